This design comes from an exercise in tuning for small area, a short achievable clock period and few clock cycles per item on the open sky130 flow, not from production work. RTL that was checked went through simulation tests only; none was proved equivalent to the original. The runs stand in the order in which they began. Some may have run side by side, so a run need not build on the results above it, and the first need not be the original design. Not every run is shown, and edits may drop behaviour that the tests do not exercise. Only the layout flow was run in runs 5, 9, 12, 14, 15, 17, 18 and 21; the RTL was not checked for function there.

<file path="design/flow/run.sh">
#!/bin/bash
# synth_recipe.tcl (not shown) runs the flow's synth.tcl, then flattens the netlist and writes it again
# the make line also repeats each setting of config.mk as NAME=value (left out here)
make -C /OpenROAD-flow-scripts/flow DESIGN_CONFIG=/design/flow/config.mk WORK_HOME=/design/flow/orfs CLKGATE_MAP_FILE= SYNTH_SCRIPT=/design/flow/synth_recipe.tcl finish
</file>
<file path="design/flow/config.mk">
export PLATFORM = sky130hd
export DESIGN_NAME = mx_encoder
export DESIGN_NICKNAME = mx_encoder
export VERILOG_FILES = /design/flow/design.v
export SDC_FILE = /design/flow/constraint.sdc
export NUM_CORES = 8
export LEC_CHECK = 0
export CAP_MARGIN = 20
export CORE_MARGIN = 2
export CORE_UTILIZATION = 40
export GPL_TIMING_DRIVEN = 0
export SLEW_MARGIN = 20
</file>
<file path="design/flow/constraint.sdc">
create_clock -name core_clock -period 250.0 [get_ports {clk}]
set_input_delay 50.0000 -clock core_clock [delete_from_list [all_inputs] [get_ports {clk}]]
set_output_delay 50.0000 -clock core_clock [all_outputs]
set_load 0.01 [all_outputs]
</file>
<file path="design/flow/design.v">
module mx_encoder (
    input  wire          clk,
    input  wire          rst,           
    input  wire          in_valid,
    output wire          in_ready,
    input  wire [3:0]    in_fmt,        
    input  wire [1023:0] in_data,       
    output reg           out_valid,
    input  wire          out_ready,
    output reg  [263:0]  out_block      
);
    reg              fmt_ok;
    reg  [1:0]       man_bits;      
    reg  signed [9:0] emin;         
    reg  signed [9:0] emax;         
    reg  [6:0]       max_mag;       
    reg  [3:0]       width;         
    always @(*) begin
        fmt_ok   = 1'b1;
        man_bits = 2'd3; emin = -10'sd6;  emax = 10'sd8;  max_mag = 7'h7E; width = 4'd8;
        case (in_fmt)
            4'h5: begin man_bits = 2'd3; emin = -10'sd6;  emax = 10'sd8;  max_mag = 7'h7E; width = 4'd8; end  
            4'h6: begin man_bits = 2'd2; emin = -10'sd14; emax = 10'sd15; max_mag = 7'h7B; width = 4'd8; end  
            4'h7: begin man_bits = 2'd2; emin = -10'sd2;  emax = 10'sd4;  max_mag = 7'h1F; width = 4'd6; end  
            4'h8: begin man_bits = 2'd3; emin = 10'sd0;   emax = 10'sd2;  max_mag = 7'h1F; width = 4'd6; end  
            4'h9: begin man_bits = 2'd1; emin = 10'sd0;   emax = 10'sd2;  max_mag = 7'h07; width = 4'd4; end  
            default: fmt_ok = 1'b0;
        endcase
    end
    reg        any_special;         
    reg [30:0] amax;
    integer i;
    always @(*) begin
        any_special = 1'b0;
        amax = 31'd0;
        for (i = 0; i < 32; i = i + 1) begin
            if (in_data[32*i+23 +: 8] == 8'hFF)
                any_special = 1'b1;
            if (in_data[32*i +: 31] > amax)
                amax = in_data[32*i +: 31];
        end
    end
    reg signed [9:0] amax_log2;
    integer b;
    always @(*) begin
        if (amax[30:23] != 8'd0) begin
            amax_log2 = $signed({2'b00, amax[30:23]}) - 10'sd127;
        end else begin
            amax_log2 = -10'sd150;
            for (b = 0; b < 23; b = b + 1)
                if (amax[b]) amax_log2 = b - 149;
        end
    end
    wire signed [9:0] x_raw = amax_log2 - emax;
    wire signed [9:0] x     = (x_raw < -10'sd127) ? -10'sd127 : x_raw;
    reg [7:0] scale;
    always @(*) begin
        if (any_special)        scale = 8'hFF;
        else if (amax == 31'd0) scale = 8'h00;
        else                    scale = x[7:0] + 8'd127;
    end
    function [7:0] encode_elem;
        input [31:0]       v;
        input signed [9:0] xs;
        input [1:0]        m;
        input signed [9:0] e_min;
        input [6:0]        mag_max;
        reg        [23:0]  sig;
        reg signed [9:0]   e, ep, under;
        reg        [5:0]   sh;
        reg        [48:0]  wide;
        reg        [23:0]  kept;
        reg                rnd, sticky;
        reg        [5:0]   r;
        reg        [9:0]   mag;
        reg signed [9:0]   efield;
        integer            k;
        begin
            if (v[30:23] != 8'd0) begin
                sig = {1'b1, v[22:0]};
                e   = $signed({2'b00, v[30:23]}) - 10'sd127;
            end else begin
                sig = {1'b0, v[22:0]};
                e   = -10'sd126;
                for (k = 0; k < 23; k = k + 1) begin
                    if (v[k]) begin
                        sig = {1'b0, v[22:0]} << (23 - k);
                        e   = k - 149;
                    end
                end
            end
            ep  = e - xs;
            under = e_min - ep;
            if (under > 10'sd0) begin
                if (under > 10'sd25) sh = 6'd25;
                else                 sh = 6'd23 - {4'd0, m} + under[5:0];
            end else begin
                sh = 6'd23 - {4'd0, m};
            end
            if (sh > 6'd25) sh = 6'd25;
            wide   = {sig, 25'd0} >> sh;
            kept   = wide[48:25];
            rnd    = wide[24];
            sticky = |wide[23:0];
            r      = kept[5:0] + {5'd0, rnd & (sticky | kept[0])};
            efield = (ep > e_min) ? (ep - e_min) : 10'sd0;
            mag    = (efield[9:0] << m) + {4'd0, r};
            if (sig == 24'd0)
                mag = 10'd0;
            if (mag > {3'd0, mag_max})
                mag = {3'd0, mag_max};
            encode_elem = {v[31], mag[6:0]};
        end
    endfunction
    reg [263:0] block;
    reg [7:0]   code;
    always @(*) begin
        block = 264'd0;
        if (fmt_ok) begin
            block[7:0] = scale;
            if (!any_special) begin
                for (i = 0; i < 32; i = i + 1) begin
                    code = encode_elem(in_data[32*i +: 32], x, man_bits, emin, max_mag);
                    case (width)
                        4'd8:    block[8 + 8*i +: 8] = code;
                        4'd6:    block[8 + 6*i +: 6] = {code[7], code[4:0]};
                        default: block[8 + 4*i +: 4] = {code[7], code[2:0]};
                    endcase
                end
            end
        end
    end
    assign in_ready = !out_valid || out_ready;
    wire accept = in_valid && in_ready;
    always @(posedge clk) begin
        if (rst)
            out_valid <= 1'b0;
        else if (accept)
            out_valid <= 1'b1;
        else if (out_ready)
            out_valid <= 1'b0;
    end
    always @(posedge clk) begin
        if (accept)
            out_block <= block;
    end
endmodule
</file>
==> impl_metrics.env, run 1 <==
export IMPL_slowest_delay_ns=1.02
export IMPL_wirelength_mm=1480
export IMPL_crit_required_ns=250.37
export IMPL_synthCells=39356
export IMPL_die_x_um=794
export IMPL_clkLatencyLatePin_ns=0.79
export IMPL_hp_start="out_valid"
export IMPL_place_inst=49044
export IMPL_ys_seq_elements=265
export IMPL_post_cts_resized=0
export IMPL_holdCritPathClass="reg2reg"
export IMPL_synthToLayoutAreaGrowth_pct=11.5
export IMPL_synth_comb_area_leader="compound AO/OA/AOI/OAI gates"
export IMPL_synth_main_ff_cell="edfxtp_1"
export IMPL_arrival_ns=198.51
export IMPL_final_setup_tns_ns=0
export IMPL_num_rows=290
export IMPL_cts_sinks=265
export IMPL_ys_seq_area_frac=0.0318
export IMPL_pin_count=1298
export IMPL_die_area_sq_um=630000
export IMPL_final_max_slew_viol_count=0
export IMPL_synthSimpleGateAreaFrac=0.226
export IMPL_dieHeight_um=794
export IMPL_layout_drive_gt1_share=0.0439
export IMPL_dp_hpwl_mm=1220
export IMPL_cts_buffer_depth=3
export IMPL_clk_pin_slew_ns=0.07
export IMPL_post_drt_wl_per_cell_um=30.1
export IMPL_cts_buffers=42
export IMPL_ys_types=195
export IMPL_setup_worst_path_end_class="flop"
export IMPL_antenna_found_initial=237
export IMPL_regToRegStartpoint="out_valid"
export IMPL_clock_skew_ns=0.0700
export IMPL_rsz0062_at_grt="no"
export IMPL_design_area_sq_um=278000
export IMPL_finalSetupViolCount=0
export IMPL_netlist_area_sq_um=250000
export IMPL_finalWorstSetupSlack_ns=51.86
export IMPL_cap_viol_max_count=0
export IMPL_grt_use_total=0.439
export IMPL_drt_initial_drc_count=42595
export IMPL_cts_max_level=2
export IMPL_synth_compound_area_share=0.392
export IMPL_post_place_ws_ns=56.27
export IMPL_finalHoldViolCount=0
export IMPL_crit_type="in2reg"
export IMPL_detail_route_antenna_nets=0
export IMPL_initial_core_util=0.401
export IMPL_critPathLaunch="in_data[2]"
export IMPL_final_cells=49351
export IMPL_grt_pass1_vias=296629
export IMPL_avgSynthCellArea_sq_um=6.34
export IMPL_grt_first_pass_wirelength_mm=2100
export IMPL_viasPerCell=6.64
export IMPL_core_sq_um=623000
export IMPL_async_reset_ff_frac=0
export IMPL_tightest_slew_ns=1.40
export IMPL_drt_pass1_iter_count=14
export IMPL_outcome="complete, no violations"
export IMPL_crit_slowest_cell="o21ai_0"
export IMPL_layout_nets=44157
export IMPL_cts_tree="done"
export IMPL_gp_congestion=1.06
export IMPL_fmax_mhz=5.05
export IMPL_period_minus_slack_ns=198.14
export IMPL_cts_setup_buffers=0
export IMPL_crit_top_cell="clkbuf_1"
export IMPL_via_count=327774
export IMPL_grt_max_degree=75
export IMPL_place_area_sq_um=276000
export IMPL_crit_fanout=21
export IMPL_synthMuxAreaShare=0.0865
export IMPL_cts_root_buf="clkbuf_16"
export IMPL_start_kind="input port"
export IMPL_synthAdderAreaFrac=0.126
export IMPL_portBuffers=1155
export IMPL_hold_buffers=0
export IMPL_post_route_period_util=0.793
export IMPL_synth_edf_count=264
export IMPL_grt_overflow=0
export IMPL_synth_warnings=1
export IMPL_slew_headroom=0.0607
export IMPL_drcViolationCount=0
export IMPL_synth_xor_area_frac=0.0475
cell usage in the layout (no fill, tap or decap), types with 108 or more instances in the layout:
| cell | synthesis | final |
|---|---|---|
| fa_1 | 161 | 161 |
| nor2_1 | 4677 | 4663 |
| o2111ai_1 | 189 | 189 |
| o31ai_1 | 200 | 197 |
| nand2b_1 | 203 | 200 |
| nor4_1 | 228 | 227 |
| nand4_1 | 370 | 370 |
| mux2_2 | 520 | 520 |
| a22oi_1 | 227 | 226 |
| o211ai_1 | 371 | 371 |
| and3_1 | 403 | 401 |
| nand3_1 | 691 | 691 |
| o221ai_1 | 108 | 108 |
| and2_1 | 225 | 224 |
| a221oi_1 | 215 | 214 |
| mux2i_1 | 1505 | 1505 |
| o22ai_1 | 325 | 320 |
| a211o_1 | 123 | 123 |
| nor2b_1 | 434 | 433 |
| nand2_1 | 3490 | 3489 |
| inv_1 | 1668 | 1661 |
| buf_1 | 551 | 521 |
| a21o_1 | 699 | 699 |
| a21oi_1 | 5005 | 4987 |
| buf_6 | 99 | 108 |
| clkdlybuf4s50_1 | 1 | 1152 |
| o21bai_1 | 336 | 336 |
| o21ai_0 | 2630 | 2587 |
| edfxtp_1 | 264 | 264 |
| nor3_1 | 896 | 895 |
| a31oi_1 | 313 | 313 |
| or2_2 | 133 | 133 |
| xor2_1 | 554 | 554 |
| clkbuf_1 | 3002 | 2905 |
| ha_1 | 2195 | 2195 |
| o21ai_1 | 91 | 122 |
| o21a_1 | 154 | 154 |
| a211oi_1 | 3162 | 3157 |
| diode_2 | 0 | 227 |
| xnor2_1 | 794 | 794 |
synthesized netlist by cell type (325+ instances only):
cell type / number / area (sq um)
a21oi_1: 5005 / 25000
nor2_1: 4677 / 17600
nand2_1: 3490 / 13100
a211oi_1: 3162 / 23700
clkbuf_1: 3002 / 11300
o21ai_0: 2630 / 13200
ha_1: 2195 / 27500
inv_1: 1668 / 6260
mux2i_1: 1505 / 15100
nor3_1: 896 / 4480
xnor2_1: 794 / 6950
a21o_1: 699 / 5250
nand3_1: 691 / 3460
xor2_1: 554 / 4850
buf_1: 551 / 2070
mux2_2: 520 / 5860
nor2b_1: 434 / 2720
and3_1: 403 / 2520
o211ai_1: 371 / 2790
nand4_1: 370 / 2310
o21bai_1: 336 / 2520
o22ai_1: 325 / 2030
sequential cells by signal, indices dropped and copies added (netlist names):
register and flops:
out_block 264, out_valid 1
routing by layer:
layer  global-route usage  routed length (um)  vias to the layer above
li1                     -                   -                   148229
met1                0.549              586000                   156219
met2                0.646              605000                    19288
met3                0.122              164000                     3936
met4                0.313              128000                      102
met5              0.00174                1020                        -
logic make-up after synthesis:
group                    Yosys count
AO/OA/AOI/OAI                  15291
adder cells (fa/ha/maj)         2423
buffers and inverters           5560
flip-flops                       265
multiplexers                    2068
other                              1
AND/OR/NAND/NOR                12398
XOR/XNOR                        1350
worst paths after layout:
check                                 endpoint  slack [ns]  cells after the start
worst min-delay path                 out_valid        1.53                      2
worst max register to register  out_block[140]      246.09                      7
worst max-delay path             out_block[52]       51.86                    562
worst min register to register       out_valid        1.53                      2
per-stage QoR:
stage                     utilization  hold WS [ns]
after CTS                       0.446          1.49
after global placement          0.436          1.48
final                           0.447          1.53
after detailed placement        0.443          1.47
after floorplan                     -         0.593
after global routing            0.446          1.49
worst max-delay path: cells and delay by family:
kind	cells	cell delay [ns]
fa+ha+maj	42	14.44
buf+inv	134	38.92
simple gates	188	37.65
mux	8	3.86
xor+xnor	3	0.98
compound gates	187	51.98
layout make-up:
class | count | area, sq um
diodes | 227 | 568
plain buffers | 3765 | 15800
clock buffers | 46 | 1090
clock inverters | 31 | 405
fillers | 67219 | 344000
inverters | 1795 | 6780
multi-input cells | 33562 | 220000
flip-flops and latches | 265 | 7950
well taps | 8322 | 10400
repair buffers | 1338 | 15400
Testbench counts, summed over its fixed seeds: cycles 3,208, items 3,200.
Power of run 1 is not shown: default switching activity piles up to over one toggle a cycle in this logic, so the estimate is an artifact.
==> run 2, diff against run 1 <==
==> design/flow/design.v (replaced) <==
module mx_elem (
    input  wire [31:0] v,
    input  wire [9:0]  nK,       
    input  wire        m3,       
    input  wire        m2,       
    input  wire        e4m3,
    input  wire        e5m2,
    input  wire        e3m2,
    input  wire [7:0]  maxext,   
    output wire [7:0]  code
);
    wire [7:0]  ef = v[30:23];
    wire [22:0] f  = v[22:0];
    wire        h  = |ef;
    wire        s16 = ~|{h, f[22:8]};
    wire [23:4] x1  = {s16 ? f[7:0] : {h, f[22:16]}, f[15:8], f[7:4] & {4{~s16}}};
    wire        k1  = ~s16 & |f[3:0];
    wire        s8  = ~|x1[23:16];
    wire [23:12] x2 = s8 ? x1[15:4] : x1[23:12];
    wire        k2  = k1 | (~s8 & |x1[11:4]);
    wire        s4  = ~|x2[23:20];
    wire [23:16] x3 = s4 ? x2[19:12] : x2[23:16];
    wire        k3  = k2 | (~s4 & |x2[15:12]);
    wire        s2  = ~|x3[23:22];
    wire [23:18] x4 = s2 ? x3[21:16] : x3[23:18];
    wire        k4  = k3 | (~s2 & |x3[17:16]);
    wire        s1  = ~x4[23];
    wire [22:19] x5 = s1 ? x4[21:18] : x4[22:19];
    wire        stk = k4 | (~s1 & x4[18]);
    wire [4:0]  lz  = {s16, s8, s4, s2, s1};
    wire [4:0]  V   = {x4[23] | x4[22], x5};
    wire [2:0]  mn0 = m3 ? V[3:1] : (m2 ? {V[3:2], 1'b1} : {V[3], 2'b11});
    wire        R0  = m3 ? V[0] : (m2 ? V[1] : V[2]);
    wire        c0  = R0 & (&mn0);           
    wire [4:0]  nl;                           
    wire [5:0]  nc;
    assign nc[0] = 1'b0;
    genvar i;
    generate for (i = 0; i < 5; i = i + 1) begin : neg
        wire a = ~lz[i];
        wire b = (i == 1);
        assign nl[i]   = a ^ b ^ nc[i];
        assign nc[i+1] = (a & b) | (nc[i] & (a ^ b));
    end endgenerate
    wire        sx = ~h & (|lz[4:1]);
    wire [9:0]  A  = {sx, sx, ef[7:5] | {3{sx}}, ef[4:0] | ({5{~h}} & nl)};
    wire [9:0]  T;
    wire [10:0] tc;
    assign tc[0] = c0;
    generate for (i = 0; i < 10; i = i + 1) begin : add
        assign T[i]    = A[i] ^ nK[i] ^ tc[i];
        assign tc[i+1] = (A[i] & nK[i]) | (tc[i] & (A[i] ^ nK[i]));
    end endgenerate
    wire        Z   = ~|T[9:2];
    wire        O   = &T[9:2];
    wire        Ta  = Z & (T[1:0] == 2'd0);       
    wire        Tb  = Z & (T[1:0] == 2'd1);       
    wire        Tc  = O & (T[1:0] == 2'd3);       
    wire        Td  = O & (T[1:0] == 2'd2);       
    wire        Te  = O & (T[1:0] == 2'd1);       
    wire        pos = ~T[9] & ~Ta & ~(Tb & c0);
    wire        q1  = c0 ? Tb : Ta;               
    wire        q2  = c0 ? Ta : Tc;               
    wire        q3  = c0 ? Tc : Td;               
    wire        q4  = c0 ? Td : Te;               
    wire [8:0]  Vx  = {4'd0, V};
    wire [4:0]  W;
    generate for (i = 0; i < 5; i = i + 1) begin : shr
        assign W[i] = (pos & Vx[i]) | (q1 & Vx[i+1]) | (q2 & Vx[i+2]) | (q3 & Vx[i+3]) | (q4 & Vx[i+4]);
    end endgenerate
    wire        out = (q1 & V[0]) | (q2 & |V[1:0]) | (q3 & |V[2:0]) | (q4 & |V[3:0]);
    wire        st0 = stk | out;
    wire [3:0]  kept = m3 ? W[4:1] : (m2 ? {W[4:2], 1'b1} : {W[4:3], 2'b11});
    wire        R    = m3 ? W[0]   : (m2 ? W[1] : W[2]);
    wire        St   = st0 | (m3 ? 1'b0 : (m2 ? W[0] : |W[1:0]));
    wire        L    = m3 ? W[1]   : (m2 ? W[2] : W[3]);
    wire        inc  = R & (St | L);
    wire [3:0]  ki;
    wire [4:0]  kc;
    assign kc[0] = inc;
    generate for (i = 0; i < 4; i = i + 1) begin : rnd
        assign ki[i]   = kept[i] ^ kc[i];
        assign kc[i+1] = kept[i] & kc[i];
    end endgenerate
    wire        sat  = e4m3 ? (T[4] | (&T[3:0] & &ki[2:0])) :
                       e5m2 ? &T[4:0] : e3m2 ? T[3] : T[2];
    assign code = pos ? (sat ? maxext : {T[4:0], ki[2:0]}) : {4'd0, ki};
endmodule
module mx_encoder (
    input  wire          clk,
    input  wire          rst,           
    input  wire          in_valid,
    output wire          in_ready,
    input  wire [3:0]    in_fmt,
    input  wire [1023:0] in_data,
    output reg           out_valid,
    input  wire          out_ready,
    output reg  [263:0]  out_block
);
    wire f5 = in_fmt == 4'h5;    
    wire f6 = in_fmt == 4'h6;    
    wire f7 = in_fmt == 4'h7;    
    wire f8 = in_fmt == 4'h8;    
    wire f9 = in_fmt == 4'h9;    
    wire fmt_ok = f5 | f6 | f7 | f8 | f9;
    wire m3 = f5 | f8;
    wire m2 = f6 | f7;
    wire [7:0] emax   = f5 ? 8'd8  : f6 ? 8'd15 : f7 ? 8'd4 : 8'd2;
    wire [7:0] B      = f5 ? 8'd15 : f6 ? 8'd30 : f7 ? 8'd7 : 8'd3;
    wire [7:0] maxext = f5 ? 8'h7E : f6 ? 8'hF7 : f7 ? 8'h3F : 8'h1F;
    function [7:0] emx;
        input [7:0] a, b;
        reg [7:0] g, e;
        reg [3:0] g1, e1;
        reg [1:0] g2, e2;
        integer k;
        begin
            g = a & ~b;
            e = ~(a ^ b);
            for (k = 0; k < 4; k = k + 1) begin
                g1[k] = g[2*k+1] | (e[2*k+1] & g[2*k]);
                e1[k] = e[2*k+1] & e[2*k];
            end
            for (k = 0; k < 2; k = k + 1) begin
                g2[k] = g1[2*k+1] | (e1[2*k+1] & g1[2*k]);
                e2[k] = e1[2*k+1] & e1[2*k];
            end
            emx = (g2[1] | (e2[1] & g2[0])) ? a : b;
        end
    endfunction
    wire [7:0] lv [0:62];
    genvar g;
    generate
        for (g = 0; g < 32; g = g + 1) begin : lf
            assign lv[g] = in_data[32*g+23 +: 8];
        end
        for (g = 0; g < 31; g = g + 1) begin : nd
            assign lv[32+g] = emx(lv[2*g], lv[2*g+1]);
        end
    endgenerate
    wire [7:0] efmax   = lv[62];
    wire       special = &efmax;             
    wire [8:0] d1 = {1'b0, efmax} - {1'b0, emax};
    wire       big = ~d1[8] & (|d1[7:0]);
    wire [7:0] scale = special ? 8'hFF : (big ? d1[7:0] : 8'd0);
    wire [9:0] nKf = {2'b0, B} - {2'b0, efmax};
    wire [9:0] nKe = {2'b0, B} - {2'b0, emax};
    wire [9:0] nK  = big ? nKf : nKe;
    wire       kill = special | ~fmt_ok;
    wire [7:0] c [0:31];
    generate for (g = 0; g < 32; g = g + 1) begin : el
        mx_elem u (.v(in_data[32*g +: 32]), .nK(nK), .m3(m3), .m2(m2), .e4m3(f5),
                   .e5m2(f6), .e3m2(f7), .maxext(maxext), .code(c[g]));
    end endgenerate
    reg         full1;
    reg [263:0] skid;
    wire        use_new = ~kill & ~full1;
    wire        s5 = f5 & use_new, s6 = f6 & use_new, s7 = f7 & use_new,
                s8 = f8 & use_new, s9 = f9 & use_new;
    reg [263:0] b5, b6, b7, b8, b9;
    integer k;
    always @(*) begin
        b5 = 264'd0; b6 = 264'd0; b7 = 264'd0; b8 = 264'd0; b9 = 264'd0;
        for (k = 0; k < 32; k = k + 1) begin
            b5[8 + 8*k +: 8] = {in_data[32*k+31], c[k][6:0]};
            b6[8 + 8*k +: 8] = {in_data[32*k+31], c[k][7:1]};
            b7[8 + 6*k +: 6] = {in_data[32*k+31], c[k][5:1]};
            b8[8 + 6*k +: 6] = {in_data[32*k+31], c[k][4:0]};
            b9[8 + 4*k +: 4] = {in_data[32*k+31], c[k][4:2]};
        end
    end
    wire [263:0] nxt = ({264{full1}} & skid) | ({264{s5}} & b5) | ({264{s6}} & b6) |
                       ({264{s7}} & b7) | ({264{s8}} & b8) | ({264{s9}} & b9) |
                       {256'd0, (fmt_ok & ~full1) ? scale : 8'd0};
    assign in_ready = ~full1;
    wire accept = in_valid & ~full1;
    wire r0_free = ~out_valid | out_ready;
    always @(posedge clk) begin
        if (rst) begin
            out_valid <= 1'b0;
            full1     <= 1'b0;
        end else if (r0_free) begin
            out_valid <= full1 | accept;
            full1     <= 1'b0;
        end else if (accept) begin
            full1     <= 1'b1;
        end
    end
    always @(posedge clk) begin
        if (r0_free && (full1 || accept))
            out_block <= nxt;
        if (!r0_free && accept)
            skid <= nxt;
    end
endmodule
==> design/flow/flow/run.sh (new file) <==
#!/bin/bash
# Own layout flow: the standard ORFS flow (standard.sh), with two changes
# to how the layout is made:
#  - Yosys maps the logic with an area-recovering ABC script (flow/abc.script,
#    Yosys's own default ABC script) instead of ORFS's delay-driven one;
#  - port buffers are sky130_fd_sc_hd__buf_1 cells (every port still gets one).
# Each tool's full output stays in this folder: make's in flow_make.log, and
# ORFS's per-step logs under orfs/logs/.
set -euo pipefail
here=$(pwd)
rm -rf "$here/scripts_mod"
cp -r "$FLOW_HOME/scripts" "$here/scripts_mod"
cp "$here/flow/abc.script" "$here/scripts_mod/abc_speed.script"
bash "$here/standard.sh" SCRIPTS_DIR="$here/scripts_mod" \
    BUFFER_PORTS_ARGS="-buffer_cell sky130_fd_sc_hd__buf_1" finish \
    > "$here/flow_make.log" 2>&1
test -f "$here/out/final.def"
==> design/flow/flow/abc.script (new file) <==
strash
&get -n
&fraig -x
&put
scorr
dc2
dretime
strash
&get -n
&dch -f
&nf
&put
==> design/flow/standard.sh (new file) <==
#!/bin/bash
# synth_recipe.tcl (not shown) runs the flow's synth.tcl, then flattens the netlist and writes it again
# the make line also repeats each setting of config.mk as NAME=value (left out here)
make -C /OpenROAD-flow-scripts/flow DESIGN_CONFIG=/design/flow/config.mk WORK_HOME=/design/flow/orfs CLKGATE_MAP_FILE= SYNTH_SCRIPT=/design/flow/synth_recipe.tcl "${@:-finish}"
removed: design/flow/run.sh
==> impl_metrics.env, run 2 <==
export IMPL_drt_initial_drc_count=8671
export IMPL_synth_largest_area_cell="edfxtp_1"
export IMPL_final_setup_tns_ns=0
export IMPL_grt_max_degree=63
export IMPL_regToRegStartpoint="full1"
export IMPL_post_cts_resized=0
export IMPL_netlist_area_sq_um=67700
export IMPL_setup_worst_path_end_class="flop"
export IMPL_slowest_delay_ns=0.99
export IMPL_cts_sinks=530
export IMPL_fillers=17007
export IMPL_cts_setup_buffers=0
export IMPL_mostFrequentLayoutCells="1447 x nand2_1, 1297 x buf_1, 1000 x a21oi_1, 805 x nor2_1, 567 x o21ai_0"
export IMPL_ys_types=67
export IMPL_met1_usage=0.460
export IMPL_synthSimpleGateAreaFrac=0.242
export IMPL_crit_type="in2reg"
export IMPL_grt_first_pass_wirelength_mm=505
export IMPL_synth_warnings=1
export IMPL_r2r_end="out_block[43]"
export IMPL_hold_buffers=0
export IMPL_drcViolationCount=0
export IMPL_layout_commonest_cell="nand2_1"
export IMPL_synth_xor_area_frac=0.00142
export IMPL_synth_top_area_share=0.234
export IMPL_synth_main_ff_cell="edfxtp_1"
export IMPL_async_reset_ff_frac=0
export IMPL_crit_slowest_cell="nor2_1"
export IMPL_antenna_found_initial=47
export IMPL_post_route_period_util=0.285
export IMPL_outcome="complete, no violations"
export IMPL_arrival_ns=71.73
export IMPL_grt_util_met3=0.0768
export IMPL_clock_skew_ns=0.0496
export IMPL_tightest_slew_ns=1.31
export IMPL_ys_seq_area_frac=0.235
export IMPL_dieHeight_um=416
export IMPL_viasPerCell=6.42
export IMPL_initial_core_util=0.401
export IMPL_die_area_sq_um=173000
export IMPL_top_regs="out_block x264, skid x264"
export IMPL_grt_overflow=0
export IMPL_clk_pin_slew_ns=0.06
export IMPL_final_max_slew_viol_count=0
export IMPL_start_kind="input port"
export IMPL_gp_congestion=1.02
export IMPL_period_minus_slack_ns=71.36
export IMPL_wirelength_mm=354
export IMPL_cts_root_buf="clkbuf_16"
export IMPL_cts_max_level=3
export IMPL_detail_route_antenna_nets=0
export IMPL_die_x_um=416
export IMPL_via_count=80118
export IMPL_portBuffers=1297
export IMPL_finalSetupViolCount=0
export IMPL_dp_hpwl_mm=291
export IMPL_synth_comb_area_leader="compound AO/OA/AOI/OAI gates"
export IMPL_holdPathStages=2
export IMPL_num_rows=151
export IMPL_ys_seq_elements=530
export IMPL_slew_headroom=0.115
export IMPL_synth_most_common_cell="nand2_1"
export IMPL_rsz0062_at_grt="no"
export IMPL_synth_compound_area_share=0.263
export IMPL_synthMuxAreaShare=0.0705
export IMPL_cap_viol_max_count=0
export IMPL_crit_required_ns=250.37
export IMPL_core_sq_um=169000
export IMPL_drt_pass1_iter_count=8
export IMPL_worst_r2r_cell_count=14
export IMPL_synthAdderAreaFrac=0.159
export IMPL_grt_busiest_layer="met2"
export IMPL_layout_drive_gt1_share=0.0406
export IMPL_crit_fanout=23
export IMPL_grt_use_total=0.389
export IMPL_cts_buffers=68
export IMPL_clkLatencyLatePin_ns=0.67
export IMPL_avgSynthCellArea_sq_um=7.86
export IMPL_fmax_mhz=14.0
export IMPL_synthTopCellsByArea="edfxtp_1 23%, fa_1 9.0%, nand2_1 8.1%, a21oi_1 7.4%, ha_1 7.0%"
export IMPL_ff2ff_setup_slack_ns=244.38
export IMPL_ys_top_cells_by_count="1455 x nand2_1, 1004 x a21oi_1, 822 x nor2_1, 618 x o21ai_0, 528 x edfxtp_1"
export IMPL_layout_nets=11890
export IMPL_synthCells=8621
export IMPL_finalHoldViolCount=0
export IMPL_grt_pass1_vias=76082
export IMPL_holdCritPathClass="reg2reg"
export IMPL_met2_usage=0.627
export IMPL_hold_end="out_block[217]"
export IMPL_synthToLayoutAreaGrowth_pct=20.2
export IMPL_cts_tree="done"
export IMPL_pin_count=1298
export IMPL_cts_buffer_depth=3
export IMPL_synth_edf_count=528
export IMPL_post_drt_wl_per_cell_um=28.4
export IMPL_hp_start="skid[217]"
[run 2: cell count changes after synthesis, sizes merged, moves of 1107 or more]
cell and change:
nand2 -2056, a211oi -3128, clkbuf -3030, o21ai -2125, mux2i -1107, nor2 -3875
ha -1817, inv -1691, a21oi -4026
[run 2: metal layers]
| layer | share of wire | vias up |
|---|---|---|
| met5 | 0.00041 | - |
| met4 | 0.087 | 22 |
| met3 | 0.088 | 942 |
| met2 | 0.45 | 4460 |
| met1 | 0.37 | 38596 |
| li1 | - | 36098 |
[run 2: cell families (layout without fill, tap and decap cells)]
logic type	count (synthesis)	after routing
compound gates	2877	2877
xor+xnor	11	11
fa+ha+maj	681	681
buf+inv	522	2132
flops	530	530
mux	470	470
other cells	0	34
simple gates	3530	3530
[run 2: worst max-delay path by stage]
stage	start	to	slack (ns)
final	in_data[184]	skid[134]	178.64
after global routing	in_data[184]	out_block[105]	177.41
after CTS	in_data[952]	out_block[108]	177.86
after detailed placement	in_data[952]	out_block[134]	177.29
after global placement	in_fmt[2]	out_block[126]	155.37
after floorplan	in_data[120]	out_block[74]	179.24
[run 2: cell type report]
type	count	area [sq um]	share of cell area
Timing Repair Buffer	1486	7730	0.0950
Sequential cell	530	15900	0.195
Tap cell	2218	2780	0.0341
Clock buffer	82	1750	0.0215
Antenna cell	34	85.1	0.00105
Clock inverter	42	632	0.00776
Inverter	522	1970	0.0241
Multi-Input combinational cell	7569	50600	0.621
[run 2: stage by stage]
| stage | hold WS, ns | util | cells | setup slack (ns) | instance area (sq um) |
|---|---|---|---|---|---|
| CTS | 0.538 | 0.481 | 12444 | 177.86 | 81200 |
| floorplan | 0.504 | - | 8621 | 179.24 | 67700 |
| global placement | 0.522 | 0.447 | 12136 | 155.37 | 75400 |
| finish | 0.536 | 0.483 | 12483 | 178.64 | 81400 |
| global route | 0.566 | 0.482 | 12472 | 177.41 | 81400 |
| detailed placement | 0.528 | 0.467 | 12320 | 177.29 | 78800 |
[run 2: critical path, delay by kind of cell]
family                   cells  cell delay, ns
AO/OA/AOI/OAI               32            8.65
XOR/XNOR                     1            0.13
AND/OR/NAND/NOR             15            3.93
multiplexers                 2            1.08
buffers and inverters       11            1.91
adder cells (fa/ha/maj)     18            5.98
Testbench counts for the RTL of run 2, summed over its fixed seeds: cycles 3,208, items 3,200.
Power of run 2 is left out for the same reason.
==> run 3, diff against run 2 <==
==> design/flow/config.mk (replaced) <==
export PLATFORM = sky130hd
export DESIGN_NAME = mx_encoder
export DESIGN_NICKNAME = mx_encoder
export VERILOG_FILES = /design/flow/design.v
export SDC_FILE = /design/flow/constraint.sdc
export NUM_CORES = 8
export LEC_CHECK = 0
export CAP_MARGIN = 0
export CORE_MARGIN = 2
export CORE_UTILIZATION = 60
export CTS_BUF_LIST = sky130_fd_sc_hd__clkbuf_4
export GPL_TIMING_DRIVEN = 1
export SLEW_MARGIN = 0
==> impl_metrics.env, run 3 <==
export IMPL_avgSynthCellArea_sq_um=7.86
export IMPL_ys_top_cells_by_count="1455 x nand2_1, 1004 x a21oi_1, 822 x nor2_1, 618 x o21ai_0, 528 x edfxtp_1"
export IMPL_async_reset_ff_frac=0
export IMPL_synthCells=8621
export IMPL_synth_main_ff_cell="edfxtp_1"
export IMPL_ys_seq_area_frac=0.235
export IMPL_die_x_um=340
export IMPL_netlist_area_sq_um=67700
export IMPL_synth_most_common_cell="nand2_1"
export IMPL_synth_edf_count=528
export IMPL_stop_stage="I/O pin placement"
export IMPL_synthTopCellsByArea="edfxtp_1 23%, fa_1 9.0%, nand2_1 8.1%, a21oi_1 7.4%, ha_1 7.0%"
export IMPL_dieHeight_um=340
export IMPL_num_rows=123
export IMPL_outcome="aborted with a tool error"
export IMPL_ys_seq_elements=530
export IMPL_initial_core_util=0.604
export IMPL_ys_types=67
export IMPL_synth_top_area_share=0.234
export IMPL_synth_largest_area_cell="edfxtp_1"
export IMPL_synth_warnings=1
export IMPL_toolErrorMsg="[ERROR PPL-0024] Number of IO pins (1298) exceeds maximum number of available positions (1228). Increase the die perimeter from 1359.98um to 1765.28um."
run 3: kinds of logic after synthesis:
| kind of cell | share of synthesized area |
|---|---|
| simple gates | 0.242 |
| compound gates | 0.263 |
| fa+ha+maj | 0.159 |
| flops | 0.235 |
| buf+inv | 0.0289 |
| mux | 0.0705 |
| xor+xnor | 0.00142 |
==> run 4, diff against run 3 <==
--- a/design/flow/config.mk
+++ b/design/flow/config.mk
@@ -7,7 +7,7 @@
 export LEC_CHECK = 0
 export CAP_MARGIN = 0
 export CORE_MARGIN = 2
-export CORE_UTILIZATION = 60
+export CORE_UTILIZATION = 40
 export CTS_BUF_LIST = sky130_fd_sc_hd__clkbuf_4
-export GPL_TIMING_DRIVEN = 1
+export GPL_TIMING_DRIVEN = 0
 export SLEW_MARGIN = 0
==> impl_metrics.env, run 4 <==
export IMPL_crit_slowest_cell="nor2_1"
export IMPL_slew_headroom=-0.0984
export IMPL_r2r_end="out_block[118]"
export IMPL_finalHoldViolCount=0
export IMPL_synth_main_ff_cell="edfxtp_1"
export IMPL_rsz0062_at_grt="no"
export IMPL_layout_nets=11925
export IMPL_core_sq_um=169000
export IMPL_cts_setup_buffers=0
export IMPL_setup_worst_path_end_class="flop"
export IMPL_grt_pass1_vias=76183
export IMPL_antenna_found_initial=59
export IMPL_synth_top_area_share=0.234
export IMPL_portBuffers=1297
export IMPL_synth_edf_count=528
export IMPL_dieHeight_um=416
export IMPL_worst_r2r_cell_count=11
export IMPL_crit_fanout=23
export IMPL_crit_required_ns=250.77
export IMPL_grt_overflow=0
export IMPL_pin_count=1298
export IMPL_grt_first_pass_wirelength_mm=504
export IMPL_viasPerCell=6.42
export IMPL_cts_buffers=155
export IMPL_initial_core_util=0.401
export IMPL_synthTopCellsByArea="edfxtp_1 23%, fa_1 9.0%, nand2_1 8.1%, a21oi_1 7.4%, ha_1 7.0%"
export IMPL_synthMuxAreaShare=0.0705
export IMPL_post_cts_resized=0
export IMPL_ys_seq_area_frac=0.235
export IMPL_holdPathStages=2
export IMPL_grt_max_degree=77
export IMPL_critPathLaunch="in_data[952]"
export IMPL_final_setup_tns_ns=0
export IMPL_finalWorstSetupSlack_ns=177.45
export IMPL_holdCritPathClass="reg2reg"
export IMPL_drcViolationCount=0
export IMPL_layout_commonest_cell="nand2_1"
export IMPL_via_count=80804
export IMPL_regToRegStartpoint="full1"
export IMPL_post_route_period_util=0.290
export IMPL_cts_sinks=530
export IMPL_clock_skew_ns=0.0545
export IMPL_cts_buffer_depth=3
export IMPL_fmax_mhz=13.8
export IMPL_die_x_um=416
export IMPL_synth_warnings=1
export IMPL_design_area_sq_um=80200
export IMPL_crit_type="in2reg"
export IMPL_ys_types=67
export IMPL_layout_drive_gt1_share=0.0448
export IMPL_start_kind="input port"
export IMPL_cap_viol_max_count=3
export IMPL_clk_pin_slew_ns=0.07
export IMPL_tightest_slew_ns=1.63
export IMPL_async_reset_ff_frac=0
export IMPL_fillers=17225
export IMPL_post_place_ws_ns=176.55
export IMPL_cts_root_buf="clkbuf_4"
export IMPL_wl_met1_mm=130
export IMPL_dp_hpwl_mm=287
export IMPL_drt_initial_drc_count=8884
export IMPL_detail_route_antenna_nets=0
export IMPL_place_area_sq_um=78100
export IMPL_synthAdderAreaFrac=0.159
export IMPL_ff2ff_setup_slack_ns=244.63
export IMPL_synth_most_common_cell="nand2_1"
export IMPL_cts_tree="done"
export IMPL_post_drt_wl_per_cell_um=28.2
export IMPL_ys_top_cells_by_count="1455 x nand2_1, 1004 x a21oi_1, 822 x nor2_1, 618 x o21ai_0, 528 x edfxtp_1"
export IMPL_route_met2_wl_mm=161
export IMPL_mostFrequentLayoutCells="1447 x nand2_1, 1297 x buf_1, 1003 x a21oi_1, 815 x nor2_1, 587 x o21ai_0"
export IMPL_wirelength_mm=354
export IMPL_synthToLayoutAreaGrowth_pct=18.4
export IMPL_outcome="complete, but fails checks"
export IMPL_endpoint="out_block[89]"
export IMPL_top_regs="out_block x264, skid x264"
export IMPL_grt_use_total=0.389
export IMPL_netlist_area_sq_um=67700
export IMPL_cts_max_level=4
export IMPL_clkLatencyLatePin_ns=1.08
export IMPL_avgSynthCellArea_sq_um=7.86
export IMPL_top_layer_used="met5"
export IMPL_ys_seq_elements=530
export IMPL_utilization=0.475
export IMPL_hold_buffers=0
export IMPL_wl_met3_mm=33.1
export IMPL_synthCells=8621
export IMPL_synth_largest_area_cell="edfxtp_1"
export IMPL_arrival_ns=73.32
export IMPL_synth_xor_area_frac=0.00142
export IMPL_drt_pass1_iter_count=9
export IMPL_period_minus_slack_ns=72.55
export IMPL_violations="capacitance limit, slew limit"
export IMPL_final_max_slew_viol_count=12
export IMPL_synthSimpleGateAreaFrac=0.242
export IMPL_slowest_delay_ns=1.08
export IMPL_die_area_sq_um=173000
export IMPL_finalSetupViolCount=0
export IMPL_synth_comb_area_leader="compound AO/OA/AOI/OAI gates"
export IMPL_synth_compound_area_share=0.263
export IMPL_gp_congestion=1.02
export IMPL_num_rows=151
run 4: cell counts after synthesis:
No cell type changed its count.
run 4: layer usage:
| layer | up-vias | global-route usage |
|---|---|---|
| met5 | - | 0 |
| met3 | 978 | 0.0846 |
| met2 | 4664 | 0.631 |
| met1 | 38902 | 0.453 |
| li1 | 36234 | - |
| met4 | 26 | 0.287 |
run 4: worst max-delay path: cells and delay by family:
family / cells / cell delay (ns)
AO/OA/AOI/OAI: 32 / 9.35
XOR/XNOR: 1 / 0.20
adder cells (fa/ha/maj): 18 / 5.83
buffers and inverters: 8 / 0.95
multiplexers: 2 / 0.90
AND/OR/NAND/NOR: 18 / 5.99
run 4: cell type report:
class,count,area (sq um),share of cell area
inverter,522,1970,0.0245
timing repair buffer,1434,7110,0.0886
tap,2218,2780,0.0346
clock inverter,43,293,0.00365
multi-input combinational,7569,50400,0.628
antenna,44,110,0.00137
clock buffer,226,1700,0.0212
sequential,530,15900,0.198
run 4: worst min-delay path by stage:
stage / start / endpoint
final: skid[163] / out_block[163]
after CTS: skid[163] / out_block[163]
after global routing: skid[163] / out_block[163]
after global placement: skid[193] / skid[193]
after floorplan: skid[163] / out_block[163]
after detailed placement: skid[219] / out_block[219]
run 4: cell families after synthesis:
kind of cell | Yosys count
AO/OA/AOI/OAI | 2877
AND/OR/NAND/NOR | 3530
XOR/XNOR | 11
adder cells (fa/ha/maj) | 681
flip-flops | 530
multiplexers | 470
buffers and inverters | 522
run 4: stage by stage:
stage | std cells | hold WS (ns)
after floorplan | 8621 | 0.504
after global placement | 12136 | 0.522
after detailed placement | 12272 | 0.528
after CTS | 12541 | 0.541
after global routing | 12572 | 0.548
final | 12586 | 0.520
Power of run 4 is left out for the same reason.
==> run 5, diff against run 4 <==
--- a/design/flow/design.v
+++ b/design/flow/design.v
@@ -108,37 +108,20 @@
     wire [7:0] emax   = f5 ? 8'd8  : f6 ? 8'd15 : f7 ? 8'd4 : 8'd2;
     wire [7:0] B      = f5 ? 8'd15 : f6 ? 8'd30 : f7 ? 8'd7 : 8'd3;
     wire [7:0] maxext = f5 ? 8'h7E : f6 ? 8'hF7 : f7 ? 8'h3F : 8'h1F;
-    function [7:0] emx;
-        input [7:0] a, b;
-        reg [7:0] g, e;
-        reg [3:0] g1, e1;
-        reg [1:0] g2, e2;
-        integer k;
-        begin
-            g = a & ~b;
-            e = ~(a ^ b);
-            for (k = 0; k < 4; k = k + 1) begin
-                g1[k] = g[2*k+1] | (e[2*k+1] & g[2*k]);
-                e1[k] = e[2*k+1] & e[2*k];
-            end
-            for (k = 0; k < 2; k = k + 1) begin
-                g2[k] = g1[2*k+1] | (e1[2*k+1] & g1[2*k]);
-                e2[k] = e1[2*k+1] & e1[2*k];
-            end
-            emx = (g2[1] | (e2[1] & g2[0])) ? a : b;
+    reg [7:0]  efmax;
+    reg [31:0] alive;
+    integer j, n;
+    always @(*) begin
+        alive = {32{1'b1}};
+        for (n = 7; n >= 0; n = n - 1) begin
+            efmax[n] = 1'b0;
+            for (j = 0; j < 32; j = j + 1)
+                efmax[n] = efmax[n] | (alive[j] & in_data[32*j+23+n]);
+            for (j = 0; j < 32; j = j + 1)
+                alive[j] = alive[j] & (in_data[32*j+23+n] | ~efmax[n]);
         end
-    endfunction
-    wire [7:0] lv [0:62];
+    end
     genvar g;
-    generate
-        for (g = 0; g < 32; g = g + 1) begin : lf
-            assign lv[g] = in_data[32*g+23 +: 8];
-        end
-        for (g = 0; g < 31; g = g + 1) begin : nd
-            assign lv[32+g] = emx(lv[2*g], lv[2*g+1]);
-        end
-    endgenerate
-    wire [7:0] efmax   = lv[62];
     wire       special = &efmax;             
     wire [8:0] d1 = {1'b0, efmax} - {1'b0, emax};
     wire       big = ~d1[8] & (|d1[7:0]);
==> impl_metrics.env, run 5 <==
export IMPL_top_regs="out_block x264, skid x264"
export IMPL_ys_seq_area_frac=0.248
export IMPL_grt_first_pass_wirelength_mm=537
export IMPL_final_max_slew_viol_count=20
export IMPL_crit_type="in2reg"
export IMPL_start_kind="input port"
export IMPL_cts_buffers=159
export IMPL_top_layer_used="met5"
export IMPL_synthToLayoutAreaGrowth_pct=20.3
export IMPL_holdCritPathClass="reg2reg"
export IMPL_gp_congestion=1.10
export IMPL_clkLatencyLatePin_ns=1.26
export IMPL_grt_overflow=0
export IMPL_regArea_sq_um=15900
export IMPL_route_met2_wl_mm=162
export IMPL_final_setup_tns_ns=0
export IMPL_cts_setup_buffers=0
export IMPL_async_reset_ff_frac=0
export IMPL_via_count=81273
export IMPL_viasPerCell=6.75
export IMPL_antenna_found_initial=145
export IMPL_drt_initial_drc_count=12476
export IMPL_clk_pin_slew_ns=0.06
export IMPL_crit_fanout=61
export IMPL_worst_r2r_cell_count=15
export IMPL_layout_drive_gt1_share=0.0543
export IMPL_fmax_mhz=11.9
export IMPL_crit_required_ns=251.06
export IMPL_portBuffers=1297
export IMPL_wirelength_mm=392
export IMPL_tightest_slew_ns=1.61
export IMPL_synth_edf_count=528
export IMPL_dp_hpwl_mm=320
export IMPL_place_area_sq_um=74800
export IMPL_avgSynthCellArea_sq_um=7.93
export IMPL_ff2ff_setup_slack_ns=244.47
export IMPL_drcViolationCount=0
export IMPL_fillers=16087
export IMPL_arrival_ns=85.41
export IMPL_detail_route_antenna_nets=0
export IMPL_die_area_sq_um=164000
export IMPL_wl_met3_mm=51.5
export IMPL_cts_buffer_depth=3
export IMPL_ys_seq_elements=530
export IMPL_cts_root_buf="clkbuf_4"
export IMPL_synth_most_common_cell="nand2_1"
export IMPL_wl_met1_mm=137
export IMPL_grt_pass1_vias=74861
export IMPL_synthTopCellsByArea="edfxtp_1 25%, fa_1 9.5%, nand2_1 7.7%, a21oi_1 6.4%, mux2i_1 5.4%"
export IMPL_rsz0062_at_grt="no"
export IMPL_synthCells=8091
export IMPL_num_rows=146
export IMPL_cts_max_level=4
export IMPL_holdPathStages=2
export IMPL_die_x_um=404
export IMPL_pin_count=1298
export IMPL_setup_worst_path_end_class="flop"
export IMPL_layout_nets=11267
export IMPL_ys_types=71
export IMPL_initial_core_util=0.404
export IMPL_drt_pass1_iter_count=11
export IMPL_cts_tree="done"
export IMPL_netlist_area_sq_um=64100
export IMPL_violations="capacitance limit, slew limit"
export IMPL_grt_max_degree=72
export IMPL_synth_warnings=1
export IMPL_clock_skew_ns=0.104
export IMPL_slew_headroom=-0.0745
export IMPL_hold_buffers=0
export IMPL_multi_input_area_sq_um=46900
export IMPL_design_area_sq_um=77100
export IMPL_cap_viol_max_count=4
export IMPL_synth_main_ff_cell="edfxtp_1"
export IMPL_post_drt_wl_per_cell_um=32.5
export IMPL_cts_sinks=530
export IMPL_post_route_period_util=0.337
export IMPL_core_sq_um=159000
export IMPL_synth_top_area_share=0.247
export IMPL_crit_top_cell="fa_1"
export IMPL_mostFrequentLayoutCells="1312 x nand2_1, 1296 x buf_1, 818 x a21oi_1, 715 x nor2_1, 528 x edfxtp_1"
export IMPL_dieHeight_um=404
export IMPL_finalHoldViolCount=0
export IMPL_crit_slowest_cell="a211oi_1"
export IMPL_ys_top_cells_by_count="1315 x nand2_1, 822 x a21oi_1, 720 x nor2_1, 528 x edfxtp_1, 510 x o21ai_0"
export IMPL_synth_largest_area_cell="edfxtp_1"
export IMPL_finalSetupViolCount=0
export IMPL_layout_commonest_cell="nand2_1"
export IMPL_post_cts_resized=0
export IMPL_grt_use_total=0.456
export IMPL_outcome="complete, but fails checks"
export IMPL_slowest_delay_ns=1.29
export IMPL_period_minus_slack_ns=84.35
-- run 5: changes by cell type after synthesis, moves of 108 or more --
| cell | previous run | this run |
|---|---|---|
| nand2_1 | 1455 | 1315 |
| a22oi_1 | 65 | 310 |
| ha_1 | 378 | 169 |
| o21ai_0 | 618 | 510 |
| o22ai_1 | 340 | 161 |
| a21oi_1 | 1004 | 822 |
-- run 5: critical path: cells and delay by family --
kind	cells	cell delay, ns
buffers and inverters	15	4.31
xor gates and xnor gates	1	0.17
adders and majority gates	13	5.10
and+or+nand+nor	37	14.23
AOI/OAI and AO/OA	21	11.31
-- run 5: area by class of cell --
| class | instances | share of cell area |
|---|---|---|
| Clock buffer | 222 | 0.0216 |
| Sequential cell | 530 | 0.206 |
| Clock inverter | 58 | 0.00462 |
| Multi-Input combinational cell | 7073 | 0.608 |
| Tap cell | 2072 | 0.0336 |
| Antenna cell | 92 | 0.00298 |
| Timing Repair Buffer | 1510 | 0.0995 |
| Inverter | 488 | 0.0240 |
-- run 5: per-layer routing --
| layer | vias to the layer above | global-route usage |
|---|---|---|
| li1 | 34912 | - |
| met4 | 80 | 0.402 |
| met3 | 1544 | 0.169 |
| met2 | 6114 | 0.659 |
| met5 | - | 0 |
| met1 | 38623 | 0.528 |
-- run 5: cell families after synthesis --
family,count (synthesis),synth area share
adders and majority gates,473,0.128
buffers and inverters,488,0.0286
muxes,381,0.0602
DFF,530,0.248
and+or+nand+nor,3490,0.260
AOI/OAI and AO/OA,2722,0.275
xor gates and xnor gates,7,0.000956
-- run 5: through the flow --
| stage | utilization | hold slack (ns) | setup slack, ns | instances |
|---|---|---|---|---|
| floorplan | - | 0.504 | 167.14 | 8091 |
| global placement | 0.451 | 0.523 | 111.91 | 11460 |
| detailed placement | 0.471 | 0.527 | 167.72 | 11672 |
| CTS | 0.484 | 0.536 | 168.85 | 11952 |
| global route | 0.485 | 0.568 | 166.33 | 12018 |
| finish | 0.486 | 0.531 | 165.65 | 12045 |
-- run 5: path summary, 6_finish.rpt --
path,startpoint,end
hold reg to reg,skid[248],out_block[248]
setup reg to reg,full1,out_block[103]
hold / removal,skid[248],out_block[248]
setup / recovery,in_data[670],out_block[218]
Power of run 5 is not shown: the default activity estimate is doubtful for this run.
==> run 6, diff against run 5 <==
--- a/design/flow/design.v
+++ b/design/flow/design.v
@@ -108,20 +108,37 @@
     wire [7:0] emax   = f5 ? 8'd8  : f6 ? 8'd15 : f7 ? 8'd4 : 8'd2;
     wire [7:0] B      = f5 ? 8'd15 : f6 ? 8'd30 : f7 ? 8'd7 : 8'd3;
     wire [7:0] maxext = f5 ? 8'h7E : f6 ? 8'hF7 : f7 ? 8'h3F : 8'h1F;
-    reg [7:0]  efmax;
-    reg [31:0] alive;
-    integer j, n;
-    always @(*) begin
-        alive = {32{1'b1}};
-        for (n = 7; n >= 0; n = n - 1) begin
-            efmax[n] = 1'b0;
-            for (j = 0; j < 32; j = j + 1)
-                efmax[n] = efmax[n] | (alive[j] & in_data[32*j+23+n]);
-            for (j = 0; j < 32; j = j + 1)
-                alive[j] = alive[j] & (in_data[32*j+23+n] | ~efmax[n]);
+    function [7:0] emx;
+        input [7:0] a, b;
+        reg [7:0] g, e;
+        reg [3:0] g1, e1;
+        reg [1:0] g2, e2;
+        integer k;
+        begin
+            g = a & ~b;
+            e = ~(a ^ b);
+            for (k = 0; k < 4; k = k + 1) begin
+                g1[k] = g[2*k+1] | (e[2*k+1] & g[2*k]);
+                e1[k] = e[2*k+1] & e[2*k];
+            end
+            for (k = 0; k < 2; k = k + 1) begin
+                g2[k] = g1[2*k+1] | (e1[2*k+1] & g1[2*k]);
+                e2[k] = e1[2*k+1] & e1[2*k];
+            end
+            emx = (g2[1] | (e2[1] & g2[0])) ? a : b;
         end
-    end
+    endfunction
+    wire [7:0] lv [0:62];
     genvar g;
+    generate
+        for (g = 0; g < 32; g = g + 1) begin : lf
+            assign lv[g] = in_data[32*g+23 +: 8];
+        end
+        for (g = 0; g < 31; g = g + 1) begin : nd
+            assign lv[32+g] = emx(lv[2*g], lv[2*g+1]);
+        end
+    endgenerate
+    wire [7:0] efmax   = lv[62];
     wire       special = &efmax;             
     wire [8:0] d1 = {1'b0, efmax} - {1'b0, emax};
     wire       big = ~d1[8] & (|d1[7:0]);
==> design/flow/config.mk (replaced) <==
export PLATFORM = sky130hd
export DESIGN_NAME = mx_encoder
export DESIGN_NICKNAME = mx_encoder
export VERILOG_FILES = /design/flow/design.v
export SDC_FILE = /design/flow/constraint.sdc
export NUM_CORES = 8
export LEC_CHECK = 0
export CAP_MARGIN = 10
export CORE_MARGIN = 2
export CORE_UTILIZATION = 40
export CTS_BUF_LIST = sky130_fd_sc_hd__clkbuf_4
export GPL_TIMING_DRIVEN = 1
export SLEW_MARGIN = 10
==> impl_metrics.env, run 6 <==
export IMPL_die_x_um=416
export IMPL_antenna_found_initial=54
export IMPL_crit_required_ns=250.93
export IMPL_core_sq_um=169000
export IMPL_cap_viol_max_count=0
export IMPL_synth_largest_area_cell="edfxtp_1"
export IMPL_route_met2_wl_mm=164
export IMPL_synthCells=8621
export IMPL_clkLatencyLatePin_ns=1.22
export IMPL_grt_overflow=0
export IMPL_ys_top_cells_by_count="1455 x nand2_1, 1004 x a21oi_1, 822 x nor2_1, 618 x o21ai_0, 528 x edfxtp_1"
export IMPL_layout_nets=11931
export IMPL_synth_edf_count=528
export IMPL_rsz0062_at_grt="no"
export IMPL_post_drt_wl_per_cell_um=28.8
export IMPL_finalHoldViolCount=0
export IMPL_crit_slowest_cell="a31oi_1"
export IMPL_async_reset_ff_frac=0
export IMPL_ys_types=67
export IMPL_final_max_slew_viol_count=0
export IMPL_cts_setup_buffers=0
export IMPL_top_layer_used="met5"
export IMPL_top_regs="out_block x264, skid x264"
export IMPL_hold_end="out_block[217]"
export IMPL_clock_skew_ns=0.115
export IMPL_cts_buffers=159
export IMPL_grt_max_degree=152
export IMPL_wirelength_mm=362
export IMPL_drt_initial_drc_count=9493
export IMPL_cts_tree="done"
export IMPL_portBuffers=1297
export IMPL_ys_seq_elements=530
export IMPL_wl_met3_mm=33.1
export IMPL_tightest_slew_ns=1.36
export IMPL_synth_warnings=1
export IMPL_final_setup_tns_ns=0
export IMPL_start_kind="input port"
export IMPL_netlist_area_sq_um=67700
export IMPL_regToRegStartpoint="full1"
export IMPL_via_count=81262
export IMPL_synth_most_common_cell="nand2_1"
export IMPL_drt_pass1_iter_count=9
export IMPL_cts_buffer_depth=3
export IMPL_finalSetupViolCount=0
export IMPL_pin_count=1298
export IMPL_crit_fanout=17
export IMPL_layout_commonest_cell="nand2_1"
export IMPL_arrival_ns=72.22
export IMPL_period_minus_slack_ns=71.29
export IMPL_drcViolationCount=0
export IMPL_holdCritPathClass="reg2reg"
export IMPL_holdPathStages=2
export IMPL_r2r_end="skid[126]"
export IMPL_gp_congestion=1.05
export IMPL_synth_top_area_share=0.234
export IMPL_setup_worst_path_end_class="flop"
export IMPL_ys_seq_area_frac=0.235
export IMPL_dp_hpwl_mm=285
export IMPL_worst_r2r_cell_count=10
export IMPL_grt_use_total=0.400
export IMPL_fmax_mhz=14.0
export IMPL_mostFrequentLayoutCells="1447 x nand2_1, 1297 x buf_1, 998 x a21oi_1, 816 x nor2_1, 590 x o21ai_0"
export IMPL_outcome="complete, no violations"
export IMPL_avgSynthCellArea_sq_um=7.86
export IMPL_grt_first_pass_wirelength_mm=516
export IMPL_ff2ff_setup_slack_ns=244.99
export IMPL_post_cts_resized=0
export IMPL_synthTopCellsByArea="edfxtp_1 23%, fa_1 9.0%, nand2_1 8.1%, a21oi_1 7.4%, ha_1 7.0%"
export IMPL_crit_type="in2reg"
export IMPL_num_rows=151
export IMPL_viasPerCell=6.45
export IMPL_synthToLayoutAreaGrowth_pct=16.6
export IMPL_synth_main_ff_cell="edfxtp_1"
export IMPL_hp_start="skid[217]"
export IMPL_die_area_sq_um=173000
export IMPL_wl_met1_mm=134
export IMPL_cts_max_level=4
export IMPL_hold_buffers=0
export IMPL_cts_root_buf="clkbuf_4"
export IMPL_clk_pin_slew_ns=0.07
export IMPL_initial_core_util=0.401
export IMPL_slew_headroom=0.0641
export IMPL_layout_drive_gt1_share=0.0444
export IMPL_cts_sinks=530
export IMPL_dieHeight_um=416
export IMPL_grt_pass1_vias=76966
export IMPL_detail_route_antenna_nets=0
export IMPL_slowest_delay_ns=0.90
export IMPL_post_route_period_util=0.285
-- run 6: cell type report --
cell class | instances | area, sq um
fillers | 17366 | 89700
multi-input cells | 7569 | 50300
flip-flops and latches | 530 | 15900
repair buffers | 1436 | 5960
well taps | 2218 | 2780
inverters | 522 | 1960
clock buffers | 222 | 1670
clock inverters | 55 | 333
diodes | 42 | 105
-- run 6: metrics by stage --
step	hold slack, ns	worst slack, ns	area [sq um]	cells	utilization
after global placement	0.521	178.29	76900	12274	0.456
after floorplan	0.504	179.24	67700	8621	-
after CTS	0.458	179.21	78900	12551	0.467
after global routing	0.522	177.33	79000	12581	0.468
after detailed placement	0.533	177.99	76900	12274	0.456
final	0.482	178.71	79000	12594	0.468
-- run 6: kinds of logic after synthesis --
logic type	after synthesis	share of synthesized area
adders and majority gates	681	0.159
DFF	530	0.235
AOI/OAI and AO/OA	2877	0.263
buffers and inverters	522	0.0289
muxes	470	0.0705
xor gates and xnor gates	11	0.00142
and+or+nand+nor	3530	0.242
-- run 6: per-layer routing --
layer,GRT usage,vias to the layer above
li1,-,36306
met1,0.475,38994
met2,0.646,4858
met3,0.0777,1076
met4,0.290,28
met5,0,-
-- run 6: how the worst max path moves through the flow --
stage | slack [ns] | start | endpoint | cells after the start
after floorplan | 179.24 | in_data[120] | out_block[74] | 72
after global placement | 178.29 | in_data[952] | out_block[89] | 81
after detailed placement | 177.99 | in_data[952] | out_block[89] | 81
after CTS | 179.21 | in_data[952] | out_block[89] | 81
after global routing | 177.33 | in_data[952] | out_block[89] | 81
final | 178.71 | in_data[952] | out_block[89] | 81
-- run 6: critical path: cells and delay by family --
kind | cells | cell delay (ns)
compound gates | 31 | 7.88
xor+xnor | 1 | 0.17
fa+ha+maj | 17 | 5.41
buf+inv | 10 | 2.23
mux | 3 | 1.29
simple gates | 19 | 5.18
Testbench counts for the RTL of run 6, summed over its fixed seeds: cycles 3,208, items 3,200.
Power of run 6 is not shown: default switching activity piles up to over one toggle a cycle in this logic, so the estimate is an artifact.
==> run 7, diff against run 6 <==
--- a/design/flow/config.mk
+++ b/design/flow/config.mk
@@ -5,9 +5,9 @@
 export SDC_FILE = /design/flow/constraint.sdc
 export NUM_CORES = 8
 export LEC_CHECK = 0
-export CAP_MARGIN = 10
+export CAP_MARGIN = 20
 export CORE_MARGIN = 2
 export CORE_UTILIZATION = 40
 export CTS_BUF_LIST = sky130_fd_sc_hd__clkbuf_4
 export GPL_TIMING_DRIVEN = 1
-export SLEW_MARGIN = 10
+export SLEW_MARGIN = 20
==> impl_metrics.env, run 7 <==
export IMPL_die_x_um=416
export IMPL_rsz0062_at_grt="no"
export IMPL_drcViolationCount=0
export IMPL_whs_ns=0.527
export IMPL_final_cells=12595
export IMPL_detail_route_antenna_nets=0
export IMPL_viasPerCell=6.45
export IMPL_fmax_mhz=14.1
export IMPL_synth_warnings=1
export IMPL_dp_hpwl_mm=285
export IMPL_place_inst=12274
export IMPL_crit_type="in2reg"
export IMPL_ys_seq_area_frac=0.235
export IMPL_mostFrequentLayoutCells="1447 x nand2_1, 1297 x buf_1, 998 x a21oi_1, 814 x nor2_1, 586 x o21ai_0"
export IMPL_grt_pass1_vias=76716
export IMPL_outcome="complete, no violations"
export IMPL_synth_comb_area_leader="compound AO/OA/AOI/OAI gates"
export IMPL_crit_slowest_cell="a31oi_1"
export IMPL_synth_largest_area_cell="edfxtp_1"
export IMPL_synthMuxAreaShare=0.0705
export IMPL_post_route_period_util=0.283
export IMPL_hold_buffers=0
export IMPL_cts_buffers=160
export IMPL_crit_fanout=17
export IMPL_synthAdderAreaFrac=0.159
export IMPL_grt_first_pass_wirelength_mm=515
export IMPL_num_rows=151
export IMPL_cts_setup_buffers=0
export IMPL_grt_max_degree=152
export IMPL_arrival_ns=71.74
export IMPL_synth_main_ff_cell="edfxtp_1"
export IMPL_async_reset_ff_frac=0
export IMPL_ys_seq_elements=530
export IMPL_final_max_slew_viol_count=0
export IMPL_synth_top_area_share=0.234
export IMPL_cts_max_level=4
export IMPL_slowest_delay_ns=0.83
export IMPL_synth_compound_area_share=0.263
export IMPL_synth_edf_count=528
export IMPL_layout_nets=11936
export IMPL_antenna_found_initial=50
export IMPL_grt_use_total=0.400
export IMPL_via_count=81237
export IMPL_synthTopCellsByArea="edfxtp_1 23%, fa_1 9.0%, nand2_1 8.1%, a21oi_1 7.4%, ha_1 7.0%"
export IMPL_finalHoldViolCount=0
export IMPL_cts_buffer_depth=3
export IMPL_clkLatencyLatePin_ns=1.21
export IMPL_crit_required_ns=250.91
export IMPL_initial_core_util=0.401
export IMPL_period_minus_slack_ns=70.84
export IMPL_synthSimpleGateAreaFrac=0.242
export IMPL_cap_viol_max_count=0
export IMPL_slew_headroom=0.127
export IMPL_portBuffers=1297
export IMPL_layout_commonest_cell="nand2_1"
export IMPL_gp_congestion=1.05
export IMPL_ys_types=67
export IMPL_core_sq_um=169000
export IMPL_synthToLayoutAreaGrowth_pct=16.7
export IMPL_grt_util_met3=0.0763
export IMPL_netlist_area_sq_um=67700
export IMPL_cts_tree="done"
export IMPL_grt_busiest_layer="met2"
export IMPL_met2_usage=0.644
export IMPL_setup_worst_path_end_class="flop"
export IMPL_start_kind="input port"
export IMPL_pin_count=1298
export IMPL_drt_pass1_iter_count=8
export IMPL_synth_xor_area_frac=0.00142
export IMPL_final_setup_tns_ns=0
export IMPL_met1_usage=0.475
export IMPL_tightest_slew_ns=1.30
export IMPL_utilization=0.469
export IMPL_synth_most_common_cell="nand2_1"
export IMPL_drt_initial_drc_count=9429
export IMPL_synthCells=8621
export IMPL_dieHeight_um=416
export IMPL_finalSetupViolCount=0
export IMPL_grt_overflow=0
export IMPL_avgSynthCellArea_sq_um=7.86
export IMPL_die_area_sq_um=173000
export IMPL_wirelength_mm=363
export IMPL_post_cts_resized=0
export IMPL_clock_skew_ns=0.106
export IMPL_cts_sinks=530
export IMPL_cts_root_buf="clkbuf_4"
export IMPL_top_regs="out_block x264, skid x264"
export IMPL_post_drt_wl_per_cell_um=28.8
export IMPL_ys_top_cells_by_count="1455 x nand2_1, 1004 x a21oi_1, 822 x nor2_1, 618 x o21ai_0, 528 x edfxtp_1"
export IMPL_layout_drive_gt1_share=0.0463
export IMPL_clk_pin_slew_ns=0.07
export IMPL_holdCritPathClass="reg2reg"
==> run 7: cells by family after synthesis <==
group | count (synthesis)
adders and majority gates | 681
AOI/OAI and AO/OA | 2877
DFF | 530
xor gates and xnor gates | 11
muxes | 470
and+or+nand+nor | 3530
buffers and inverters | 522
==> run 7: final timing paths <==
kind | startpoint | to | slack [ns] | cells past startpoint
setup / recovery | in_data[952] | out_block[89] | 179.16 | 81
hold / removal | skid[217] | out_block[217] | 0.53 | 2
setup reg to reg | full1 | skid[78] | 244.89 | 9
hold reg to reg | skid[217] | out_block[217] | 0.53 | 2
==> run 7: worst max-delay path, delay by kind of cell <==
kind | cells | cell delay [ns]
buffers and inverters | 10 | 2.26
and+or+nand+nor | 18 | 4.99
xor gates and xnor gates | 1 | 0.17
adders and majority gates | 17 | 5.40
muxes | 3 | 1.27
AOI/OAI and AO/OA | 32 | 7.61
==> run 7: per-layer routing <==
| metal | part of all wire | up-vias |
|---|---|---|
| li1 | - | 36277 |
| met1 | 0.37 | 39056 |
| met2 | 0.45 | 4814 |
| met3 | 0.092 | 1062 |
| met4 | 0.085 | 28 |
| met5 | 0.00044 | - |
==> run 7: metrics by stage <==
stage          worst slack [ns]  cell area, sq um
2_1_floorplan            179.24             67700
5_1_grt                  177.91             79000
4_1_cts                  179.12             78800
3_3_place_gp             178.29             76900
6_report                 179.16             79000
3_5_place_dp             177.89             76900
==> run 7: final cells by class <==
class / count / area [sq um]
multi-input cells: 7569 / 50400
diodes: 43 / 108
clock buffers: 216 / 1620
fillers: 17356 / 89700
well taps: 2218 / 2780
clock inverters: 57 / 317
inverters: 522 / 1960
flip-flops and latches: 530 / 15900
repair buffers: 1440 / 5980
Power of run 7 is left out for the same reason.
==> run 8, diff against run 7 <==
--- a/design/flow/design.v
+++ b/design/flow/design.v
@@ -108,6 +108,32 @@
     wire [7:0] emax   = f5 ? 8'd8  : f6 ? 8'd15 : f7 ? 8'd4 : 8'd2;
     wire [7:0] B      = f5 ? 8'd15 : f6 ? 8'd30 : f7 ? 8'd7 : 8'd3;
     wire [7:0] maxext = f5 ? 8'h7E : f6 ? 8'hF7 : f7 ? 8'h3F : 8'h1F;
+    function [7:0] gmax8;
+        input [63:0] e;
+        reg [7:0] alive, r;
+        reg       g1, g2, g3;
+        reg [1:0] dg;
+        integer j, n;
+        begin
+            alive = 8'hFF;
+            for (n = 3; n >= 0; n = n - 1) begin
+                g1 = 1'b0; g2 = 1'b0; g3 = 1'b0;
+                for (j = 0; j < 8; j = j + 1) begin
+                    dg = e[8*j+2*n +: 2];
+                    g1 = g1 | (alive[j] & (dg[1] | dg[0]));
+                    g2 = g2 | (alive[j] & dg[1]);
+                    g3 = g3 | (alive[j] & dg[1] & dg[0]);
+                end
+                r[2*n+1] = g2;
+                r[2*n]   = g3 | (g1 & ~g2);
+                for (j = 0; j < 8; j = j + 1) begin
+                    dg = e[8*j+2*n +: 2];
+                    alive[j] = alive[j] & (dg[1] | ~r[2*n+1]) & (dg[0] | ~r[2*n]);
+                end
+            end
+            gmax8 = r;
+        end
+    endfunction
     function [7:0] emx;
         input [7:0] a, b;
         reg [7:0] g, e;
@@ -128,17 +154,17 @@
             emx = (g2[1] | (e2[1] & g2[0])) ? a : b;
         end
     endfunction
-    wire [7:0] lv [0:62];
+    wire [7:0] gm [0:3];
     genvar g;
-    generate
-        for (g = 0; g < 32; g = g + 1) begin : lf
-            assign lv[g] = in_data[32*g+23 +: 8];
-        end
-        for (g = 0; g < 31; g = g + 1) begin : nd
-            assign lv[32+g] = emx(lv[2*g], lv[2*g+1]);
-        end
-    endgenerate
-    wire [7:0] efmax   = lv[62];
+    generate for (g = 0; g < 4; g = g + 1) begin : grp
+        wire [63:0] ev;
+        genvar q;
+        for (q = 0; q < 8; q = q + 1) begin : el
+            assign ev[8*q +: 8] = in_data[32*(8*g+q)+23 +: 8];
+        end
+        assign gm[g] = gmax8(ev);
+    end endgenerate
+    wire [7:0] efmax = emx(emx(gm[0], gm[1]), emx(gm[2], gm[3]));
     wire       special = &efmax;             
     wire [8:0] d1 = {1'b0, efmax} - {1'b0, emax};
     wire       big = ~d1[8] & (|d1[7:0]);
==> impl_metrics.env, run 8 <==
export IMPL_crit_top_cell="fa_1"
export IMPL_top_regs="out_block x264, skid x264"
export IMPL_dieHeight_um=408
export IMPL_grt_use_total=0.423
export IMPL_slowest_delay_ns=0.93
export IMPL_drcViolationCount=0
export IMPL_start_kind="input port"
export IMPL_holdCritPathClass="reg2reg"
export IMPL_hold_buffers=0
export IMPL_grt_overflow=0
export IMPL_layout_drive_gt1_share=0.0444
export IMPL_outcome="complete, no violations"
export IMPL_ys_types=69
export IMPL_finalSetupViolCount=0
export IMPL_die_area_sq_um=166000
export IMPL_synth_edf_count=528
export IMPL_finalHoldViolCount=0
export IMPL_synthMuxAreaShare=0.0556
export IMPL_cts_max_level=4
export IMPL_dp_hpwl_mm=296
export IMPL_initial_core_util=0.402
export IMPL_antenna_found_initial=76
export IMPL_detail_route_antenna_nets=0
export IMPL_cts_tree="done"
export IMPL_drt_initial_drc_count=10328
export IMPL_place_inst=11884
export IMPL_setup_worst_path_end_class="flop"
export IMPL_synth_compound_area_share=0.289
export IMPL_cts_buffer_depth=3
export IMPL_layout_nets=11384
export IMPL_num_rows=148
export IMPL_cts_root_buf="clkbuf_4"
export IMPL_synth_comb_area_leader="compound AO/OA/AOI/OAI gates"
export IMPL_arrival_ns=73.22
export IMPL_crit_fanout=19
export IMPL_viasPerCell=6.63
export IMPL_synth_most_common_cell="nand2_1"
export IMPL_avgSynthCellArea_sq_um=7.89
export IMPL_place_area_sq_um=74300
export IMPL_grt_max_degree=165
export IMPL_post_route_period_util=0.290
export IMPL_core_sq_um=162000
export IMPL_layout_commonest_cell="buf_1"
export IMPL_synthTopCellsByArea="edfxtp_1 24%, fa_1 9.3%, nand2_1 7.3%, a21oi_1 6.7%, o21ai_0 5.0%"
export IMPL_die_x_um=408
export IMPL_cts_buffers=146
export IMPL_via_count=80902
export IMPL_grt_first_pass_wirelength_mm=523
export IMPL_clk_pin_slew_ns=0.08
export IMPL_ys_seq_elements=530
export IMPL_pin_count=1298
export IMPL_regArea_sq_um=15900
export IMPL_netlist_area_sq_um=65200
export IMPL_synth_main_ff_cell="edfxtp_1"
export IMPL_wirelength_mm=370
export IMPL_ys_top_cells_by_count="1267 x nand2_1, 877 x a21oi_1, 815 x nor2_1, 651 x o21ai_0, 528 x edfxtp_1"
export IMPL_fmax_mhz=13.8
export IMPL_final_setup_tns_ns=0
export IMPL_mostFrequentLayoutCells="1297 x buf_1, 1262 x nand2_1, 871 x a21oi_1, 799 x nor2_1, 619 x o21ai_0"
export IMPL_grt_pass1_vias=76322
export IMPL_gp_congestion=1.04
export IMPL_critPathBufInv=14
export IMPL_post_cts_resized=0
export IMPL_drt_pass1_iter_count=8
export IMPL_period_minus_slack_ns=72.48
export IMPL_tightest_slew_ns=1.25
export IMPL_synthToLayoutAreaGrowth_pct=17.2
export IMPL_synthCells=8263
export IMPL_fillers=16804
export IMPL_crit_type="in2reg"
export IMPL_slew_headroom=0.148
export IMPL_cap_viol_max_count=0
export IMPL_final_max_slew_viol_count=0
export IMPL_synth_warnings=1
export IMPL_cts_sinks=530
export IMPL_synth_top_area_share=0.243
export IMPL_async_reset_ff_frac=0
export IMPL_rsz0062_at_grt="no"
export IMPL_portBuffers=1297
export IMPL_cts_setup_buffers=0
export IMPL_crit_required_ns=250.74
export IMPL_synthAdderAreaFrac=0.130
export IMPL_final_cells=12196
export IMPL_synthSimpleGateAreaFrac=0.254
export IMPL_post_drt_wl_per_cell_um=30.3
export IMPL_clock_skew_ns=0.0592
export IMPL_multi_input_area_sq_um=47900
export IMPL_synth_xor_area_frac=0.000672
export IMPL_synth_largest_area_cell="edfxtp_1"
export IMPL_design_area_sq_um=76400
export IMPL_crit_slowest_cell="a221o_1"
export IMPL_ys_seq_area_frac=0.244
export IMPL_critPathTopFamily="compound AO/OA/AOI/OAI gates"
export IMPL_clkLatencyLatePin_ns=1.12
[run 8: cell count changes after synthesis, sizes merged, moves of 64 or more]
cell / change
mux2i: -100
a21oi: -127
o221ai: +69
nand2: -188
ha: -188
a211oi: +64
[run 8: path summary, 6_finish.rpt]
check / startpoint / end / slack, ns / cells after the start
max: in_data[574] / out_block[166] / 177.52 / 79
max reg2reg: full1 / out_block[69] / 246.29 / 7
min: skid[226] / out_block[226] / 0.54 / 2
min reg2reg: skid[226] / out_block[226] / 0.54 / 2
[run 8: worst min-delay path, delay by kind of cell (launching register included)]
kind             cells  cell delay, ns
DFF                  1            0.33
and+or+nand+nor      2            0.13
[run 8: routing by layer]
layer / up-vias / routed length, um / GRT usage
met5: - / 247 / 0
met4: 40 / 38300 / 0.366
met3: 1271 / 37900 / 0.0979
met2: 5403 / 162000 / 0.657
met1: 38692 / 131000 / 0.494
li1: 35496 / - / -
[run 8: cells by family after synthesis]
family	count (synthesis)
buffers and inverters	467
flip-flops	530
AND/OR/NAND/NOR	3453
multiplexers	357
adder cells (fa/ha/maj)	494
XOR/XNOR	5
AO/OA/AOI/OAI	2957
[run 8: area by class of cell]
class,count,share of cell area
clock buffer,198,0.0195
inverter,467,0.0230
sequential,530,0.208
multi-input combinational,7266,0.628
tap,2175,0.0356
clock inverter,56,0.00485
timing repair buffer,1447,0.0793
antenna,57,0.00187
[run 8: per-stage QoR]
stage                     utilization  hold WS, ns  setup slack (ns)
after floorplan                     -        0.504            175.74
after global placement          0.458        0.524            176.59
after detailed placement        0.458        0.531            177.23
after CTS                       0.470        0.536            178.28
after global routing            0.471        0.580            176.46
final                           0.471        0.539            177.52
Testbench counts for the RTL of run 8, summed over its fixed seeds: cycles 3,208, items 3,200.
Power of run 8 is not shown: the default activity estimate is doubtful for this run.
==> run 9, diff against run 8 <==
--- a/design/flow/design.v
+++ b/design/flow/design.v
@@ -44,21 +44,27 @@
     end endgenerate
     wire        sx = ~h & (|lz[4:1]);
     wire [9:0]  A  = {sx, sx, ef[7:5] | {3{sx}}, ef[4:0] | ({5{~h}} & nl)};
-    wire [9:0]  T;
-    wire [10:0] tc;
+    wire [4:0]  Tl, U0;
+    wire [5:0]  tc, uc;
     assign tc[0] = c0;
-    generate for (i = 0; i < 10; i = i + 1) begin : add
-        assign T[i]    = A[i] ^ nK[i] ^ tc[i];
+    assign uc[0] = 1'b0;
+    generate for (i = 0; i < 5; i = i + 1) begin : add
+        assign Tl[i]   = A[i] ^ nK[i] ^ tc[i];
         assign tc[i+1] = (A[i] & nK[i]) | (tc[i] & (A[i] ^ nK[i]));
-    end endgenerate
-    wire        Z   = ~|T[9:2];
-    wire        O   = &T[9:2];
+        assign U0[i]   = A[i+5] ^ nK[i+5] ^ uc[i];
+        assign uc[i+1] = (A[i+5] & nK[i+5]) | (uc[i] & (A[i+5] ^ nK[i+5]));
+    end endgenerate
+    wire        c5  = tc[5];
+    wire [4:0]  T   = Tl;
+    wire        tneg = U0[4] ^ (c5 & (&U0[3:0]));        
+    wire        Z   = (c5 ? (&U0) : ~|U0) & ~|Tl[4:2];                   
+    wire        O   = (c5 ? (U0 == 5'h1E) : (&U0)) & (&Tl[4:2]);        
     wire        Ta  = Z & (T[1:0] == 2'd0);       
     wire        Tb  = Z & (T[1:0] == 2'd1);       
     wire        Tc  = O & (T[1:0] == 2'd3);       
     wire        Td  = O & (T[1:0] == 2'd2);       
     wire        Te  = O & (T[1:0] == 2'd1);       
-    wire        pos = ~T[9] & ~Ta & ~(Tb & c0);
+    wire        pos = ~tneg & ~Ta & ~(Tb & c0);
     wire        q1  = c0 ? Tb : Ta;               
     wire        q2  = c0 ? Ta : Tc;               
     wire        q3  = c0 ? Tc : Td;               
@@ -108,32 +114,6 @@
     wire [7:0] emax   = f5 ? 8'd8  : f6 ? 8'd15 : f7 ? 8'd4 : 8'd2;
     wire [7:0] B      = f5 ? 8'd15 : f6 ? 8'd30 : f7 ? 8'd7 : 8'd3;
     wire [7:0] maxext = f5 ? 8'h7E : f6 ? 8'hF7 : f7 ? 8'h3F : 8'h1F;
-    function [7:0] gmax8;
-        input [63:0] e;
-        reg [7:0] alive, r;
-        reg       g1, g2, g3;
-        reg [1:0] dg;
-        integer j, n;
-        begin
-            alive = 8'hFF;
-            for (n = 3; n >= 0; n = n - 1) begin
-                g1 = 1'b0; g2 = 1'b0; g3 = 1'b0;
-                for (j = 0; j < 8; j = j + 1) begin
-                    dg = e[8*j+2*n +: 2];
-                    g1 = g1 | (alive[j] & (dg[1] | dg[0]));
-                    g2 = g2 | (alive[j] & dg[1]);
-                    g3 = g3 | (alive[j] & dg[1] & dg[0]);
-                end
-                r[2*n+1] = g2;
-                r[2*n]   = g3 | (g1 & ~g2);
-                for (j = 0; j < 8; j = j + 1) begin
-                    dg = e[8*j+2*n +: 2];
-                    alive[j] = alive[j] & (dg[1] | ~r[2*n+1]) & (dg[0] | ~r[2*n]);
-                end
-            end
-            gmax8 = r;
-        end
-    endfunction
     function [7:0] emx;
         input [7:0] a, b;
         reg [7:0] g, e;
@@ -154,24 +134,29 @@
             emx = (g2[1] | (e2[1] & g2[0])) ? a : b;
         end
     endfunction
-    wire [7:0] gm [0:3];
+    wire [7:0] lv [0:62];
     genvar g;
-    generate for (g = 0; g < 4; g = g + 1) begin : grp
-        wire [63:0] ev;
-        genvar q;
-        for (q = 0; q < 8; q = q + 1) begin : el
-            assign ev[8*q +: 8] = in_data[32*(8*g+q)+23 +: 8];
-        end
-        assign gm[g] = gmax8(ev);
-    end endgenerate
-    wire [7:0] efmax = emx(emx(gm[0], gm[1]), emx(gm[2], gm[3]));
+    generate
+        for (g = 0; g < 32; g = g + 1) begin : lf
+            assign lv[g] = in_data[32*g+23 +: 8];
+        end
+        for (g = 0; g < 30; g = g + 1) begin : nd
+            assign lv[32+g] = emx(lv[2*g], lv[2*g+1]);
+        end
+    endgenerate
+    wire [7:0] ma = lv[60], mb = lv[61];
+    wire       gab = ma > mb;
+    wire       gae = ma > emax;
+    wire       gbe = mb > emax;
+    wire [7:0] efmax   = gab ? ma : mb;
     wire       special = &efmax;             
     wire [8:0] d1 = {1'b0, efmax} - {1'b0, emax};
     wire       big = ~d1[8] & (|d1[7:0]);
     wire [7:0] scale = special ? 8'hFF : (big ? d1[7:0] : 8'd0);
-    wire [9:0] nKf = {2'b0, B} - {2'b0, efmax};
+    wire [9:0] nKa = {2'b0, B} - {2'b0, ma};
+    wire [9:0] nKb = {2'b0, B} - {2'b0, mb};
     wire [9:0] nKe = {2'b0, B} - {2'b0, emax};
-    wire [9:0] nK  = big ? nKf : nKe;
+    wire [9:0] nK  = (gab & gae) ? nKa : ((~gab & gbe) ? nKb : nKe);
     wire       kill = special | ~fmt_ok;
     wire [7:0] c [0:31];
     generate for (g = 0; g < 32; g = g + 1) begin : el
==> impl_metrics.env, run 9 <==
export IMPL_cts_buffers=162
export IMPL_crit_type="in2reg"
export IMPL_drt_pass1_iter_count=13
export IMPL_synth_top_area_share=0.227
export IMPL_clk_pin_slew_ns=0.07
export IMPL_num_rows=153
export IMPL_post_cts_resized=0
export IMPL_dieHeight_um=422
export IMPL_layout_drive_gt1_share=0.0438
export IMPL_cts_tree="done"
export IMPL_synthTopCellsByArea="edfxtp_1 23%, nand2_1 8.1%, fa_1 7.8%, ha_1 7.5%, a21oi_1 7.2%"
export IMPL_period_minus_slack_ns=68.27
export IMPL_fmax_mhz=14.6
export IMPL_layout_nets=12305
export IMPL_synth_main_ff_cell="edfxtp_1"
export IMPL_final_setup_tns_ns=0
export IMPL_dp_hpwl_mm=302
export IMPL_grt_overflow=0
export IMPL_crit_slowest_cell="o31ai_1"
export IMPL_final_max_slew_viol_count=0
export IMPL_fillers=17912
export IMPL_rsz0062_at_grt="no"
export IMPL_pin_count=1298
export IMPL_setup_worst_path_end_class="flop"
export IMPL_viasPerCell=6.41
export IMPL_holdCritPathClass="reg2reg"
export IMPL_tightest_slew_ns=1.24
export IMPL_post_drt_wl_per_cell_um=29.1
export IMPL_synthToLayoutAreaGrowth_pct=16.6
export IMPL_initial_core_util=0.402
export IMPL_synth_most_common_cell="nand2_1"
export IMPL_finalSetupViolCount=0
export IMPL_synth_compound_area_share=0.262
export IMPL_clock_skew_ns=0.0923
export IMPL_synth_xor_area_frac=0.00539
export IMPL_grt_max_degree=140
export IMPL_synthMuxAreaShare=0.0662
export IMPL_grt_use_total=0.406
export IMPL_holdPathStages=2
export IMPL_hold_buffers=0
export IMPL_post_route_period_util=0.273
export IMPL_slowest_delay_ns=0.98
export IMPL_regToRegStartpoint="full1"
export IMPL_critPathLaunch="in_data[408]"
export IMPL_drt_initial_drc_count=9904
export IMPL_synth_edf_count=528
export IMPL_portBuffers=1297
export IMPL_synth_comb_area_leader="compound AO/OA/AOI/OAI gates"
export IMPL_arrival_ns=69.29
export IMPL_gp_congestion=1.04
export IMPL_finalHoldViolCount=0
export IMPL_synth_warnings=1
export IMPL_cts_sinks=530
export IMPL_ys_seq_elements=530
export IMPL_antenna_found_initial=67
export IMPL_outcome="complete, no violations"
export IMPL_top_regs="out_block x264, skid x264"
export IMPL_synthSimpleGateAreaFrac=0.253
export IMPL_ys_top_cells_by_count="1503 x nand2_1, 999 x a21oi_1, 838 x nor2_1, 603 x clkinv_1, 531 x o21ai_0"
export IMPL_mostFrequentLayoutCells="1499 x nand2_1, 1297 x buf_1, 994 x a21oi_1, 828 x nor2_1, 636 x clkinv_1"
export IMPL_cts_setup_buffers=0
export IMPL_ys_seq_area_frac=0.228
export IMPL_cts_root_buf="clkbuf_4"
export IMPL_grt_pass1_vias=78554
export IMPL_detail_route_antenna_nets=0
export IMPL_crit_fanout=17
export IMPL_grt_first_pass_wirelength_mm=537
export IMPL_async_reset_ff_frac=0
export IMPL_ys_types=73
export IMPL_crit_required_ns=251.02
export IMPL_layout_commonest_cell="nand2_1"
export IMPL_r2r_end="skid[163]"
export IMPL_via_count=83971
export IMPL_crit_top_cell="o21ai_0"
export IMPL_core_sq_um=174000
export IMPL_endpoint="skid[57]"
export IMPL_cap_viol_max_count=0
export IMPL_cts_buffer_depth=3
export IMPL_die_x_um=422
export IMPL_synthAdderAreaFrac=0.153
export IMPL_die_area_sq_um=178000
export IMPL_slew_headroom=0.171
export IMPL_cts_max_level=4
export IMPL_wirelength_mm=381
export IMPL_synthCells=8980
export IMPL_drcViolationCount=0
export IMPL_ff2ff_setup_slack_ns=245.55
export IMPL_worst_r2r_cell_count=5
export IMPL_start_kind="input port"
export IMPL_netlist_area_sq_um=69900
export IMPL_synth_largest_area_cell="edfxtp_1"
export IMPL_avgSynthCellArea_sq_um=7.78
export IMPL_clkLatencyLatePin_ns=1.22
-- run 9: layout make-up --
class,instances,area [sq um],share of cell area
clock buffer,217,1630,0.0200
timing repair buffer,1439,5990,0.0735
inverter,603,2280,0.0279
tap,2325,2910,0.0357
antenna,67,168,0.00206
sequential,530,15900,0.195
multi-input combinational,7847,52200,0.640
clock inverter,73,459,0.00564
-- run 9: stage by stage --
| step | util | instance area [sq um] | instances | hold WS (ns) | setup slack [ns] |
|---|---|---|---|---|---|
| 3_5_place_dp | 0.456 | 79100 | 12740 | 0.536 | 180.88 |
| 5_1_grt | 0.469 | 81400 | 13081 | 0.566 | 180.50 |
| 2_1_floorplan | - | 69900 | 8980 | 0.504 | 179.51 |
| 4_1_cts | 0.468 | 81200 | 13030 | 0.524 | 182.00 |
| 3_3_place_gp | 0.456 | 79100 | 12740 | 0.525 | 180.90 |
| 6_report | 0.469 | 81500 | 13101 | 0.543 | 181.73 |
-- run 9: how the worst min path moves through the flow --
stage	slack, ns	startpoint	to
2_1_floorplan	0.50	skid[203]	out_block[203]
3_3_place_gp	0.53	skid[203]	out_block[203]
3_5_place_dp	0.54	skid[227]	skid[227]
4_1_cts	0.52	skid[119]	out_block[119]
5_1_grt	0.57	skid[82]	out_block[82]
6_report	0.54	skid[250]	out_block[250]
-- run 9: logic make-up (layout without fill, tap and decap cells) --
group,Yosys count,count (layout)
AO/OA/AOI/OAI,2864,2864
XOR/XNOR,43,43
adder cells (fa/ha/maj),690,690
buffers and inverters,603,2332
flip-flops,530,530
multiplexers,454,454
other,0,67
AND/OR/NAND/NOR,3796,3796
-- run 9: routing by layer --
| metal | up-vias | share of wire | track usage |
|---|---|---|---|
| li1 | 37674 | - | - |
| met1 | 40195 | 0.37 | 0.487 |
| met2 | 5026 | 0.45 | 0.635 |
| met3 | 1060 | 0.092 | 0.0847 |
| met4 | 16 | 0.087 | 0.318 |
| met5 | - | 0.00030 | 0 |
-- run 9: worst max-delay path: cells and delay by family --
kind / cells / cell delay [ns]
buffers and inverters: 6 / 1.15
and+or+nand+nor: 14 / 3.67
AOI/OAI and AO/OA: 32 / 9.05
muxes: 2 / 0.98
xor gates and xnor gates: 1 / 0.25
adders and majority gates: 12 / 4.17
Power of run 9 is not shown: default switching activity piles up to over one toggle a cycle in this logic, so the estimate is an artifact.
==> run 10, diff against run 9 <==
==> design/flow/design.v: back to that of run 2 <==
--- a/design/flow/config.mk
+++ b/design/flow/config.mk
@@ -10,4 +10,5 @@
 export CORE_UTILIZATION = 40
 export CTS_BUF_LIST = sky130_fd_sc_hd__clkbuf_4
 export GPL_TIMING_DRIVEN = 1
+export PLACE_DENSITY = 0.75
 export SLEW_MARGIN = 20
==> impl_metrics.env, run 10 <==
export IMPL_final_max_slew_viol_count=0
export IMPL_cap_viol_max_count=0
export IMPL_hold_end="out_block[258]"
export IMPL_crit_slowest_cell="a31oi_1"
export IMPL_rsz0062_at_grt="no"
export IMPL_cts_setup_buffers=0
export IMPL_initial_core_util=0.401
export IMPL_via_count=82495
export IMPL_crit_required_ns=250.84
export IMPL_cts_buffer_depth=3
export IMPL_ff2ff_setup_slack_ns=245.27
export IMPL_post_route_period_util=0.284
export IMPL_r2r_end="skid[33]"
export IMPL_die_x_um=416
export IMPL_antenna_found_initial=59
export IMPL_hold_buffers=0
export IMPL_avgSynthCellArea_sq_um=7.86
export IMPL_ys_seq_elements=530
export IMPL_grt_first_pass_wirelength_mm=522
export IMPL_ys_types=67
export IMPL_crit_fanout=23
export IMPL_grt_use_total=0.405
export IMPL_core_sq_um=169000
export IMPL_finalHoldViolCount=0
export IMPL_slowest_delay_ns=0.84
export IMPL_die_area_sq_um=173000
export IMPL_ys_top_cells_by_count="1455 x nand2_1, 1004 x a21oi_1, 822 x nor2_1, 618 x o21ai_0, 528 x edfxtp_1"
export IMPL_synthTopCellsByArea="edfxtp_1 23%, fa_1 9.0%, nand2_1 8.1%, a21oi_1 7.4%, ha_1 7.0%"
export IMPL_post_cts_resized=0
export IMPL_period_minus_slack_ns=71.08
export IMPL_clkLatencyLatePin_ns=1.15
export IMPL_top_regs="out_block x264, skid x264"
export IMPL_viasPerCell=6.55
export IMPL_dieHeight_um=416
export IMPL_synth_main_ff_cell="edfxtp_1"
export IMPL_crit_type="in2reg"
export IMPL_ys_seq_area_frac=0.235
export IMPL_layout_drive_gt1_share=0.0468
export IMPL_regToRegStartpoint="full1"
export IMPL_fmax_mhz=14.1
export IMPL_worst_r2r_cell_count=10
export IMPL_synth_warnings=1
export IMPL_final_cells=12600
export IMPL_setup_worst_path_end_class="flop"
export IMPL_slew_headroom=0.193
export IMPL_drcViolationCount=0
export IMPL_pin_count=1298
export IMPL_grt_max_degree=147
export IMPL_portBuffers=1297
export IMPL_cts_sinks=530
export IMPL_gp_congestion=1.03
export IMPL_route_met2_wl_mm=163
export IMPL_async_reset_ff_frac=0
export IMPL_wl_met3_mm=39.2
export IMPL_synthToLayoutAreaGrowth_pct=16.9
export IMPL_finalSetupViolCount=0
export IMPL_holdCritPathClass="reg2reg"
export IMPL_outcome="complete, no violations"
export IMPL_cts_tree="done"
export IMPL_holdPathStages=2
export IMPL_clock_skew_ns=0.112
export IMPL_tightest_slew_ns=1.21
export IMPL_place_inst=12285
export IMPL_dp_hpwl_mm=288
export IMPL_mostFrequentLayoutCells="1447 x nand2_1, 1296 x buf_1, 998 x a21oi_1, 807 x nor2_1, 582 x o21ai_0"
export IMPL_fillers=17168
export IMPL_drt_pass1_iter_count=9
export IMPL_post_drt_wl_per_cell_um=29.2
export IMPL_num_rows=151
export IMPL_grt_pass1_vias=78025
export IMPL_arrival_ns=71.92
export IMPL_wirelength_mm=367
export IMPL_synth_most_common_cell="nand2_1"
export IMPL_top_layer_used="met5"
export IMPL_cts_buffers=154
export IMPL_wl_met1_mm=132
export IMPL_clk_pin_slew_ns=0.07
export IMPL_cts_max_level=4
export IMPL_layout_nets=11942
export IMPL_netlist_area_sq_um=67700
export IMPL_synth_top_area_share=0.234
export IMPL_utilization=0.469
export IMPL_detail_route_antenna_nets=0
export IMPL_final_setup_tns_ns=0
export IMPL_synthCells=8621
export IMPL_synth_largest_area_cell="edfxtp_1"
export IMPL_layout_commonest_cell="nand2_1"
export IMPL_drt_initial_drc_count=10514
export IMPL_synth_edf_count=528
export IMPL_start_kind="input port"
export IMPL_hp_start="skid[258]"
export IMPL_cts_root_buf="clkbuf_4"
export IMPL_grt_overflow=0
==> run 10: critical path: cells and delay by family <==
kind                     cells  cell delay, ns
buffers and inverters       12            2.36
multiplexers                 2            0.63
AND/OR/NAND/NOR             13            4.00
AO/OA/AOI/OAI               32            8.49
adder cells (fa/ha/maj)     18            6.22
XOR/XNOR                     1            0.15
==> run 10: worst max path at each step <==
stage                  from       endpoint  slack, ns  depth (start not counted)
5_1_grt        in_data[952]  out_block[92]     178.09                         78
3_3_place_gp    in_data[56]  out_block[92]     178.53                         77
4_1_cts        in_data[952]  out_block[92]     179.20                         78
3_5_place_dp   in_data[952]  out_block[92]     178.03                         78
2_1_floorplan  in_data[120]  out_block[74]     179.24                         72
6_report       in_data[952]  out_block[92]     178.92                         78
==> run 10: layout make-up <==
class | instances | area, sq um | area share
Tap cell | 2218 | 2780 | 0.0350
Antenna cell | 38 | 95.1 | 0.00120
Clock buffer | 205 | 1540 | 0.0194
Inverter | 522 | 1960 | 0.0248
Timing Repair Buffer | 1452 | 6040 | 0.0763
Multi-Input combinational cell | 7569 | 50400 | 0.636
Sequential cell | 530 | 15900 | 0.201
Clock inverter | 66 | 483 | 0.00610
==> run 10: routing by layer <==
| metal | GRT usage | up-vias |
|---|---|---|
| li1 | - | 36264 |
| met1 | 0.471 | 39437 |
| met2 | 0.639 | 5549 |
| met3 | 0.102 | 1205 |
| met4 | 0.314 | 40 |
| met5 | 0 | - |
==> run 10: cells by family after synthesis <==
logic type      synth area share
fa+ha+maj                  0.159
buf+inv                   0.0289
xor+xnor                 0.00142
compound gates             0.263
flops                      0.235
simple gates               0.242
mux                       0.0705
==> run 10: per-stage QoR <==
| step | setup WS (ns) | area [sq um] | hold slack [ns] |
|---|---|---|---|
| detailed placement | 178.03 | 76900 | 0.526 |
| global route | 178.09 | 79200 | 0.553 |
| finish | 178.92 | 79200 | 0.545 |
| global placement | 178.53 | 76900 | 0.520 |
| CTS | 179.20 | 79000 | 0.530 |
| floorplan | 179.24 | 67700 | 0.504 |
Testbench counts for the RTL of run 10, summed over its fixed seeds: cycles 3,208, items 3,200.
Power of run 10 is left out for the same reason.
==> run 11, diff against run 10 <==
--- a/design/flow/design.v
+++ b/design/flow/design.v
@@ -108,6 +108,32 @@
     wire [7:0] emax   = f5 ? 8'd8  : f6 ? 8'd15 : f7 ? 8'd4 : 8'd2;
     wire [7:0] B      = f5 ? 8'd15 : f6 ? 8'd30 : f7 ? 8'd7 : 8'd3;
     wire [7:0] maxext = f5 ? 8'h7E : f6 ? 8'hF7 : f7 ? 8'h3F : 8'h1F;
+    function [7:0] gmax8;
+        input [63:0] e;
+        reg [7:0] alive, r;
+        reg       g1, g2, g3;
+        reg [1:0] dg;
+        integer j, n;
+        begin
+            alive = 8'hFF;
+            for (n = 3; n >= 0; n = n - 1) begin
+                g1 = 1'b0; g2 = 1'b0; g3 = 1'b0;
+                for (j = 0; j < 8; j = j + 1) begin
+                    dg = e[8*j+2*n +: 2];
+                    g1 = g1 | (alive[j] & (dg[1] | dg[0]));
+                    g2 = g2 | (alive[j] & dg[1]);
+                    g3 = g3 | (alive[j] & dg[1] & dg[0]);
+                end
+                r[2*n+1] = g2;
+                r[2*n]   = g3 | (g1 & ~g2);
+                for (j = 0; j < 8; j = j + 1) begin
+                    dg = e[8*j+2*n +: 2];
+                    alive[j] = alive[j] & (dg[1] | ~r[2*n+1]) & (dg[0] | ~r[2*n]);
+                end
+            end
+            gmax8 = r;
+        end
+    endfunction
     function [7:0] emx;
         input [7:0] a, b;
         reg [7:0] g, e;
@@ -128,17 +154,17 @@
             emx = (g2[1] | (e2[1] & g2[0])) ? a : b;
         end
     endfunction
-    wire [7:0] lv [0:62];
+    wire [7:0] gm [0:3];
     genvar g;
-    generate
-        for (g = 0; g < 32; g = g + 1) begin : lf
-            assign lv[g] = in_data[32*g+23 +: 8];
-        end
-        for (g = 0; g < 31; g = g + 1) begin : nd
-            assign lv[32+g] = emx(lv[2*g], lv[2*g+1]);
-        end
-    endgenerate
-    wire [7:0] efmax   = lv[62];
+    generate for (g = 0; g < 4; g = g + 1) begin : grp
+        wire [63:0] ev;
+        genvar q;
+        for (q = 0; q < 8; q = q + 1) begin : el
+            assign ev[8*q +: 8] = in_data[32*(8*g+q)+23 +: 8];
+        end
+        assign gm[g] = gmax8(ev);
+    end endgenerate
+    wire [7:0] efmax = emx(emx(gm[0], gm[1]), emx(gm[2], gm[3]));
     wire       special = &efmax;             
     wire [8:0] d1 = {1'b0, efmax} - {1'b0, emax};
     wire       big = ~d1[8] & (|d1[7:0]);
==> impl_metrics.env, run 11 <==
export IMPL_outcome="complete, no violations"
export IMPL_crit_fanout=21
export IMPL_grt_use_total=0.426
export IMPL_cts_buffer_depth=3
export IMPL_slew_headroom=0.171
export IMPL_gp_congestion=1.06
export IMPL_grt_overflow=0
export IMPL_setup_worst_path_end_class="flop"
export IMPL_clock_skew_ns=0.0640
export IMPL_die_x_um=408
export IMPL_antenna_found_initial=95
export IMPL_synthCells=8263
export IMPL_synth_largest_area_cell="edfxtp_1"
export IMPL_layout_commonest_cell="buf_1"
export IMPL_top_regs="out_block x264, skid x264"
export IMPL_async_reset_ff_frac=0
export IMPL_synth_warnings=1
export IMPL_ys_seq_area_frac=0.244
export IMPL_crit_type="in2reg"
export IMPL_cts_setup_buffers=0
export IMPL_cts_root_buf="clkbuf_4"
export IMPL_synth_main_ff_cell="edfxtp_1"
export IMPL_drcViolationCount=0
export IMPL_layout_drive_gt1_share=0.0432
export IMPL_final_setup_tns_ns=0
export IMPL_grt_max_degree=157
export IMPL_viasPerCell=6.70
export IMPL_hold_buffers=0
export IMPL_rsz0062_at_grt="no"
export IMPL_avgSynthCellArea_sq_um=7.89
export IMPL_portBuffers=1297
export IMPL_final_max_slew_viol_count=0
export IMPL_post_route_period_util=0.285
export IMPL_dp_hpwl_mm=297
export IMPL_via_count=81580
export IMPL_grt_pass1_vias=76270
export IMPL_crit_slowest_cell="o21ai_1"
export IMPL_finalHoldViolCount=0
export IMPL_slowest_delay_ns=0.82
export IMPL_die_area_sq_um=166000
export IMPL_netlist_area_sq_um=65200
export IMPL_synth_most_common_cell="nand2_1"
export IMPL_grt_first_pass_wirelength_mm=524
export IMPL_start_kind="input port"
export IMPL_cts_sinks=530
export IMPL_fmax_mhz=14.1
export IMPL_finalSetupViolCount=0
export IMPL_cts_buffers=141
export IMPL_crit_required_ns=250.81
export IMPL_synth_top_area_share=0.243
export IMPL_pin_count=1298
export IMPL_synth_edf_count=528
export IMPL_cts_tree="done"
export IMPL_ys_seq_elements=530
export IMPL_drt_initial_drc_count=11095
export IMPL_cap_viol_max_count=0
export IMPL_initial_core_util=0.402
export IMPL_arrival_ns=71.94
export IMPL_detail_route_antenna_nets=0
export IMPL_drt_pass1_iter_count=7
export IMPL_synthTopCellsByArea="edfxtp_1 24%, fa_1 9.3%, nand2_1 7.3%, a21oi_1 6.7%, o21ai_0 5.0%"
export IMPL_dieHeight_um=408
export IMPL_clk_pin_slew_ns=0.08
export IMPL_mostFrequentLayoutCells="1297 x buf_1, 1262 x nand2_1, 871 x a21oi_1, 802 x nor2_1, 623 x o21ai_0"
export IMPL_holdCritPathClass="reg2reg"
export IMPL_post_drt_wl_per_cell_um=30.7
export IMPL_tightest_slew_ns=1.24
export IMPL_layout_nets=11370
export IMPL_cts_max_level=4
export IMPL_wirelength_mm=375
export IMPL_clkLatencyLatePin_ns=1.15
export IMPL_synthToLayoutAreaGrowth_pct=16.9
export IMPL_period_minus_slack_ns=71.13
export IMPL_ys_types=69
export IMPL_core_sq_um=162000
export IMPL_crit_top_cell="fa_1"
export IMPL_post_cts_resized=0
export IMPL_num_rows=148
export IMPL_ys_top_cells_by_count="1267 x nand2_1, 877 x a21oi_1, 815 x nor2_1, 651 x o21ai_0, 528 x edfxtp_1"
## run 11: cell count changes after synthesis, sizes merged, moves of 37 or more
cell    previous run  this run
nand2           1455      1267
clkinv           522       467
nand2b           106       143
a21o             124        65
ha               378       190
a21oi           1004       877
o221ai            47       116
o211ai            62       114
mux2i            414       314
a211oi            43       107
nand4            103       165
## run 11: cells by family after synthesis
logic type      share of synthesized area
fa+ha+maj                           0.130
xor+xnor                         0.000672
flops                               0.244
buf+inv                            0.0269
mux                                0.0556
simple gates                        0.254
compound gates                      0.289
## run 11: final timing paths
check	start	end	slack, ns	cells past startpoint
max	in_data[286]	skid[110]	178.87	79
min	skid[242]	out_block[242]	0.54	2
max reg2reg	full1	out_block[33]	246.06	7
min reg2reg	skid[242]	out_block[242]	0.54	2
## run 11: cell type report
class                   count  area, sq um
diodes                     69          173
clock inverters            45          337
fillers                 16534        86000
clock buffers             192         1440
flip-flops and latches    530        15900
well taps                2175         2720
multi-input cells        7266        47900
inverters                 467         1760
repair buffers           1438         5950
## run 11: per-layer routing
metal	up-vias	wire [um]	global-route usage
met5	-	216	0
met4	34	41300	0.395
met3	1508	41400	0.106
met2	5989	164000	0.663
met1	38603	128000	0.479
li1	35446	-	-
## run 11: stage by stage
stage / instances / hold WS, ns / util / instance area [sq um] / setup slack (ns)
floorplan: 8263 / 0.504 / - / 65200 / 175.74
global placement: 11875 / 0.525 / 0.457 / 74200 / 177.97
detailed placement: 11876 / 0.535 / 0.457 / 74200 / 177.42
CTS: 12113 / 0.541 / 0.468 / 76000 / 178.64
global route: 12164 / 0.550 / 0.469 / 76200 / 177.49
finish: 12182 / 0.542 / 0.470 / 76200 / 178.87
## run 11: critical path: cells and delay by family
family	cells	cell delay (ns)
adder cells (fa/ha/maj)	16	5.61
multiplexers	1	0.21
buffers and inverters	12	2.35
AO/OA/AOI/OAI	28	7.81
AND/OR/NAND/NOR	22	5.80
Testbench counts for the RTL of run 11, summed over its fixed seeds: cycles 3,208, items 3,200.
Power of run 11 is not shown: the default activity estimate is doubtful for this run.
==> run 12, diff against run 11 <==
--- a/design/flow/design.v
+++ b/design/flow/design.v
@@ -44,21 +44,27 @@
     end endgenerate
     wire        sx = ~h & (|lz[4:1]);
     wire [9:0]  A  = {sx, sx, ef[7:5] | {3{sx}}, ef[4:0] | ({5{~h}} & nl)};
-    wire [9:0]  T;
-    wire [10:0] tc;
+    wire [4:0]  Tl, U0;
+    wire [5:0]  tc, uc;
     assign tc[0] = c0;
-    generate for (i = 0; i < 10; i = i + 1) begin : add
-        assign T[i]    = A[i] ^ nK[i] ^ tc[i];
+    assign uc[0] = 1'b0;
+    generate for (i = 0; i < 5; i = i + 1) begin : add
+        assign Tl[i]   = A[i] ^ nK[i] ^ tc[i];
         assign tc[i+1] = (A[i] & nK[i]) | (tc[i] & (A[i] ^ nK[i]));
-    end endgenerate
-    wire        Z   = ~|T[9:2];
-    wire        O   = &T[9:2];
+        assign U0[i]   = A[i+5] ^ nK[i+5] ^ uc[i];
+        assign uc[i+1] = (A[i+5] & nK[i+5]) | (uc[i] & (A[i+5] ^ nK[i+5]));
+    end endgenerate
+    wire        c5  = tc[5];
+    wire [4:0]  T   = Tl;
+    wire        tneg = U0[4] ^ (c5 & (&U0[3:0]));        
+    wire        Z   = (c5 ? (&U0) : ~|U0) & ~|Tl[4:2];                   
+    wire        O   = (c5 ? (U0 == 5'h1E) : (&U0)) & (&Tl[4:2]);        
     wire        Ta  = Z & (T[1:0] == 2'd0);       
     wire        Tb  = Z & (T[1:0] == 2'd1);       
     wire        Tc  = O & (T[1:0] == 2'd3);       
     wire        Td  = O & (T[1:0] == 2'd2);       
     wire        Te  = O & (T[1:0] == 2'd1);       
-    wire        pos = ~T[9] & ~Ta & ~(Tb & c0);
+    wire        pos = ~tneg & ~Ta & ~(Tb & c0);
     wire        q1  = c0 ? Tb : Ta;               
     wire        q2  = c0 ? Ta : Tc;               
     wire        q3  = c0 ? Tc : Td;               
@@ -164,14 +170,19 @@
         end
         assign gm[g] = gmax8(ev);
     end endgenerate
-    wire [7:0] efmax = emx(emx(gm[0], gm[1]), emx(gm[2], gm[3]));
+    wire [7:0] ma = emx(gm[0], gm[1]), mb = emx(gm[2], gm[3]);
+    wire       gab = ma > mb;
+    wire       gae = ma > emax;
+    wire       gbe = mb > emax;
+    wire [7:0] efmax = gab ? ma : mb;
     wire       special = &efmax;             
     wire [8:0] d1 = {1'b0, efmax} - {1'b0, emax};
     wire       big = ~d1[8] & (|d1[7:0]);
     wire [7:0] scale = special ? 8'hFF : (big ? d1[7:0] : 8'd0);
-    wire [9:0] nKf = {2'b0, B} - {2'b0, efmax};
+    wire [9:0] nKa = {2'b0, B} - {2'b0, ma};
+    wire [9:0] nKb = {2'b0, B} - {2'b0, mb};
     wire [9:0] nKe = {2'b0, B} - {2'b0, emax};
-    wire [9:0] nK  = big ? nKf : nKe;
+    wire [9:0] nK  = (gab & gae) ? nKa : ((~gab & gbe) ? nKb : nKe);
     wire       kill = special | ~fmt_ok;
     wire [7:0] c [0:31];
     generate for (g = 0; g < 32; g = g + 1) begin : el
==> impl_metrics.env, run 12 <==
export IMPL_die_area_sq_um=170000
export IMPL_cts_tree="done"
export IMPL_final_cells=12561
export IMPL_avgSynthCellArea_sq_um=7.77
export IMPL_ys_seq_area_frac=0.238
export IMPL_synth_most_common_cell="nand2_1"
export IMPL_die_x_um=413
export IMPL_layout_nets=11729
export IMPL_crit_top_cell="o21ai_0"
export IMPL_grt_max_degree=142
export IMPL_antenna_found_initial=99
export IMPL_hold_buffers=0
export IMPL_synthTopCellsByArea="edfxtp_1 24%, fa_1 8.2%, nand2_1 7.6%, a21oi_1 6.6%, nor2_1 5.2%"
export IMPL_finalWorstSetupSlack_ns=180.48
export IMPL_wirelength_mm=393
export IMPL_place_inst=12223
export IMPL_final_setup_tns_ns=0
export IMPL_start_kind="input port"
export IMPL_synthCells=8592
export IMPL_cts_max_level=4
export IMPL_dp_hpwl_mm=314
export IMPL_grt_use_total=0.439
export IMPL_finalSetupViolCount=0
export IMPL_layout_commonest_cell="nand2_1"
export IMPL_post_drt_wl_per_cell_um=31.3
export IMPL_tightest_slew_ns=1.23
export IMPL_drcViolationCount=0
export IMPL_slew_headroom=0.181
export IMPL_ys_seq_elements=530
export IMPL_grt_first_pass_wirelength_mm=545
export IMPL_cts_setup_buffers=0
export IMPL_synth_warnings=1
export IMPL_setup_worst_path_end_class="flop"
export IMPL_post_cts_resized=0
export IMPL_netlist_area_sq_um=66800
export IMPL_cap_viol_max_count=0
export IMPL_crit_slowest_cell="a31oi_1"
export IMPL_post_route_period_util=0.278
export IMPL_synth_top_area_share=0.237
export IMPL_top_regs="out_block x264, skid x264"
export IMPL_pin_count=1298
export IMPL_viasPerCell=6.72
export IMPL_synth_largest_area_cell="edfxtp_1"
export IMPL_post_place_ws_ns=179.55
export IMPL_synth_main_ff_cell="edfxtp_1"
export IMPL_cts_sinks=530
export IMPL_drt_pass1_iter_count=10
export IMPL_mostFrequentLayoutCells="1340 x nand2_1, 1297 x buf_1, 906 x nor2_1, 875 x a21oi_1, 559 x clkinv_1"
export IMPL_synth_edf_count=528
export IMPL_dieHeight_um=413
export IMPL_rsz0062_at_grt="no"
export IMPL_period_minus_slack_ns=69.53
export IMPL_slowest_delay_ns=0.92
export IMPL_cts_buffers=149
export IMPL_crit_type="in2reg"
export IMPL_clock_skew_ns=0.0767
export IMPL_fillers=16627
export IMPL_fmax_mhz=14.4
export IMPL_cts_buffer_depth=3
export IMPL_async_reset_ff_frac=0
export IMPL_grt_overflow=0
export IMPL_grt_pass1_vias=78398
export IMPL_final_max_slew_viol_count=0
export IMPL_gp_congestion=1.08
export IMPL_arrival_ns=70.28
export IMPL_synthToLayoutAreaGrowth_pct=16.9
export IMPL_ys_types=74
export IMPL_num_rows=149
export IMPL_drt_initial_drc_count=11876
export IMPL_ys_top_cells_by_count="1346 x nand2_1, 920 x nor2_1, 880 x a21oi_1, 551 x o21ai_0, 537 x clkinv_1"
export IMPL_holdCritPathClass="reg2reg"
export IMPL_place_area_sq_um=75900
export IMPL_layout_drive_gt1_share=0.0446
export IMPL_outcome="complete, no violations"
export IMPL_design_area_sq_um=78100
export IMPL_core_sq_um=165000
export IMPL_clk_pin_slew_ns=0.07
export IMPL_crit_required_ns=250.76
export IMPL_portBuffers=1297
export IMPL_detail_route_antenna_nets=0
export IMPL_clkLatencyLatePin_ns=1.17
export IMPL_crit_fanout=17
export IMPL_finalHoldViolCount=0
export IMPL_initial_core_util=0.404
export IMPL_via_count=84445
export IMPL_cts_root_buf="clkbuf_4"
-- run 12: cell count changes in the layout (fill, tap and decap cells not counted), moves of 41 or more --
cell and change:
a211oi_1 +41, a22oi_1 +42, nand3_1 +43, o22ai_1 -48, ha_1 +46, o221ai_1 -53
nand2_1 +78, nor2_1 +104, o21ai_0 -97, clkinv_1 +75
-- run 12: final timing paths --
path                            cells after the start          from  slack, ns              to
worst min-delay path                                2     skid[240]       0.54  out_block[240]
worst max-delay path                               67  in_data[222]     180.48   out_block[76]
worst max register to register                      8         full1     245.30        skid[94]
worst min register to register                      2     skid[240]       0.54  out_block[240]
-- run 12: layout make-up --
cell class | instances | area [sq um] | share of cell area
multi-input cells | 7525 | 49400 | 0.632
diodes | 78 | 195 | 0.00250
clock inverters | 52 | 319 | 0.00409
clock buffers | 205 | 1540 | 0.0197
flip-flops and latches | 530 | 15900 | 0.204
inverters | 537 | 2020 | 0.0259
repair buffers | 1445 | 6000 | 0.0769
well taps | 2189 | 2740 | 0.0351
-- run 12: through the flow --
step	hold slack (ns)	util
floorplan	0.504	-
global placement	0.523	0.459
detailed placement	0.538	0.459
CTS	0.544	0.470
global route	0.563	0.472
finish	0.543	0.472
-- run 12: cells by family after synthesis --
logic type	share of synthesized area
and+or+nand+nor	0.255
AOI/OAI and AO/OA	0.284
buffers and inverters	0.0302
DFF	0.238
adders and majority gates	0.126
muxes	0.0612
xor gates and xnor gates	0.00472
-- run 12: worst max-delay path, delay by kind of cell --
family | cells | cell delay (ns)
AOI/OAI and AO/OA | 32 | 9.08
and+or+nand+nor | 15 | 4.97
adders and majority gates | 10 | 3.70
buffers and inverters | 9 | 2.01
muxes | 1 | 0.44
-- run 12: layer usage --
| metal | up-vias | track usage | share of wire |
|---|---|---|---|
| met1 | 39790 | 0.504 | 0.35 |
| met5 | - | 0.000283 | 0.00077 |
| met2 | 6530 | 0.657 | 0.42 |
| met4 | 46 | 0.410 | 0.11 |
| li1 | 36475 | - | - |
| met3 | 1604 | 0.124 | 0.12 |
Power of run 12 is not shown: the default activity estimate is doubtful for this run.
==> run 13, diff against run 12 <==
==> design/flow/design.v: back to that of run 8 <==
==> design/flow/flow/abc.script (replaced) <==
strash
&get -n
&fraig -x
&put
scorr
dc2
dretime
strash
&get -n
&dch -f
&nf -R 1000
&put
==> impl_metrics.env, run 13 <==
export IMPL_regArea_sq_um=15900
export IMPL_dieHeight_um=405
export IMPL_final_max_slew_viol_count=0
export IMPL_slew_headroom=0.151
export IMPL_grt_busiest_layer="met2"
export IMPL_fillers=16102
export IMPL_synth_edf_count=528
export IMPL_die_x_um=405
export IMPL_portBuffers=1297
export IMPL_cts_buffer_depth=3
export IMPL_grt_overflow=0
export IMPL_grt_first_pass_wirelength_mm=514
export IMPL_async_reset_ff_frac=0
export IMPL_final_setup_tns_ns=0
export IMPL_netlist_area_sq_um=64400
export IMPL_cts_root_buf="clkbuf_4"
export IMPL_dp_hpwl_mm=294
export IMPL_synth_comb_area_leader="compound AO/OA/AOI/OAI gates"
export IMPL_viasPerCell=6.72
export IMPL_drcViolationCount=0
export IMPL_via_count=81021
export IMPL_met2_usage=0.644
export IMPL_grt_pass1_vias=75034
export IMPL_grt_max_degree=150
export IMPL_core_sq_um=160000
export IMPL_die_area_sq_um=164000
export IMPL_synthAdderAreaFrac=0.132
export IMPL_layout_commonest_cell="buf_1"
export IMPL_top_regs="out_block x264, skid x264"
export IMPL_crit_slowest_cell="a21boi_1"
export IMPL_multi_input_area_sq_um=47300
export IMPL_avgSynthCellArea_sq_um=7.86
export IMPL_synthToLayoutAreaGrowth_pct=16.7
export IMPL_cts_sinks=530
export IMPL_ys_seq_elements=530
export IMPL_synthTopCellsByArea="edfxtp_1 25%, fa_1 9.5%, nand2_1 7.5%, a21oi_1 7.2%, o21ai_0 5.2%"
export IMPL_antenna_found_initial=90
export IMPL_critPathBufInv=9
export IMPL_pin_count=1298
export IMPL_holdCritPathClass="reg2reg"
export IMPL_rsz0062_at_grt="no"
export IMPL_slowest_delay_ns=0.88
export IMPL_start_kind="input port"
export IMPL_synth_warnings=1
export IMPL_hold_buffers=0
export IMPL_layout_nets=11275
export IMPL_clk_pin_slew_ns=0.07
export IMPL_gp_congestion=1.10
export IMPL_met1_usage=0.501
export IMPL_clock_skew_ns=0.0869
export IMPL_post_route_period_util=0.291
export IMPL_grt_util_met3=0.132
export IMPL_synth_top_area_share=0.246
export IMPL_cap_viol_max_count=0
export IMPL_initial_core_util=0.402
export IMPL_synth_most_common_cell="nand2_1"
export IMPL_crit_fanout=18
export IMPL_crit_type="in2reg"
export IMPL_period_minus_slack_ns=72.82
export IMPL_outcome="complete, no violations"
export IMPL_drt_pass1_iter_count=14
export IMPL_tightest_slew_ns=1.27
export IMPL_arrival_ns=73.56
export IMPL_ys_types=67
export IMPL_ys_top_cells_by_count="1285 x nand2_1, 928 x a21oi_1, 848 x nor2_1, 663 x o21ai_0, 528 x edfxtp_1"
export IMPL_regToRegStartpoint="full1"
export IMPL_hp_start="skid[46]"
export IMPL_synth_main_ff_cell="edfxtp_1"
export IMPL_ys_seq_area_frac=0.247
export IMPL_cts_setup_buffers=0
export IMPL_synth_largest_area_cell="edfxtp_1"
export IMPL_num_rows=147
export IMPL_finalSetupViolCount=0
export IMPL_grt_use_total=0.426
export IMPL_setup_worst_path_end_class="flop"
export IMPL_mostFrequentLayoutCells="1297 x buf_1, 1276 x nand2_1, 922 x a21oi_1, 838 x nor2_1, 635 x o21ai_0"
export IMPL_post_cts_resized=0
export IMPL_cts_max_level=4
export IMPL_layout_drive_gt1_share=0.0412
export IMPL_cts_tree="done"
export IMPL_synth_compound_area_share=0.278
export IMPL_synth_xor_area_frac=0.000817
export IMPL_wirelength_mm=368
export IMPL_cts_buffers=144
export IMPL_crit_required_ns=250.74
export IMPL_finalHoldViolCount=0
export IMPL_crit_top_cell="fa_1"
export IMPL_critPathTopFamily="compound AO/OA/AOI/OAI gates"
export IMPL_clkLatencyLatePin_ns=1.08
export IMPL_synthSimpleGateAreaFrac=0.262
export IMPL_synthMuxAreaShare=0.0568
export IMPL_detail_route_antenna_nets=0
export IMPL_drt_initial_drc_count=11657
export IMPL_critPathLaunch="in_data[830]"
export IMPL_synthCells=8190
export IMPL_post_drt_wl_per_cell_um=30.5
export IMPL_fmax_mhz=13.7
-- run 13: final timing paths --
kind / end / slack, ns / cells after the start
setup / recovery: skid[88] / 177.18 / 88
hold / removal: out_block[46] / 0.52 / 1
setup reg to reg: out_block[86] / 245.71 / 4
hold reg to reg: out_block[46] / 0.52 / 1
-- run 13: layer usage --
metal | up-vias | wire length, um
li1 | 35020 | -
met1 | 38377 | 130000
met2 | 6122 | 157000
met3 | 1444 | 46400
met4 | 58 | 34400
met5 | - | 361
-- run 13: area by class of cell --
class	count	area share
well taps	2160	0.0360
diodes	60	0.00200
clock inverters	49	0.00432
multi-input cells	7251	0.630
flip-flops and latches	530	0.212
repair buffers	1413	0.0766
clock buffers	190	0.0190
inverters	409	0.0205
-- run 13: stage by stage --
step	worst slack [ns]	hold slack, ns	area (sq um)	instances	utilization
2_1_floorplan	176.98	0.504	64400	8190	-
3_3_place_gp	176.94	0.522	73100	11761	0.456
3_5_place_dp	176.91	0.534	73100	11762	0.456
4_1_cts	177.99	0.535	74900	12001	0.467
5_1_grt	175.88	0.553	75000	12038	0.468
6_report	177.18	0.520	75100	12062	0.469
-- run 13: kinds of logic after synthesis --
| logic type | after synthesis |
|---|---|
| flops | 530 |
| mux | 360 |
| buf+inv | 409 |
| fa+ha+maj | 494 |
| xor+xnor | 6 |
| compound gates | 2855 |
| simple gates | 3536 |
Testbench counts for the RTL of run 13, summed over its fixed seeds: cycles 3,208, items 3,200.
Power of run 13 is not shown: the default activity estimate is doubtful for this run.
==> run 14, diff against run 13 <==
--- a/design/flow/design.v
+++ b/design/flow/design.v
@@ -44,21 +44,27 @@
     end endgenerate
     wire        sx = ~h & (|lz[4:1]);
     wire [9:0]  A  = {sx, sx, ef[7:5] | {3{sx}}, ef[4:0] | ({5{~h}} & nl)};
-    wire [9:0]  T;
-    wire [10:0] tc;
+    wire [4:0]  Tl, U0;
+    wire [5:0]  tc, uc;
     assign tc[0] = c0;
-    generate for (i = 0; i < 10; i = i + 1) begin : add
-        assign T[i]    = A[i] ^ nK[i] ^ tc[i];
+    assign uc[0] = 1'b0;
+    generate for (i = 0; i < 5; i = i + 1) begin : add
+        assign Tl[i]   = A[i] ^ nK[i] ^ tc[i];
         assign tc[i+1] = (A[i] & nK[i]) | (tc[i] & (A[i] ^ nK[i]));
-    end endgenerate
-    wire        Z   = ~|T[9:2];
-    wire        O   = &T[9:2];
+        assign U0[i]   = A[i+5] ^ nK[i+5] ^ uc[i];
+        assign uc[i+1] = (A[i+5] & nK[i+5]) | (uc[i] & (A[i+5] ^ nK[i+5]));
+    end endgenerate
+    wire        c5  = tc[5];
+    wire [4:0]  T   = Tl;
+    wire        tneg = U0[4] ^ (c5 & (&U0[3:0]));        
+    wire        Z   = (c5 ? (&U0) : ~|U0) & ~|Tl[4:2];                   
+    wire        O   = (c5 ? (U0 == 5'h1E) : (&U0)) & (&Tl[4:2]);        
     wire        Ta  = Z & (T[1:0] == 2'd0);       
     wire        Tb  = Z & (T[1:0] == 2'd1);       
     wire        Tc  = O & (T[1:0] == 2'd3);       
     wire        Td  = O & (T[1:0] == 2'd2);       
     wire        Te  = O & (T[1:0] == 2'd1);       
-    wire        pos = ~T[9] & ~Ta & ~(Tb & c0);
+    wire        pos = ~tneg & ~Ta & ~(Tb & c0);
     wire        q1  = c0 ? Tb : Ta;               
     wire        q2  = c0 ? Ta : Tc;               
     wire        q3  = c0 ? Tc : Td;               
@@ -108,17 +114,18 @@
     wire [7:0] emax   = f5 ? 8'd8  : f6 ? 8'd15 : f7 ? 8'd4 : 8'd2;
     wire [7:0] B      = f5 ? 8'd15 : f6 ? 8'd30 : f7 ? 8'd7 : 8'd3;
     wire [7:0] maxext = f5 ? 8'h7E : f6 ? 8'hF7 : f7 ? 8'h3F : 8'h1F;
-    function [7:0] gmax8;
-        input [63:0] e;
-        reg [7:0] alive, r;
+    function [7:0] gmax16;
+        input [127:0] e;
+        reg [15:0] alive;
+        reg [7:0]  r;
         reg       g1, g2, g3;
         reg [1:0] dg;
         integer j, n;
         begin
-            alive = 8'hFF;
+            alive = 16'hFFFF;
             for (n = 3; n >= 0; n = n - 1) begin
                 g1 = 1'b0; g2 = 1'b0; g3 = 1'b0;
-                for (j = 0; j < 8; j = j + 1) begin
+                for (j = 0; j < 16; j = j + 1) begin
                     dg = e[8*j+2*n +: 2];
                     g1 = g1 | (alive[j] & (dg[1] | dg[0]));
                     g2 = g2 | (alive[j] & dg[1]);
@@ -126,12 +133,12 @@
                 end
                 r[2*n+1] = g2;
                 r[2*n]   = g3 | (g1 & ~g2);
-                for (j = 0; j < 8; j = j + 1) begin
+                for (j = 0; j < 16; j = j + 1) begin
                     dg = e[8*j+2*n +: 2];
                     alive[j] = alive[j] & (dg[1] | ~r[2*n+1]) & (dg[0] | ~r[2*n]);
                 end
             end
-            gmax8 = r;
+            gmax16 = r;
         end
     endfunction
     function [7:0] emx;
@@ -154,24 +161,29 @@
             emx = (g2[1] | (e2[1] & g2[0])) ? a : b;
         end
     endfunction
-    wire [7:0] gm [0:3];
+    wire [7:0] gm [0:1];
     genvar g;
-    generate for (g = 0; g < 4; g = g + 1) begin : grp
-        wire [63:0] ev;
+    generate for (g = 0; g < 2; g = g + 1) begin : grp
+        wire [127:0] ev;
         genvar q;
-        for (q = 0; q < 8; q = q + 1) begin : el
-            assign ev[8*q +: 8] = in_data[32*(8*g+q)+23 +: 8];
-        end
-        assign gm[g] = gmax8(ev);
-    end endgenerate
-    wire [7:0] efmax = emx(emx(gm[0], gm[1]), emx(gm[2], gm[3]));
+        for (q = 0; q < 16; q = q + 1) begin : el
+            assign ev[8*q +: 8] = in_data[32*(16*g+q)+23 +: 8];
+        end
+        assign gm[g] = gmax16(ev);
+    end endgenerate
+    wire [7:0] ma = gm[0], mb = gm[1];
+    wire       gab = ma > mb;
+    wire       gae = ma > emax;
+    wire       gbe = mb > emax;
+    wire [7:0] efmax = gab ? ma : mb;
     wire       special = &efmax;             
     wire [8:0] d1 = {1'b0, efmax} - {1'b0, emax};
     wire       big = ~d1[8] & (|d1[7:0]);
     wire [7:0] scale = special ? 8'hFF : (big ? d1[7:0] : 8'd0);
-    wire [9:0] nKf = {2'b0, B} - {2'b0, efmax};
+    wire [9:0] nKa = {2'b0, B} - {2'b0, ma};
+    wire [9:0] nKb = {2'b0, B} - {2'b0, mb};
     wire [9:0] nKe = {2'b0, B} - {2'b0, emax};
-    wire [9:0] nK  = big ? nKf : nKe;
+    wire [9:0] nK  = (gab & gae) ? nKa : ((~gab & gbe) ? nKb : nKe);
     wire       kill = special | ~fmt_ok;
     wire [7:0] c [0:31];
     generate for (g = 0; g < 32; g = g + 1) begin : el
==> design/flow/flow/abc.script (replaced) <==
strash
&get -n
&fraig -x
&put
scorr
dc2
dretime
strash
&get -n
&dch -f
&nf
&put
==> impl_metrics.env, run 14 <==
export IMPL_finalHoldViolCount=0
export IMPL_gp_congestion=1.12
export IMPL_avgSynthCellArea_sq_um=7.76
export IMPL_final_setup_tns_ns=0
export IMPL_pin_count=1298
export IMPL_fillers=16802
export IMPL_crit_fanout=36
export IMPL_design_area_sq_um=78000
export IMPL_die_x_um=412
export IMPL_portBuffers=1297
export IMPL_synth_top_area_share=0.239
export IMPL_ys_seq_area_frac=0.239
export IMPL_slew_headroom=0.116
export IMPL_finalWorstSetupSlack_ns=180.68
export IMPL_async_reset_ff_frac=0
export IMPL_synth_edf_count=528
export IMPL_finalSetupViolCount=0
export IMPL_core_sq_um=165000
export IMPL_outcome="complete, no violations"
export IMPL_crit_slowest_cell="nor2_1"
export IMPL_crit_required_ns=250.87
export IMPL_grt_use_total=0.489
export IMPL_setup_worst_path_end_class="flop"
export IMPL_grt_max_degree=140
export IMPL_arrival_ns=70.19
export IMPL_netlist_area_sq_um=66500
export IMPL_grt_overflow=0
export IMPL_clkLatencyLatePin_ns=1.18
export IMPL_crit_type="in2reg"
export IMPL_fmax_mhz=14.4
export IMPL_start_kind="input port"
export IMPL_post_route_period_util=0.277
export IMPL_initial_core_util=0.403
export IMPL_dp_hpwl_mm=357
export IMPL_clk_pin_slew_ns=0.08
export IMPL_mostFrequentLayoutCells="1421 x nand2_1, 1297 x buf_1, 871 x a21oi_1, 798 x nor2_1, 576 x clkinv_1"
export IMPL_regArea_sq_um=15900
export IMPL_wirelength_mm=436
export IMPL_synth_most_common_cell="nand2_1"
export IMPL_cap_viol_max_count=0
export IMPL_slowest_delay_ns=0.92
export IMPL_cts_setup_buffers=0
export IMPL_synth_largest_area_cell="edfxtp_1"
export IMPL_drt_initial_drc_count=14322
export IMPL_post_cts_resized=0
export IMPL_via_count=86580
export IMPL_cts_sinks=530
export IMPL_die_area_sq_um=169000
export IMPL_ys_top_cells_by_count="1429 x nand2_1, 880 x a21oi_1, 812 x nor2_1, 545 x clkinv_1, 529 x o21ai_0"
export IMPL_dieHeight_um=412
export IMPL_viasPerCell=6.89
export IMPL_post_drt_wl_per_cell_um=34.7
export IMPL_final_max_slew_viol_count=0
export IMPL_synthCells=8561
export IMPL_crit_top_cell="buf_4"
export IMPL_drcViolationCount=0
export IMPL_holdCritPathClass="reg2reg"
export IMPL_synth_warnings=1
export IMPL_synthToLayoutAreaGrowth_pct=17.4
export IMPL_antenna_found_initial=118
export IMPL_layout_drive_gt1_share=0.0462
export IMPL_grt_pass1_vias=79366
export IMPL_num_rows=149
export IMPL_post_place_ws_ns=180.19
export IMPL_rsz0062_at_grt="no"
export IMPL_ys_seq_elements=530
export IMPL_cts_max_level=4
export IMPL_synth_main_ff_cell="edfxtp_1"
export IMPL_top_regs="out_block x264, skid x264"
export IMPL_tightest_slew_ns=1.31
export IMPL_drt_pass1_iter_count=15
export IMPL_multi_input_area_sq_um=49000
export IMPL_period_minus_slack_ns=69.32
export IMPL_detail_route_antenna_nets=0
export IMPL_clock_skew_ns=0.0991
export IMPL_layout_nets=11701
export IMPL_ys_types=74
export IMPL_place_area_sq_um=75800
export IMPL_cts_buffers=151
export IMPL_grt_first_pass_wirelength_mm=593
export IMPL_cts_buffer_depth=3
export IMPL_hold_buffers=0
export IMPL_layout_commonest_cell="nand2_1"
export IMPL_utilization=0.473
export IMPL_cts_tree="done"
export IMPL_synthTopCellsByArea="edfxtp_1 24%, fa_1 8.2%, nand2_1 8.1%, a21oi_1 6.6%, mux2i_1 5.1%"
export IMPL_cts_root_buf="clkbuf_4"
[run 14: through the flow]
step	hold WS, ns	instances
CTS	0.535	12467
detailed placement	0.532	12208
finish	0.545	12568
global placement	0.522	12207
global route	0.566	12523
floorplan	0.504	8561
[run 14: cell families after synthesis]
group,Yosys count,share of synthesized area
adder cells (fa/ha/maj),496,0.124
AND/OR/NAND/NOR,3745,0.267
flip-flops,530,0.239
AO/OA/AOI/OAI,2806,0.272
multiplexers,396,0.0608
XOR/XNOR,43,0.00567
buffers and inverters,545,0.0308
[run 14: worst paths after layout]
kind                     start        endpoint  slack, ns  cells after the start
setup / recovery  in_data[574]   out_block[16]     180.68                     69
hold / removal       skid[219]  out_block[219]       0.54                      2
setup reg to reg         full1  out_block[259]     245.17                      5
hold reg to reg      skid[219]  out_block[219]       0.54                      2
[run 14: cell type report]
cell class,count,area share
multi-input cells,7486,0.628
diodes,99,0.00318
clock buffers,194,0.0187
repair buffers,1460,0.0787
well taps,2189,0.0351
clock inverters,65,0.00563
flip-flops and latches,530,0.204
inverters,545,0.0263
[run 14: worst max-delay path: cells and delay by family]
family          cells  cell delay, ns
compound gates     26            7.23
fa+ha+maj           9            3.00
buf+inv            14            4.40
simple gates       20            5.49
[run 14: per-layer routing]
metal | part of all wire | GRT usage | wire length [um] | vias to the layer above
met4 | 0.10 | 0.399 | 44000 | 46
met1 | 0.35 | 0.577 | 153000 | 41291
li1 | - | - | - | 36441
met5 | 0.00069 | 0 | 302 | -
met3 | 0.13 | 0.170 | 58300 | 1793
met2 | 0.41 | 0.717 | 181000 | 7009
Power of run 14 is not shown: the default activity estimate is doubtful for this run.
==> run 15, diff against run 14 <==
--- a/design/flow/design.v
+++ b/design/flow/design.v
@@ -114,18 +114,17 @@
     wire [7:0] emax   = f5 ? 8'd8  : f6 ? 8'd15 : f7 ? 8'd4 : 8'd2;
     wire [7:0] B      = f5 ? 8'd15 : f6 ? 8'd30 : f7 ? 8'd7 : 8'd3;
     wire [7:0] maxext = f5 ? 8'h7E : f6 ? 8'hF7 : f7 ? 8'h3F : 8'h1F;
-    function [7:0] gmax16;
-        input [127:0] e;
-        reg [15:0] alive;
-        reg [7:0]  r;
+    function [7:0] gmax8;
+        input [63:0] e;
+        reg [7:0] alive, r;
         reg       g1, g2, g3;
         reg [1:0] dg;
         integer j, n;
         begin
-            alive = 16'hFFFF;
+            alive = 8'hFF;
             for (n = 3; n >= 0; n = n - 1) begin
                 g1 = 1'b0; g2 = 1'b0; g3 = 1'b0;
-                for (j = 0; j < 16; j = j + 1) begin
+                for (j = 0; j < 8; j = j + 1) begin
                     dg = e[8*j+2*n +: 2];
                     g1 = g1 | (alive[j] & (dg[1] | dg[0]));
                     g2 = g2 | (alive[j] & dg[1]);
@@ -133,12 +132,12 @@
                 end
                 r[2*n+1] = g2;
                 r[2*n]   = g3 | (g1 & ~g2);
-                for (j = 0; j < 16; j = j + 1) begin
+                for (j = 0; j < 8; j = j + 1) begin
                     dg = e[8*j+2*n +: 2];
                     alive[j] = alive[j] & (dg[1] | ~r[2*n+1]) & (dg[0] | ~r[2*n]);
                 end
             end
-            gmax16 = r;
+            gmax8 = r;
         end
     endfunction
     function [7:0] emx;
@@ -161,17 +160,17 @@
             emx = (g2[1] | (e2[1] & g2[0])) ? a : b;
         end
     endfunction
-    wire [7:0] gm [0:1];
+    wire [7:0] gm [0:3];
     genvar g;
-    generate for (g = 0; g < 2; g = g + 1) begin : grp
-        wire [127:0] ev;
+    generate for (g = 0; g < 4; g = g + 1) begin : grp
+        wire [63:0] ev;
         genvar q;
-        for (q = 0; q < 16; q = q + 1) begin : el
-            assign ev[8*q +: 8] = in_data[32*(16*g+q)+23 +: 8];
-        end
-        assign gm[g] = gmax16(ev);
-    end endgenerate
-    wire [7:0] ma = gm[0], mb = gm[1];
+        for (q = 0; q < 8; q = q + 1) begin : el
+            assign ev[8*q +: 8] = in_data[32*(8*g+q)+23 +: 8];
+        end
+        assign gm[g] = gmax8(ev);
+    end endgenerate
+    wire [7:0] ma = emx(gm[0], gm[1]), mb = emx(gm[2], gm[3]);
     wire       gab = ma > mb;
     wire       gae = ma > emax;
     wire       gbe = mb > emax;
--- a/design/flow/config.mk
+++ b/design/flow/config.mk
@@ -9,6 +9,7 @@
 export CORE_MARGIN = 2
 export CORE_UTILIZATION = 40
 export CTS_BUF_LIST = sky130_fd_sc_hd__clkbuf_4
+export CTS_CLUSTER_SIZE = 12
 export GPL_TIMING_DRIVEN = 1
 export PLACE_DENSITY = 0.75
 export SLEW_MARGIN = 20
==> impl_metrics.env, run 15 <==
export IMPL_grt_max_degree=142
export IMPL_synthCells=8592
export IMPL_gp_congestion=1.08
export IMPL_layout_commonest_cell="nand2_1"
export IMPL_grt_pass1_vias=78383
export IMPL_cts_root_buf="clkbuf_4"
export IMPL_ys_seq_area_frac=0.238
export IMPL_holdCritPathClass="reg2reg"
export IMPL_post_cts_resized=0
export IMPL_cap_viol_max_count=0
export IMPL_final_max_slew_viol_count=0
export IMPL_num_rows=149
export IMPL_async_reset_ff_frac=0
export IMPL_avgSynthCellArea_sq_um=7.77
export IMPL_synth_edf_count=528
export IMPL_die_area_sq_um=170000
export IMPL_hold_buffers=0
export IMPL_post_route_period_util=0.278
export IMPL_synth_largest_area_cell="edfxtp_1"
export IMPL_cts_tree="done"
export IMPL_initial_core_util=0.404
export IMPL_core_sq_um=165000
export IMPL_netlist_area_sq_um=66800
export IMPL_start_kind="input port"
export IMPL_regArea_sq_um=15900
export IMPL_drcViolationCount=0
export IMPL_layout_drive_gt1_share=0.0446
export IMPL_drt_initial_drc_count=11770
export IMPL_fmax_mhz=14.4
export IMPL_final_setup_tns_ns=0
export IMPL_detail_route_antenna_nets=0
export IMPL_crit_top_cell="o21ai_0"
export IMPL_ys_top_cells_by_count="1346 x nand2_1, 920 x nor2_1, 880 x a21oi_1, 551 x o21ai_0, 537 x clkinv_1"
export IMPL_cts_buffer_depth=3
export IMPL_whs_ns=0.539
export IMPL_slew_headroom=0.192
export IMPL_grt_overflow=0
export IMPL_finalSetupViolCount=0
export IMPL_ys_seq_elements=530
export IMPL_dieHeight_um=413
export IMPL_cts_buffers=149
export IMPL_portBuffers=1297
export IMPL_synth_most_common_cell="nand2_1"
export IMPL_antenna_found_initial=99
export IMPL_period_minus_slack_ns=69.49
export IMPL_finalHoldViolCount=0
export IMPL_synthToLayoutAreaGrowth_pct=16.9
export IMPL_cts_setup_buffers=0
export IMPL_viasPerCell=6.74
export IMPL_layout_nets=11729
export IMPL_grt_first_pass_wirelength_mm=545
export IMPL_design_area_sq_um=78100
export IMPL_cts_max_level=4
export IMPL_crit_required_ns=250.77
export IMPL_crit_slowest_cell="a31oi_1"
export IMPL_arrival_ns=70.25
export IMPL_pin_count=1298
export IMPL_setup_worst_path_end_class="flop"
export IMPL_post_drt_wl_per_cell_um=31.3
export IMPL_top_regs="out_block x264, skid x264"
export IMPL_via_count=84638
export IMPL_wirelength_mm=393
export IMPL_ys_types=74
export IMPL_clk_pin_slew_ns=0.07
export IMPL_synth_top_area_share=0.237
export IMPL_clock_skew_ns=0.0761
export IMPL_synthTopCellsByArea="edfxtp_1 24%, fa_1 8.2%, nand2_1 7.6%, a21oi_1 6.6%, nor2_1 5.2%"
export IMPL_clkLatencyLatePin_ns=1.17
export IMPL_die_x_um=413
export IMPL_rsz0062_at_grt="no"
export IMPL_grt_use_total=0.439
export IMPL_synth_main_ff_cell="edfxtp_1"
export IMPL_mostFrequentLayoutCells="1340 x nand2_1, 1297 x buf_1, 906 x nor2_1, 875 x a21oi_1, 559 x clkinv_1"
export IMPL_drt_pass1_iter_count=10
export IMPL_synth_warnings=1
export IMPL_crit_fanout=17
export IMPL_crit_type="in2reg"
export IMPL_fillers=16626
export IMPL_tightest_slew_ns=1.21
export IMPL_cts_sinks=530
export IMPL_slowest_delay_ns=0.92
export IMPL_multi_input_area_sq_um=49400
export IMPL_outcome="complete, no violations"
export IMPL_dp_hpwl_mm=314
export IMPL_place_area_sq_um=75900
-- run 15: cell types whose count changed in the layout (fill, tap and decap cells not counted), moves of 57 or more --
cell,previous run,this run
a211oi_1,78,146
a222oi_1,139,55
nand2_1,1421,1340
nand3_1,211,154
nor2_1,798,906
a22oi_1,205,119
-- run 15: path summary, 6_finish.rpt --
kind	from	slack [ns]	depth (start not counted)	end
max	in_data[222]	180.52	67	out_block[76]
min	skid[240]	0.54	2	out_block[240]
max reg2reg	full1	245.31	8	out_block[94]
min reg2reg	skid[240]	0.54	2	out_block[240]
-- run 15: layer usage --
metal,GRT usage,share of wire
met1,0.504,0.35
met2,0.657,0.42
met3,0.123,0.12
met4,0.410,0.11
met5,0.000283,0.00086
-- run 15: worst max-delay path, delay by kind of cell --
| family | cells | cell delay [ns] |
|---|---|---|
| buffers and inverters | 9 | 2.03 |
| multiplexers | 1 | 0.44 |
| AND/OR/NAND/NOR | 15 | 4.95 |
| AO/OA/AOI/OAI | 32 | 9.05 |
| adder cells (fa/ha/maj) | 10 | 3.70 |
-- run 15: per-stage QoR --
stage,util,std cells,worst slack (ns)
after floorplan,-,8592,179.51
after global placement,0.459,12223,180.06
after detailed placement,0.459,12223,179.55
after CTS,0.470,12480,180.73
after global routing,0.472,12529,179.22
final,0.472,12565,180.52
-- run 15: cell type report --
class                      instances  area share
antenna                           82     0.00263
clock buffer                     205      0.0197
clock inverter                    52     0.00409
inverter                         537      0.0259
multi-input combinational       7525       0.632
sequential                       530       0.204
tap                             2189      0.0351
timing repair buffer            1445      0.0768
-- run 15: cell families (layout without fill, tap and decap cells) --
logic type | after synthesis | count (layout) | share of synthesized area
buffers and inverters | 537 | 2239 | 0.0302
adder cells (fa/ha/maj) | 509 | 509 | 0.126
multiplexers | 400 | 400 | 0.0612
AO/OA/AOI/OAI | 2947 | 2947 | 0.284
AND/OR/NAND/NOR | 3633 | 3633 | 0.255
other | 0 | 82 | 0
XOR/XNOR | 36 | 36 | 0.00472
flip-flops | 530 | 530 | 0.238
Power of run 15 is not shown: the default activity estimate is doubtful for this run.
==> run 16, diff against run 15 <==
--- a/design/flow/design.v
+++ b/design/flow/design.v
@@ -59,22 +59,27 @@
     wire        tneg = U0[4] ^ (c5 & (&U0[3:0]));        
     wire        Z   = (c5 ? (&U0) : ~|U0) & ~|Tl[4:2];                   
     wire        O   = (c5 ? (U0 == 5'h1E) : (&U0)) & (&Tl[4:2]);        
-    wire        Ta  = Z & (T[1:0] == 2'd0);       
-    wire        Tb  = Z & (T[1:0] == 2'd1);       
-    wire        Tc  = O & (T[1:0] == 2'd3);       
-    wire        Td  = O & (T[1:0] == 2'd2);       
-    wire        Te  = O & (T[1:0] == 2'd1);       
-    wire        pos = ~tneg & ~Ta & ~(Tb & c0);
-    wire        q1  = c0 ? Tb : Ta;               
-    wire        q2  = c0 ? Ta : Tc;               
-    wire        q3  = c0 ? Tc : Td;               
-    wire        q4  = c0 ? Td : Te;               
+    wire        L0  = m3 ? V[1] : (m2 ? V[2] : V[3]);
+    wire        S0  = stk | (m3 ? 1'b0 : (m2 ? V[0] : |V[1:0]));
+    wire        i0  = R0 & (S0 | L0);
+    wire [2:0]  mi;
+    wire [3:0]  mc;
+    assign mc[0] = i0;
+    generate for (i = 0; i < 3; i = i + 1) begin : rn0
+        assign mi[i]   = mn0[i] ^ mc[i];
+        assign mc[i+1] = mn0[i] & mc[i];
+    end endgenerate
+    wire [1:0]  d2  = T[1:0] - {1'b0, c0};        
+    wire        r1  = d2 == 2'd0;                 
+    wire        r2  = d2 == 2'd3;                 
+    wire        r3  = d2 == 2'd2;                 
+    wire        r4  = d2 == 2'd1;                 
     wire [8:0]  Vx  = {4'd0, V};
     wire [4:0]  W;
     generate for (i = 0; i < 5; i = i + 1) begin : shr
-        assign W[i] = (pos & Vx[i]) | (q1 & Vx[i+1]) | (q2 & Vx[i+2]) | (q3 & Vx[i+3]) | (q4 & Vx[i+4]);
-    end endgenerate
-    wire        out = (q1 & V[0]) | (q2 & |V[1:0]) | (q3 & |V[2:0]) | (q4 & |V[3:0]);
+        assign W[i] = (r1 & Vx[i+1]) | (r2 & Vx[i+2]) | (r3 & Vx[i+3]) | (r4 & Vx[i+4]);
+    end endgenerate
+    wire        out = (r1 & V[0]) | (r2 & |V[1:0]) | (r3 & |V[2:0]) | (r4 & |V[3:0]);
     wire        st0 = stk | out;
     wire [3:0]  kept = m3 ? W[4:1] : (m2 ? {W[4:2], 1'b1} : {W[4:3], 2'b11});
     wire        R    = m3 ? W[0]   : (m2 ? W[1] : W[2]);
@@ -88,9 +93,11 @@
         assign ki[i]   = kept[i] ^ kc[i];
         assign kc[i+1] = kept[i] & kc[i];
     end endgenerate
-    wire        sat  = e4m3 ? (T[4] | (&T[3:0] & &ki[2:0])) :
-                       e5m2 ? &T[4:0] : e3m2 ? T[3] : T[2];
-    assign code = pos ? (sat ? maxext : {T[4:0], ki[2:0]}) : {4'd0, ki};
+    wire        pos = ~tneg & ~(Z & ~T[1] & (~T[0] | c0));
+    wire        sub = c0 ? ((Z & ~T[1]) | (O & T[1])) : ((Z & (T[1:0] == 2'd0)) | (O & (T[1:0] != 2'd0)));
+    wire        sat = e4m3 ? (T[4] | (&T[3:0] & &mi)) :
+                      e5m2 ? &T[4:0] : e3m2 ? T[3] : T[2];
+    assign code = pos ? (sat ? maxext : {T[4:0], mi}) : (sub ? {4'd0, ki} : 8'd0);
 endmodule
 module mx_encoder (
     input  wire          clk,
@@ -114,17 +121,18 @@
     wire [7:0] emax   = f5 ? 8'd8  : f6 ? 8'd15 : f7 ? 8'd4 : 8'd2;
     wire [7:0] B      = f5 ? 8'd15 : f6 ? 8'd30 : f7 ? 8'd7 : 8'd3;
     wire [7:0] maxext = f5 ? 8'h7E : f6 ? 8'hF7 : f7 ? 8'h3F : 8'h1F;
-    function [7:0] gmax8;
-        input [63:0] e;
-        reg [7:0] alive, r;
+    function [7:0] gmax16;
+        input [127:0] e;
+        reg [15:0] alive;
+        reg [7:0]  r;
         reg       g1, g2, g3;
         reg [1:0] dg;
         integer j, n;
         begin
-            alive = 8'hFF;
+            alive = 16'hFFFF;
             for (n = 3; n >= 0; n = n - 1) begin
                 g1 = 1'b0; g2 = 1'b0; g3 = 1'b0;
-                for (j = 0; j < 8; j = j + 1) begin
+                for (j = 0; j < 16; j = j + 1) begin
                     dg = e[8*j+2*n +: 2];
                     g1 = g1 | (alive[j] & (dg[1] | dg[0]));
                     g2 = g2 | (alive[j] & dg[1]);
@@ -132,12 +140,12 @@
                 end
                 r[2*n+1] = g2;
                 r[2*n]   = g3 | (g1 & ~g2);
-                for (j = 0; j < 8; j = j + 1) begin
+                for (j = 0; j < 16; j = j + 1) begin
                     dg = e[8*j+2*n +: 2];
                     alive[j] = alive[j] & (dg[1] | ~r[2*n+1]) & (dg[0] | ~r[2*n]);
                 end
             end
-            gmax8 = r;
+            gmax16 = r;
         end
     endfunction
     function [7:0] emx;
@@ -160,17 +168,17 @@
             emx = (g2[1] | (e2[1] & g2[0])) ? a : b;
         end
     endfunction
-    wire [7:0] gm [0:3];
+    wire [7:0] gm [0:1];
     genvar g;
-    generate for (g = 0; g < 4; g = g + 1) begin : grp
-        wire [63:0] ev;
+    generate for (g = 0; g < 2; g = g + 1) begin : grp
+        wire [127:0] ev;
         genvar q;
-        for (q = 0; q < 8; q = q + 1) begin : el
-            assign ev[8*q +: 8] = in_data[32*(8*g+q)+23 +: 8];
-        end
-        assign gm[g] = gmax8(ev);
-    end endgenerate
-    wire [7:0] ma = emx(gm[0], gm[1]), mb = emx(gm[2], gm[3]);
+        for (q = 0; q < 16; q = q + 1) begin : el
+            assign ev[8*q +: 8] = in_data[32*(16*g+q)+23 +: 8];
+        end
+        assign gm[g] = gmax16(ev);
+    end endgenerate
+    wire [7:0] ma = gm[0], mb = gm[1];
     wire       gab = ma > mb;
     wire       gae = ma > emax;
     wire       gbe = mb > emax;
--- a/design/flow/config.mk
+++ b/design/flow/config.mk
@@ -9,7 +9,6 @@
 export CORE_MARGIN = 2
 export CORE_UTILIZATION = 40
 export CTS_BUF_LIST = sky130_fd_sc_hd__clkbuf_4
-export CTS_CLUSTER_SIZE = 12
 export GPL_TIMING_DRIVEN = 1
 export PLACE_DENSITY = 0.75
 export SLEW_MARGIN = 20
==> impl_metrics.env, run 16 <==
export IMPL_outcome="complete, no violations"
export IMPL_crit_top_cell="o21ai_0"
export IMPL_post_cts_resized=0
export IMPL_wirelength_mm=410
export IMPL_final_max_slew_viol_count=0
export IMPL_async_reset_ff_frac=0
export IMPL_hp_start="skid[242]"
export IMPL_drt_initial_drc_count=13667
export IMPL_layout_drive_gt1_share=0.0442
export IMPL_grt_first_pass_wirelength_mm=567
export IMPL_mostFrequentLayoutCells="1684 x nand2_1, 1297 x buf_1, 906 x a21oi_1, 804 x nor2_1, 561 x o21ai_0"
export IMPL_top_regs="out_block x264, skid x264"
export IMPL_cts_max_level=4
export IMPL_crit_fanout=35
export IMPL_final_cells=13062
export IMPL_drcViolationCount=0
export IMPL_clk_pin_slew_ns=0.07
export IMPL_grt_pass1_vias=80717
export IMPL_fillers=17333
export IMPL_crit_required_ns=250.96
export IMPL_period_minus_slack_ns=66.21
export IMPL_critPathBufInv=11
export IMPL_slowest_delay_ns=0.92
export IMPL_synth_warnings=1
export IMPL_cts_buffer_depth=3
export IMPL_synth_largest_area_cell="edfxtp_1"
export IMPL_pin_count=1298
export IMPL_ys_seq_elements=530
export IMPL_cts_sinks=530
export IMPL_clock_skew_ns=0.0828
export IMPL_synth_top_area_share=0.230
export IMPL_crit_type="in2reg"
export IMPL_finalSetupViolCount=0
export IMPL_place_area_sq_um=78600
export IMPL_crit_slowest_cell="o211a_1"
export IMPL_synthTopCellsByArea="edfxtp_1 23%, nand2_1 9.2%, fa_1 7.5%, ha_1 6.9%, a21oi_1 6.6%"
export IMPL_netlist_area_sq_um=69000
export IMPL_via_count=87974
export IMPL_fmax_mhz=15.1
export IMPL_start_kind="input port"
export IMPL_synth_most_common_cell="nand2_1"
export IMPL_viasPerCell=6.74
export IMPL_design_area_sq_um=80600
export IMPL_synthCells=8960
export IMPL_grt_use_total=0.443
export IMPL_num_rows=152
export IMPL_detail_route_antenna_nets=0
export IMPL_slew_headroom=0.133
export IMPL_drt_pass1_iter_count=14
export IMPL_critPathLaunch="in_data[30]"
export IMPL_post_route_period_util=0.265
export IMPL_avgSynthCellArea_sq_um=7.70
export IMPL_antenna_found_initial=100
export IMPL_ys_types=69
export IMPL_ys_top_cells_by_count="1691 x nand2_1, 910 x a21oi_1, 824 x nor2_1, 581 x o21ai_0, 528 x edfxtp_1"
export IMPL_whs_ns=0.508
export IMPL_clkLatencyLatePin_ns=1.12
export IMPL_cts_tree="done"
export IMPL_hold_buffers=0
export IMPL_regToRegStartpoint="full1"
export IMPL_cts_root_buf="clkbuf_4"
export IMPL_dieHeight_um=419
export IMPL_post_drt_wl_per_cell_um=31.4
export IMPL_dp_hpwl_mm=325
export IMPL_portBuffers=1297
export IMPL_synth_main_ff_cell="edfxtp_1"
export IMPL_core_sq_um=172000
export IMPL_gp_congestion=1.09
export IMPL_layout_commonest_cell="nand2_1"
export IMPL_cap_viol_max_count=0
export IMPL_arrival_ns=67.17
export IMPL_tightest_slew_ns=1.30
export IMPL_synth_edf_count=528
export IMPL_holdCritPathClass="reg2reg"
export IMPL_rsz0062_at_grt="no"
export IMPL_ys_seq_area_frac=0.230
export IMPL_critPathTopFamily="compound AO/OA/AOI/OAI gates"
export IMPL_initial_core_util=0.402
export IMPL_finalHoldViolCount=0
export IMPL_setup_worst_path_end_class="flop"
export IMPL_final_setup_tns_ns=0
export IMPL_cts_setup_buffers=0
export IMPL_grt_overflow=0
export IMPL_place_inst=12733
export IMPL_die_area_sq_um=176000
export IMPL_layout_nets=12236
export IMPL_synthToLayoutAreaGrowth_pct=16.8
export IMPL_cts_buffers=139
export IMPL_grt_max_degree=149
export IMPL_die_x_um=419
## run 16: path summary, 6_finish.rpt
| check | to | slack, ns | cells after the start |
|---|---|---|---|
| hold reg to reg | out_block[242] | 0.51 | 2 |
| setup / recovery | out_block[164] | 183.79 | 57 |
| hold / removal | out_block[242] | 0.51 | 2 |
| setup reg to reg | out_block[163] | 245.40 | 7 |
## run 16: cell families after synthesis
logic type,after synthesis,share of synthesized area
XOR/XNOR,113,0.0143
flip-flops,530,0.230
AND/OR/NAND/NOR,3945,0.266
AO/OA/AOI/OAI,2905,0.272
multiplexers,303,0.0450
buffers and inverters,525,0.0286
adder cells (fa/ha/maj),639,0.144
## run 16: area by class of cell
type	count	area (sq um)	area share
diodes	99	248	0.00307
inverters	525	1980	0.0245
clock buffers	178	1340	0.0166
flip-flops and latches	530	15900	0.197
well taps	2310	2890	0.0359
multi-input cells	7905	51700	0.642
repair buffers	1464	6180	0.0767
clock inverters	51	330	0.00410
## run 16: stage by stage
| stage | utilization | setup WS, ns |
|---|---|---|
| after global routing | 0.469 | 183.23 |
| after detailed placement | 0.458 | 183.06 |
| after floorplan | - | 179.51 |
| after global placement | 0.458 | 183.00 |
| after CTS | 0.468 | 184.21 |
| final | 0.470 | 183.79 |
## run 16: worst register-to-register path, delay by kind of cell, from the launching register on
family	cells	cell delay [ns]
simple gates	3	2.14
compound gates	3	1.32
flops	1	0.49
buf+inv	1	0.38
## run 16: layer usage
| layer | vias up | track usage | part of all wire |
|---|---|---|---|
| met3 | 1869 | 0.123 | 0.12 |
| li1 | 37706 | - | - |
| met1 | 41413 | 0.500 | 0.34 |
| met2 | 6950 | 0.664 | 0.42 |
| met5 | - | 0 | 0.00058 |
| met4 | 36 | 0.440 | 0.12 |
Testbench counts for the RTL of run 16, summed over its fixed seeds: cycles 3,208, items 3,200.
Power of run 16 is not shown: the default activity estimate is doubtful for this run.
==> run 17, diff against run 16 <==
--- a/design/flow/design.v
+++ b/design/flow/design.v
@@ -121,18 +121,18 @@
     wire [7:0] emax   = f5 ? 8'd8  : f6 ? 8'd15 : f7 ? 8'd4 : 8'd2;
     wire [7:0] B      = f5 ? 8'd15 : f6 ? 8'd30 : f7 ? 8'd7 : 8'd3;
     wire [7:0] maxext = f5 ? 8'h7E : f6 ? 8'hF7 : f7 ? 8'h3F : 8'h1F;
-    function [7:0] gmax16;
-        input [127:0] e;
-        reg [15:0] alive;
+    function [7:0] hmax;
+        input [135:0] e;
+        reg [16:0] alive;
         reg [7:0]  r;
-        reg       g1, g2, g3;
-        reg [1:0] dg;
+        reg        g1, g2, g3;
+        reg [1:0]  dg;
         integer j, n;
         begin
-            alive = 16'hFFFF;
+            alive = {17{1'b1}};
             for (n = 3; n >= 0; n = n - 1) begin
                 g1 = 1'b0; g2 = 1'b0; g3 = 1'b0;
-                for (j = 0; j < 16; j = j + 1) begin
+                for (j = 0; j < 17; j = j + 1) begin
                     dg = e[8*j+2*n +: 2];
                     g1 = g1 | (alive[j] & (dg[1] | dg[0]));
                     g2 = g2 | (alive[j] & dg[1]);
@@ -140,57 +140,33 @@
                 end
                 r[2*n+1] = g2;
                 r[2*n]   = g3 | (g1 & ~g2);
-                for (j = 0; j < 16; j = j + 1) begin
+                for (j = 0; j < 17; j = j + 1) begin
                     dg = e[8*j+2*n +: 2];
                     alive[j] = alive[j] & (dg[1] | ~r[2*n+1]) & (dg[0] | ~r[2*n]);
                 end
             end
-            gmax16 = r;
-        end
-    endfunction
-    function [7:0] emx;
-        input [7:0] a, b;
-        reg [7:0] g, e;
-        reg [3:0] g1, e1;
-        reg [1:0] g2, e2;
-        integer k;
-        begin
-            g = a & ~b;
-            e = ~(a ^ b);
-            for (k = 0; k < 4; k = k + 1) begin
-                g1[k] = g[2*k+1] | (e[2*k+1] & g[2*k]);
-                e1[k] = e[2*k+1] & e[2*k];
-            end
-            for (k = 0; k < 2; k = k + 1) begin
-                g2[k] = g1[2*k+1] | (e1[2*k+1] & g1[2*k]);
-                e2[k] = e1[2*k+1] & e1[2*k];
-            end
-            emx = (g2[1] | (e2[1] & g2[0])) ? a : b;
+            hmax = r;
         end
     endfunction
     wire [7:0] gm [0:1];
     genvar g;
     generate for (g = 0; g < 2; g = g + 1) begin : grp
-        wire [127:0] ev;
+        wire [135:0] ev;
         genvar q;
         for (q = 0; q < 16; q = q + 1) begin : el
             assign ev[8*q +: 8] = in_data[32*(16*g+q)+23 +: 8];
         end
-        assign gm[g] = gmax16(ev);
+        assign ev[135:128] = emax;
+        assign gm[g] = hmax(ev);
     end endgenerate
     wire [7:0] ma = gm[0], mb = gm[1];
     wire       gab = ma > mb;
-    wire       gae = ma > emax;
-    wire       gbe = mb > emax;
-    wire [7:0] efmax = gab ? ma : mb;
-    wire       special = &efmax;             
-    wire [8:0] d1 = {1'b0, efmax} - {1'b0, emax};
-    wire       big = ~d1[8] & (|d1[7:0]);
-    wire [7:0] scale = special ? 8'hFF : (big ? d1[7:0] : 8'd0);
+    wire [7:0] M   = gab ? ma : mb;
+    wire       special = &M;                 
+    wire [7:0] scale = special ? 8'hFF : M - emax;
     wire [9:0] nKa = {2'b0, B} - {2'b0, ma};
     wire [9:0] nKb = {2'b0, B} - {2'b0, mb};
-    wire [9:0] nKe = {2'b0, B} - {2'b0, emax};
-    wire [9:0] nK  = (gab & gae) ? nKa : ((~gab & gbe) ? nKb : nKe);
+    wire [9:0] nK  = gab ? nKa : nKb;
     wire       kill = special | ~fmt_ok;
     wire [7:0] c [0:31];
     generate for (g = 0; g < 32; g = g + 1) begin : el
==> impl_metrics.env, run 17 <==
export IMPL_top_regs="out_block x264, skid x264"
export IMPL_slowest_delay_ns=0.89
export IMPL_synthCells=8965
export IMPL_crit_top_cell="o21ai_0"
export IMPL_ys_top_cells_by_count="1557 x nand2_1, 875 x a21oi_1, 757 x nor2_1, 648 x o21ai_0, 541 x clkinv_1"
export IMPL_grt_overflow=0
export IMPL_ys_seq_elements=530
export IMPL_cts_tree="done"
export IMPL_die_x_um=420
export IMPL_multi_input_area_sq_um=51900
export IMPL_arrival_ns=68.55
export IMPL_cap_viol_max_count=0
export IMPL_grt_max_degree=164
export IMPL_finalSetupViolCount=0
export IMPL_critPathTopFamily="compound AO/OA/AOI/OAI gates"
export IMPL_grt_use_total=0.440
export IMPL_layout_drive_gt1_share=0.0455
export IMPL_crit_type="in2reg"
export IMPL_finalHoldViolCount=0
export IMPL_cts_setup_buffers=0
export IMPL_final_setup_tns_ns=0
export IMPL_clkLatencyLatePin_ns=1.20
export IMPL_cts_root_buf="clkbuf_4"
export IMPL_critPathBufInv=11
export IMPL_fillers=17571
export IMPL_period_minus_slack_ns=67.49
export IMPL_via_count=86785
export IMPL_dp_hpwl_mm=320
export IMPL_holdCritPathClass="reg2reg"
export IMPL_ys_types=73
export IMPL_synth_top_area_share=0.229
export IMPL_final_max_slew_viol_count=0
export IMPL_cts_max_level=4
export IMPL_detail_route_antenna_nets=0
export IMPL_async_reset_ff_frac=0
export IMPL_core_sq_um=172000
export IMPL_rsz0062_at_grt="no"
export IMPL_post_route_period_util=0.270
export IMPL_synth_largest_area_cell="edfxtp_1"
export IMPL_initial_core_util=0.403
export IMPL_layout_nets=12228
export IMPL_tightest_slew_ns=1.27
export IMPL_hold_buffers=0
export IMPL_num_rows=152
export IMPL_post_cts_resized=0
export IMPL_cts_sinks=530
export IMPL_dieHeight_um=420
export IMPL_synth_main_ff_cell="edfxtp_1"
export IMPL_crit_slowest_cell="clkinv_1"
export IMPL_gp_congestion=1.07
export IMPL_pin_count=1298
export IMPL_netlist_area_sq_um=69200
export IMPL_clk_pin_slew_ns=0.07
export IMPL_antenna_found_initial=116
export IMPL_cts_buffer_depth=3
export IMPL_synthTopCellsByArea="edfxtp_1 23%, nand2_1 8.4%, fa_1 7.4%, ha_1 6.7%, a21oi_1 6.3%"
export IMPL_drt_pass1_iter_count=9
export IMPL_synth_most_common_cell="nand2_1"
export IMPL_regArea_sq_um=15900
export IMPL_portBuffers=1297
export IMPL_avgSynthCellArea_sq_um=7.72
export IMPL_clock_skew_ns=0.115
export IMPL_start_kind="input port"
export IMPL_die_area_sq_um=176000
export IMPL_synth_edf_count=528
export IMPL_mostFrequentLayoutCells="1551 x nand2_1, 1297 x buf_1, 874 x a21oi_1, 747 x nor2_1, 630 x o21ai_0"
export IMPL_synthToLayoutAreaGrowth_pct=17.0
export IMPL_grt_pass1_vias=82077
export IMPL_ys_seq_area_frac=0.230
export IMPL_setup_worst_path_end_class="flop"
export IMPL_drcViolationCount=0
export IMPL_wirelength_mm=407
export IMPL_fmax_mhz=14.8
export IMPL_drt_initial_drc_count=10723
export IMPL_viasPerCell=6.63
export IMPL_crit_fanout=34
export IMPL_post_drt_wl_per_cell_um=31.1
export IMPL_grt_first_pass_wirelength_mm=566
export IMPL_synth_warnings=1
export IMPL_crit_required_ns=251.06
export IMPL_cts_buffers=147
export IMPL_slew_headroom=0.152
export IMPL_layout_commonest_cell="nand2_1"
export IMPL_outcome="complete, no violations"
## run 17: cell count changes in the layout (fill, tap and decap cells not counted), sizes merged, moves of 80 or more
cell and delta:
nand2 -134, a22oi -160, or3 +84, a211o +81, nand3 -80, o22ai +280
a222oi -175
## run 17: worst register-to-register path, cell delays in order (launching register included)
cell and delay, ns:
dfxtp_4 0.76, clkinv_1 0.48, o21ai_1 0.18, buf_4 0.27
a211o_4 0.56, buf_4 0.75, buf_4 0.72, o22ai_1 0.52
or3_1 0.48
## run 17: kinds of logic after synthesis
family          synth area share
compound gates             0.277
xor+xnor                  0.0144
fa+ha+maj                  0.141
buf+inv                   0.0293
flops                      0.230
mux                       0.0503
simple gates               0.258
## run 17: layer usage
metal | share of wire | global-route usage
met5 | 0.00066 | 0
met3 | 0.11 | 0.114
met4 | 0.12 | 0.448
met1 | 0.35 | 0.494
met2 | 0.43 | 0.664
## run 17: path summary, 6_finish.rpt
kind / from / endpoint / slack, ns / cells after the start
worst min register to register: skid[194] / out_block[194] / 0.50 / 1
worst max register to register: full1 / out_block[134] / 244.99 / 8
worst min-delay path: skid[194] / out_block[194] / 0.50 / 1
worst max-delay path: in_data[62] / out_block[29] / 182.51 / 64
## run 17: layout make-up
class / instances / share of cell area
Antenna cell: 101 / 0.00312
Clock buffer: 209 / 0.0194
Clock inverter: 49 / 0.00395
Inverter: 541 / 0.0252
Multi-Input combinational cell: 7894 / 0.640
Sequential cell: 530 / 0.196
Tap cell: 2310 / 0.0357
Timing Repair Buffer: 1456 / 0.0761
## run 17: through the flow
stage	instances	hold slack (ns)	setup slack [ns]	instance area, sq um	util
5_1_grt	13064	0.504	181.97	80900	0.471
3_3_place_gp	12729	0.529	180.49	78800	0.459
4_1_cts	12988	0.476	183.15	80700	0.470
6_report	13090	0.500	182.51	81000	0.472
3_5_place_dp	12730	0.535	181.87	78800	0.459
2_1_floorplan	8965	0.504	177.21	69200	-
Power of run 17 is not shown: the default activity estimate is doubtful for this run.
==> run 18, diff against run 17 <==
==> design/flow/design.v (replaced) <==
module mx_elem (
    input  wire [31:0] v,
    input  wire [9:0]  nK,       
    input  wire        m3,       
    input  wire        m2,       
    input  wire        e4m3,
    input  wire        e5m2,
    input  wire        e3m2,
    input  wire [7:0]  maxext,   
    output wire [7:0]  code
);
    wire [7:0]  ef = v[30:23];
    wire [22:0] f  = v[22:0];
    wire        h  = |ef;
    wire        s8  = ~|f[22:15];
    wire [22:11] f2 = s8 ? f[14:3] : f[22:11];
    wire        k2  = (|f[2:0]) | (~s8 & |f[10:3]);
    wire        s4  = ~|f2[22:19];
    wire [22:15] f3 = s4 ? f2[18:11] : f2[22:15];
    wire        k3  = k2 | (~s4 & |f2[14:11]);
    wire        s2  = ~|f3[22:21];
    wire [22:17] f4 = s2 ? f3[20:15] : f3[22:17];
    wire        k4  = k3 | (~s2 & |f3[16:15]);
    wire        s1  = ~f4[22];
    wire [21:18] f5 = s1 ? f4[20:17] : f4[21:18];
    wire        k5  = k4 | (~s1 & f4[17]);
    wire [3:0]  lz  = {s8, s4, s2, s1};
    wire [4:0]  V   = h ? {1'b1, f[22:19]} : {f4[22] | f4[21], f5};
    wire        stk = h ? |f[18:0] : k5;
    wire        m1  = ~m3 & ~m2;
    wire [4:0]  Vm  = m3 ? V : (m2 ? {1'b0, V[4:1]} : {2'b00, V[4:2]});
    wire        sm  = stk | (~m3 & V[0]) | (m1 & V[1]);
    wire        i0  = Vm[0] & (sm | Vm[1]);
    wire        c0  = i0 & Vm[1] & (Vm[2] | m1) & (Vm[3] | ~m3);
    wire [2:0]  mi;
    wire [3:0]  mc;
    assign mc[0] = i0;
    genvar i;
    generate for (i = 0; i < 3; i = i + 1) begin : rn0
        assign mi[i]   = Vm[i+1] ^ mc[i];
        assign mc[i+1] = Vm[i+1] & mc[i];
    end endgenerate
    wire [4:0]  nl;                           
    wire [5:0]  nc;
    assign nc[0] = 1'b1;
    generate for (i = 0; i < 5; i = i + 1) begin : neg
        wire a = (i < 4) ? ~lz[i] : 1'b1;
        assign nl[i]   = a ^ nc[i];
        assign nc[i+1] = a & nc[i];
    end endgenerate
    wire        sx = ~h & (|lz);
    wire [9:0]  A  = {sx, sx, ef[7:5] | {3{sx}}, ef[4:0] | ({5{~h}} & nl)};
    wire [4:0]  Tl, U0;
    wire [5:0]  tc, uc;
    assign tc[0] = c0;
    assign uc[0] = 1'b0;
    generate for (i = 0; i < 5; i = i + 1) begin : add
        assign Tl[i]   = A[i] ^ nK[i] ^ tc[i];
        assign tc[i+1] = (A[i] & nK[i]) | (tc[i] & (A[i] ^ nK[i]));
        assign U0[i]   = A[i+5] ^ nK[i+5] ^ uc[i];
        assign uc[i+1] = (A[i+5] & nK[i+5]) | (uc[i] & (A[i+5] ^ nK[i+5]));
    end endgenerate
    wire        c5  = tc[5];
    wire [4:0]  T   = Tl;
    wire        tneg = U0[4] ^ (c5 & (&U0[3:0]));        
    wire        Z   = (c5 ? (&U0) : ~|U0) & ~|Tl[4:2];                   
    wire        O   = (c5 ? (U0 == 5'h1E) : (&U0)) & (&Tl[4:2]);        
    wire [1:0]  d2  = T[1:0] - {1'b0, c0};        
    wire        r1  = d2 == 2'd0;                 
    wire        r2  = d2 == 2'd3;                 
    wire        r3  = d2 == 2'd2;                 
    wire        r4  = d2 == 2'd1;                 
    wire [8:0]  Vx  = {4'd0, Vm};
    wire [4:0]  W;
    generate for (i = 0; i < 5; i = i + 1) begin : shr
        assign W[i] = (r1 & Vx[i+1]) | (r2 & Vx[i+2]) | (r3 & Vx[i+3]) | (r4 & Vx[i+4]);
    end endgenerate
    wire        out = (r1 & Vm[0]) | (r2 & |Vm[1:0]) | (r3 & |Vm[2:0]) | (r4 & |Vm[3:0]);
    wire        inc = W[0] & (sm | out | W[1]);
    wire [3:0]  ki;                               
    wire [4:0]  kc;
    assign kc[0] = inc;
    generate for (i = 0; i < 4; i = i + 1) begin : rnd
        assign ki[i]   = W[i+1] ^ kc[i];
        assign kc[i+1] = W[i+1] & kc[i];
    end endgenerate
    wire        ku  = m3 ? ki[3] : (m2 ? ki[2] : ki[1]);    
    wire        pos = ~tneg & ~(Z & ~T[1] & (~T[0] | c0));
    wire        sub = c0 ? ((Z & ~T[1]) | (O & T[1])) : ((Z & (T[1:0] == 2'd0)) | (O & (T[1:0] != 2'd0)));
    wire        sat = e4m3 ? (T[4] | (&T[3:0] & &mi)) :
                      e5m2 ? &T[4:0] : e3m2 ? T[3] : T[2];
    assign code = pos ? (sat ? maxext : {T[4:0], mi}) : (sub ? {4'd0, ku, ki[2:0]} : 8'd0);
endmodule
module mx_encoder (
    input  wire          clk,
    input  wire          rst,           
    input  wire          in_valid,
    output wire          in_ready,
    input  wire [3:0]    in_fmt,
    input  wire [1023:0] in_data,
    output reg           out_valid,
    input  wire          out_ready,
    output reg  [263:0]  out_block
);
    wire f5 = in_fmt == 4'h5;    
    wire f6 = in_fmt == 4'h6;    
    wire f7 = in_fmt == 4'h7;    
    wire f8 = in_fmt == 4'h8;    
    wire f9 = in_fmt == 4'h9;    
    wire fmt_ok = f5 | f6 | f7 | f8 | f9;
    wire m3 = f5 | f8;
    wire m2 = f6 | f7;
    wire [7:0] emax   = f5 ? 8'd8  : f6 ? 8'd15 : f7 ? 8'd4 : 8'd2;
    wire [7:0] B      = f5 ? 8'd15 : f6 ? 8'd30 : f7 ? 8'd7 : 8'd3;
    wire [7:0] maxext = f5 ? 8'h7E : f6 ? 8'hF3 : f7 ? 8'h3B : f8 ? 8'h1F : 8'h19;
    function [7:0] gmax16;
        input [127:0] e;
        reg [15:0] alive;
        reg [7:0]  r;
        reg       g1, g2, g3;
        reg [1:0] dg;
        integer j, n;
        begin
            alive = 16'hFFFF;
            for (n = 3; n >= 0; n = n - 1) begin
                g1 = 1'b0; g2 = 1'b0; g3 = 1'b0;
                for (j = 0; j < 16; j = j + 1) begin
                    dg = e[8*j+2*n +: 2];
                    g1 = g1 | (alive[j] & (dg[1] | dg[0]));
                    g2 = g2 | (alive[j] & dg[1]);
                    g3 = g3 | (alive[j] & dg[1] & dg[0]);
                end
                r[2*n+1] = g2;
                r[2*n]   = g3 | (g1 & ~g2);
                for (j = 0; j < 16; j = j + 1) begin
                    dg = e[8*j+2*n +: 2];
                    alive[j] = alive[j] & (dg[1] | ~r[2*n+1]) & (dg[0] | ~r[2*n]);
                end
            end
            gmax16 = r;
        end
    endfunction
    function [7:0] emx;
        input [7:0] a, b;
        reg [7:0] g, e;
        reg [3:0] g1, e1;
        reg [1:0] g2, e2;
        integer k;
        begin
            g = a & ~b;
            e = ~(a ^ b);
            for (k = 0; k < 4; k = k + 1) begin
                g1[k] = g[2*k+1] | (e[2*k+1] & g[2*k]);
                e1[k] = e[2*k+1] & e[2*k];
            end
            for (k = 0; k < 2; k = k + 1) begin
                g2[k] = g1[2*k+1] | (e1[2*k+1] & g1[2*k]);
                e2[k] = e1[2*k+1] & e1[2*k];
            end
            emx = (g2[1] | (e2[1] & g2[0])) ? a : b;
        end
    endfunction
    wire [7:0] gm [0:1];
    genvar g;
    generate for (g = 0; g < 2; g = g + 1) begin : grp
        wire [127:0] ev;
        genvar q;
        for (q = 0; q < 16; q = q + 1) begin : el
            assign ev[8*q +: 8] = in_data[32*(16*g+q)+23 +: 8];
        end
        assign gm[g] = gmax16(ev);
    end endgenerate
    wire [7:0] ma = gm[0], mb = gm[1];
    wire       gab = ma > mb;
    wire       gae = ma > emax;
    wire       gbe = mb > emax;
    wire [7:0] efmax = gab ? ma : mb;
    wire       special = &efmax;             
    wire [8:0] d1 = {1'b0, efmax} - {1'b0, emax};
    wire       big = ~d1[8] & (|d1[7:0]);
    wire [7:0] scale = special ? 8'hFF : (big ? d1[7:0] : 8'd0);
    wire [9:0] nKa = {2'b0, B} - {2'b0, ma};
    wire [9:0] nKb = {2'b0, B} - {2'b0, mb};
    wire [9:0] nKe = {2'b0, B} - {2'b0, emax};
    wire [9:0] nK  = (gab & gae) ? nKa : ((~gab & gbe) ? nKb : nKe);
    wire       kill = special | ~fmt_ok;
    wire [7:0] c [0:31];
    generate for (g = 0; g < 32; g = g + 1) begin : el
        mx_elem u (.v(in_data[32*g +: 32]), .nK(nK), .m3(m3), .m2(m2), .e4m3(f5),
                   .e5m2(f6), .e3m2(f7), .maxext(maxext), .code(c[g]));
    end endgenerate
    reg         full1;
    reg [263:0] skid;
    wire        use_new = ~kill & ~full1;
    wire        s5 = f5 & use_new, s6 = f6 & use_new, s7 = f7 & use_new,
                s8 = f8 & use_new, s9 = f9 & use_new;
    reg [263:0] b5, b6, b7, b8, b9;
    integer k;
    always @(*) begin
        b5 = 264'd0; b6 = 264'd0; b7 = 264'd0; b8 = 264'd0; b9 = 264'd0;
        for (k = 0; k < 32; k = k + 1) begin
            b5[8 + 8*k +: 8] = {in_data[32*k+31], c[k][6:0]};
            b6[8 + 8*k +: 8] = {in_data[32*k+31], c[k][7:3], c[k][1:0]};
            b7[8 + 6*k +: 6] = {in_data[32*k+31], c[k][5:3], c[k][1:0]};
            b8[8 + 6*k +: 6] = {in_data[32*k+31], c[k][4:0]};
            b9[8 + 4*k +: 4] = {in_data[32*k+31], c[k][4:3], c[k][0]};
        end
    end
    wire [263:0] nxt = ({264{full1}} & skid) | ({264{s5}} & b5) | ({264{s6}} & b6) |
                       ({264{s7}} & b7) | ({264{s8}} & b8) | ({264{s9}} & b9) |
                       {256'd0, (fmt_ok & ~full1) ? scale : 8'd0};
    assign in_ready = ~full1;
    wire accept = in_valid & ~full1;
    wire r0_free = ~out_valid | out_ready;
    always @(posedge clk) begin
        if (rst) begin
            out_valid <= 1'b0;
            full1     <= 1'b0;
        end else if (r0_free) begin
            out_valid <= full1 | accept;
            full1     <= 1'b0;
        end else if (accept) begin
            full1     <= 1'b1;
        end
    end
    always @(posedge clk) begin
        if (r0_free && (full1 || accept))
            out_block <= nxt;
        if (!r0_free && accept)
            skid <= nxt;
    end
endmodule
==> impl_metrics.env, run 18 <==
export IMPL_outcome="complete, no violations"
export IMPL_period_minus_slack_ns=66.98
export IMPL_clk_pin_slew_ns=0.09
export IMPL_synth_compound_area_share=0.299
export IMPL_die_x_um=412
export IMPL_cts_buffers=152
export IMPL_synth_most_common_cell="nor2_1"
export IMPL_layout_commonest_cell="buf_1"
export IMPL_detail_route_antenna_nets=0
export IMPL_initial_core_util=0.403
export IMPL_ys_seq_area_frac=0.239
export IMPL_crit_type="in2reg"
export IMPL_finalSetupViolCount=0
export IMPL_fmax_mhz=14.9
export IMPL_die_area_sq_um=170000
export IMPL_grt_max_degree=148
export IMPL_whs_ns=0.527
export IMPL_clkLatencyLatePin_ns=1.16
export IMPL_top_regs="out_block x264, skid x264"
export IMPL_layout_nets=11430
export IMPL_viasPerCell=6.99
export IMPL_start_kind="input port"
export IMPL_cts_setup_buffers=0
export IMPL_rsz0062_at_grt="no"
export IMPL_synth_warnings=1
export IMPL_grt_overflow=0
export IMPL_slew_headroom=0.127
export IMPL_mostFrequentLayoutCells="1297 x buf_1, 953 x nor2_1, 887 x nand2_1, 714 x a21oi_1, 710 x o21ai_0"
export IMPL_cap_viol_max_count=0
export IMPL_core_sq_um=165000
export IMPL_place_area_sq_um=75500
export IMPL_dieHeight_um=412
export IMPL_synth_xor_area_frac=0.0149
export IMPL_num_rows=149
export IMPL_post_cts_resized=0
export IMPL_synth_main_ff_cell="edfxtp_1"
export IMPL_design_area_sq_um=77700
export IMPL_post_route_period_util=0.268
export IMPL_grt_pass1_vias=78341
export IMPL_pin_count=1298
export IMPL_finalHoldViolCount=0
export IMPL_slowest_delay_ns=0.86
export IMPL_drt_initial_drc_count=14663
export IMPL_synthSimpleGateAreaFrac=0.227
export IMPL_drcViolationCount=0
export IMPL_crit_slowest_cell="o211a_1"
export IMPL_setup_worst_path_end_class="flop"
export IMPL_async_reset_ff_frac=0
export IMPL_avgSynthCellArea_sq_um=8.08
export IMPL_tightest_slew_ns=1.30
export IMPL_crit_fanout=35
export IMPL_synthToLayoutAreaGrowth_pct=16.7
export IMPL_synth_top_area_share=0.238
export IMPL_crit_required_ns=250.97
export IMPL_post_drt_wl_per_cell_um=34.8
export IMPL_synthCells=8244
export IMPL_grt_first_pass_wirelength_mm=578
export IMPL_via_count=85320
export IMPL_netlist_area_sq_um=66600
export IMPL_cts_sinks=530
export IMPL_cts_max_level=4
export IMPL_dp_hpwl_mm=338
export IMPL_grt_use_total=0.475
export IMPL_cts_root_buf="clkbuf_4"
export IMPL_portBuffers=1297
export IMPL_holdCritPathClass="reg2reg"
export IMPL_synthMuxAreaShare=0.0557
export IMPL_synthAdderAreaFrac=0.137
export IMPL_layout_drive_gt1_share=0.0416
export IMPL_antenna_found_initial=84
export IMPL_arrival_ns=67.95
export IMPL_final_max_slew_viol_count=0
export IMPL_final_setup_tns_ns=0
export IMPL_synthTopCellsByArea="edfxtp_1 24%, fa_1 7.7%, ha_1 6.0%, nor2_1 5.4%, o21ai_0 5.4%"
export IMPL_cts_buffer_depth=3
export IMPL_ys_top_cells_by_count="966 x nor2_1, 892 x nand2_1, 719 x o21ai_0, 716 x a21oi_1, 528 x edfxtp_1"
export IMPL_synth_edf_count=528
export IMPL_synth_largest_area_cell="edfxtp_1"
export IMPL_cts_tree="done"
export IMPL_drt_pass1_iter_count=14
export IMPL_clock_skew_ns=0.0812
export IMPL_hold_buffers=0
export IMPL_synth_comb_area_leader="compound AO/OA/AOI/OAI gates"
export IMPL_gp_congestion=1.17
export IMPL_ys_types=73
export IMPL_fillers=16805
export IMPL_ys_seq_elements=530
export IMPL_wirelength_mm=425
==> run 18: changes by cell type in the layout (fill, tap and decap cells not counted), sizes merged, moves of 82 or more <==
cell and delta:
nor4 -98, o21a +127, or2 +82, a22oi +123, nand2 -665, o22ai -260
nor2 +209, a21oi -159, a222oi +129, nand2b -111
==> run 18: kinds of logic (layout without fill, tap and decap cells) <==
logic type                 after synthesis  count (layout)
AOI/OAI and AO/OA                     3013            3013
xor gates and xnor gates               113             113
adders and majority gates              575             575
buffers and inverters                  475            2171
DFF                                    530             530
muxes                                  369             369
other                                    0              72
and+or+nand+nor                       3169            3169
==> run 18: metal layers <==
layer	wire length [um]	track usage
met1	145000	0.555
met2	173000	0.679
met3	60300	0.171
met4	46500	0.427
met5	284	0
==> run 18: worst max-delay path: cells and delay by family <==
| kind | cells | cell delay (ns) |
|---|---|---|
| compound gates | 21 | 6.60 |
| fa+ha+maj | 6 | 2.22 |
| simple gates | 19 | 6.08 |
| buf+inv | 9 | 2.94 |
==> run 18: path summary, 6_finish.rpt <==
check | startpoint | end | slack [ns] | depth (start not counted)
setup / recovery | in_data[830] | skid[178] | 183.02 | 55
setup reg to reg | full1 | skid[139] | 245.27 | 9
hold / removal | skid[139] | out_block[139] | 0.53 | 2
hold reg to reg | skid[139] | out_block[139] | 0.53 | 2
==> run 18: cell type report <==
class                           count  area (sq um)  area share
Inverter                          475          1790      0.0230
Antenna cell                       72           180     0.00232
Clock inverter                     66           468     0.00603
Sequential cell                   530         15900       0.205
Tap cell                         2189          2740      0.0353
Timing Repair Buffer             1425          5890      0.0759
Multi-Input combinational cell   7239         49200       0.633
Clock buffer                      205          1540      0.0198
==> run 18: through the flow <==
stage / utilization / worst slack (ns) / cells
detailed placement: 0.457 / 182.76 / 11857
CTS: 0.469 / 183.83 / 12128
floorplan: - / 179.51 / 8244
finish: 0.470 / 183.02 / 12201
global placement: 0.457 / 182.77 / 11857
global route: 0.470 / 182.39 / 12172
Power of run 18 is not shown: the default activity estimate is doubtful for this run.
==> run 19, diff against run 18 <==
--- a/design/flow/design.v
+++ b/design/flow/design.v
@@ -27,22 +27,13 @@
     wire [3:0]  lz  = {s8, s4, s2, s1};
     wire [4:0]  V   = h ? {1'b1, f[22:19]} : {f4[22] | f4[21], f5};
     wire        stk = h ? |f[18:0] : k5;
-    wire        m1  = ~m3 & ~m2;
-    wire [4:0]  Vm  = m3 ? V : (m2 ? {1'b0, V[4:1]} : {2'b00, V[4:2]});
-    wire        sm  = stk | (~m3 & V[0]) | (m1 & V[1]);
-    wire        i0  = Vm[0] & (sm | Vm[1]);
-    wire        c0  = i0 & Vm[1] & (Vm[2] | m1) & (Vm[3] | ~m3);
-    wire [2:0]  mi;
-    wire [3:0]  mc;
-    assign mc[0] = i0;
-    genvar i;
-    generate for (i = 0; i < 3; i = i + 1) begin : rn0
-        assign mi[i]   = Vm[i+1] ^ mc[i];
-        assign mc[i+1] = Vm[i+1] & mc[i];
-    end endgenerate
+    wire [2:0]  mn0 = m3 ? V[3:1] : (m2 ? {V[3:2], 1'b1} : {V[3], 2'b11});
+    wire        R0  = m3 ? V[0] : (m2 ? V[1] : V[2]);
+    wire        c0  = R0 & (&mn0);           
     wire [4:0]  nl;                           
     wire [5:0]  nc;
     assign nc[0] = 1'b1;
+    genvar i;
     generate for (i = 0; i < 5; i = i + 1) begin : neg
         wire a = (i < 4) ? ~lz[i] : 1'b1;
         assign nl[i]   = a ^ nc[i];
@@ -65,31 +56,45 @@
     wire        tneg = U0[4] ^ (c5 & (&U0[3:0]));        
     wire        Z   = (c5 ? (&U0) : ~|U0) & ~|Tl[4:2];                   
     wire        O   = (c5 ? (U0 == 5'h1E) : (&U0)) & (&Tl[4:2]);        
+    wire        L0  = m3 ? V[1] : (m2 ? V[2] : V[3]);
+    wire        S0  = stk | (m3 ? 1'b0 : (m2 ? V[0] : |V[1:0]));
+    wire        i0  = R0 & (S0 | L0);
+    wire [2:0]  mi;
+    wire [3:0]  mc;
+    assign mc[0] = i0;
+    generate for (i = 0; i < 3; i = i + 1) begin : rn0
+        assign mi[i]   = mn0[i] ^ mc[i];
+        assign mc[i+1] = mn0[i] & mc[i];
+    end endgenerate
     wire [1:0]  d2  = T[1:0] - {1'b0, c0};        
     wire        r1  = d2 == 2'd0;                 
     wire        r2  = d2 == 2'd3;                 
     wire        r3  = d2 == 2'd2;                 
     wire        r4  = d2 == 2'd1;                 
-    wire [8:0]  Vx  = {4'd0, Vm};
+    wire [8:0]  Vx  = {4'd0, V};
     wire [4:0]  W;
     generate for (i = 0; i < 5; i = i + 1) begin : shr
         assign W[i] = (r1 & Vx[i+1]) | (r2 & Vx[i+2]) | (r3 & Vx[i+3]) | (r4 & Vx[i+4]);
     end endgenerate
-    wire        out = (r1 & Vm[0]) | (r2 & |Vm[1:0]) | (r3 & |Vm[2:0]) | (r4 & |Vm[3:0]);
-    wire        inc = W[0] & (sm | out | W[1]);
-    wire [3:0]  ki;                               
+    wire        out = (r1 & V[0]) | (r2 & |V[1:0]) | (r3 & |V[2:0]) | (r4 & |V[3:0]);
+    wire        st0 = stk | out;
+    wire [3:0]  kept = m3 ? W[4:1] : (m2 ? {W[4:2], 1'b1} : {W[4:3], 2'b11});
+    wire        R    = m3 ? W[0]   : (m2 ? W[1] : W[2]);
+    wire        St   = st0 | (m3 ? 1'b0 : (m2 ? W[0] : |W[1:0]));
+    wire        L    = m3 ? W[1]   : (m2 ? W[2] : W[3]);
+    wire        inc  = R & (St | L);
+    wire [3:0]  ki;
     wire [4:0]  kc;
     assign kc[0] = inc;
     generate for (i = 0; i < 4; i = i + 1) begin : rnd
-        assign ki[i]   = W[i+1] ^ kc[i];
-        assign kc[i+1] = W[i+1] & kc[i];
-    end endgenerate
-    wire        ku  = m3 ? ki[3] : (m2 ? ki[2] : ki[1]);    
+        assign ki[i]   = kept[i] ^ kc[i];
+        assign kc[i+1] = kept[i] & kc[i];
+    end endgenerate
     wire        pos = ~tneg & ~(Z & ~T[1] & (~T[0] | c0));
     wire        sub = c0 ? ((Z & ~T[1]) | (O & T[1])) : ((Z & (T[1:0] == 2'd0)) | (O & (T[1:0] != 2'd0)));
     wire        sat = e4m3 ? (T[4] | (&T[3:0] & &mi)) :
                       e5m2 ? &T[4:0] : e3m2 ? T[3] : T[2];
-    assign code = pos ? (sat ? maxext : {T[4:0], mi}) : (sub ? {4'd0, ku, ki[2:0]} : 8'd0);
+    assign code = pos ? (sat ? maxext : {T[4:0], mi}) : (sub ? {4'd0, ki} : 8'd0);
 endmodule
 module mx_encoder (
     input  wire          clk,
@@ -112,7 +117,7 @@
     wire m2 = f6 | f7;
     wire [7:0] emax   = f5 ? 8'd8  : f6 ? 8'd15 : f7 ? 8'd4 : 8'd2;
     wire [7:0] B      = f5 ? 8'd15 : f6 ? 8'd30 : f7 ? 8'd7 : 8'd3;
-    wire [7:0] maxext = f5 ? 8'h7E : f6 ? 8'hF3 : f7 ? 8'h3B : f8 ? 8'h1F : 8'h19;
+    wire [7:0] maxext = f5 ? 8'h7E : f6 ? 8'hF7 : f7 ? 8'h3F : 8'h1F;
     function [7:0] gmax16;
         input [127:0] e;
         reg [15:0] alive;
@@ -200,10 +205,10 @@
         b5 = 264'd0; b6 = 264'd0; b7 = 264'd0; b8 = 264'd0; b9 = 264'd0;
         for (k = 0; k < 32; k = k + 1) begin
             b5[8 + 8*k +: 8] = {in_data[32*k+31], c[k][6:0]};
-            b6[8 + 8*k +: 8] = {in_data[32*k+31], c[k][7:3], c[k][1:0]};
-            b7[8 + 6*k +: 6] = {in_data[32*k+31], c[k][5:3], c[k][1:0]};
+            b6[8 + 8*k +: 8] = {in_data[32*k+31], c[k][7:1]};
+            b7[8 + 6*k +: 6] = {in_data[32*k+31], c[k][5:1]};
             b8[8 + 6*k +: 6] = {in_data[32*k+31], c[k][4:0]};
-            b9[8 + 4*k +: 4] = {in_data[32*k+31], c[k][4:3], c[k][0]};
+            b9[8 + 4*k +: 4] = {in_data[32*k+31], c[k][4:2]};
         end
     end
     wire [263:0] nxt = ({264{full1}} & skid) | ({264{s5}} & b5) | ({264{s6}} & b6) |
==> impl_metrics.env, run 19 <==
export IMPL_outcome="complete, no violations"
export IMPL_pin_count=1298
export IMPL_synth_largest_area_cell="edfxtp_1"
export IMPL_fmax_mhz=14.9
export IMPL_holdPathStages=2
export IMPL_antenna_found_initial=117
export IMPL_crit_slowest_cell="a2111oi_4"
export IMPL_post_cts_resized=0
export IMPL_multi_input_area_sq_um=49800
export IMPL_layout_nets=11538
export IMPL_crit_top_cell="clkinv_1"
export IMPL_clk_pin_slew_ns=0.07
export IMPL_num_rows=150
export IMPL_grt_overflow=0
export IMPL_place_area_sq_um=76400
export IMPL_hold_buffers=0
export IMPL_async_reset_ff_frac=0
export IMPL_grt_pass1_vias=78030
export IMPL_core_sq_um=167000
export IMPL_synth_warnings=1
export IMPL_wirelength_mm=395
export IMPL_grt_first_pass_wirelength_mm=544
export IMPL_dieHeight_um=414
export IMPL_crit_fanout=36
export IMPL_ys_seq_area_frac=0.237
export IMPL_finalHoldViolCount=0
export IMPL_final_setup_tns_ns=0
export IMPL_holdCritPathClass="reg2reg"
export IMPL_cap_viol_max_count=0
export IMPL_cts_setup_buffers=0
export IMPL_setup_worst_path_end_class="flop"
export IMPL_cts_tree="done"
export IMPL_clkLatencyLatePin_ns=1.18
export IMPL_layout_drive_gt1_share=0.0425
export IMPL_avgSynthCellArea_sq_um=8.11
export IMPL_die_area_sq_um=171000
export IMPL_initial_core_util=0.402
export IMPL_gp_congestion=1.19
export IMPL_synthToLayoutAreaGrowth_pct=16.9
export IMPL_crit_type="in2reg"
export IMPL_ys_top_cells_by_count="1052 x nand2_1, 848 x nor2_1, 629 x o21ai_0, 615 x a21oi_1, 528 x edfxtp_1"
export IMPL_cts_root_buf="clkbuf_4"
export IMPL_ys_types=69
export IMPL_period_minus_slack_ns=67.15
export IMPL_mostFrequentLayoutCells="1297 x buf_1, 1048 x nand2_1, 843 x nor2_1, 613 x o21ai_0, 609 x a21oi_1"
export IMPL_drt_initial_drc_count=12829
export IMPL_cts_max_level=4
export IMPL_design_area_sq_um=78500
export IMPL_drcViolationCount=0
export IMPL_fillers=16695
export IMPL_layout_commonest_cell="buf_1"
export IMPL_start_kind="input port"
export IMPL_top_regs="out_block x264, skid x264"
export IMPL_post_drt_wl_per_cell_um=32.1
export IMPL_die_x_um=414
export IMPL_detail_route_antenna_nets=0
export IMPL_synthTopCellsByArea="edfxtp_1 24%, fa_1 7.7%, ha_1 7.1%, nand2_1 5.9%, mux2i_1 4.9%"
export IMPL_dp_hpwl_mm=312
export IMPL_cts_sinks=530
export IMPL_synth_most_common_cell="nand2_1"
export IMPL_ys_seq_elements=530
export IMPL_portBuffers=1297
export IMPL_final_max_slew_viol_count=0
export IMPL_worst_r2r_cell_count=4
export IMPL_arrival_ns=67.96
export IMPL_synth_main_ff_cell="edfxtp_1"
export IMPL_cts_buffer_depth=3
export IMPL_slew_headroom=0.0589
export IMPL_finalSetupViolCount=0
export IMPL_grt_use_total=0.438
export IMPL_drt_pass1_iter_count=15
export IMPL_via_count=84345
export IMPL_synth_edf_count=528
export IMPL_synthCells=8282
export IMPL_slowest_delay_ns=0.91
export IMPL_viasPerCell=6.86
export IMPL_rsz0062_at_grt="no"
export IMPL_regArea_sq_um=15900
export IMPL_grt_max_degree=159
export IMPL_cts_buffers=140
export IMPL_crit_required_ns=250.81
export IMPL_synth_top_area_share=0.236
export IMPL_netlist_area_sq_um=67200
export IMPL_clock_skew_ns=0.0779
export IMPL_post_route_period_util=0.269
export IMPL_tightest_slew_ns=1.39
## run 19: critical path: cells and delay by family
| kind | cells | cell delay, ns |
|---|---|---|
| AO/OA/AOI/OAI | 21 | 7.03 |
| AND/OR/NAND/NOR | 17 | 3.77 |
| buffers and inverters | 14 | 5.32 |
| adder cells (fa/ha/maj) | 5 | 1.72 |
## run 19: per-layer routing
layer,share of wire,global-route usage,wire length [um]
met5,0.00040,0.000848,158
met4,0.12,0.446,47800
met3,0.12,0.125,49100
met2,0.42,0.649,166000
met1,0.33,0.494,132000
## run 19: final cells by class
type	count	area share
Sequential cell	530	0.202
Clock inverter	55	0.00500
Tap cell	2204	0.0351
Multi-Input combinational cell	7270	0.635
Inverter	482	0.0231
Timing Repair Buffer	1443	0.0773
Antenna cell	109	0.00347
Clock buffer	195	0.0186
## run 19: per-stage QoR
stage,hold WS [ns],instances,setup WS [ns],util
after detailed placement,0.530,11928,182.76,0.457
after floorplan,0.504,8282,173.53,-
after global routing,0.544,12257,182.29,0.470
after CTS,0.532,12178,183.88,0.468
final,0.538,12288,182.85,0.470
after global placement,0.522,11926,182.77,0.457
## run 19: logic make-up after synthesis
group           after synthesis  synth area share
compound gates             2834             0.281
xor+xnor                    108            0.0141
buf+inv                     482            0.0269
fa+ha+maj                   639             0.148
mux                         381            0.0578
flops                       530             0.237
simple gates               3308             0.236
## run 19: path summary, 6_finish.rpt
kind,end,from,slack (ns)
min reg2reg,out_block[218],skid[218],0.54
max,skid[99],in_data[925],182.85
min,out_block[218],skid[218],0.54
max reg2reg,out_block[101],full1,245.60
Testbench counts for the RTL of run 19, summed over its fixed seeds: cycles 3,208, items 3,200.
Power of run 19 is not shown: the default activity estimate is doubtful for this run.
==> run 20, diff against run 19 <==
--- a/design/flow/design.v
+++ b/design/flow/design.v
@@ -27,13 +27,22 @@
     wire [3:0]  lz  = {s8, s4, s2, s1};
     wire [4:0]  V   = h ? {1'b1, f[22:19]} : {f4[22] | f4[21], f5};
     wire        stk = h ? |f[18:0] : k5;
-    wire [2:0]  mn0 = m3 ? V[3:1] : (m2 ? {V[3:2], 1'b1} : {V[3], 2'b11});
-    wire        R0  = m3 ? V[0] : (m2 ? V[1] : V[2]);
-    wire        c0  = R0 & (&mn0);           
+    wire        m1  = ~m3 & ~m2;
+    wire [4:0]  Vm  = m3 ? V : (m2 ? {1'b0, V[4:1]} : {2'b00, V[4:2]});
+    wire        sm  = stk | (~m3 & V[0]) | (m1 & V[1]);
+    wire        i0  = Vm[0] & (sm | Vm[1]);
+    wire        c0  = i0 & Vm[1] & (Vm[2] | m1) & (Vm[3] | ~m3);
+    wire [2:0]  mi;
+    wire [3:0]  mc;
+    assign mc[0] = i0;
+    genvar i;
+    generate for (i = 0; i < 3; i = i + 1) begin : rn0
+        assign mi[i]   = Vm[i+1] ^ mc[i];
+        assign mc[i+1] = Vm[i+1] & mc[i];
+    end endgenerate
     wire [4:0]  nl;                           
     wire [5:0]  nc;
     assign nc[0] = 1'b1;
-    genvar i;
     generate for (i = 0; i < 5; i = i + 1) begin : neg
         wire a = (i < 4) ? ~lz[i] : 1'b1;
         assign nl[i]   = a ^ nc[i];
@@ -56,45 +65,31 @@
     wire        tneg = U0[4] ^ (c5 & (&U0[3:0]));        
     wire        Z   = (c5 ? (&U0) : ~|U0) & ~|Tl[4:2];                   
     wire        O   = (c5 ? (U0 == 5'h1E) : (&U0)) & (&Tl[4:2]);        
-    wire        L0  = m3 ? V[1] : (m2 ? V[2] : V[3]);
-    wire        S0  = stk | (m3 ? 1'b0 : (m2 ? V[0] : |V[1:0]));
-    wire        i0  = R0 & (S0 | L0);
-    wire [2:0]  mi;
-    wire [3:0]  mc;
-    assign mc[0] = i0;
-    generate for (i = 0; i < 3; i = i + 1) begin : rn0
-        assign mi[i]   = mn0[i] ^ mc[i];
-        assign mc[i+1] = mn0[i] & mc[i];
-    end endgenerate
     wire [1:0]  d2  = T[1:0] - {1'b0, c0};        
     wire        r1  = d2 == 2'd0;                 
     wire        r2  = d2 == 2'd3;                 
     wire        r3  = d2 == 2'd2;                 
     wire        r4  = d2 == 2'd1;                 
-    wire [8:0]  Vx  = {4'd0, V};
+    wire [8:0]  Vx  = {4'd0, Vm};
     wire [4:0]  W;
     generate for (i = 0; i < 5; i = i + 1) begin : shr
         assign W[i] = (r1 & Vx[i+1]) | (r2 & Vx[i+2]) | (r3 & Vx[i+3]) | (r4 & Vx[i+4]);
     end endgenerate
-    wire        out = (r1 & V[0]) | (r2 & |V[1:0]) | (r3 & |V[2:0]) | (r4 & |V[3:0]);
-    wire        st0 = stk | out;
-    wire [3:0]  kept = m3 ? W[4:1] : (m2 ? {W[4:2], 1'b1} : {W[4:3], 2'b11});
-    wire        R    = m3 ? W[0]   : (m2 ? W[1] : W[2]);
-    wire        St   = st0 | (m3 ? 1'b0 : (m2 ? W[0] : |W[1:0]));
-    wire        L    = m3 ? W[1]   : (m2 ? W[2] : W[3]);
-    wire        inc  = R & (St | L);
-    wire [3:0]  ki;
+    wire        out = (r1 & Vm[0]) | (r2 & |Vm[1:0]) | (r3 & |Vm[2:0]) | (r4 & |Vm[3:0]);
+    wire        inc = W[0] & (sm | out | W[1]);
+    wire [3:0]  ki;                               
     wire [4:0]  kc;
     assign kc[0] = inc;
     generate for (i = 0; i < 4; i = i + 1) begin : rnd
-        assign ki[i]   = kept[i] ^ kc[i];
-        assign kc[i+1] = kept[i] & kc[i];
-    end endgenerate
+        assign ki[i]   = W[i+1] ^ kc[i];
+        assign kc[i+1] = W[i+1] & kc[i];
+    end endgenerate
+    wire        ku  = m3 ? ki[3] : (m2 ? ki[2] : ki[1]);    
     wire        pos = ~tneg & ~(Z & ~T[1] & (~T[0] | c0));
     wire        sub = c0 ? ((Z & ~T[1]) | (O & T[1])) : ((Z & (T[1:0] == 2'd0)) | (O & (T[1:0] != 2'd0)));
     wire        sat = e4m3 ? (T[4] | (&T[3:0] & &mi)) :
                       e5m2 ? &T[4:0] : e3m2 ? T[3] : T[2];
-    assign code = pos ? (sat ? maxext : {T[4:0], mi}) : (sub ? {4'd0, ki} : 8'd0);
+    assign code = pos ? (sat ? maxext : {T[4:0], mi}) : (sub ? {4'd0, ku, ki[2:0]} : 8'd0);
 endmodule
 module mx_encoder (
     input  wire          clk,
@@ -117,7 +112,7 @@
     wire m2 = f6 | f7;
     wire [7:0] emax   = f5 ? 8'd8  : f6 ? 8'd15 : f7 ? 8'd4 : 8'd2;
     wire [7:0] B      = f5 ? 8'd15 : f6 ? 8'd30 : f7 ? 8'd7 : 8'd3;
-    wire [7:0] maxext = f5 ? 8'h7E : f6 ? 8'hF7 : f7 ? 8'h3F : 8'h1F;
+    wire [7:0] maxext = f5 ? 8'h7E : f6 ? 8'hF3 : f7 ? 8'h3B : f8 ? 8'h1F : 8'h19;
     function [7:0] gmax16;
         input [127:0] e;
         reg [15:0] alive;
@@ -145,26 +140,6 @@
             gmax16 = r;
         end
     endfunction
-    function [7:0] emx;
-        input [7:0] a, b;
-        reg [7:0] g, e;
-        reg [3:0] g1, e1;
-        reg [1:0] g2, e2;
-        integer k;
-        begin
-            g = a & ~b;
-            e = ~(a ^ b);
-            for (k = 0; k < 4; k = k + 1) begin
-                g1[k] = g[2*k+1] | (e[2*k+1] & g[2*k]);
-                e1[k] = e[2*k+1] & e[2*k];
-            end
-            for (k = 0; k < 2; k = k + 1) begin
-                g2[k] = g1[2*k+1] | (e1[2*k+1] & g1[2*k]);
-                e2[k] = e1[2*k+1] & e1[2*k];
-            end
-            emx = (g2[1] | (e2[1] & g2[0])) ? a : b;
-        end
-    endfunction
     wire [7:0] gm [0:1];
     genvar g;
     generate for (g = 0; g < 2; g = g + 1) begin : grp
@@ -205,10 +180,10 @@
         b5 = 264'd0; b6 = 264'd0; b7 = 264'd0; b8 = 264'd0; b9 = 264'd0;
         for (k = 0; k < 32; k = k + 1) begin
             b5[8 + 8*k +: 8] = {in_data[32*k+31], c[k][6:0]};
-            b6[8 + 8*k +: 8] = {in_data[32*k+31], c[k][7:1]};
-            b7[8 + 6*k +: 6] = {in_data[32*k+31], c[k][5:1]};
+            b6[8 + 8*k +: 8] = {in_data[32*k+31], c[k][7:3], c[k][1:0]};
+            b7[8 + 6*k +: 6] = {in_data[32*k+31], c[k][5:3], c[k][1:0]};
             b8[8 + 6*k +: 6] = {in_data[32*k+31], c[k][4:0]};
-            b9[8 + 4*k +: 4] = {in_data[32*k+31], c[k][4:2]};
+            b9[8 + 4*k +: 4] = {in_data[32*k+31], c[k][4:3], c[k][0]};
         end
     end
     wire [263:0] nxt = ({264{full1}} & skid) | ({264{s5}} & b5) | ({264{s6}} & b6) |
--- a/design/flow/flow/run.sh
+++ b/design/flow/flow/run.sh
@@ -2,7 +2,9 @@
 # Own layout flow: the standard ORFS flow (standard.sh), with two changes
 # to how the layout is made:
 #  - Yosys maps the logic with an area-recovering ABC script (flow/abc.script,
-#    Yosys's own default ABC script) instead of ORFS's delay-driven one;
+#    the script Yosys's abc pass runs by default for a liberty library)
+#    instead of ORFS's delay-driven one, which upsizes and buffers to meet
+#    a 250 ps target;
 #  - port buffers are sky130_fd_sc_hd__buf_1 cells (every port still gets one).
 # Each tool's full output stays in this folder: make's in flow_make.log, and
 # ORFS's per-step logs under orfs/logs/.
==> impl_metrics.env, run 20 <==
export IMPL_grt_max_degree=148
export IMPL_layout_commonest_cell="buf_1"
export IMPL_die_x_um=412
export IMPL_synth_main_ff_cell="edfxtp_1"
export IMPL_viasPerCell=6.99
export IMPL_grt_use_total=0.475
export IMPL_cts_setup_buffers=0
export IMPL_ys_top_cells_by_count="966 x nor2_1, 892 x nand2_1, 719 x o21ai_0, 716 x a21oi_1, 528 x edfxtp_1"
export IMPL_grt_first_pass_wirelength_mm=578
export IMPL_synth_warnings=1
export IMPL_grt_overflow=0
export IMPL_synthCells=8244
export IMPL_ys_seq_elements=530
export IMPL_clock_skew_ns=0.0812
export IMPL_post_cts_resized=0
export IMPL_antenna_found_initial=84
export IMPL_cts_buffer_depth=3
export IMPL_setup_worst_path_end_class="flop"
export IMPL_start_kind="input port"
export IMPL_post_place_ws_ns=182.76
export IMPL_synth_most_common_cell="nor2_1"
export IMPL_portBuffers=1297
export IMPL_holdCritPathClass="reg2reg"
export IMPL_ys_seq_area_frac=0.239
export IMPL_arrival_ns=67.95
export IMPL_async_reset_ff_frac=0
export IMPL_synthTopCellsByArea="edfxtp_1 24%, fa_1 7.7%, ha_1 6.0%, nor2_1 5.4%, o21ai_0 5.4%"
export IMPL_hold_buffers=0
export IMPL_post_route_period_util=0.268
export IMPL_final_max_slew_viol_count=0
export IMPL_synthToLayoutAreaGrowth_pct=16.7
export IMPL_drt_initial_drc_count=14663
export IMPL_slew_headroom=0.127
export IMPL_final_setup_tns_ns=0
export IMPL_synth_largest_area_cell="edfxtp_1"
export IMPL_grt_pass1_vias=78341
export IMPL_avgSynthCellArea_sq_um=8.08
export IMPL_tightest_slew_ns=1.30
export IMPL_crit_type="in2reg"
export IMPL_ys_types=73
export IMPL_cts_root_buf="clkbuf_4"
export IMPL_pin_count=1298
export IMPL_clkLatencyLatePin_ns=1.16
export IMPL_multi_input_area_sq_um=49200
export IMPL_finalHoldViolCount=0
export IMPL_fillers=16805
export IMPL_finalSetupViolCount=0
export IMPL_cts_max_level=4
export IMPL_crit_required_ns=250.97
export IMPL_dieHeight_um=412
export IMPL_final_cells=12201
export IMPL_outcome="complete, no violations"
export IMPL_rsz0062_at_grt="no"
export IMPL_cts_tree="done"
export IMPL_layout_nets=11430
export IMPL_cap_viol_max_count=0
export IMPL_synth_top_area_share=0.238
export IMPL_netlist_area_sq_um=66600
export IMPL_clk_pin_slew_ns=0.09
export IMPL_dp_hpwl_mm=338
export IMPL_initial_core_util=0.403
export IMPL_slowest_delay_ns=0.86
export IMPL_mostFrequentLayoutCells="1297 x buf_1, 953 x nor2_1, 887 x nand2_1, 714 x a21oi_1, 710 x o21ai_0"
export IMPL_post_drt_wl_per_cell_um=34.8
export IMPL_regArea_sq_um=15900
export IMPL_detail_route_antenna_nets=0
export IMPL_via_count=85320
export IMPL_layout_drive_gt1_share=0.0416
export IMPL_core_sq_um=165000
export IMPL_drt_pass1_iter_count=14
export IMPL_die_area_sq_um=170000
export IMPL_cts_sinks=530
export IMPL_whs_ns=0.527
export IMPL_crit_fanout=35
export IMPL_wirelength_mm=425
export IMPL_critPathBufInv=9
export IMPL_drcViolationCount=0
export IMPL_period_minus_slack_ns=66.98
export IMPL_cts_buffers=152
export IMPL_synth_edf_count=528
export IMPL_critPathTopFamily="compound AO/OA/AOI/OAI gates"
export IMPL_crit_slowest_cell="o211a_1"
export IMPL_gp_congestion=1.17
export IMPL_num_rows=149
export IMPL_finalWorstSetupSlack_ns=183.02
export IMPL_top_regs="out_block x264, skid x264"
export IMPL_place_inst=11857
export IMPL_fmax_mhz=14.9
[run 20: cell types whose count changed after synthesis, sizes merged, moves of 50 or more]
cell / delta
a21oi: +101
o21a: +67
o21ai: +90
nor2: +118
o211ai: +81
nand2: -160
a221o: +74
nor2b: -50
a22oi: -123
nand2b: -78
ha: -64
[run 20: path summary, 6_finish.rpt]
check / start / depth (start not counted) / to / slack, ns
worst max register to register: full1 / 9 / skid[139] / 245.27
worst min-delay path: skid[139] / 2 / out_block[139] / 0.53
worst min register to register: skid[139] / 2 / out_block[139] / 0.53
worst max-delay path: in_data[830] / 55 / skid[178] / 183.02
[run 20: cells by family (layout without fill, tap and decap cells)]
| kind of cell | Yosys count | after routing | synth area share |
|---|---|---|---|
| xor gates and xnor gates | 113 | 113 | 0.0149 |
| muxes | 369 | 369 | 0.0557 |
| adders and majority gates | 575 | 575 | 0.137 |
| and+or+nand+nor | 3169 | 3169 | 0.227 |
| buffers and inverters | 475 | 2171 | 0.0268 |
| DFF | 530 | 530 | 0.239 |
| AOI/OAI and AO/OA | 3013 | 3013 | 0.299 |
| other | 0 | 72 | 0 |
[run 20: final cells by class]
class / count / share of cell area
Multi-Input combinational cell: 7239 / 0.633
Antenna cell: 72 / 0.00232
Clock inverter: 66 / 0.00603
Tap cell: 2189 / 0.0353
Timing Repair Buffer: 1425 / 0.0759
Sequential cell: 530 / 0.205
Clock buffer: 205 / 0.0198
Inverter: 475 / 0.0230
[run 20: worst reg2reg max path, delay by kind of cell (launching register included)]
kind,cells,cell delay (ns)
and+or+nand+nor,3,1.14
DFF,1,0.43
buffers and inverters,3,1.66
AOI/OAI and AO/OA,3,1.36
[run 20: metrics by stage]
stage	cell area, sq um	utilization
3_3_place_gp	75500	0.457
5_1_grt	77600	0.470
3_5_place_dp	75500	0.457
2_1_floorplan	66600	-
6_report	77700	0.470
4_1_cts	77500	0.469
[run 20: routing by layer]
metal,wire [um],track usage,up-vias
met1,145000,0.555,40513
met5,284,0,-
met3,60300,0.171,1875
li1,-,-,35547
met2,173000,0.679,7349
met4,46500,0.427,36
Testbench counts for the RTL of run 20, summed over its fixed seeds: cycles 3,208, items 3,200.
Power of run 20 is not shown: the default activity estimate is doubtful for this run.
==> run 21, diff against run 20 <==
--- a/design/flow/design.v
+++ b/design/flow/design.v
@@ -113,56 +113,38 @@
     wire [7:0] emax   = f5 ? 8'd8  : f6 ? 8'd15 : f7 ? 8'd4 : 8'd2;
     wire [7:0] B      = f5 ? 8'd15 : f6 ? 8'd30 : f7 ? 8'd7 : 8'd3;
     wire [7:0] maxext = f5 ? 8'h7E : f6 ? 8'hF3 : f7 ? 8'h3B : f8 ? 8'h1F : 8'h19;
-    function [7:0] gmax16;
-        input [127:0] e;
-        reg [15:0] alive;
-        reg [7:0]  r;
-        reg       g1, g2, g3;
-        reg [1:0] dg;
-        integer j, n;
-        begin
-            alive = 16'hFFFF;
-            for (n = 3; n >= 0; n = n - 1) begin
-                g1 = 1'b0; g2 = 1'b0; g3 = 1'b0;
-                for (j = 0; j < 16; j = j + 1) begin
-                    dg = e[8*j+2*n +: 2];
-                    g1 = g1 | (alive[j] & (dg[1] | dg[0]));
-                    g2 = g2 | (alive[j] & dg[1]);
-                    g3 = g3 | (alive[j] & dg[1] & dg[0]);
-                end
-                r[2*n+1] = g2;
-                r[2*n]   = g3 | (g1 & ~g2);
-                for (j = 0; j < 16; j = j + 1) begin
-                    dg = e[8*j+2*n +: 2];
-                    alive[j] = alive[j] & (dg[1] | ~r[2*n+1]) & (dg[0] | ~r[2*n]);
-                end
+    wire [263:0] ev;
+    genvar g;
+    generate for (g = 0; g < 32; g = g + 1) begin : ex
+        assign ev[8*g +: 8] = in_data[32*g+23 +: 8];
+    end endgenerate
+    assign ev[263:256] = emax;
+    reg [7:0]  M;
+    reg [32:0] alive;
+    reg        g1, g2, g3;
+    reg [1:0]  dg;
+    integer j, n;
+    always @(*) begin
+        alive = {33{1'b1}};
+        for (n = 3; n >= 0; n = n - 1) begin
+            g1 = 1'b0; g2 = 1'b0; g3 = 1'b0;
+            for (j = 0; j < 33; j = j + 1) begin
+                dg = ev[8*j+2*n +: 2];
+                g1 = g1 | (alive[j] & (dg[1] | dg[0]));
+                g2 = g2 | (alive[j] & dg[1]);
+                g3 = g3 | (alive[j] & dg[1] & dg[0]);
             end
-            gmax16 = r;
+            M[2*n+1] = g2;
+            M[2*n]   = g3 | (g1 & ~g2);
+            for (j = 0; j < 33; j = j + 1) begin
+                dg = ev[8*j+2*n +: 2];
+                alive[j] = alive[j] & (dg[1] | ~M[2*n+1]) & (dg[0] | ~M[2*n]);
+            end
         end
-    endfunction
-    wire [7:0] gm [0:1];
-    genvar g;
-    generate for (g = 0; g < 2; g = g + 1) begin : grp
-        wire [127:0] ev;
-        genvar q;
-        for (q = 0; q < 16; q = q + 1) begin : el
-            assign ev[8*q +: 8] = in_data[32*(16*g+q)+23 +: 8];
-        end
-        assign gm[g] = gmax16(ev);
-    end endgenerate
-    wire [7:0] ma = gm[0], mb = gm[1];
-    wire       gab = ma > mb;
-    wire       gae = ma > emax;
-    wire       gbe = mb > emax;
-    wire [7:0] efmax = gab ? ma : mb;
-    wire       special = &efmax;             
-    wire [8:0] d1 = {1'b0, efmax} - {1'b0, emax};
-    wire       big = ~d1[8] & (|d1[7:0]);
-    wire [7:0] scale = special ? 8'hFF : (big ? d1[7:0] : 8'd0);
-    wire [9:0] nKa = {2'b0, B} - {2'b0, ma};
-    wire [9:0] nKb = {2'b0, B} - {2'b0, mb};
-    wire [9:0] nKe = {2'b0, B} - {2'b0, emax};
-    wire [9:0] nK  = (gab & gae) ? nKa : ((~gab & gbe) ? nKb : nKe);
+    end
+    wire       special = &M;                 
+    wire [7:0] scale = special ? 8'hFF : M - emax;
+    wire [9:0] nK    = {2'b0, B} - {2'b0, M};
     wire       kill = special | ~fmt_ok;
     wire [7:0] c [0:31];
     generate for (g = 0; g < 32; g = g + 1) begin : el
==> impl_metrics.env, run 21 <==
export IMPL_clkLatencyLatePin_ns=1.25
export IMPL_synth_largest_area_cell="edfxtp_1"
export IMPL_period_minus_slack_ns=67.57
export IMPL_clk_pin_slew_ns=0.09
export IMPL_outcome="complete, no violations"
export IMPL_grt_first_pass_wirelength_mm=611
export IMPL_start_kind="input port"
export IMPL_hp_start="skid[130]"
export IMPL_layout_commonest_cell="buf_1"
export IMPL_post_drt_wl_per_cell_um=36.0
export IMPL_viasPerCell=6.98
export IMPL_ys_top_cells_by_count="1146 x nor2_1, 835 x a21oi_1, 819 x nand2_1, 785 x o21ai_0, 528 x edfxtp_1"
export IMPL_arrival_ns=68.39
export IMPL_cts_buffers=158
export IMPL_async_reset_ff_frac=0
export IMPL_rsz0062_at_grt="no"
export IMPL_setup_worst_path_end_class="flop"
export IMPL_initial_core_util=0.404
export IMPL_synth_edf_count=528
export IMPL_cts_root_buf="clkbuf_4"
export IMPL_critPathLaunch="in_data[62]"
export IMPL_tightest_slew_ns=1.33
export IMPL_critPathTopFamily="compound AO/OA/AOI/OAI gates"
export IMPL_finalHoldViolCount=0
export IMPL_grt_overflow=0
export IMPL_synthToLayoutAreaGrowth_pct=17.7
export IMPL_num_rows=149
export IMPL_wirelength_mm=450
export IMPL_finalSetupViolCount=0
export IMPL_mostFrequentLayoutCells="1297 x buf_1, 1141 x nor2_1, 831 x a21oi_1, 808 x nand2_1, 768 x o21ai_0"
export IMPL_ys_seq_elements=530
export IMPL_die_x_um=412
export IMPL_worst_r2r_cell_count=11
export IMPL_grt_use_total=0.507
export IMPL_crit_fanout=71
export IMPL_layout_drive_gt1_share=0.0480
export IMPL_critPathBufInv=8
export IMPL_cts_setup_buffers=0
export IMPL_final_setup_tns_ns=0
export IMPL_fmax_mhz=14.8
export IMPL_synth_top_area_share=0.238
export IMPL_hold_buffers=0
export IMPL_cts_max_level=4
export IMPL_holdCritPathClass="reg2reg"
export IMPL_synth_warnings=1
export IMPL_crit_type="in2reg"
export IMPL_ys_types=72
export IMPL_cts_tree="done"
export IMPL_layout_nets=11640
export IMPL_drt_initial_drc_count=12514
export IMPL_slowest_delay_ns=0.79
export IMPL_portBuffers=1297
export IMPL_regToRegStartpoint="full1"
export IMPL_slew_headroom=0.113
export IMPL_via_count=87340
export IMPL_cap_viol_max_count=0
export IMPL_ys_seq_area_frac=0.238
export IMPL_post_route_period_util=0.270
export IMPL_synthCells=8412
export IMPL_crit_required_ns=250.81
export IMPL_final_max_slew_viol_count=0
export IMPL_dp_hpwl_mm=360
export IMPL_pin_count=1298
export IMPL_cts_sinks=530
export IMPL_grt_max_degree=88
export IMPL_avgSynthCellArea_sq_um=7.93
export IMPL_crit_cells=50
export IMPL_drt_pass1_iter_count=15
export IMPL_die_area_sq_um=170000
export IMPL_synth_most_common_cell="nor2_1"
export IMPL_drcViolationCount=0
export IMPL_clock_skew_ns=0.0833
export IMPL_synthTopCellsByArea="edfxtp_1 24%, fa_1 7.7%, nor2_1 6.4%, a21oi_1 6.3%, o21ai_0 5.9%"
export IMPL_grt_pass1_vias=80446
export IMPL_cts_buffer_depth=3
export IMPL_gp_congestion=1.13
export IMPL_post_cts_resized=0
export IMPL_dieHeight_um=412
export IMPL_top_regs="out_block x264, skid x264"
export IMPL_holdPathStages=2
export IMPL_antenna_found_initial=186
export IMPL_synth_main_ff_cell="edfxtp_1"
export IMPL_crit_slowest_cell="buf_4"
export IMPL_core_sq_um=165000
export IMPL_netlist_area_sq_um=66700
export IMPL_detail_route_antenna_nets=0
[run 21: cell types whose count changed after synthesis, sizes merged, moves of 66 or more]
| cell | previous run | this run |
|---|---|---|
| nor2 | 966 | 1146 |
| a21oi | 716 | 835 |
| o22ai | 188 | 297 |
| a222oi | 141 | 33 |
| a22oi | 168 | 75 |
| nand2 | 892 | 819 |
| o21ai | 719 | 785 |
[run 21: worst paths after layout]
kind,slack (ns),end
max reg2reg,245.04,skid[157]
min reg2reg,0.55,out_block[130]
min,0.55,out_block[130]
max,182.43,out_block[128]
[run 21: cell type report]
cell class | count | area [sq um]
sequential | 530 | 15900
tap | 2189 | 2740
fill | 16714 | 86800
timing repair buffer | 1482 | 6260
antenna | 146 | 365
clock inverter | 73 | 586
clock buffer | 203 | 1520
multi-input combinational | 7444 | 49600
inverter | 438 | 1660
[run 21: routing by layer]
| metal | share of wire | track usage | vias up | wire [um] |
|---|---|---|---|---|
| met3 | 0.14 | 0.228 | 2109 | 65300 |
| li1 | - | - | 36284 | - |
| met5 | 0.0017 | 0.00594 | - | 787 |
| met4 | 0.11 | 0.469 | 100 | 50900 |
| met1 | 0.35 | 0.578 | 41373 | 156000 |
| met2 | 0.39 | 0.704 | 7474 | 178000 |
[run 21: worst min-delay path, stage by stage, from the launching register on]
cell and delay [ns]:
edfxtp_1 0.32, a222oi_1 0.09, nand2_1 0.08
[run 21: through the flow]
| stage | util | hold slack, ns | std cells | setup WS, ns | instance area [sq um] |
|---|---|---|---|---|---|
| after global routing | 0.474 | 0.567 | 12432 | 182.59 | 78400 |
| after floorplan | - | 0.504 | 8412 | 175.41 | 66700 |
| final | 0.475 | 0.547 | 12505 | 182.43 | 78600 |
| after CTS | 0.473 | 0.529 | 12357 | 183.39 | 78200 |
| after global placement | 0.460 | 0.521 | 12078 | 182.36 | 76100 |
| after detailed placement | 0.460 | 0.537 | 12081 | 182.07 | 76100 |
[run 21: cells by family (layout without fill, tap and decap cells)]
logic type / after synthesis / in the layout / synth area share
and+or+nand+nor: 3274 / 3274 / 0.233
AOI/OAI and AO/OA: 3097 / 3097 / 0.296
adders and majority gates: 554 / 554 / 0.133
DFF: 530 / 530 / 0.238
buffers and inverters: 438 / 2196 / 0.0246
muxes: 396 / 396 / 0.0600
xor gates and xnor gates: 123 / 123 / 0.0161
other: 0 / 146 / 0
Power of run 21 is not shown: the default activity estimate is doubtful for this run.
==> run 22, diff against run 21 <==
==> design/flow/design.v: back to that of run 20 <==
==> design/flow/flow/abc.script (replaced) <==
strash
&get -n
&fraig -x
&put
scorr
dc2
dretime
strash
&get -n
&dch -f
&nf
&put
topo
stime -c
buffer -c {D}
upsize -c {D}
dnsize -c {D}
--- a/design/flow/config.mk
+++ b/design/flow/config.mk
@@ -5,6 +5,7 @@
 export SDC_FILE = /design/flow/constraint.sdc
 export NUM_CORES = 8
 export LEC_CHECK = 0
+export ABC_CLOCK_PERIOD_IN_PS = 12000
 export CAP_MARGIN = 20
 export CORE_MARGIN = 2
 export CORE_UTILIZATION = 40
==> impl_metrics.env, run 22 <==
export IMPL_outcome="complete, no violations"
export IMPL_dp_hpwl_mm=339
export IMPL_final_setup_tns_ns=0
export IMPL_pin_count=1298
export IMPL_synthToLayoutAreaGrowth_pct=13.4
export IMPL_cts_root_buf="clkbuf_4"
export IMPL_final_max_slew_viol_count=0
export IMPL_hold_buffers=0
export IMPL_antenna_found_initial=94
export IMPL_grt_max_degree=185
export IMPL_crit_required_ns=250.88
export IMPL_grt_overflow=0
export IMPL_ys_seq_area_frac=0.232
export IMPL_mostFrequentLayoutCells="1297 x buf_1, 953 x nor2_1, 888 x nand2_1, 713 x a21oi_1, 632 x o21ai_0"
export IMPL_grt_use_total=0.455
export IMPL_clkLatencyLatePin_ns=1.06
export IMPL_grt_first_pass_wirelength_mm=571
export IMPL_crit_type="in2reg"
export IMPL_die_area_sq_um=175000
export IMPL_synth_largest_area_cell="edfxtp_1"
export IMPL_synth_warnings=1
export IMPL_wirelength_mm=418
export IMPL_synthTopCellsByArea="edfxtp_1 23%, fa_1 7.5%, ha_1 5.8%, nor2_1 5.2%, a21oi_1 5.2%"
export IMPL_layout_commonest_cell="buf_1"
export IMPL_cts_max_level=4
export IMPL_setup_worst_path_end_class="flop"
export IMPL_cts_tree="done"
export IMPL_period_minus_slack_ns=66.64
export IMPL_post_route_period_util=0.267
export IMPL_ys_types=105
export IMPL_crit_top_cell="buf_4"
export IMPL_synth_top_area_share=0.232
export IMPL_num_rows=151
export IMPL_finalHoldViolCount=0
export IMPL_layout_nets=11429
export IMPL_drt_pass1_iter_count=14
export IMPL_worst_r2r_cell_count=7
export IMPL_top_regs="out_block x264, skid x264"
export IMPL_cts_buffers=141
export IMPL_initial_core_util=0.404
export IMPL_post_cts_resized=0
export IMPL_regToRegStartpoint="full1"
export IMPL_clk_pin_slew_ns=0.07
export IMPL_synth_most_common_cell="nor2_1"
export IMPL_slew_headroom=0.0590
export IMPL_async_reset_ff_frac=0
export IMPL_crit_fanout=36
export IMPL_start_kind="input port"
export IMPL_holdCritPathClass="reg2reg"
export IMPL_r2r_end="out_block[74]"
export IMPL_slowest_delay_ns=0.96
export IMPL_crit_slowest_cell="o21ai_0"
export IMPL_drcViolationCount=0
export IMPL_dieHeight_um=418
export IMPL_ys_seq_elements=530
export IMPL_hold_end="out_block[237]"
export IMPL_synthCells=8634
export IMPL_avgSynthCellArea_sq_um=7.93
export IMPL_netlist_area_sq_um=68500
export IMPL_synth_edf_count=528
export IMPL_via_count=84248
export IMPL_cap_viol_max_count=0
export IMPL_core_sq_um=170000
export IMPL_post_drt_wl_per_cell_um=34.2
export IMPL_hp_start="skid[237]"
export IMPL_tightest_slew_ns=1.40
export IMPL_detail_route_antenna_nets=0
export IMPL_layout_drive_gt1_share=0.0564
export IMPL_cts_buffer_depth=3
export IMPL_ys_top_cells_by_count="957 x nor2_1, 891 x nand2_1, 715 x a21oi_1, 644 x o21ai_0, 528 x edfxtp_1"
export IMPL_synth_main_ff_cell="edfxtp_1"
export IMPL_drt_initial_drc_count=13846
export IMPL_grt_pass1_vias=76876
export IMPL_viasPerCell=6.90
export IMPL_rsz0062_at_grt="no"
export IMPL_gp_congestion=1.08
export IMPL_cts_sinks=530
export IMPL_die_x_um=418
export IMPL_arrival_ns=67.52
export IMPL_cts_setup_buffers=0
export IMPL_finalSetupViolCount=0
export IMPL_fmax_mhz=15.0
export IMPL_holdPathStages=2
export IMPL_portBuffers=1297
export IMPL_ff2ff_setup_slack_ns=245.63
export IMPL_clock_skew_ns=0.0671
export IMPL_fillers=17047
-- run 22: changes by cell type in the layout (fill, tap and decap cells not counted), sizes merged, moves of 108 or more --
cell / delta
nor2: -180
a222oi: +108
clkinv: -451
a21oi: -119
o22ai: -109
inv: +466
-- run 22: cells by family after synthesis --
group | Yosys count | share of synthesized area
simple gates | 3169 | 0.223
compound gates | 3013 | 0.293
buf+inv | 865 | 0.0503
fa+ha+maj | 575 | 0.133
flops | 530 | 0.232
mux | 369 | 0.0542
xor+xnor | 113 | 0.0145
-- run 22: routing by layer --
layer,global-route usage,vias up,part of all wire
met2,0.660,6929,0.41
met4,0.273,38,0.070
met3,0.170,1331,0.15
met5,0.00445,-,0.00081
li1,-,35508,-
met1,0.572,40442,0.37
-- run 22: worst max-delay path: cells and delay by family --
family,cells,cell delay [ns]
buf+inv,11,3.41
fa+ha+maj,6,2.23
compound gates,23,7.16
simple gates,15,4.50
-- run 22: how the worst max path moves through the flow --
stage,from,endpoint,slack (ns),cells past startpoint
after global placement,in_data[30],out_block[12],182.88,55
after global routing,in_data[30],out_block[12],182.93,55
after CTS,in_data[30],out_block[12],184.15,55
after detailed placement,in_data[30],out_block[12],183.07,55
final,in_data[30],out_block[12],183.36,55
after floorplan,out_ready,skid[0],179.50,2
-- run 22: cell type report --
type / count / area [sq um] / area share
multi-input combinational: 7239 / 49300 / 0.635
sequential: 530 / 15900 / 0.205
timing repair buffer: 1435 / 5960 / 0.0767
tap: 2218 / 2780 / 0.0357
inverter: 475 / 1790 / 0.0230
clock buffer: 191 / 1430 / 0.0185
clock inverter: 52 / 340 / 0.00438
antenna: 64 / 160 / 0.00206
-- run 22: metrics by stage --
| stage | hold slack [ns] | util | area (sq um) | worst slack, ns | instances |
|---|---|---|---|---|---|
| 6_report | 0.502 | 0.458 | 77700 | 183.36 | 12204 |
| 5_1_grt | 0.545 | 0.458 | 77600 | 182.93 | 12181 |
| 4_1_cts | 0.485 | 0.457 | 77500 | 184.15 | 12138 |
| 3_5_place_dp | 0.531 | 0.446 | 75700 | 183.07 | 11895 |
| 3_3_place_gp | 0.523 | 0.446 | 75700 | 182.88 | 11895 |
| 2_1_floorplan | 0.504 | - | 68500 | 179.50 | 8634 |
Testbench counts for the RTL of run 22, summed over its fixed seeds: cycles 3,208, items 3,200.
Power of run 22 is not shown: the default activity estimate is doubtful for this run.

## what the ideal ports hide
In the flow no input, the clock included, has a driving cell. The finished layouts below were timed again as built, in two steps. Step 1: set_driving_cell puts a clkbuf_16 on clk and a buf_2 on each other input, an assumption about the parent block. Step 2 adds t to the input delays and takes it off the output delays; t is the mean of the earliest and latest rising clock arrival at the registers after step 1. Input paths then give back, and output paths get back, about the clock's delay inside the block. Slacks: ideal ports / drivers / drivers and shift; pairs: ideal ports / drivers.
run	shift t [ns]	setup WS [ns]	worst data-port slew with drivers (ns)
run 1	0.871	51.859 / 51.948 / 51.077	0.38
run 2	0.718	178.642 / 178.688 / 177.970	0.23
run 4	1.141	177.451 / 177.506 / 176.365	0.23
run 5	1.291	165.651 / 165.708 / 164.418	0.26
run 6	1.252	178.710 / 178.723 / 177.471	0.23
run 7	1.241	179.164 / 179.187 / 177.945	0.23
run 8	1.179	177.523 / 177.597 / 176.418	0.37
run 9	1.280	181.731 / 181.763 / 180.483	0.27
run 10	1.167	178.918 / 178.899 / 177.732	0.20
run 11	1.220	178.871 / 178.833 / 177.613	0.30
run 12	1.204	180.475 / 180.462 / 179.257	0.28
run 13	1.119	177.184 / 177.235 / 176.116	0.28
run 14	1.228	180.681 / 180.727 / 179.499	0.33
run 15	1.217	180.515 / 180.504 / 179.287	0.28
run 16	1.183	183.789 / 183.854 / 182.671	0.29
run 17	1.239	182.506 / 182.553 / 181.314	0.34
run 18	1.230	183.023 / 183.079 / 181.849	0.22
run 19	1.196	182.853 / 182.907 / 181.710	0.31
run 20	1.230	183.023 / 183.079 / 181.849	0.22
run 21	1.302	182.425 / 182.442 / 181.140	0.49
run 22	1.120	183.361 / 183.407 / 182.287	0.19
For run 21, which loses most, drivers alone change the setup slack by +0.017 ns; drivers and shift together by -1.285 ns.
